This design comes from an exercise in tuning for small area on the open sky130 flow, not from production work. RTL that was checked went through simulation tests only; none was proved equivalent to the original. Runs are listed by start time; runs that overlapped did not see each other's results, and the first one shown may already differ from the original design. The series may have gaps, and a smaller design here may also do less where the tests do not look. No functional check of the RTL was part of runs 1 to 6.

==> flow/design.v <==
module flc_fine (
    input  wire               clk,
    input  wire               rst,         
    input  wire               med_en,      
    input  wire [6:0]         r1,          
    input  wire [5:0]         r2,          
    input  wire [6:0]         ntap,        
    input  wire               coef_we,
    input  wire [5:0]         coef_addr,
    input  wire [23:0]        coef_data,   
    input  wire               bit_en,
    input  wire               bit_in,
    output reg                out_valid,
    output reg signed [26:0]  out_data
);
    reg signed [19:0] int1, int2, int3;
    reg signed [19:0] comb1_d, comb2_d, comb3_d;
    reg        [6:0]  dec_cnt;
    reg        [1:0]  warm;         
    reg               s_valid;
    reg signed [19:0] s_data;
    wire signed [19:0] x_in  = bit_in ? 20'sd1 : -20'sd1;
    wire signed [19:0] int1_n = int1 + x_in;
    wire signed [19:0] int2_n = int2 + int1_n;
    wire signed [19:0] int3_n = int3 + int2_n;
    wire signed [19:0] comb1 = int3_n - comb1_d;
    wire signed [19:0] comb2 = comb1 - comb2_d;
    wire signed [19:0] comb3 = comb2 - comb3_d;
    wire               dec_tick = bit_en && (dec_cnt == r1 - 7'd1);
    always @(posedge clk) begin
        if (rst) begin
            int1 <= 0; int2 <= 0; int3 <= 0;
            comb1_d <= 0; comb2_d <= 0; comb3_d <= 0;
            dec_cnt <= 0;
            warm    <= 0;
            s_valid <= 1'b0;
            s_data  <= 0;
        end else begin
            s_valid <= 1'b0;
            if (bit_en) begin
                int1 <= int1_n;
                int2 <= int2_n;
                int3 <= int3_n;
                if (dec_tick) begin
                    dec_cnt <= 0;
                    comb1_d <= int3_n;
                    comb2_d <= comb1;
                    comb3_d <= comb2;
                    if (warm == 2'd2) begin
                        s_valid <= 1'b1;
                        s_data  <= comb3;
                    end else begin
                        warm <= warm + 2'd1;
                    end
                end else begin
                    dec_cnt <= dec_cnt + 7'd1;
                end
            end
        end
    end
    reg signed [19:0] win [0:3];    
    reg               win_full;
    reg               m_valid;
    reg signed [19:0] m_data;
    wire signed [19:0] cand [0:4];
    assign cand[0] = s_data;
    assign cand[1] = win_full ? win[0] : s_data;
    assign cand[2] = win_full ? win[1] : s_data;
    assign cand[3] = win_full ? win[2] : s_data;
    assign cand[4] = win_full ? win[3] : s_data;
    reg        [2:0]  rank [0:4];
    reg signed [19:0] median;
    integer a, b;
    always @(*) begin
        median = cand[0];
        for (a = 0; a < 5; a = a + 1) begin
            rank[a] = 3'd0;
            for (b = 0; b < 5; b = b + 1)
                if (b != a && (cand[b] < cand[a] || (cand[b] == cand[a] && b < a)))
                    rank[a] = rank[a] + 3'd1;
        end
        for (a = 0; a < 5; a = a + 1)
            if (rank[a] == 3'd2)
                median = cand[a];
    end
    integer w;
    always @(posedge clk) begin
        if (rst) begin
            win_full <= 1'b0;
            m_valid  <= 1'b0;
            m_data   <= 0;
            for (w = 0; w < 4; w = w + 1)
                win[w] <= 0;
        end else begin
            m_valid <= s_valid;
            if (s_valid) begin
                m_data   <= med_en ? median : s_data;
                win_full <= 1'b1;
                win[0]   <= s_data;
                win[1]   <= cand[1];
                win[2]   <= cand[2];
                win[3]   <= cand[3];
            end
        end
    end
    reg signed [23:0] coef [0:63];
    reg signed [19:0] hist [0:63];    
    reg        [5:0]  r2_cnt;
    reg               busy;
    reg        [5:0]  tap;
    reg signed [49:0] acc;
    wire signed [43:0] prod    = coef[tap] * hist[tap];
    wire signed [49:0] acc_n   = acc + {{6{prod[43]}}, prod};
    wire               last_tap = ({1'b0, tap} == ntap - 7'd1);
    always @(posedge clk) begin
        if (coef_we)
            coef[coef_addr] <= coef_data;
    end
    integer h;
    always @(posedge clk) begin
        if (rst) begin
            for (h = 0; h < 64; h = h + 1)
                hist[h] <= 0;
            r2_cnt    <= 0;
            busy      <= 1'b0;
            tap       <= 0;
            acc       <= 0;
            out_valid <= 1'b0;
            out_data  <= 0;
        end else begin
            out_valid <= 1'b0;
            if (m_valid) begin
                hist[0] <= m_data;
                for (h = 1; h < 64; h = h + 1)
                    hist[h] <= hist[h-1];
                if (r2_cnt == r2 - 6'd1) begin
                    r2_cnt <= 0;
                    busy   <= 1'b1;
                    tap    <= 0;
                    acc    <= 0;
                end else begin
                    r2_cnt <= r2_cnt + 6'd1;
                end
            end else if (busy) begin
                acc <= acc_n;
                tap <= tap + 6'd1;
                if (last_tap) begin
                    busy      <= 1'b0;
                    out_valid <= 1'b1;
                    out_data  <= acc_n[49:23];
                end
            end
        end
    end
endmodule
==> flow/run.sh <==
#!/bin/bash
# synth_recipe.tcl (not shown) runs the flow's synth.tcl, then flattens the netlist and writes it again
# the make line also repeats each setting of config.mk as NAME=value (left out here)
make -C /OpenROAD-flow-scripts/flow DESIGN_CONFIG=/design/flow/config.mk WORK_HOME=/design/flow/orfs CLKGATE_MAP_FILE= SYNTH_SCRIPT=/design/flow/synth_recipe.tcl finish
==> flow/config.mk <==
export PLATFORM = sky130hd
export DESIGN_NAME = flc_fine
export DESIGN_NICKNAME = flc_fine
export VERILOG_FILES = /design/flow/design.v
export SDC_FILE = /design/flow/constraint.sdc
export NUM_CORES = 4
export LEC_CHECK = 0
export CAP_MARGIN = 20
export CORE_MARGIN = 2
export CORE_UTILIZATION = 40
export PLACE_DENSITY = 0.6
export SLEW_MARGIN = 20
==> flow/constraint.sdc <==
create_clock -name core_clock -period 13.0 [get_ports {clk}]
set_input_delay 2.6000 -clock core_clock [delete_from_list [all_inputs] [get_ports {clk}]]
set_output_delay 2.6000 -clock core_clock [all_outputs]
set_load 0.01 [all_outputs]
==> flow_summary.toml, run 1 <==
[run_status]
status = "no timing/DRC/antenna violations"

[logic_synthesis]
synth-seq-area-share = 0.510
ys_ff_latch = 3165
synth_edf_count = 1536
yosysUniqueCellTypes = 87
synth_compound_area_frac = 0.0742
synth_xor_area_frac = 0.0128
yosys.area.top_type = "edfxtp_1"
synth_simple_gate_area_share = 0.0908
yosys_warnings = 4
synth_area_per_cell_sq_um = 12.1
synth_top_area_share = 0.299
muxShareOfSynthArea = 0.168
syn-cell-area_sq_mm = 0.154
synthAdderAreaFrac = 0.105
synth_comb_area_leader = "multiplexers"
syn-instance-count = 12700
synth_ff_type = "dfxtp_1"
async_reset_ff_frac = 0
synth_fp_nets = 13800
yosys-top-cells-area = "edfxtp_1 (30%), dfxtp_1 (21%), mux2i_1 (9.4%), mux4_2 (7.4%), fa_1 (6.5%)"

[critical_path]
start_kind = "flip-flop"
crit_fanout = 12
end_kind = "flip-flop"
crit_top_cell = "fa_1"
critPathSlowestCell = "fa_1"
path_class = "reg -> reg"
slowest_delay_ps = 580
worstPathArrival_ps = 13250
required_ps = 13780

[grt]
grt_max_degree = 203
antenna_found_initial = 23
grt_use_total = 0.229
use_met3 = 0.0395
grt_pass1_wl_um = 673000
met2_usage = 0.361
grt_pass1_vias = 99600
grt_util_met1 = 0.320
gr-total-overflow = 0
grt-busiest-layer = "met2"

[clock_tree]
htreeDepth = 5
clock_sinks = 3165
cts_buffers = 340
clk_latency_ps = 960
clk_pin_slew_ps = 60
cts_root_buffer = "clkbuf_16"
cts_tree = "done"
cts_buffer_depth = 4

[die]
die-area_sq_mm = 0.391
design.core.area_sq_mm = 0.385
start_util = 0.401
die_y_um = 625
dieWidth_um = 625
ios = 84
rows = 228

[sta]
period_share = 0.959
timing.fmax_mhz = 80.2
fin_setup_tns_ps = 0
final.min_clock_period_ps = 12470
hold_viol = 0
worstMarginPinSlew_ps = 1160
slew_headroom = 0.228
rsz0062_at_grt = "false"
fin_skew_ps = 95.0
setup_viol = 0
slew_violations = 0

[layout]
area_delta_synth_final_pct = 13.0
drive_gt1_frac = 0.124
layout.nets = 13800
n_fill_cell = 34900
final-seq-area_sq_mm = 0.0788
final_cells = 18000
multi_input_area_sq_mm = 0.0710

[hold_path]
min_path_type = "reg -> reg"

[detailed_routing]
wl_per_cell_um = 25.5
viasPerCell = 5.66
dr.pass1.iters = 6
vias = 102000
drc_errors = 0
final_antenna_net_count = 0
wl_um = 460000
drt_iter0_drc = 11400

[place]
place_congestion = 0.865
io_buffers = 83
dp_cells = 17400
dp_hpwl_um = 289000

[flow_run]
max_cap_violations = 0
[synth_stat cells (all sizes together) (80+ instances only)]
master and number:
a211oi 84, a21o 137, a21oi 351, a221oi 138, a22o 135, a22oi 361, and2 204, buf 217
clkbuf 562, dfxtp 1629, edfxtp 1536, fa 500, ha 499, inv 787, mux2i 1455, mux4 504
nand2 453, nand3 117, nand4 193, nor2 1835, nor2b 80, nor3 116, o21ai 122, xnor2 155
[state kept, by name (all words and copies together) (netlist names), 27 cells and up, named ones only]
name,count
acc,50
coef,1536
hist,1280
out_data,27
win,80
[what timing repair did]
action,CTS,global route
endpoints found under the setup margin,0,11
setup buffers,0,20
hold buffers,0,0
gates resized for setup,0,35
[worst max-delay path: cells and delay by family (launching register included)]
kind,cells,cell delay (ps)
buf+inv,7,1210
flops,1,390
compound gates,9,2310
simple gates,16,4130
fa+ha+maj,9,4180
[cell usage in the layout (no fill, tap or decap), types with 135 or more instances in the layout]
| master | count |
|---|---|
| buf_4 | 272 |
| mux2i_1 | 1455 |
| edfxtp_1 | 1536 |
| a22oi_1 | 361 |
| mux4_2 | 504 |
| a221oi_1 | 138 |
| and2_1 | 203 |
| a21o_1 | 137 |
| nand2_1 | 440 |
| dfxtp_1 | 1620 |
| a21oi_1 | 348 |
| nand4_1 | 193 |
| nor2_1 | 1714 |
| xnor2_1 | 155 |
| a22o_1 | 135 |
| fa_1 | 500 |
| inv_1 | 787 |
| ha_1 | 499 |
| clkbuf_16 | 343 |
[final timing paths]
check,start,to,slack (ps),cells past startpoint
setup / recovery,tap[3]$_SDFFE_PP0P_,out_data[23]$_SDFFE_PP0P_,530,41
hold / removal,comb3_d[18]$_SDFFE_PP0P_,comb3_d[18]$_SDFFE_PP0P_,460,2
setup reg to reg,tap[3]$_SDFFE_PP0P_,out_data[23]$_SDFFE_PP0P_,530,41
hold reg to reg,comb3_d[18]$_SDFFE_PP0P_,comb3_d[18]$_SDFFE_PP0P_,460,2
[per-layer routing]
metal | part of all wire | up-vias
met5 | 0.000080 | -
met4 | 0.039 | 6
met3 | 0.082 | 872
met2 | 0.45 | 4043
met1 | 0.43 | 51300
li1 | - | 46000
[logic make-up after synthesis]
family / after synthesis
flip-flops: 3165
multiplexers: 1960
XOR/XNOR: 223
AND/OR/NAND/NOR: 3186
adder cells (fa/ha/maj): 999
AO/OA/AOI/OAI: 1614
buffers and inverters: 1567
[per-stage QoR]
step	cell area [sq um]	hold slack [ps]	utilization	worst slack, ps
final	174000	462	0.453	533
after detailed placement	163000	456	0.422	390
after floorplan	154000	436	-	1440
after global placement	162000	444	0.422	463
after global routing	174000	475	0.453	8.31
after CTS	174000	465	0.452	327
[layout make-up]
| type | instances | area share |
|---|---|---|
| tap | 5060 | 0.0363 |
| antenna | 10 | 0.000143 |
| clock buffer | 459 | 0.0545 |
| multi-input combinational | 7984 | 0.407 |
| clock inverter | 166 | 0.00997 |
| inverter | 788 | 0.0170 |
| sequential | 3165 | 0.452 |
| timing repair buffer | 417 | 0.0235 |
Power of run 1 is not shown: the default activity estimate is doubtful for this run.
==> inputs of run 2 (changes only) <==
--- a/flow/design.v
+++ b/flow/design.v
@@ -103,53 +103,79 @@
             end
         end
     end
-    reg signed [23:0] coef [0:63];
-    reg signed [19:0] hist [0:63];    
+    reg signed [23:0] coef [0:31];
+    reg signed [19:0] xr [0:63];
+    reg        [5:0]  ph;          
+    reg        [5:0]  ns;          
+    reg               pend;        
+    reg        [6:0]  cnt;         
     reg        [5:0]  r2_cnt;
-    reg               busy;
-    reg        [5:0]  tap;
+    reg               prep, busy;
+    reg        [5:0]  pc;
+    reg        [4:0]  cidx;        
+    reg               cval;        
     reg signed [49:0] acc;
-    wire signed [43:0] prod    = coef[tap] * hist[tap];
-    wire signed [49:0] acc_n   = acc + {{6{prod[43]}}, prod};
-    wire               last_tap = ({1'b0, tap} == ntap - 7'd1);
+    wire               ins   = pend && (ph == ns);
+    wire signed [19:0] xport = ins ? m_data : xr[63];
     always @(posedge clk) begin
-        if (coef_we)
-            coef[coef_addr] <= coef_data;
+        if (coef_we && !coef_addr[5])
+            coef[coef_addr[4:0]] <= coef_data;
     end
     integer h;
     always @(posedge clk) begin
+        xr[0] <= xport;
+        for (h = 1; h < 64; h = h + 1)
+            xr[h] <= xr[h-1];
+    end
+    wire [5:0] age_n  = ns - (ph + 6'd1);
+    wire [6:0] age7   = {1'b0, age_n};
+    wire       val_n  = (age7 < ntap) && (age7 < cnt);
+    wire [6:0] mir    = ntap - 7'd1 - age7;
+    wire [4:0] cidx_n = ({age7, 1'b0} < {1'b0, ntap}) ? age_n[4:0] : mir[4:0];
+    wire signed [19:0] xm   = cval ? xport : 20'sd0;
+    wire signed [43:0] prod = coef[cidx] * xm;
+    wire signed [49:0] acc_n = (busy ? acc : 50'sd0) + {{6{prod[43]}}, prod};
+    always @(posedge clk) begin
+        ph   <= ph + 6'd1;
+        cidx <= cidx_n;
+        cval <= val_n && (prep || (busy && pc != 6'd0));
+        acc  <= acc_n;
         if (rst) begin
-            for (h = 0; h < 64; h = h + 1)
-                hist[h] <= 0;
-            r2_cnt    <= 0;
+            pend      <= 1'b0;
+            cnt       <= 7'd0;
+            r2_cnt    <= 6'd0;
+            prep      <= 1'b0;
             busy      <= 1'b0;
-            tap       <= 0;
-            acc       <= 0;
+            pc        <= 6'd0;
             out_valid <= 1'b0;
-            out_data  <= 0;
         end else begin
             out_valid <= 1'b0;
+            prep      <= 1'b0;
+            if (ins)
+                pend <= 1'b0;
             if (m_valid) begin
-                hist[0] <= m_data;
-                for (h = 1; h < 64; h = h + 1)
-                    hist[h] <= hist[h-1];
+                ns   <= ns + 6'd1;
+                pend <= 1'b1;
+                if (!cnt[6])
+                    cnt <= cnt + 7'd1;
                 if (r2_cnt == r2 - 6'd1) begin
-                    r2_cnt <= 0;
-                    busy   <= 1'b1;
-                    tap    <= 0;
-                    acc    <= 0;
+                    r2_cnt <= 6'd0;
+                    prep   <= 1'b1;
                 end else begin
                     r2_cnt <= r2_cnt + 6'd1;
                 end
+            end
+            if (prep) begin
+                busy <= 1'b1;
+                pc   <= 6'd63;
             end else if (busy) begin
-                acc <= acc_n;
-                tap <= tap + 6'd1;
-                if (last_tap) begin
+                pc <= pc - 6'd1;
+                if (pc == 6'd0) begin
                     busy      <= 1'b0;
                     out_valid <= 1'b1;
-                    out_data  <= acc_n[49:23];
                 end
             end
         end
     end
+    always @(*) out_data = acc[49:23];
 endmodule
==> run 2 against run 1 <==
  * Still clean on timing, DRC and antenna
  * Worst hold slack worse by 190 ps
  * Setup slack better by 300 ps
  * Global-route usage fell by 5.2 points
  * Critical path depth rose by 3
  * Via count is 44% lower
  * Critical endpoint is now acc[49]$_DFF_P_
==> flow_summary.toml, run 2 <==
[place]
dp_hpwl_um = 152000
dp_cells = 11100
place_congestion = 0.868
io_buffers = 83

[sta]
setup_viol = 0
hold_viol = 0
slew_headroom = 0.224
final.min_clock_period_ps = 12170
fin_setup_tns_ps = 0
fin_skew_ps = 103
timing.fmax_mhz = 82.2
worstMarginPinSlew_ps = 1160
period_share = 0.936
rsz0062_at_grt = "false"
slew_violations = 0

[clock_tree]
cts_resized = 0
clock_sinks = 2391
post_cts_buffers = 0
clk_pin_slew_ps = 70
clk_latency_ps = 890
cts_buffers = 231
cts_buffer_depth = 3
cts_hold_buf = 0
cts_tree = "done"
htreeDepth = 4
cts_root_buffer = "clkbuf_16"

[critical_path]
path_delay_family = "adder cells"
required_ps = 13770
start_kind = "flip-flop"
critPathSlowestCell = "dfxtp_4"
ff2ff_setup_slack_ps = 830
end_kind = "flip-flop"
slowest_delay_ps = 680
worstPathArrival_ps = 12940
crit_top_cell = "fa_1"
crit_buf_inv = 5
crit_fanout = 49
path_class = "reg -> reg"
r2r_end = "acc[49]$_DFF_P_"
cp.depth = 44
ff2ff_path_depth = 44

[die]
rows = 183
die_y_um = 503
ios = 84
start_util = 0.402
dieWidth_um = 503
design.core.area_sq_mm = 0.248
die-area_sq_mm = 0.253

[logic_synthesis]
synth_fp_nets = 8904
synth_commonest_cells = "dfxtp_1 (1617), inv_1 (836), edfxtp_1 (774)"
ys_ff_latch = 2391
syn-instance-count = 7824
yosys-top-cells-area = "dfxtp_1 (32%), edfxtp_1 (23%), fa_1 (10%), ha_1 (6.6%), mux4_2 (5.4%)"
yosys_warnings = 4
synth-seq-area-share = 0.558
syn-cell-area_sq_mm = 0.0997
yosys.area.top_type = "dfxtp_1"
synth_ff_type = "dfxtp_1"
synth_area_per_cell_sq_um = 12.7
async_reset_ff_frac = 0
synth.most_common_cell = "dfxtp_1"
synth_edf_count = 774
synth_top_area_share = 0.325
yosysUniqueCellTypes = 83

[hold_path]
min_path_cells = 0
whs_endpoint = "xr[1][6]$_DFF_P_"
hold_start = "xr[0][6]$_DFF_P_"
min_path_type = "reg -> reg"

[layout]
multi_input_area_sq_mm = 0.0399
final-seq-area_sq_mm = 0.0556
final_cells = 11500
n_fill_cell = 22300
layout.nets = 9062
regMostFlops = "xr"
layout_commonest_cell = "dfxtp_1"
area_delta_synth_final_pct = 12.9
drive_gt1_frac = 0.107
final_cell_mix = "dfxtp_1 (1609), inv_1 (835), edfxtp_1 (774), nand2_1 (537), ha_1 (523)"
largest_reg_flops = 1280

[run_status]
status = "no timing/DRC/antenna violations"

[detailed_routing]
vias = 57500
drt_iter0_drc = 4187
final_antenna_net_count = 0
wl_per_cell_um = 19.4
dr.pass1.iters = 5
drc_errors = 0
wl_um = 223000
viasPerCell = 4.99

[grt]
grt_max_degree = 79
gr-total-overflow = 0
grt_pass1_wl_um = 346000
antenna_found_initial = 12
grt_use_total = 0.178
grt_pass1_vias = 58900

[flow_run]
max_cap_violations = 0
## run 2: stage by stage
stage	hold slack [ps]	setup WS [ps]	area, sq um	utilization
final	270	831	113000	0.454
after global routing	267	62.9	113000	0.454
after CTS	262	839	113000	0.454
after detailed placement	312	861	105000	0.422
after global placement	310	1030	105000	0.422
after floorplan	310	1570	99700	-
## run 2: final cells by class
| class | instances | area share |
|---|---|---|
| Sequential cell | 2391 | 0.494 |
| Multi-Input combinational cell | 4312 | 0.354 |
| Clock buffer | 310 | 0.0574 |
| Tap cell | 3330 | 0.0370 |
| Inverter | 836 | 0.0279 |
| Timing Repair Buffer | 210 | 0.0166 |
| Clock inverter | 121 | 0.0128 |
| Antenna cell | 2 | 0.0000444 |
## run 2: cells by family (layout without fill, tap and decap cells)
logic type                 after synthesis  after routing  share of synthesized area
buffers and inverters                 1121           1477                     0.0435
muxes                                  374            374                     0.0681
xor gates and xnor gates               257            257                     0.0226
DFF                                   2391           2391                      0.558
and+or+nand+nor                       1681           1681                     0.0787
other                                    0              2                          0
adders and majority gates             1024           1024                      0.166
AOI/OAI and AO/OA                      976            976                     0.0633
## run 2: worst max-delay path by stage
stage                          from               to  slack [ps]
after CTS                 flip-flop  acc[49]$_DFF_P_         840
final                     flip-flop  acc[49]$_DFF_P_         830
after global routing      flip-flop  acc[49]$_DFF_P_          60
after global placement    flip-flop  acc[48]$_DFF_P_        1030
after floorplan           flip-flop  acc[49]$_DFF_P_        1570
after detailed placement  flip-flop  acc[49]$_DFF_P_         860
## run 2: routing by layer
metal	GRT usage	wire length (um)	part of all wire	vias to the layer above
met2	0.296	107000	0.48	1377
met4	0.0603	7380	0.033	8
met3	0.0307	12100	0.054	419
met5	0	48	0.00021	-
li1	-	-	-	27000
met1	0.234	96800	0.43	28700
Power of run 2 is not shown: the default activity estimate is doubtful for this run.
==> inputs of run 3 (changes only) <==
==> flow/design.v (replaced) <==
module flc_fine (
    input  wire               clk,
    input  wire               rst,         
    input  wire               med_en,      
    input  wire [6:0]         r1,          
    input  wire [5:0]         r2,          
    input  wire [6:0]         ntap,        
    input  wire               coef_we,
    input  wire [5:0]         coef_addr,
    input  wire [23:0]        coef_data,   
    input  wire               bit_en,
    input  wire               bit_in,
    output reg                out_valid,
    output reg signed [26:0]  out_data
);
    reg [4:0] phi;
    wire      phi0 = (phi == 5'd0);
    wire      phil = (phi == 5'd19);
    always @(posedge clk)
        phi <= (phil || phi[4] && phi[3]) ? 5'd0 : phi + 5'd1;
    reg pbv, pb, ab;
    reg act, dec, fresh;
    reg [6:0] dec_cnt;
    reg [1:0] warm;
    wire start = phil && pbv;     
    reg [19:0] ri1, ri2, ri3, rc1, rc2, rc3;
    reg        c1, c2, c3, k1, k2, k3;
    wire i1 = fresh ? 1'b0 : ri1[19];
    wire i2 = fresh ? 1'b0 : ri2[19];
    wire i3 = fresh ? 1'b0 : ri3[19];
    wire xb = act && (phi0 || !ab);               
    wire s1 = i1 ^ xb ^ c1;
    wire a2 = act && s1;
    wire s2 = i2 ^ a2 ^ c2;
    wire a3 = act && s2;
    wire s3 = i3 ^ a3 ^ c3;
    wire dact = act && dec;
    wire d1 = (warm == 2'd0) ? 1'b0 : rc1[19];
    wire d2 = (warm == 2'd0) ? 1'b0 : rc2[19];
    wire d3 = (warm == 2'd0) ? 1'b0 : rc3[19];
    wire k1e = phi0 | k1, k2e = phi0 | k2, k3e = phi0 | k3;
    wire y1 = s3 ^ ~d1 ^ k1e;                     
    wire y2 = y1 ^ ~d2 ^ k2e;                     
    wire y3 = y2 ^ ~d3 ^ k3e;                     
    always @(posedge clk) begin
        ri1 <= {ri1[18:0], s1};
        ri2 <= {ri2[18:0], s2};
        ri3 <= {ri3[18:0], s3};
        rc1 <= {rc1[18:0], dact ? s3 : rc1[19]};
        rc2 <= {rc2[18:0], dact ? y1 : rc2[19]};
        rc3 <= {rc3[18:0], dact ? y2 : rc3[19]};
        c1  <= act && !phil && ((i1 & xb) | (i1 & c1) | (xb & c1));
        c2  <= act && !phil && ((i2 & a2) | (i2 & c2) | (a2 & c2));
        c3  <= act && !phil && ((i3 & a3) | (i3 & c3) | (a3 & c3));
        k1  <= (s3 & ~d1) | (s3 & k1e) | (~d1 & k1e);
        k2  <= (y1 & ~d2) | (y1 & k2e) | (~d2 & k2e);
        k3  <= (y2 & ~d3) | (y2 & k3e) | (~d3 & k3e);
    end
    reg [19:0] w0, w1, w2, w3, w4;
    reg        full;
    reg        mact, medp;
    reg [9:0]  f;           
    wire cd0 = y3;
    wire cd1 = full ? w0[19] : y3;
    wire cd2 = full ? w1[19] : y3;
    wire cd3 = full ? w2[19] : y3;
    wire cd4 = full ? w3[19] : y3;
    wire [4:0] cd = {cd4, cd3, cd2, cd1, cd0};
    wire [9:0] pa = {cd3, cd2, cd2, cd1, cd1, cd1, cd0, cd0, cd0, cd0};
    wire [9:0] pbb= {cd4, cd4, cd3, cd4, cd3, cd2, cd4, cd3, cd2, cd1};
    wire [9:0] f_n = ((pa ^ pbb) & (phil ? pbb : pa)) | (~(pa ^ pbb) & (phi0 ? 10'd0 : f));
    always @(posedge clk) begin
        w0 <= {w0[18:0], mact ? cd0 : w0[19]};
        w1 <= {w1[18:0], mact ? cd1 : w1[19]};
        w2 <= {w2[18:0], mact ? cd2 : w2[19]};
        w3 <= {w3[18:0], mact ? cd3 : w3[19]};
        w4 <= {w4[18:0], mact ? cd4 : w4[19]};
        if (mact)
            f <= f_n;
    end
    wire f01 = f[0], f02 = f[1], f03 = f[2], f04 = f[3], f12 = f[4],
         f13 = f[5], f14 = f[6], f23 = f[7], f24 = f[8], f34 = f[9];
    wire [2:0] rk0 = f01 + f02 + f03 + f04;
    wire [2:0] rk1 = !f01 + f12 + f13 + f14;
    wire [2:0] rk2 = !f02 + !f12 + f23 + f24;
    wire [2:0] rk3 = !f03 + !f13 + !f23 + f34;
    wire       mbit = !med_en       ? w0[19] :
                      (rk0 == 3'd2) ? w0[19] :
                      (rk1 == 3'd2) ? w1[19] :
                      (rk2 == 3'd2) ? w2[19] :
                      (rk3 == 3'd2) ? w3[19] : w4[19];
    reg [18:0] m_data;      
    reg        m_valid;
    always @(posedge clk) begin
        if (medp && !phi0)
            m_data <= {mbit, m_data[18:1]};
    end
    always @(posedge clk) begin
        if (rst) begin
            pbv     <= 1'b0;
            act     <= 1'b0;
            fresh   <= 1'b1;
            dec_cnt <= 7'd0;
            warm    <= 2'd0;
            full    <= 1'b0;
            mact    <= 1'b0;
            medp    <= 1'b0;
            m_valid <= 1'b0;
        end else begin
            if (bit_en) begin
                pbv <= 1'b1;
                pb  <= bit_in;
            end else if (start) begin
                pbv <= 1'b0;
            end
            m_valid <= medp && phil;
            if (phil) begin
                act  <= pbv;
                mact <= 1'b0;
                if (act) begin
                    fresh <= 1'b0;
                    if (dec && warm != 2'd2)
                        warm <= warm + 2'd1;
                end
                if (mact)
                    full <= 1'b1;
                if (pbv) begin
                    ab      <= pb;
                    dec     <= (dec_cnt == r1 - 7'd1);
                    mact    <= (dec_cnt == r1 - 7'd1) && (warm == 2'd2 || (act && dec && warm == 2'd1));
                    dec_cnt <= (dec_cnt == r1 - 7'd1) ? 7'd0 : dec_cnt + 7'd1;
                end
            end
            if (phil)
                medp <= mact;
        end
    end
    reg signed [23:0] coef [0:31];
    reg        [18:0] xr [0:63];
    reg        [5:0]  ph;          
    reg        [5:0]  ns;          
    reg               pend;        
    reg        [6:0]  cnt;         
    reg        [5:0]  r2c;
    reg               prep, busy;
    reg        [5:0]  pc;
    reg        [4:0]  cidx;        
    reg               cval;        
    reg signed [49:0] acc;
    wire        hit   = (r2c == r2 - 6'd1);
    wire [5:0]  r2c_n = hit ? 6'd0 : r2c + 6'd1;
    wire        ins   = pend && (ph == ns);
    wire        ins2  = pend && (ph[4:0] == ns[4:0]) && (ph[5] != ns[5]);
    wire [18:0] xport = (ins || m_valid) ? m_data : xr[63];
    always @(posedge clk) begin
        if (coef_we && !coef_addr[5])
            coef[coef_addr[4:0]] <= coef_data;
    end
    integer h;
    always @(posedge clk) begin
        xr[0] <= ins ? m_data : xr[63];
        for (h = 1; h < 64; h = h + 1)
            xr[h] <= xr[h-1];
        if (ins2)
            xr[32] <= m_data;
    end
    wire [5:0] ager   = ns - (ph + 6'd1);
    wire [6:0] agem   = {1'b0, ager} + 7'd1;
    wire       val_n  = (agem < ntap) && ({1'b0, ager} < cnt);
    wire [6:0] mir    = ntap - 7'd1 - agem;
    wire [4:0] cidx_n = ({agem, 1'b0} < {1'b0, ntap}) ? agem[4:0] : mir[4:0];
    wire               tv   = m_valid ? hit : cval;
    wire        [4:0]  ci   = m_valid ? 5'd0 : cidx;
    wire signed [19:0] xm   = tv ? {xport, r1[0]} : 20'sd0;
    wire signed [43:0] prod = coef[ci] * xm;
    wire signed [49:0] acc_n = (prep ? 50'sd0 : acc) + {{6{prod[43]}}, prod};
    always @(posedge clk) begin
        ph   <= ph + 6'd1;
        cidx <= cidx_n;
        cval <= val_n && (prep || (busy && pc != 6'd0));
        if (rst) begin
            pend      <= 1'b0;
            cnt       <= 7'd0;
            r2c       <= 6'd0;
            prep      <= 1'b0;
            busy      <= 1'b0;
            pc        <= 6'd0;
            acc       <= 50'sd0;
            out_valid <= 1'b0;
        end else begin
            acc       <= acc_n;
            out_valid <= m_valid && hit;
            prep      <= m_valid && (r2c_n == r2 - 6'd1);
            if (ins || ins2)
                pend <= 1'b0;
            if (m_valid) begin
                ns   <= ns + 6'd1;
                pend <= 1'b1;
                r2c  <= r2c_n;
                if (!cnt[6])
                    cnt <= cnt + 7'd1;
            end
            if (prep) begin
                busy <= 1'b1;
                pc   <= 6'd63;
            end else if (busy) begin
                pc <= pc - 6'd1;
                if (pc == 6'd0)
                    busy <= 1'b0;
            end
        end
    end
    always @(*) out_data = acc[49:23];
endmodule
==> run 3 against run 2 <==
  * Highest routed layer unchanged
  * Global-route usage decreased by 1.0 points
  * Die area decreased by 12%
  * Sequential share of layout area increased by 4.8 points
  * Critical path depth increased by 2
  * Cell count decreased by 15%
  * Synthesized area decreased by 13%
  * Worst hold slack improved by 24 ps
  * Via count decreased by 19%
  * Non-clock buffer count increased by 317
  * Critical endpoint is now acc[49]$_SDFF_PP0_
  * Largest cell class unchanged
  * Routed wire length decreased by 17%
  * Synthesized cell count decreased by 20%
  * Critical path type is now in -> reg
  * Count of clock-buffer cells in the layout decreased by 23
==> flow_summary.toml, run 3 <==
[logic_synthesis]
ys_ff_latch = 2354
syn-instance-count = 6256
synth_comb_area_leader = "adder cells"
synth_compound_area_frac = 0.0462
synth_ff_type = "dfxtp_1"
yosys-top-cells-area = "dfxtp_1 (36%), edfxtp_1 (28%), fa_1 (12%), ha_1 (3.0%), inv_1 (2.8%)"
synth_edf_count = 806
synth_commonest_cells = "dfxtp_1 (1548), edfxtp_1 (806), inv_1 (651)"
yosysUniqueCellTypes = 72
yosys.area.top_type = "dfxtp_1"
synth-seq-area-share = 0.633
yosys_warnings = 2
synth_area_per_cell_sq_um = 13.9
synth_simple_gate_area_share = 0.0640
synthAdderAreaFrac = 0.146
synth_fp_nets = 7029
muxShareOfSynthArea = 0.0521
synth.most_common_cell = "dfxtp_1"
async_reset_ff_frac = 0
synth_xor_area_frac = 0.0171
syn-cell-area_sq_mm = 0.0872
synth_top_area_share = 0.355

[detailed_routing]
wl_per_cell_um = 19.0
vias = 46700
dr.pass1.iters = 5
drc_errors = 0
viasPerCell = 4.79
wl_um = 185000
final_antenna_net_count = 0
drt_iter0_drc = 3134

[sta]
setup_viol = 0
fin_skew_ps = 63.4
setup_ws_ps = 441
period_share = 0.966
slew_violations = 0
whs_ps = 294
worstMarginPinSlew_ps = 1100
final.min_clock_period_ps = 12560
hold_viol = 0
timing.fmax_mhz = 79.6
slew_headroom = 0.266

[critical_path]
crit_top_cell = "fa_1"
slowest_delay_ps = 600
crit_buf_inv = 8
end_kind = "flip-flop"
path_delay_family = "adder cells"
ff2ff_path_depth = 43
critPathSlowestCell = "fa_2"
required_ps = 13760
crit_fanout = 17
cp.depth = 46
worstPathArrival_ps = 13320
start_kind = "primary input"
r2r-start = "m_valid$_SDFF_PP0_"
cp-startpoint = "r2[4]"
path_class = "in -> reg"

[clock_tree]
htreeDepth = 4
clk_pin_slew_ps = 60
cts_buffers = 212
clock_sinks = 2354
cts_buffer_depth = 3
cts_tree = "done"
cts_root_buffer = "clkbuf_16"
clk_latency_ps = 840

[layout]
layout.nets = 7500
final_cells = 9763
n_fill_cell = 18900
area_delta_synth_final_pct = 16.8
layout_commonest_cell = "dfxtp_1"
drive_gt1_frac = 0.172
final_cell_mix = "dfxtp_1 (1545), edfxtp_1 (806), inv_1 (650), fa_1 (501), buf_4 (424)"
post-route-util = 0.469
regMostFlops = "xr"
multi_input_area_sq_mm = 0.0290
largest_reg_flops = 1216
final-seq-area_sq_mm = 0.0552

[grt]
grt_max_degree = 108
grt_use_total = 0.168
grt_pass1_wl_um = 287000
grt_pass1_vias = 48200
gr-total-overflow = 0
antenna_found_initial = 13

[die]
die_y_um = 471
ios = 84
design.core.area_sq_mm = 0.217
rows = 171
dieWidth_um = 471
die-area_sq_mm = 0.222
start_util = 0.402

[hold_path]
min_path_cells = 0
hold_start = "xr[28][5]$_DFF_P_"
min_path_type = "reg -> reg"

[place]
io_buffers = 83
place_congestion = 0.875
pre_cts_slack_ps = -1390
dp_hpwl_um = 124000
dp_cells = 9350

[flow_run]
max_cap_violations = 0

[run_status]
status = "no timing/DRC/antenna violations"
==> run 3: cell types whose count changed after synthesis, moves of 60 or more <==
cell | before | now
a21o_1 | 117 | 45
a21oi_1 | 354 | 127
dfxtp_1 | 1617 | 1548
ha_1 | 523 | 212
inv_1 | 836 | 651
mux2_2 | 25 | 130
mux4_2 | 241 | 98
nand2_1 | 537 | 374
nand2b_1 | 94 | 34
nor2_1 | 525 | 329
nor2b_1 | 93 | 154
o21ai_0 | 145 | 82
xnor2_1 | 198 | 102
==> run 3: final timing paths <==
kind                        endpoint  slack (ps)
setup / recovery  acc[49]$_SDFF_PP0_         440
hold / removal     xr[29][5]$_DFF_P_         290
setup reg to reg  acc[49]$_SDFF_PP0_         680
hold reg to reg    xr[29][5]$_DFF_P_         290
==> run 3: metrics by stage <==
step                setup TNS (ps)  instance area, sq um
finish                           0                102000
global route                  -103                102000
global placement            -14450                 94100
detailed placement          -20110                 94100
CTS                              0                101000
floorplan                        0                 87200
==> run 3: routing by layer <==
layer	up-vias	GRT usage	share of wire
met5	-	0	0.000070
met4	2	0.0487	0.025
met3	288	0.0266	0.050
met2	1130	0.274	0.47
met1	23400	0.230	0.46
li1	21900	-	-
==> run 3: cell type report <==
type                       instances  share of cell area
sequential                      2354               0.542
antenna                            7            0.000172
clock buffer                     287              0.0605
multi-input combinational       2981               0.285
clock inverter                   102              0.0107
tap                             2854              0.0351
timing repair buffer             527              0.0424
inverter                         651              0.0240
==> run 3: repair_timing <==
action | 4_1_cts | 5_1_grt
setup buffers | 3 | 11
pin swaps | 3 | 24
cloned | 2 | 1
gates resized for setup | 24 | 70
hold buffers | 0 | 0
endpoints found under the setup margin | 16 | 18
==> run 3: cells by family (layout without fill, tap and decap cells) <==
logic type,Yosys count,count (layout)
muxes,315,317
adders and majority gates,718,718
and+or+nand+nor,1192,1192
other,0,7
buffers and inverters,923,1567
DFF,2354,2354
AOI/OAI and AO/OA,586,586
xor gates and xnor gates,168,168
Power of run 3 is not shown: the default activity estimate is doubtful for this run.
==> inputs of run 4 (changes only) <==
--- a/flow/design.v
+++ b/flow/design.v
@@ -135,79 +135,156 @@
                 medp <= mact;
         end
     end
-    reg signed [23:0] coef [0:31];
-    reg        [18:0] xr [0:63];
-    reg        [5:0]  ph;          
-    reg        [5:0]  ns;          
-    reg               pend;        
+    reg        [23:0] cr [0:31];
+    reg        [23:0] c0;
+    reg        [18:0] ar [0:31];
+    reg        [18:0] ae;
+    reg        [18:0] br [0:31];
+    reg        [18:0] buf_b;
+    reg        [4:0]  ta;
+    reg               aold;        
+    reg        [4:0]  lapa;        
+    reg               bpre;        
+    reg        [4:0]  lapb;        
+    reg        [1:0]  since;       
+    reg               needbuf;
     reg        [6:0]  cnt;         
     reg        [5:0]  r2c;
-    reg               prep, busy;
-    reg        [5:0]  pc;
-    reg        [4:0]  cidx;        
-    reg               cval;        
+    reg               fin1, fin2;  
+    reg               pw1, pw2, pst;  
+    reg               pass;
+    reg        [5:0]  vc;          
+    reg               pdup;        
     reg signed [49:0] acc;
-    wire        hit   = (r2c == r2 - 6'd1);
-    wire [5:0]  r2c_n = hit ? 6'd0 : r2c + 6'd1;
-    wire        ins   = pend && (ph == ns);
-    wire        ins2  = pend && (ph[4:0] == ns[4:0]) && (ph[5] != ns[5]);
-    wire [18:0] xport = (ins || m_valid) ? m_data : xr[63];
-    always @(posedge clk) begin
-        if (coef_we && !coef_addr[5])
-            coef[coef_addr[4:0]] <= coef_data;
-    end
-    integer h;
-    always @(posedge clk) begin
-        xr[0] <= ins ? m_data : xr[63];
-        for (h = 1; h < 64; h = h + 1)
-            xr[h] <= xr[h-1];
-        if (ins2)
-            xr[32] <= m_data;
-    end
-    wire [5:0] ager   = ns - (ph + 6'd1);
-    wire [6:0] agem   = {1'b0, ager} + 7'd1;
-    wire       val_n  = (agem < ntap) && ({1'b0, ager} < cnt);
-    wire [6:0] mir    = ntap - 7'd1 - agem;
-    wire [4:0] cidx_n = ({agem, 1'b0} < {1'b0, ntap}) ? agem[4:0] : mir[4:0];
-    wire               tv   = m_valid ? hit : cval;
-    wire        [4:0]  ci   = m_valid ? 5'd0 : cidx;
-    wire signed [19:0] xm   = tv ? {xport, r1[0]} : 20'sd0;
-    wire signed [43:0] prod = coef[ci] * xm;
-    wire signed [49:0] acc_n = (prep ? 50'sd0 : acc) + {{6{prod[43]}}, prod};
-    always @(posedge clk) begin
-        ph   <= ph + 6'd1;
-        cidx <= cidx_n;
-        cval <= val_n && (prep || (busy && pc != 6'd0));
+    wire       p     = r1[0];      
+    wire [6:0] hh    = (ntap + 7'd1) >> 1;
+    wire [6:0] lo    = (ntap > 7'd32) ? ntap - 7'd33 : 7'd0;
+    wire [4:0] tb    = ntap[4:0] - 5'd2 - lo[4:0];
+    wire       lapa_on = lapa[0];
+    wire       lapb_on = (lapb != 5'd0);
+    wire       hit   = (r2c == r2 - 6'd1);
+    wire [5:0] r2c_n = hit ? 6'd0 : r2c + 6'd1;
+    wire [18:0] port_a = aold ? ((ta == 5'd31) ? m_data : ar[31])
+                          : (lapa_on ? ae : ar[31]);
+    wire [18:0] port_b = aold ? (lapb_on ? ((lapb == 5'd1) ? buf_b : br[29])
+                                       : (bpre ? br[29] : br[30]))
+                            : ((lapb_on || bpre) ? br[30] : br[31]);
+    wire [23:0] pc = aold ? cr[30] : cr[31];
+    wire [18:0] anext = aold ? ((ta == 5'd30) ? m_data : ar[30])
+                             : ((lapa_on && ta != 5'd31) ? ar[31] : ar[30]);
+    wire [4:0] j     = aold ? ta + 5'd2 : ta + 5'd1;
+    wire [6:0] j7    = {2'b00, j};
+    wire       jin   = j7 < hh;
+    wire       av    = jin && (j != 5'd0) && ((j7 - 7'd1) < cnt);
+    wire       bv    = jin && ((ntap - 7'd1 - j7) != j7) && ((ntap - 7'd2 - j7) < cnt);
+    wire       dup   = pass && !aold && pdup && (ta == 5'd0);
+    wire       vis   = pass && !dup;
+    wire        hi    = fin2 || (!fin1 && vc[5]);
+    wire [23:0] cw    = (fin1 || fin2) ? c0 : pc;
+    wire signed [12:0] ch = hi ? {cw[23], cw[23:12]} : {1'b0, cw[11:0]};
+    wire signed [19:0] xav = (fin1 || fin2) ? {m_data, p} : ((vis && av) ? {port_a, p} : 20'sd0);
+    wire       usen  = ((ntap - 7'd2 - j7) == lo) && (bpre || lapb_on);
+    wire signed [19:0] xbv = (vis && bv && !fin1 && !fin2) ? {usen ? anext : port_b, p} : 20'sd0;
+    wire signed [20:0] ps = xav + xbv;
+    wire signed [33:0] prod = ps * ch;
+    wire signed [49:0] addend = hi ? {{4{prod[33]}}, prod, 12'd0} : {{16{prod[33]}}, prod};
+    wire        first = pst;
+    wire signed [49:0] acc_n = (first ? 50'sd0 : acc) + addend;
+    wire [4:0] wk = ta + 5'd1 - coef_addr[4:0];
+    wire       cwe = coef_we && !coef_addr[5];
+    integer k;
+    always @(posedge clk) begin
+        cr[0] <= (cwe && wk == 5'd0) ? coef_data : cr[31];
+        for (k = 1; k < 32; k = k + 1)
+            cr[k] <= (cwe && wk == k) ? coef_data : cr[k-1];
+        if (coef_we && coef_addr == 6'd0)
+            c0 <= coef_data;
+    end
+    always @(posedge clk) begin
+        ar[0] <= lapa_on ? ae : ar[31];
+        for (k = 1; k < 32; k = k + 1)
+            ar[k] <= ar[k-1];
+        ae <= (ta == 5'd31 && (aold || m_valid)) ? m_data : ar[31];
+        br[0] <= lapb_on ? br[30] : br[31];
+        for (k = 1; k < 31; k = k + 1)
+            br[k] <= br[k-1];
+        br[31] <= (lapb == 5'd1) ? buf_b : br[30];
+        if (m_valid && lo == 7'd0)
+            buf_b <= m_data;
+        else if (capture)
+            buf_b <= port_a;
+    end
+    wire loade   = (ta == 5'd31) && (aold || m_valid);
+    wire bstart  = bpre && (since == 2'd3) && (ta + 5'd1 == tb);
+    wire capture = needbuf && (aold ? (ta != 5'd31 && ta + 5'd1 == lo[4:0]) : (ta == lo[4:0]));
+    always @(posedge clk) begin
+        ta <= ta + 5'd1;
         if (rst) begin
-            pend      <= 1'b0;
-            cnt       <= 7'd0;
-            r2c       <= 6'd0;
-            prep      <= 1'b0;
-            busy      <= 1'b0;
-            pc        <= 6'd0;
-            acc       <= 50'sd0;
+            aold    <= 1'b0;
+            lapa    <= 5'd0;
+            bpre    <= 1'b0;
+            lapb    <= 5'd0;
+            needbuf <= 1'b0;
+            since   <= 2'd0;
+            cnt     <= 7'd0;
+            r2c     <= 6'd0;
+            fin1    <= 1'b0;
+            fin2    <= 1'b0;
+            pw1     <= 1'b0;
+            pw2     <= 1'b0;
+            pst     <= 1'b0;
+            pass    <= 1'b0;
+            vc      <= 6'd0;
+            pdup    <= 1'b0;
+            acc     <= 50'sd0;
             out_valid <= 1'b0;
         end else begin
-            acc       <= acc_n;
-            out_valid <= m_valid && hit;
-            prep      <= m_valid && (r2c_n == r2 - 6'd1);
-            if (ins || ins2)
-                pend <= 1'b0;
+            if (loade) begin
+                aold <= 1'b0;
+                lapa <= 5'd1;
+            end else begin
+                if (m_valid)
+                    aold <= 1'b1;
+                if (ta == 5'd31)
+                    lapa <= 5'd0;
+            end
             if (m_valid) begin
-                ns   <= ns + 6'd1;
-                pend <= 1'b1;
-                r2c  <= r2c_n;
+                bpre    <= 1'b1;
+                since   <= 2'd0;
+                needbuf <= (lo != 7'd0);
+            end else begin
+                if (since != 2'd3)
+                    since <= since + 2'd1;
+                if (bstart) begin
+                    bpre <= 1'b0;
+                    lapb <= 5'd31;
+                end else if (lapb_on) begin
+                    lapb <= lapb - 5'd1;
+                end
+                if (capture)
+                    needbuf <= 1'b0;
+            end
+            if (m_valid) begin
+                r2c <= r2c_n;
                 if (!cnt[6])
                     cnt <= cnt + 7'd1;
             end
-            if (prep) begin
-                busy <= 1'b1;
-                pc   <= 6'd63;
-            end else if (busy) begin
-                pc <= pc - 6'd1;
-                if (pc == 6'd0)
-                    busy <= 1'b0;
-            end
+            fin1 <= m_valid && hit;
+            fin2 <= fin1;
+            pw1  <= m_valid && (r2c_n == r2 - 6'd1);
+            pw2  <= pw1;
+            pst  <= pw2;
+            out_valid <= fin2;
+            acc  <= acc_n;
+            if (pst) begin
+                pass <= 1'b1;
+                vc   <= 6'd0;
+            end else if (vis) begin
+                vc <= vc + 6'd1;
+                if (vc == 6'd63)
+                    pass <= 1'b0;
+            end
+            pdup <= pass && aold;
         end
     end
     always @(*) out_data = acc[49:23];
==> run 4 against run 3 <==
  * Worst hold slack lost 54 ps
  * Maximum frequency fell by 6.5%
  * Routed wire length fell by 6.7%
  * Non-clock buffer count is 179 higher
  * Cell count grew 1.5%
  * Synthesized area shrank 6.8%
  * Sequential share of layout area shrank 4.4 points
  * Now fails the layout checks on negative setup slack
==> flow_summary.toml, run 4 <==
[sta]
hold_viol = 0
final.min_clock_period_ps = 13430
worstMarginPinSlew_ps = 1010
setup_viol = 25
fin_skew_ps = 103
timing.fmax_mhz = 74.5
fin_setup_tns_ps = -7060
setup_ws_ps = -431
slew_violations = 0
slew_headroom = 0.324
rsz0062_at_grt = "true"
period_share = 1.03

[critical_path]
slowest_delay_ps = 570
cp-endpoint = "acc[29]$_SDFF_PP0_"
r2r_end = "acc[29]$_SDFF_PP0_"
ff2ff_path_depth = 61
cp-startpoint = "ntap[0]"
end_kind = "flip-flop"
crit_top_cell = "fa_1"
path_class = "in -> reg"
start_kind = "primary input"
ff2ff_setup_slack_ps = 60
crit_fanout = 8
critPathSlowestCell = "fa_1"
worstPathArrival_ps = 14150
required_ps = 13720
r2r-start = "ta[0]$_DFF_P_"

[logic_synthesis]
synth_commonest_cells = "dfxtp_1 (2343), mux2_2 (760), nand2_1 (433)"
syn-instance-count = 6430
syn-cell-area_sq_mm = 0.0812
async_reset_ff_frac = 0
synth_area_per_cell_sq_um = 12.6
yosys_warnings = 4
synth.most_common_cell = "dfxtp_1"
ys_ff_latch = 2418
yosysUniqueCellTypes = 79
synth_fp_nets = 6975
synth_top_area_share = 0.577
synth_ff_type = "dfxtp_1"
yosys.area.top_type = "dfxtp_1"
yosys-top-cells-area = "dfxtp_1 (58%), mux2_2 (11%), fa_1 (6.6%), ha_1 (3.4%), edfxtp_1 (2.8%)"
synth_edf_count = 75
synth-seq-area-share = 0.605

[die]
rows = 165
start_util = 0.402
design.core.area_sq_mm = 0.202
ios = 84
die-area_sq_mm = 0.207
die_y_um = 455
dieWidth_um = 455

[grt]
grt_use_total = 0.168
antenna_found_initial = 4
grt_pass1_vias = 47500
gr-total-overflow = 0
grt_max_degree = 71
grt_pass1_wl_um = 273000

[layout]
area_delta_synth_final_pct = 21.5
final_cell_mix = "dfxtp_1 (2341), mux2_2 (760), buf_4 (602), nand2_1 (427), nor2_1 (290)"
layout.nets = 7581
largest_reg_flops = 768
regMostFlops = "cr"
drive_gt1_frac = 0.287
layout_commonest_cell = "dfxtp_1"
n_fill_cell = 17700

[detailed_routing]
wl_per_cell_um = 17.5
final_antenna_net_count = 0
drc_errors = 0
viasPerCell = 4.70
drt_iter0_drc = 2218
vias = 46600
wl_um = 173000
dr.pass1.iters = 5

[clock_tree]
clk_pin_slew_ps = 60
cts_tree = "done"
cts_hold_buf = 0
clk_latency_ps = 880
cts_buffer_depth = 3
htreeDepth = 4
cts_buffers = 226
clock_sinks = 2418
cts_root_buffer = "clkbuf_16"

[run_status]
status = "finished with violations"
violations = "negative setup slack"

[place]
dp_hpwl_um = 115000
io_buffers = 83
place_congestion = 0.861

[hold_path]
min_path_type = "reg -> reg"

[flow_run]
max_cap_violations = 0
## run 4: cell count changes after synthesis, moves of 75 or more
cell | before | now
dfxtp_1 | 1548 | 2343
edfxtp_1 | 806 | 75
mux2_2 | 130 | 760
inv_1 | 651 | 306
fa_1 | 505 | 266
a211oi_1 | 152 | 26
mux2_1 | 0 | 113
mux4_2 | 98 | 11
clkbuf_1 | 189 | 264
## run 4: area by class of cell
| cell class | count | area [sq um] | share of cell area |
|---|---|---|---|
| sequential | 2418 | 49200 | 0.498 |
| tap | 2672 | 3340 | 0.0339 |
| clock inverter | 102 | 1560 | 0.0158 |
| timing repair buffer | 706 | 5630 | 0.0571 |
| multi-input combinational | 3377 | 31100 | 0.316 |
| clock buffer | 322 | 6640 | 0.0673 |
| antenna | 7 | 17.5 | 0.000178 |
| inverter | 307 | 1160 | 0.0118 |
## run 4: critical path: cells and delay by family
family,cells,cell delay (ps)
multiplexers,1,120
AO/OA/AOI/OAI,19,3160
adder cells (fa/ha/maj),10,3950
XOR/XNOR,4,790
AND/OR/NAND/NOR,9,1650
buffers and inverters,14,1860
## run 4: cells by family after synthesis
family | synth area share
AND/OR/NAND/NOR | 0.0643
flip-flops | 0.605
XOR/XNOR | 0.0221
buffers and inverters | 0.0308
adder cells (fa/ha/maj) | 0.0999
multiplexers | 0.130
AO/OA/AOI/OAI | 0.0473
## run 4: layer usage
metal / global-route usage / up-vias / routed length, um
met3: 0.0266 / 297 / 7000
met4: 0.0541 / 2 / 4690
li1: - / 22600 / -
met5: 0 / - / 13
met2: 0.260 / 814 / 76500
met1: 0.239 / 22900 / 84800
## run 4: worst min-delay path by stage
stage	from	endpoint	slack, ps	cells past startpoint
CTS	ar[3][15]$_DFF_P_	ar[4][15]$_DFF_P_	230	0
detailed placement	ar[26][16]$_DFF_P_	ar[27][16]$_DFF_P_	310	0
global route	ar[3][15]$_DFF_P_	ar[4][15]$_DFF_P_	240	0
floorplan	ar[9][0]$_DFF_P_	ar[10][0]$_DFF_P_	310	0
finish	ar[3][15]$_DFF_P_	ar[4][15]$_DFF_P_	240	0
global placement	ar[17][11]$_DFF_P_	ar[18][11]$_DFF_P_	310	0
## run 4: timing repair
action | CTS | global route
resized for setup | 198 | 76
setup endpoints to repair | 33 | 35
hold endpoints to repair | 0 | 0
setup buffers | 62 | 25
pin swaps | 171 | 97
cloned | 2 | 0
## run 4: through the flow
| step | std cells | instance area (sq um) | hold slack [ps] | worst slack (ps) | util |
|---|---|---|---|---|---|
| floorplan | 6430 | 81600 | 310 | -902 | - |
| global placement | 9395 | 88600 | 310 | -1980 | 0.438 |
| detailed placement | 9395 | 88600 | 312 | -2050 | 0.438 |
| CTS | 9880 | 98100 | 234 | -288 | 0.486 |
| global route | 9904 | 98600 | 240 | -935 | 0.488 |
| finish | 9911 | 98700 | 240 | -431 | 0.488 |
Power of run 4 is not shown: the default activity estimate is doubtful for this run.
==> inputs of run 5 (changes only) <==
--- a/flow/design.v
+++ b/flow/design.v
@@ -169,7 +169,7 @@
     wire [18:0] port_b = aold ? (lapb_on ? ((lapb == 5'd1) ? buf_b : br[29])
                                        : (bpre ? br[29] : br[30]))
                             : ((lapb_on || bpre) ? br[30] : br[31]);
-    wire [23:0] pc = aold ? cr[30] : cr[31];
+    wire [23:0] pc = aold ? cr[30] : ~cr[31];
     wire [18:0] anext = aold ? ((ta == 5'd30) ? m_data : ar[30])
                              : ((lapa_on && ta != 5'd31) ? ar[31] : ar[30]);
     wire [4:0] j     = aold ? ta + 5'd2 : ta + 5'd1;
@@ -194,9 +194,9 @@
     wire       cwe = coef_we && !coef_addr[5];
     integer k;
     always @(posedge clk) begin
-        cr[0] <= (cwe && wk == 5'd0) ? coef_data : cr[31];
+        cr[0] <= (cwe && wk == 5'd0) ? coef_data : ~cr[31];
         for (k = 1; k < 32; k = k + 1)
-            cr[k] <= (cwe && wk == k) ? coef_data : cr[k-1];
+            cr[k] <= (cwe && wk == k) ? ((k % 2 == 1) ? ~coef_data : coef_data) : ~cr[k-1];
         if (coef_we && coef_addr == 6'd0)
             c0 <= coef_data;
     end
--- a/flow/config.mk
+++ b/flow/config.mk
@@ -8,5 +8,8 @@
 export CAP_MARGIN = 20
 export CORE_MARGIN = 2
 export CORE_UTILIZATION = 40
+export CTS_BUF_LIST = sky130_fd_sc_hd__clkbuf_16
+export CTS_CLUSTER_DIAMETER = 100
+export CTS_CLUSTER_SIZE = 30
 export PLACE_DENSITY = 0.6
 export SLEW_MARGIN = 20
==> run 5 against run 4 <==
  * The layout still fails its checks (negative setup slack)
  * Setup slack got worse by 320 ps
  * Global-route usage decreased by 0.81 points
  * Critical path depth grew 2
  * Largest cell class unchanged
  * Critical endpoint is now acc[48]$_SDFF_PP0_
  * Highest routed layer is now met4
  * Routed wire length fell by 5.0%
  * Core utilization shrank 2.8 points
  * First-iteration DRC count up 24%
  * Via count is 0.47% lower
  * Flip-flop and latch count unchanged
==> flow_summary.toml, run 5 <==
[logic_synthesis]
synth_commonest_cells = "dfxtp_1 (2343), nor2_1 (689), a21oi_1 (570)"
yosys.area.top_type = "dfxtp_1"
synth_compound_area_frac = 0.0737
muxShareOfSynthArea = 0.0705
syn-cell-area_sq_mm = 0.0803
synth-seq-area-share = 0.612
ys_ff_latch = 2418
synth.most_common_cell = "dfxtp_1"
yosys-top-cells-area = "dfxtp_1 (58%), fa_1 (6.6%), mux2i_1 (5.3%), a21oi_1 (3.6%), ha_1 (3.5%)"
async_reset_ff_frac = 0
synth_comb_area_leader = "adder cells"
synth_simple_gate_area_share = 0.0844
synth_fp_nets = 7470
synth_xor_area_frac = 0.0232
yosysUniqueCellTypes = 87
synth_edf_count = 75
yosys_warnings = 4
synth_top_area_share = 0.584
synth_area_per_cell_sq_um = 11.6
synth_ff_type = "dfxtp_1"
synthAdderAreaFrac = 0.101
syn-instance-count = 6925

[critical_path]
worstPathArrival_ps = 14380
r2r-start = "ta[1]$_DFF_P_"
r2r_end = "acc[48]$_SDFF_PP0_"
crit_fanout = 10
path_class = "in -> reg"
critPathSlowestCell = "fa_1"
crit_top_cell = "buf_4"
ff2ff_path_depth = 61
start_kind = "primary input"
ff2ff_setup_slack_ps = 60
required_ps = 13630
slowest_delay_ps = 550
end_kind = "flip-flop"

[clock_tree]
cts_tree = "done"
cts_buffer_depth = 3
clk_pin_slew_ps = 100
clock_sinks = 2418
htreeDepth = 3
clk_latency_ps = 780
cts_root_buffer = "clkbuf_16"
cts_buffers = 97

[run_status]
violations = "negative setup slack"
status = "finished with violations"

[sta]
slew_headroom = 0.290
setup_ws_ps = -753
hold_viol = 0
fin_setup_tns_ps = -9230
fin_skew_ps = 45.9
worstMarginPinSlew_ps = 1070
timing.fmax_mhz = 72.7
rsz0062_at_grt = "true"
setup_viol = 22
final.min_clock_period_ps = 13750
period_share = 1.06
slew_violations = 0

[place]
place_congestion = 0.876
io_buffers = 83
dp_hpwl_um = 115000

[detailed_routing]
drc_errors = 0
final_antenna_net_count = 0
wl_um = 164000
vias = 46400
dr.pass1.iters = 5
drt_iter0_drc = 2760
wl_per_cell_um = 16.4
viasPerCell = 4.62

[die]
die-area_sq_mm = 0.204
die_y_um = 452
design.core.area_sq_mm = 0.200
start_util = 0.402
dieWidth_um = 452
ios = 84
rows = 164

[layout]
final_cell_mix = "dfxtp_1 (2341), nor2_1 (678), buf_4 (604), a21oi_1 (526), nand2_1 (456)"
regMostFlops = "cr"
post-route-util = 0.460
drive_gt1_frac = 0.148
largest_reg_flops = 768
n_fill_cell = 18200
area_delta_synth_final_pct = 14.4
layout.nets = 7892
layout_commonest_cell = "dfxtp_1"

[hold_path]
min_path_type = "reg -> reg"
whs_endpoint = "br[24][15]$_DFF_P_"
min_path_cells = 0
hold_start = "br[23][15]$_DFF_P_"

[flow_run]
max_cap_violations = 0

[grt]
gr-total-overflow = 0
grt_use_total = 0.160
grt_pass1_vias = 46400
antenna_found_initial = 9
grt_max_degree = 75
grt_pass1_wl_um = 261000
[run 5: changes by cell type after synthesis, moves of 24 or more]
cell / previous run / this run
mux2i_1: 50 / 429
mux2_2: 760 / 98
nor2_1: 303 / 689
o21ai_0: 128 / 152
a21oi_1: 160 / 570
nand2_1: 433 / 460
mux2_1: 113 / 0
[run 5: logic make-up (layout without fill, tap and decap cells)]
| kind of cell | after synthesis | count (layout) |
|---|---|---|
| other | 0 | 3 |
| AO/OA/AOI/OAI | 1006 | 1006 |
| adder cells (fa/ha/maj) | 489 | 489 |
| flip-flops | 2418 | 2418 |
| XOR/XNOR | 213 | 213 |
| multiplexers | 539 | 539 |
| buffers and inverters | 706 | 1160 |
| AND/OR/NAND/NOR | 1554 | 1554 |
[run 5: what timing repair did]
action	4_1_cts	5_1_grt
gates resized for setup	100	77
setup buffers	18	19
pin swaps	80	65
setup endpoints to repair	34	32
hold buffers	0	0
[run 5: worst max-delay path by stage]
stage | to | from | slack [ps]
global placement | acc[47]$_SDFF_PP0_ | ntap[1] | -2140
detailed placement | acc[47]$_SDFF_PP0_ | ntap[1] | -2250
finish | acc[48]$_SDFF_PP0_ | ntap[1] | -750
global route | acc[45]$_SDFF_PP0_ | ntap[1] | -1390
CTS | acc[49]$_SDFF_PP0_ | ntap[1] | -630
floorplan | acc[49]$_SDFF_PP0_ | ntap[1] | -970
[run 5: critical path, delay by kind of cell]
kind	cells	cell delay, ps
XOR/XNOR	3	640
multiplexers	1	130
buffers and inverters	12	1310
AND/OR/NAND/NOR	8	1480
adder cells (fa/ha/maj)	10	3740
AO/OA/AOI/OAI	25	4430
[run 5: final cells by class]
cell class	instances	area [sq um]	share of cell area
clock buffer	99	2480	0.0270
clock inverter	32	439	0.00478
inverter	330	1240	0.0135
antenna	3	7.51	0.0000817
tap	2656	3320	0.0362
multi-input combinational	3801	29600	0.323
timing repair buffer	699	5540	0.0603
sequential	2418	49200	0.535
[run 5: through the flow]
stage	std cells	hold slack, ps	cell area, sq um	setup slack, ps
after detailed placement	9868	312	87800	-2250
after global routing	10000	311	91800	-1390
after global placement	9868	310	87800	-2140
after CTS	10000	299	91300	-629
after floorplan	6925	310	80700	-966
final	10000	299	91800	-753
[run 5: metal layers]
layer  share of wire  up-vias  GRT usage
li1                -    23400          -
met1            0.50    22200      0.230
met2            0.45      676      0.254
met5               0        -          0
met4           0.021        0     0.0415
met3           0.036      174     0.0189
Power of run 5 is not shown: the default activity estimate is doubtful for this run.
==> inputs of run 6 (changes only) <==
--- a/flow/config.mk
+++ b/flow/config.mk
@@ -8,8 +8,8 @@
 export CAP_MARGIN = 20
 export CORE_MARGIN = 2
 export CORE_UTILIZATION = 40
-export CTS_BUF_LIST = sky130_fd_sc_hd__clkbuf_16
-export CTS_CLUSTER_DIAMETER = 100
-export CTS_CLUSTER_SIZE = 30
+export CTS_BUF_LIST = sky130_fd_sc_hd__clkbuf_8
+export CTS_CLUSTER_DIAMETER = 60
+export CTS_CLUSTER_SIZE = 16
 export PLACE_DENSITY = 0.6
 export SLEW_MARGIN = 20
==> run 6 against run 5 <==
  * Still fails the layout checks on negative setup slack
  * Global-route usage rose by 0.22 points
  * Worst hold slack lost 5.5 ps
  * Maximum frequency up 1.9%
  * Synthesized area is the same
  * Clock skew increased by 14 ps
  * Critical path depth increased by 1
  * First-iteration DRC count down 6.3%
  * Cell count rose by 1.3%
  * Non-clock buffer count is 7 higher
  * Highest routed layer unchanged
==> flow_summary.toml, run 6 <==
[detailed_routing]
dr.pass1.iters = 5
final_antenna_net_count = 0
wl_um = 166000
viasPerCell = 4.62
vias = 46900
drt_iter0_drc = 2587
drc_errors = 0
wl_per_cell_um = 16.4

[grt]
use_met3 = 0.0252
antenna_found_initial = 9
grt_use_total = 0.162
met2_usage = 0.254
gr-total-overflow = 0
grt_util_met1 = 0.229
grt_pass1_wl_um = 264000
grt_max_degree = 75
grt-busiest-layer = "met2"
grt_pass1_vias = 47100

[critical_path]
path_class = "in -> reg"
crit_buf_inv = 11
worstPathArrival_ps = 14360
critPathSlowestCell = "fa_1"
slowest_delay_ps = 550
path_delay_family = "adder cells"
required_ps = 13860
end_kind = "flip-flop"
start_kind = "primary input"
crit_top_cell = "a21o_1"
crit_fanout = 6

[sta]
worstMarginPinSlew_ps = 1040
slew_violations = 0
fin_setup_tns_ps = -5690
slew_headroom = 0.289
setup_ws_ps = -500
period_share = 1.04
final.min_clock_period_ps = 13500
hold_viol = 0
rsz0062_at_grt = "true"
timing.fmax_mhz = 74.1
fin_skew_ps = 59.5
setup_viol = 15

[clock_tree]
htreeDepth = 4
clock_sinks = 2418
cts_tree = "done"
cts_buffers = 184
cts_buffer_depth = 3
cts_hold_buf = 0
clk_latency_ps = 970
clk_pin_slew_ps = 100
cts_root_buffer = "clkbuf_8"

[logic_synthesis]
yosysUniqueCellTypes = 87
synth_edf_count = 75
synth_area_per_cell_sq_um = 11.6
synth_ff_type = "dfxtp_1"
synth_top_area_share = 0.584
synth_commonest_cells = "dfxtp_1 (2343), nor2_1 (689), a21oi_1 (570)"
async_reset_ff_frac = 0
synth-seq-area-share = 0.612
syn-cell-area_sq_mm = 0.0803
synth_fp_nets = 7470
yosys.area.top_type = "dfxtp_1"
yosys_warnings = 4
yosys-top-cells-area = "dfxtp_1 (58%), fa_1 (6.6%), mux2i_1 (5.3%), a21oi_1 (3.6%), ha_1 (3.5%)"
synth.most_common_cell = "dfxtp_1"
syn-instance-count = 6925
ys_ff_latch = 2418

[run_status]
violations = "negative setup slack"
status = "finished with violations"

[layout]
final_cell_mix = "dfxtp_1 (2341), nor2_1 (677), buf_4 (602), a21oi_1 (522), nand2_1 (455)"
largest_reg_flops = 768
n_fill_cell = 18100
area_delta_synth_final_pct = 15.0
regMostFlops = "cr"
drive_gt1_frac = 0.165
layout_commonest_cell = "dfxtp_1"
final_area_sq_mm = 0.0923
layout.nets = 7986

[place]
placedInstanceArea_sq_mm = 0.0878
dp_hpwl_um = 115000
place_congestion = 0.876
io_buffers = 83

[flow_run]
max_cap_violations = 0

[die]
dieWidth_um = 452
ios = 84
design.core.area_sq_mm = 0.200
rows = 164
start_util = 0.402
die_y_um = 452
die-area_sq_mm = 0.204

[hold_path]
min_path_type = "reg -> reg"
[run 6: cell type report]
cell class | instances | area [sq um] | area share
Sequential cell | 2418 | 49200 | 0.532
Multi-Input combinational cell | 3801 | 29700 | 0.322
Timing Repair Buffer | 706 | 5640 | 0.0611
Tap cell | 2656 | 3320 | 0.0360
Clock buffer | 191 | 2630 | 0.0285
Inverter | 330 | 1240 | 0.0135
Clock inverter | 58 | 567 | 0.00614
Antenna cell | 5 | 12.5 | 0.000136
[run 6: what timing repair did]
action	4_1_cts	5_1_grt
endpoints found under the setup margin	32	32
resized for setup	77	142
pin swaps	65	97
setup buffers	15	31
[run 6: logic make-up after synthesis]
| family | count (synthesis) | synth area share |
|---|---|---|
| buffers and inverters | 706 | 0.0347 |
| XOR/XNOR | 213 | 0.0232 |
| AO/OA/AOI/OAI | 1006 | 0.0737 |
| flip-flops | 2418 | 0.612 |
| AND/OR/NAND/NOR | 1554 | 0.0844 |
| adder cells (fa/ha/maj) | 489 | 0.101 |
| multiplexers | 539 | 0.0705 |
[run 6: layer usage]
| layer | vias up | routed length (um) |
|---|---|---|
| met5 | - | 0 |
| met4 | 0 | 3970 |
| met3 | 228 | 6540 |
| met2 | 772 | 73800 |
| met1 | 22400 | 82000 |
| li1 | 23600 | - |
[run 6: worst paths after layout]
kind / startpoint / slack (ps) / to / depth (start not counted)
worst min-delay path: br[6][5]$_DFF_P_ / 290 / br[7][5]$_DFF_P_ / 0
worst max-delay path: ntap[1] / -500 / acc[49]$_SDFF_PP0_ / 60
worst max register to register: ta[1]$_DFF_P_ / 120 / acc[49]$_SDFF_PP0_ / 63
worst min register to register: br[6][5]$_DFF_P_ / 290 / br[7][5]$_DFF_P_ / 0
[run 6: per-stage QoR]
stage,std cells,hold WS (ps),setup WS [ps],utilization
after global placement,9868,310,-2140,0.440
after CTS,10100,295,-432,0.458
after detailed placement,9868,312,-2250,0.440
after floorplan,6925,310,-966,-
final,10200,294,-500,0.462
after global routing,10200,302,-1090,0.462
Power of run 6 is not shown: the default activity estimate is doubtful for this run.
--- run 7: outline of the changes from run 6 ---
flow/design.v: 291 -> 2444 lines; modules unchanged: 0
  flc_fine: edited, 291 -> 2444 lines, shown in part
==> module flc_fine, changes in run 7, first 32 of 2188 lines <==
@@ -172,24 +172,2177 @@
     wire [23:0] pc = aold ? cr[30] : ~cr[31];
     wire [18:0] anext = aold ? ((ta == 5'd30) ? m_data : ar[30])
                              : ((lapa_on && ta != 5'd31) ? ar[31] : ar[30]);
-    wire [4:0] j     = aold ? ta + 5'd2 : ta + 5'd1;
-    wire [6:0] j7    = {2'b00, j};
-    wire       jin   = j7 < hh;
-    wire       av    = jin && (j != 5'd0) && ((j7 - 7'd1) < cnt);
-    wire       bv    = jin && ((ntap - 7'd1 - j7) != j7) && ((ntap - 7'd2 - j7) < cnt);
+    reg        av, bv, ueq;
+    wire       aold_n = (ta == 5'd31 && (aold || m_valid)) ? 1'b0 : (m_valid || aold);
+    wire [4:0] jn     = aold_n ? ta + 5'd3 : ta + 5'd2;
+    wire [6:0] jn7    = {2'b00, jn};
+    always @(posedge clk) begin
+        av  <= (jn7 < hh) && (jn != 5'd0) && ((jn7 - 7'd1) < cnt);
+        bv  <= (jn7 < hh) && ((ntap - 7'd1 - jn7) != jn7) && ((ntap - 7'd2 - jn7) < cnt);
+        ueq <= ((ntap - 7'd2 - jn7) == lo);
+    end
     wire       dup   = pass && !aold && pdup && (ta == 5'd0);
     wire       vis   = pass && !dup;
     wire        hi    = fin2 || (!fin1 && vc[5]);
     wire [23:0] cw    = (fin1 || fin2) ? c0 : pc;
     wire signed [12:0] ch = hi ? {cw[23], cw[23:12]} : {1'b0, cw[11:0]};
     wire signed [19:0] xav = (fin1 || fin2) ? {m_data, p} : ((vis && av) ? {port_a, p} : 20'sd0);
-    wire       usen  = ((ntap - 7'd2 - j7) == lo) && (bpre || lapb_on);
+    wire       usen  = ueq && (bpre || lapb_on);
     wire signed [19:0] xbv = (vis && bv && !fin1 && !fin2) ? {usen ? anext : port_b, p} : 20'sd0;
-    wire signed [20:0] ps = xav + xbv;
-    wire signed [33:0] prod = ps * ch;
+    wire signed [20:0] ps;
+    wire signed [33:0] prod;
+    wire        [49:0] acc0   = pst ? 50'd0 : acc;
==> run 7 against run 6 <==
  * Now clean on timing, DRC and antenna
  * Worst hold slack gained 12 ps
  * Non-clock buffer count fell by 303
  * Global-route usage fell by 0.15 points
  * Clock skew shrank 13 ps
  * Critical path depth is 9 lower
  * Core utilization decreased by 1.7 points
  * First-iteration DRC count fell by 3.2%
  * Maximum frequency up 8.6%
  * Via count is 8.6% lower
  * Cell count fell by 8.9%
  * Critical path type unchanged
  * Critical endpoint unchanged
==> flow_summary.toml, run 7 <==
[sta]
hold_viol = 0
fin_skew_ps = 46.0
slew_violations = 0
final.min_clock_period_ps = 12430
worstMarginPinSlew_ps = 1070
timing.fmax_mhz = 80.5
slew_headroom = 0.284
period_share = 0.956
setup_viol = 0
setup_ws_ps = 571

[detailed_routing]
final_antenna_net_count = 0
wl_per_cell_um = 17.1
wl_um = 158000
drt_iter0_drc = 2503
vias = 42900
viasPerCell = 4.63
drc_errors = 0
dr.pass1.iters = 6

[logic_synthesis]
synth-seq-area-share = 0.632
synth_commonest_cells = "dfxtp_1 (2346), nor2_1 (732), a21oi_1 (481)"
syn-instance-count = 6441
synth.most_common_cell = "dfxtp_1"
synth_top_area_share = 0.603
synthAdderAreaFrac = 0.0982
synth_area_per_cell_sq_um = 12.1
synth_comb_area_leader = "adder cells"
synth_ff_type = "dfxtp_1"
async_reset_ff_frac = 0
synth_fp_nets = 6942
synth_compound_area_frac = 0.0584
ys_ff_latch = 2421
synth_edf_count = 75
synth_simple_gate_area_share = 0.0768
yosys_warnings = 4
muxShareOfSynthArea = 0.0779
yosysUniqueCellTypes = 88
yosys.area.top_type = "dfxtp_1"
yosys-top-cells-area = "dfxtp_1 (60%), fa_1 (7.1%), mux2i_1 (6.0%), nor2_1 (3.5%), a21oi_1 (3.1%)"
syn-cell-area_sq_mm = 0.0779
synth_xor_area_frac = 0.0188

[die]
design.core.area_sq_mm = 0.193
ios = 84
rows = 161
die_y_um = 445
dieWidth_um = 445
start_util = 0.404
die-area_sq_mm = 0.198

[hold_path]
min_path_cells = 0
min_path_type = "reg -> reg"

[grt]
gr-total-overflow = 0
grt_util_met1 = 0.223
met2_usage = 0.252
use_met3 = 0.0318
grt-busiest-layer = "met2"
grt_pass1_wl_um = 251000
grt_use_total = 0.160
antenna_found_initial = 9
grt_max_degree = 62
grt_pass1_vias = 43500

[clock_tree]
cts_buffers = 179
cts_root_buffer = "clkbuf_8"
cts_buffer_depth = 3
clk_pin_slew_ps = 90
clock_sinks = 2421
cts_tree = "done"
htreeDepth = 4
clk_latency_ps = 920

[critical_path]
path_class = "in -> reg"
slowest_delay_ps = 580
critPathSlowestCell = "fa_1"
ff2ff_path_depth = 57
worstPathArrival_ps = 13220
required_ps = 13800
start_kind = "primary input"
crit_fanout = 3
end_kind = "flip-flop"

[layout]
area_delta_synth_final_pct = 10.5
largest_reg_flops = 768
layout.nets = 7176
layout_commonest_cell = "dfxtp_1"
drive_gt1_frac = 0.112
regMostFlops = "cr"
final_cell_mix = "dfxtp_1 (2342), nor2_1 (726), a21oi_1 (475), mux2i_1 (464), inv_1 (372)"

[run_status]
status = "no timing/DRC/antenna violations"

[place]
place_congestion = 0.915
pre_cts_slack_ps = -1380
dp_hpwl_um = 107000
io_buffers = 83

[flow_run]
max_cap_violations = 0
[run 7: cell count changes after synthesis, sizes merged, moves of 28 or more]
| cell | before | now |
|---|---|---|
| nand2 | 461 | 301 |
| a21oi | 572 | 483 |
| clkbuf | 286 | 212 |
| ha | 223 | 168 |
| o21ai | 169 | 115 |
| buf | 90 | 138 |
| and2 | 61 | 14 |
| nor2 | 691 | 734 |
| mux2i | 429 | 464 |
| nand3 | 65 | 34 |
| xor2 | 95 | 67 |
[run 7: cell families (layout without fill, tap and decap cells)]
family / count (synthesis) / after routing
DFF: 2421 / 2421
and+or+nand+nor: 1355 / 1355
AOI/OAI and AO/OA: 789 / 789
buffers and inverters: 703 / 994
muxes: 565 / 565
adders and majority gates: 445 / 445
xor gates and xnor gates: 163 / 163
other: 0 / 5
[run 7: final cells by class]
| cell class | instances | area (sq um) |
|---|---|---|
| antenna | 5 | 12.5 |
| clock buffer | 183 | 2520 |
| clock inverter | 55 | 483 |
| fill | 17700 | 107000 |
| inverter | 353 | 1330 |
| multi-input combinational | 3317 | 26000 |
| sequential | 2421 | 49200 |
| tap | 2526 | 3160 |
| timing repair buffer | 403 | 3300 |
[run 7: worst paths after layout]
path | end | startpoint | slack (ps)
min | br[29][5]$_DFF_P_ | br[28][5]$_DFF_P_ | 310
max reg2reg | acc[49]$_SDFF_PP0_ | ta[0]$_DFF_P_ | 660
max | acc[49]$_SDFF_PP0_ | r1[0] | 570
min reg2reg | br[29][5]$_DFF_P_ | br[28][5]$_DFF_P_ | 310
[run 7: routing by layer]
metal / share of wire / vias to the layer above
met5: 0.00037 / -
met2: 0.45 / 743
met1: 0.48 / 20700
met3: 0.049 / 255
met4: 0.026 / 10
li1: - / 21300
[run 7: stage by stage]
| step | setup TNS, ps | util | hold WS (ps) | cells | cell area (sq um) |
|---|---|---|---|---|---|
| after floorplan | 0 | - | 310 | 6441 | 77900 |
| after global placement | -22480 | 0.428 | 310 | 9006 | 82700 |
| after detailed placement | -24380 | 0.428 | 312 | 9006 | 82700 |
| after CTS | 0 | 0.444 | 306 | 9245 | 85700 |
| after global routing | -22.5 | 0.446 | 305 | 9261 | 86000 |
| final | 0 | 0.446 | 305 | 9263 | 86000 |
[run 7: critical path: cells and delay by family]
family                     cells  cell delay, ps
xor gates and xnor gates       3             420
and+or+nand+nor                7             680
adders and majority gates     13            5130
buffers and inverters          7             650
AOI/OAI and AO/OA             21            3730
[run 7: what timing repair did]
item | CTS | global route
setup buffers | 1 | 13
pin swaps | 8 | 17
endpoints found under the setup margin | 6 | 20
hold buffers | 0 | 0
gates resized for setup | 15 | 56
gates cloned | 0 | 0
Power of run 7 is not shown: the default activity estimate is doubtful for this run.
==> inputs of run 8 (changes only) <==
==> flow/design.v (replaced) <==
module flc_fine (
    input  wire               clk,
    input  wire               rst,         
    input  wire               med_en,      
    input  wire [6:0]         r1,          
    input  wire [5:0]         r2,          
    input  wire [6:0]         ntap,        
    input  wire               coef_we,
    input  wire [5:0]         coef_addr,
    input  wire [23:0]        coef_data,   
    input  wire               bit_en,
    input  wire               bit_in,
    output reg                out_valid,
    output reg signed [26:0]  out_data
);
    reg [4:0] phi;
    wire      phi0 = (phi == 5'd0);
    wire      phil = (phi == 5'd19);
    always @(posedge clk)
        phi <= (phil || phi[4] && phi[3]) ? 5'd0 : phi + 5'd1;
    reg pbv, pb, ab;
    reg act, dec, fresh;
    reg [6:0] dec_cnt;
    reg [1:0] warm;
    wire start = phil && pbv;     
    reg [19:0] ri1, ri2, ri3, rc1, rc2, rc3;
    reg        c1, c2, c3, k1, k2, k3;
    wire i1 = fresh ? 1'b0 : ri1[19];
    wire i2 = fresh ? 1'b0 : ri2[19];
    wire i3 = fresh ? 1'b0 : ri3[19];
    wire xb = act && (phi0 || !ab);               
    wire s1 = i1 ^ xb ^ c1;
    wire a2 = act && s1;
    wire s2 = i2 ^ a2 ^ c2;
    wire a3 = act && s2;
    wire s3 = i3 ^ a3 ^ c3;
    wire dact = act && dec;
    wire d1 = (warm == 2'd0) ? 1'b0 : rc1[19];
    wire d2 = (warm == 2'd0) ? 1'b0 : rc2[19];
    wire d3 = (warm == 2'd0) ? 1'b0 : rc3[19];
    wire k1e = phi0 | k1, k2e = phi0 | k2, k3e = phi0 | k3;
    wire y1 = s3 ^ ~d1 ^ k1e;                     
    wire y2 = y1 ^ ~d2 ^ k2e;                     
    wire y3 = y2 ^ ~d3 ^ k3e;                     
    always @(posedge clk) begin
        ri1 <= {ri1[18:0], s1};
        ri2 <= {ri2[18:0], s2};
        ri3 <= {ri3[18:0], s3};
        rc1 <= {rc1[18:0], dact ? s3 : rc1[19]};
        rc2 <= {rc2[18:0], dact ? y1 : rc2[19]};
        rc3 <= {rc3[18:0], dact ? y2 : rc3[19]};
        c1  <= act && !phil && ((i1 & xb) | (i1 & c1) | (xb & c1));
        c2  <= act && !phil && ((i2 & a2) | (i2 & c2) | (a2 & c2));
        c3  <= act && !phil && ((i3 & a3) | (i3 & c3) | (a3 & c3));
        k1  <= (s3 & ~d1) | (s3 & k1e) | (~d1 & k1e);
        k2  <= (y1 & ~d2) | (y1 & k2e) | (~d2 & k2e);
        k3  <= (y2 & ~d3) | (y2 & k3e) | (~d3 & k3e);
    end
    reg [19:0] w0, w1, w2, w3, w4;
    reg        full;
    reg        mact, medp;
    reg [9:0]  f;           
    wire cd0 = y3;
    wire cd1 = full ? w0[19] : y3;
    wire cd2 = full ? w1[19] : y3;
    wire cd3 = full ? w2[19] : y3;
    wire cd4 = full ? w3[19] : y3;
    wire [4:0] cd = {cd4, cd3, cd2, cd1, cd0};
    wire [9:0] pa = {cd3, cd2, cd2, cd1, cd1, cd1, cd0, cd0, cd0, cd0};
    wire [9:0] pbb= {cd4, cd4, cd3, cd4, cd3, cd2, cd4, cd3, cd2, cd1};
    wire [9:0] f_n = ((pa ^ pbb) & (phil ? pbb : pa)) | (~(pa ^ pbb) & (phi0 ? 10'd0 : f));
    always @(posedge clk) begin
        w0 <= {w0[18:0], mact ? cd0 : w0[19]};
        w1 <= {w1[18:0], mact ? cd1 : w1[19]};
        w2 <= {w2[18:0], mact ? cd2 : w2[19]};
        w3 <= {w3[18:0], mact ? cd3 : w3[19]};
        w4 <= {w4[18:0], mact ? cd4 : w4[19]};
        if (mact)
            f <= f_n;
    end
    wire f01 = f[0], f02 = f[1], f03 = f[2], f04 = f[3], f12 = f[4],
         f13 = f[5], f14 = f[6], f23 = f[7], f24 = f[8], f34 = f[9];
    wire [2:0] rk0 = f01 + f02 + f03 + f04;
    wire [2:0] rk1 = !f01 + f12 + f13 + f14;
    wire [2:0] rk2 = !f02 + !f12 + f23 + f24;
    wire [2:0] rk3 = !f03 + !f13 + !f23 + f34;
    wire       mbit = !med_en       ? w0[19] :
                      (rk0 == 3'd2) ? w0[19] :
                      (rk1 == 3'd2) ? w1[19] :
                      (rk2 == 3'd2) ? w2[19] :
                      (rk3 == 3'd2) ? w3[19] : w4[19];
    reg [18:0] m_data;      
    reg        m_valid;
    always @(posedge clk) begin
        if (medp && !phi0)
            m_data <= {mbit, m_data[18:1]};
    end
    always @(posedge clk) begin
        if (rst) begin
            pbv     <= 1'b0;
            act     <= 1'b0;
            fresh   <= 1'b1;
            dec_cnt <= 7'd0;
            warm    <= 2'd0;
            full    <= 1'b0;
            mact    <= 1'b0;
            medp    <= 1'b0;
            m_valid <= 1'b0;
        end else begin
            if (bit_en) begin
                pbv <= 1'b1;
                pb  <= bit_in;
            end else if (start) begin
                pbv <= 1'b0;
            end
            m_valid <= medp && phil;
            if (phil) begin
                act  <= pbv;
                mact <= 1'b0;
                if (act) begin
                    fresh <= 1'b0;
                    if (dec && warm != 2'd2)
                        warm <= warm + 2'd1;
                end
                if (mact)
                    full <= 1'b1;
                if (pbv) begin
                    ab      <= pb;
                    dec     <= (dec_cnt == r1 - 7'd1);
                    mact    <= (dec_cnt == r1 - 7'd1) && (warm == 2'd2 || (act && dec && warm == 2'd1));
                    dec_cnt <= (dec_cnt == r1 - 7'd1) ? 7'd0 : dec_cnt + 7'd1;
                end
            end
            if (phil)
                medp <= mact;
        end
    end
    reg        [23:0] cr [0:31];
    reg        [23:0] c0;
    reg        [18:0] ar [0:31];
    reg        [18:0] ae;
    reg        [18:0] br [0:31];
    reg        [18:0] buf_b;
    reg        [4:0]  ta;
    reg               aold;        
    reg        [4:0]  lapa;        
    reg               bpre;        
    reg        [4:0]  lapb;        
    reg        [1:0]  since;       
    reg               needbuf;
    reg        [6:0]  cnt;         
    reg        [5:0]  r2c;
    reg               fin1, fin2;  
    reg               pw1, pw2, pst;  
    reg               pass;
    reg        [5:0]  vc;          
    reg               pdup;        
    reg signed [49:0] acc;
    wire       p     = r1[0];      
    wire [6:0] hh    = (ntap + 7'd1) >> 1;
    wire [6:0] lo    = (ntap > 7'd32) ? ntap - 7'd33 : 7'd0;
    wire [4:0] tb    = ntap[4:0] - 5'd2 - lo[4:0];
    wire       lapa_on = lapa[0];
    wire       lapb_on = (lapb != 5'd0);
    wire       hit   = (r2c == r2 - 6'd1);
    wire [5:0] r2c_n = hit ? 6'd0 : r2c + 6'd1;
    wire [18:0] port_a = aold ? ((ta == 5'd31) ? m_data : ar[31])
                          : (lapa_on ? ae : ar[31]);
    wire [18:0] port_b = aold ? (lapb_on ? ((lapb == 5'd1) ? buf_b : br[29])
                                       : (bpre ? br[29] : br[30]))
                            : ((lapb_on || bpre) ? br[30] : br[31]);
    wire [23:0] pc = aold ? cr[30] : ~cr[31];
    wire [18:0] anext = aold ? ((ta == 5'd30) ? m_data : ar[30])
                             : ((lapa_on && ta != 5'd31) ? ar[31] : ar[30]);
    reg        av, bv, ueq;
    wire       aold_n = (ta == 5'd31 && (aold || m_valid)) ? 1'b0 : (m_valid || aold);
    wire [4:0] jn     = aold_n ? ta + 5'd3 : ta + 5'd2;
    wire [6:0] jn7    = {2'b00, jn};
    always @(posedge clk) begin
        av  <= (jn7 < hh) && (jn != 5'd0) && ((jn7 - 7'd1) < cnt);
        bv  <= (jn7 < hh) && ((ntap - 7'd1 - jn7) != jn7) && ((ntap - 7'd2 - jn7) < cnt);
        ueq <= ((ntap - 7'd2 - jn7) == lo);
    end
    wire       dup   = pass && !aold && pdup && (ta == 5'd0);
    wire       vis   = pass && !dup;
    wire        hi    = fin2 || (!fin1 && vc[5]);
    wire [23:0] cw    = (fin1 || fin2) ? c0 : pc;
    wire signed [12:0] ch = hi ? {cw[23], cw[23:12]} : {1'b0, cw[11:0]};
    wire signed [19:0] xav = (fin1 || fin2) ? {m_data, p} : ((vis && av) ? {port_a, p} : 20'sd0);
    wire       usen  = ueq && (bpre || lapb_on);
    wire signed [19:0] xbv = (vis && bv && !fin1 && !fin2) ? {usen ? anext : port_b, p} : 20'sd0;
    wire signed [20:0] ps = xav + xbv;
    wire signed [33:0] prod = ps * ch;
    wire signed [49:0] addend = hi ? {{4{prod[33]}}, prod, 12'd0} : {{16{prod[33]}}, prod};
    wire        first = pst;
    wire signed [49:0] acc_n = (first ? 50'sd0 : acc) + addend;
    wire [4:0] wk = ta + 5'd1 - coef_addr[4:0];
    wire       cwe = coef_we && !coef_addr[5];
    integer k;
    always @(posedge clk) begin
        cr[0] <= (cwe && wk == 5'd0) ? coef_data : ~cr[31];
        for (k = 1; k < 32; k = k + 1)
            cr[k] <= (cwe && wk == k) ? ((k % 2 == 1) ? ~coef_data : coef_data) : ~cr[k-1];
        if (coef_we && coef_addr == 6'd0)
            c0 <= coef_data;
    end
    always @(posedge clk) begin
        ar[0] <= lapa_on ? ae : ar[31];
        for (k = 1; k < 32; k = k + 1)
            ar[k] <= ar[k-1];
        ae <= (ta == 5'd31 && (aold || m_valid)) ? m_data : ar[31];
        br[0] <= lapb_on ? br[30] : br[31];
        for (k = 1; k < 31; k = k + 1)
            br[k] <= br[k-1];
        br[31] <= (lapb == 5'd1) ? buf_b : br[30];
        if (m_valid && lo == 7'd0)
            buf_b <= m_data;
        else if (capture)
            buf_b <= port_a;
    end
    wire loade   = (ta == 5'd31) && (aold || m_valid);
    wire bstart  = bpre && (since == 2'd3) && (ta + 5'd1 == tb);
    wire capture = needbuf && (aold ? (ta != 5'd31 && ta + 5'd1 == lo[4:0]) : (ta == lo[4:0]));
    always @(posedge clk) begin
        ta <= ta + 5'd1;
        if (rst) begin
            aold    <= 1'b0;
            lapa    <= 5'd0;
            bpre    <= 1'b0;
            lapb    <= 5'd0;
            needbuf <= 1'b0;
            since   <= 2'd0;
            cnt     <= 7'd0;
            r2c     <= 6'd0;
            fin1    <= 1'b0;
            fin2    <= 1'b0;
            pw1     <= 1'b0;
            pw2     <= 1'b0;
            pst     <= 1'b0;
            pass    <= 1'b0;
            vc      <= 6'd0;
            pdup    <= 1'b0;
            acc     <= 50'sd0;
            out_valid <= 1'b0;
        end else begin
            if (loade) begin
                aold <= 1'b0;
                lapa <= 5'd1;
            end else begin
                if (m_valid)
                    aold <= 1'b1;
                if (ta == 5'd31)
                    lapa <= 5'd0;
            end
            if (m_valid) begin
                bpre    <= 1'b1;
                since   <= 2'd0;
                needbuf <= (lo != 7'd0);
            end else begin
                if (since != 2'd3)
                    since <= since + 2'd1;
                if (bstart) begin
                    bpre <= 1'b0;
                    lapb <= 5'd31;
                end else if (lapb_on) begin
                    lapb <= lapb - 5'd1;
                end
                if (capture)
                    needbuf <= 1'b0;
            end
            if (m_valid) begin
                r2c <= r2c_n;
                if (!cnt[6])
                    cnt <= cnt + 7'd1;
            end
            fin1 <= m_valid && hit;
            fin2 <= fin1;
            pw1  <= m_valid && (r2c_n == r2 - 6'd1);
            pw2  <= pw1;
            pst  <= pw2;
            out_valid <= fin2;
            acc  <= acc_n;
            if (pst) begin
                pass <= 1'b1;
                vc   <= 6'd0;
            end else if (vis) begin
                vc <= vc + 6'd1;
                if (vc == 6'd63)
                    pass <= 1'b0;
            end
            pdup <= pass && aold;
        end
    end
    always @(*) out_data = acc[49:23];
endmodule
--- a/flow/config.mk
+++ b/flow/config.mk
@@ -8,8 +8,5 @@
 export CAP_MARGIN = 20
 export CORE_MARGIN = 2
 export CORE_UTILIZATION = 40
-export CTS_BUF_LIST = sky130_fd_sc_hd__clkbuf_8
-export CTS_CLUSTER_DIAMETER = 60
-export CTS_CLUSTER_SIZE = 16
 export PLACE_DENSITY = 0.6
 export SLEW_MARGIN = 20
==> run 8 against run 7 <==
  * Synthesized area grew 2.7%
  * Synthesized cell count up 5.0%
  * Setup slack improved by 34 ps
  * Worst hold slack got worse by 24 ps
  * Sequential share of layout area down 4.6 points
  * Still clean
  * Critical path depth down 2
  * Clock skew grew 7.8 ps
==> flow_summary.toml, run 8 <==
[grt]
gr-total-overflow = 0
grt_use_total = 0.165
grt_max_degree = 51
antenna_found_initial = 13
grt_pass1_vias = 47500
grt_pass1_wl_um = 268000

[place]
dp_hpwl_um = 112000
io_buffers = 83
placedInstanceArea_sq_mm = 0.0855
place_congestion = 0.879

[critical_path]
ff2ff_path_depth = 49
worstPathArrival_ps = 13110
crit_top_cell = "fa_1"
end_kind = "flip-flop"
start_kind = "primary input"
r2r-start = "lapb[0]$_SDFFE_PP0P_"
critPathSlowestCell = "fa_1"
ff2ff_setup_slack_ps = 800
r2r_end = "acc[48]$_SDFF_PP0_"
required_ps = 13710
slowest_delay_ps = 550
crit_fanout = 4
path_class = "in -> reg"

[clock_tree]
cts_root_buffer = "clkbuf_16"
htreeDepth = 4
cts_buffer_depth = 3
clk_latency_ps = 870
cts_tree = "done"
cts_hold_buf = 0
clock_sinks = 2421
clk_pin_slew_ps = 60
cts_buffers = 224

[run_status]
status = "no timing/DRC/antenna violations"

[hold_path]
whs_endpoint = "ar[23][9]$_DFF_P_"
min_path_cells = 0
min_path_type = "reg -> reg"
hold_start = "ar[22][9]$_DFF_P_"

[layout]
area_delta_synth_final_pct = 17.0
layout.nets = 7637
final_cell_mix = "dfxtp_1 (2344), nor2_1 (691), a21oi_1 (538), mux2i_1 (478), nand2_1 (372)"
drive_gt1_frac = 0.127
largest_reg_flops = 768
layout_commonest_cell = "dfxtp_1"
final-seq-area_sq_mm = 0.0492
multi_input_area_sq_mm = 0.0281
final_area_sq_mm = 0.0936
post-route-util = 0.470
regMostFlops = "cr"
n_fill_cell = 17700

[logic_synthesis]
async_reset_ff_frac = 0
syn-cell-area_sq_mm = 0.0800
synth_edf_count = 75
synth_top_area_share = 0.587
synth_commonest_cells = "dfxtp_1 (2346), nor2_1 (691), a21oi_1 (542)"
synth_fp_nets = 7311
synth.most_common_cell = "dfxtp_1"
syn-instance-count = 6764
yosys-top-cells-area = "dfxtp_1 (59%), fa_1 (6.6%), mux2i_1 (6.0%), ha_1 (3.5%), a21oi_1 (3.4%)"
synth-seq-area-share = 0.615
synth_area_per_cell_sq_um = 11.8
ys_ff_latch = 2421
synth_ff_type = "dfxtp_1"
yosys_warnings = 4
yosysUniqueCellTypes = 81
yosys.area.top_type = "dfxtp_1"

[die]
design.core.area_sq_mm = 0.199
rows = 164
die-area_sq_mm = 0.204
start_util = 0.401
die_y_um = 451
ios = 84
dieWidth_um = 451

[sta]
fin_skew_ps = 53.8
timing.fmax_mhz = 80.7
final.min_clock_period_ps = 12390
hold_viol = 0
slew_violations = 0
slew_headroom = 0.198
worstMarginPinSlew_ps = 1200
period_share = 0.953
setup_viol = 0
fin_setup_tns_ps = 0

[detailed_routing]
drc_errors = 0
viasPerCell = 4.65
final_antenna_net_count = 0
vias = 46200
wl_um = 168000
drt_iter0_drc = 2308
dr.pass1.iters = 5
wl_per_cell_um = 16.9

[flow_run]
max_cap_violations = 0
## run 8: cell count changes after synthesis, moves of 32 or more
cell,before,now
buf_2,80,46
o21ai_0,112,144
ha_1,168,226
a21oi_1,481,542
nand2_1,298,373
and2_1,13,46
nor2_1,732,691
buf_1,18,50
## run 8: worst max path at each step
stage                      from            endpoint  slack [ps]  cells after the start
after floorplan           r1[0]  acc[47]$_SDFF_PP0_         500                     44
after global placement    r1[0]  acc[48]$_SDFF_PP0_        -620                     45
after detailed placement  r1[0]  acc[48]$_SDFF_PP0_        -660                     44
after CTS                 r1[0]  acc[48]$_SDFF_PP0_         260                     44
after global routing      r1[0]  acc[48]$_SDFF_PP0_         -40                     45
final                     r1[0]  acc[34]$_SDFF_PP0_         610                     49
## run 8: cells by family (layout without fill, tap and decap cells)
kind of cell,count (synthesis),in the layout,synth area share
AND/OR/NAND/NOR,1428,1428,0.0776
other,0,4,0
buffers and inverters,695,1222,0.0347
adder cells (fa/ha/maj),491,491,0.102
multiplexers,592,592,0.0801
XOR/XNOR,201,201,0.0220
flip-flops,2421,2421,0.615
AO/OA/AOI/OAI,936,936,0.0685
## run 8: repair_timing
item                       CTS  global route
setup endpoints to repair    0            16
hold endpoints to repair     0             0
setup buffers                0             2
gates resized for setup      0            28
## run 8: area by class of cell
cell class | count | share of cell area
sequential | 2421 | 0.526
multi-input combinational | 3648 | 0.301
clock buffer | 321 | 0.0702
timing repair buffer | 459 | 0.0397
tap | 2656 | 0.0355
clock inverter | 106 | 0.0143
inverter | 336 | 0.0135
antenna | 4 | 0.000107
## run 8: stage by stage
stage / worst slack [ps] / hold slack (ps) / instances
floorplan: 505 / 310 / 6764
global placement: -615 / 310 / 9518
detailed placement: -659 / 312 / 9518
CTS: 259 / 264 / 9945
global route: -39.1 / 277 / 9948
finish: 605 / 281 / 9951
## run 8: layer usage
layer	wire, um	vias to the layer above	GRT usage
met3	6770	284	0.0261
met4	4480	0	0.0522
li1	-	22900	-
met1	80800	22200	0.228
met2	76100	796	0.265
met5	0	-	0
## run 8: critical path: cells and delay by family
family,cells,cell delay [ps]
mux,1,350
fa+ha+maj,10,4260
xor+xnor,2,450
simple gates,3,270
compound gates,24,3940
buf+inv,9,1190
Power of run 8 is not shown: the default activity estimate is doubtful for this run.
==> inputs of run 9 (changes only) <==
==> flow/design.v: back to that of run 7 <==
--- a/flow/config.mk
+++ b/flow/config.mk
@@ -7,6 +7,9 @@
 export LEC_CHECK = 0
 export CAP_MARGIN = 20
 export CORE_MARGIN = 2
-export CORE_UTILIZATION = 40
-export PLACE_DENSITY = 0.6
+export CORE_UTILIZATION = 60
+export CTS_BUF_LIST = sky130_fd_sc_hd__clkbuf_16
+export CTS_CLUSTER_DIAMETER = 80
+export CTS_CLUSTER_SIZE = 30
+export PLACE_DENSITY = 0.75
 export SLEW_MARGIN = 20
==> run 9 against run 8 <==
  * Routed wire length shrank 10%
  * Cell count shrank 16%
  * Clock skew shrank 4.5 ps
  * Critical path type unchanged
  * Synthesized area shrank 2.6%
  * Global-route usage grew 6.4 points
  * Die area shrank 35%
  * Sequential share of layout area grew 5.6 points
==> flow_summary.toml, run 9 <==
[sta]
hold_viol = 0
timing.fmax_mhz = 80.0
slew_violations = 0
whs_ps = 299
setup_viol = 0
period_share = 0.962
final.min_clock_period_ps = 12500
slew_headroom = 0.231
fin_setup_tns_ps = 0
fin_skew_ps = 49.3
worstMarginPinSlew_ps = 1150

[clock_tree]
cts_buffer_depth = 3
htreeDepth = 3
cts_tree = "done"
cts_hold_buf = 0
clk_latency_ps = 750
clock_sinks = 2421
clk_pin_slew_ps = 100
cts_root_buffer = "clkbuf_16"
cts_buffers = 98

[logic_synthesis]
synth.most_common_cell = "dfxtp_1"
ys_ff_latch = 2421
syn-cell-area_sq_mm = 0.0779
syn-instance-count = 6441
async_reset_ff_frac = 0
yosys.area.top_type = "dfxtp_1"
yosysUniqueCellTypes = 88
synth-seq-area-share = 0.632
synth_top_area_share = 0.603
synth_edf_count = 75
yosys-top-cells-area = "dfxtp_1 (60%), fa_1 (7.1%), mux2i_1 (6.0%), nor2_1 (3.5%), a21oi_1 (3.1%)"
synth_ff_type = "dfxtp_1"
synth_commonest_cells = "dfxtp_1 (2346), nor2_1 (732), a21oi_1 (481)"
synth_area_per_cell_sq_um = 12.1
yosys_warnings = 4
synth_fp_nets = 6942

[die]
design.core.area_sq_mm = 0.129
dieWidth_um = 364
die_y_um = 364
ios = 84
die-area_sq_mm = 0.133
start_util = 0.603
rows = 132

[hold_path]
min_path_type = "reg -> reg"

[run_status]
status = "no timing/DRC/antenna violations"

[critical_path]
worstPathArrival_ps = 13100
required_ps = 13600
crit_fanout = 3
start_kind = "primary input"
critPathSlowestCell = "fa_1"
slowest_delay_ps = 570
path_class = "in -> reg"
end_kind = "flip-flop"

[layout]
regMostFlops = "cr"
layout_commonest_cell = "dfxtp_1"
area_delta_synth_final_pct = 8.68
drive_gt1_frac = 0.0940
layout.nets = 7055
largest_reg_flops = 768
final_cell_mix = "dfxtp_1 (2343), nor2_1 (726), a21oi_1 (475), mux2i_1 (464), inv_1 (365)"

[detailed_routing]
drc_errors = 0
vias = 42900
wl_um = 151000
drt_iter0_drc = 2888
final_antenna_net_count = 0
dr.pass1.iters = 5
wl_per_cell_um = 18.1
viasPerCell = 5.15

[grt]
antenna_found_initial = 2
grt_pass1_vias = 43000
gr-total-overflow = 0
grt_use_total = 0.229
grt_pass1_wl_um = 239000
grt_max_degree = 111

[flow_run]
max_cap_violations = 0

[place]
place_congestion = 0.921
dp_hpwl_um = 101000
io_buffers = 83
==> run 9: final cells by class <==
class                           instances  area, sq um
Sequential cell                      2421        49200
Antenna cell                            2         5.00
Fill cell                            9669        44500
Timing Repair Buffer                  363         3000
Clock buffer                          100         2500
Multi-Input combinational cell       3317        26000
Inverter                              353         1330
Clock inverter                         39          437
Tap cell                             1742         2180
==> run 9: per-layer routing <==
| layer | share of wire | vias to the layer above | track usage |
|---|---|---|---|
| met5 | 0.000086 | - | 0 |
| met4 | 0.031 | 2 | 0.0778 |
| met3 | 0.042 | 249 | 0.0290 |
| met2 | 0.46 | 870 | 0.371 |
| met1 | 0.47 | 20800 | 0.321 |
| li1 | - | 21000 | - |
==> run 9: cells by family (layout without fill, tap and decap cells) <==
kind of cell | after synthesis | in the layout | synth area share
DFF | 2421 | 2421 | 0.632
and+or+nand+nor | 1355 | 1355 | 0.0768
AOI/OAI and AO/OA | 789 | 789 | 0.0584
buffers and inverters | 703 | 855 | 0.0379
muxes | 565 | 565 | 0.0779
adders and majority gates | 445 | 445 | 0.0982
xor gates and xnor gates | 163 | 163 | 0.0188
other | 0 | 2 | 0
==> run 9: path summary, 6_finish.rpt <==
check | startpoint | end | slack [ps] | depth (start not counted)
setup reg to reg | lapb[0]$_SDFFE_PP0P_ | acc[49]$_SDFF_PP0_ | 590 | 55
setup / recovery | r1[0] | acc[49]$_SDFF_PP0_ | 500 | 51
hold reg to reg | br[13][12]$_DFF_P_ | br[14][12]$_DFF_P_ | 300 | 0
hold / removal | br[13][12]$_DFF_P_ | br[14][12]$_DFF_P_ | 300 | 0
==> run 9: timing repair <==
action / 4_1_cts / 5_1_grt
setup buffers: 3 / 2
setup endpoints to repair: 12 / 25
cloned: 0 / 1
gates resized for setup: 26 / 33
pin swaps: 18 / 25
hold endpoints to repair: 0 / 0
==> run 9: critical path: cells and delay by family <==
family	cells	cell delay, ps
buf+inv	7	680
fa+ha+maj	13	5140
compound gates	21	3550
xor+xnor	3	480
simple gates	7	640
==> run 9: metrics by stage <==
step | std cells | setup WS, ps | utilization | area [sq um]
5_1_grt | 8335 | -41.8 | 0.655 | 84600
4_1_cts | 8332 | 18.2 | 0.654 | 84500
2_1_floorplan | 6441 | 6.46 | - | 77900
3_3_place_gp | 8190 | -1000 | 0.630 | 81400
6_report | 8337 | 499 | 0.655 | 84600
3_5_place_dp | 8190 | -1100 | 0.630 | 81400
Power of run 9 is not shown: the default activity estimate is doubtful for this run.
==> inputs of run 10 (changes only) <==
--- a/flow/config.mk
+++ b/flow/config.mk
@@ -5,11 +5,11 @@
 export SDC_FILE = /design/flow/constraint.sdc
 export NUM_CORES = 4
 export LEC_CHECK = 0
-export CAP_MARGIN = 20
+export CAP_MARGIN = 0
 export CORE_MARGIN = 2
 export CORE_UTILIZATION = 60
 export CTS_BUF_LIST = sky130_fd_sc_hd__clkbuf_16
 export CTS_CLUSTER_DIAMETER = 80
 export CTS_CLUSTER_SIZE = 30
 export PLACE_DENSITY = 0.75
-export SLEW_MARGIN = 20
+export SLEW_MARGIN = 0
==> run 10 against run 9 <==
  * Still clean
  * Flip-flop and latch count stayed put
  * Non-clock buffer count unchanged
  * Global-route usage did not move
  * Die area unchanged
  * Synthesized cell count is the same
  * Critical path depth is the same
  * Cell count is the same
  * Critical endpoint unchanged
==> flow_summary.toml, run 10 <==
[critical_path]
path_class = "in -> reg"
start_kind = "primary input"
slowest_delay_ps = 570
end_kind = "flip-flop"
required_ps = 13600
worstPathArrival_ps = 13100
critPathSlowestCell = "fa_1"
crit_fanout = 3

[die]
rows = 132
design.core.area_sq_mm = 0.129
die-area_sq_mm = 0.133
start_util = 0.603
die_y_um = 364
dieWidth_um = 364
ios = 84

[detailed_routing]
drt_iter0_drc = 2888
wl_per_cell_um = 18.1
vias = 42900
wl_um = 151000
dr.pass1.iters = 5
final_antenna_net_count = 0
viasPerCell = 5.15
drc_errors = 0

[logic_synthesis]
yosysUniqueCellTypes = 88
synth_commonest_cells = "dfxtp_1 (2346), nor2_1 (732), a21oi_1 (481)"
synth_edf_count = 75
syn-instance-count = 6441
synth-seq-area-share = 0.632
yosys.area.top_type = "dfxtp_1"
synth_fp_nets = 6942
synth_ff_type = "dfxtp_1"
yosys_warnings = 4
synth.most_common_cell = "dfxtp_1"
yosys-top-cells-area = "dfxtp_1 (60%), fa_1 (7.1%), mux2i_1 (6.0%), nor2_1 (3.5%), a21oi_1 (3.1%)"
synth_area_per_cell_sq_um = 12.1
ys_ff_latch = 2421
synth_top_area_share = 0.603
async_reset_ff_frac = 0
syn-cell-area_sq_mm = 0.0779

[place]
io_buffers = 83
dp_cells = 8190
dp_hpwl_um = 101000
place_congestion = 0.921

[layout]
multi_input_area_sq_mm = 0.0260
final_cell_mix = "dfxtp_1 (2343), nor2_1 (726), a21oi_1 (475), mux2i_1 (464), inv_1 (365)"
drive_gt1_frac = 0.0940
final_cells = 8337
largest_reg_flops = 768
area_delta_synth_final_pct = 8.68
layout_commonest_cell = "dfxtp_1"
regMostFlops = "cr"
layout.nets = 7055
final-seq-area_sq_mm = 0.0492
n_fill_cell = 9669

[sta]
timing.fmax_mhz = 80.0
period_share = 0.962
setup_viol = 0
slew_violations = 0
worstMarginPinSlew_ps = 1150
fin_skew_ps = 49.3
hold_viol = 0
slew_headroom = 0.231
final.min_clock_period_ps = 12500

[clock_tree]
cts_root_buffer = "clkbuf_16"
cts_buffers = 98
cts_tree = "done"
clk_latency_ps = 750
clk_pin_slew_ps = 100
htreeDepth = 3
cts_buffer_depth = 3
clock_sinks = 2421

[grt]
antenna_found_initial = 2
grt_max_degree = 111
grt_pass1_vias = 43000
grt_pass1_wl_um = 239000
grt_use_total = 0.229
gr-total-overflow = 0

[flow_run]
max_cap_violations = 0

[run_status]
status = "no timing/DRC/antenna violations"

[hold_path]
min_path_type = "reg -> reg"
-- run 10: cell counts in the layout (fill, tap and decap cells not counted) --
Identical to the previous run, type by type.
-- run 10: per-stage QoR --
stage          cell area [sq um]  setup TNS [ps]  setup WS [ps]  hold WS [ps]  utilization
4_1_cts                    84500               0           18.2           287        0.654
2_1_floorplan              77900               0           6.46           310            -
6_report                   84600               0            499           299        0.655
5_1_grt                    84600            -102          -41.8           298        0.655
3_3_place_gp               81400          -14240          -1000           309        0.630
3_5_place_dp               81400          -16040          -1100           312        0.630
-- run 10: cell families after synthesis --
family                     after synthesis  synth area share
AOI/OAI and AO/OA                      789            0.0584
muxes                                  565            0.0779
adders and majority gates              445            0.0982
buffers and inverters                  703            0.0379
and+or+nand+nor                       1355            0.0768
DFF                                   2421             0.632
xor gates and xnor gates               163            0.0188
-- run 10: area by class of cell --
type	count	share of cell area
clock buffer	100	0.0296
inverter	353	0.0157
multi-input combinational	3317	0.307
clock inverter	39	0.00516
sequential	2421	0.582
antenna	2	0.0000591
tap	1742	0.0258
timing repair buffer	363	0.0354
-- run 10: worst max-delay path: cells and delay by family --
family	cells	cell delay [ps]
buffers and inverters	7	680
adder cells (fa/ha/maj)	13	5140
XOR/XNOR	3	480
AND/OR/NAND/NOR	7	640
AO/OA/AOI/OAI	21	3550
-- run 10: final timing paths --
path	start	end	slack, ps	depth (start not counted)
min reg2reg	br[13][12]$_DFF_P_	br[14][12]$_DFF_P_	300	0
max	r1[0]	acc[49]$_SDFF_PP0_	500	51
min	br[13][12]$_DFF_P_	br[14][12]$_DFF_P_	300	0
max reg2reg	lapb[0]$_SDFFE_PP0P_	acc[49]$_SDFF_PP0_	590	55
-- run 10: timing repair --
action / 4_1_cts / 5_1_grt
gates cloned: 0 / 1
hold buffers: 0 / 0
pin swaps: 18 / 25
endpoints found under the setup margin: 12 / 25
resized for setup: 26 / 33
setup buffers: 3 / 2
-- run 10: metal layers --
layer  share of wire  vias up  track usage
li1                -    21000            -
met2            0.46      870        0.371
met4           0.031        2       0.0778
met5        0.000086        -            0
met3           0.042      249       0.0290
met1            0.47    20800        0.321
Power of run 10 is not shown: the default activity estimate is doubtful for this run.
==> inputs of run 11 (changes only) <==
==> flow/config.mk (replaced) <==
export PLATFORM = sky130hd
export DESIGN_NAME = flc_fine
export DESIGN_NICKNAME = flc_fine
export VERILOG_FILES = /design/flow/design.v
export SDC_FILE = /design/flow/constraint.sdc
export NUM_CORES = 4
export LEC_CHECK = 0
export CAP_MARGIN = 20
export CORE_MARGIN = 2
export CORE_UTILIZATION = 70
export CTS_BUF_LIST = sky130_fd_sc_hd__clkbuf_16
export CTS_CLUSTER_DIAMETER = 80
export CTS_CLUSTER_SIZE = 30
export PLACE_DENSITY = 0.85
export SLEW_MARGIN = 20
==> run 11 against run 10 <==
  * Still clean on timing, DRC and antenna
  * Register-to-register slack worse by 130 ps
  * Critical path depth unchanged
  * Die area decreased by 14%
  * Non-clock buffer count is 9 higher
  * Count of clock-buffer cells in the layout fell by 5
  * Cell area decreased by 0.26%
  * Global-route usage rose by 5.7 points
  * Flip-flop and latch count is the same
  * Maximum frequency shrank 1.4%
  * Sequential share of layout area grew 0.15 points
  * Synthesized area unchanged
  * Critical path type unchanged
==> flow_summary.toml, run 11 <==
[run_status]
status = "no timing/DRC/antenna violations"

[logic_synthesis]
syn-cell-area_sq_mm = 0.0779
synth.most_common_cell = "dfxtp_1"
synth_fp_nets = 6942
yosysUniqueCellTypes = 88
syn-instance-count = 6441
synth_commonest_cells = "dfxtp_1 (2346), nor2_1 (732), a21oi_1 (481)"
synth_edf_count = 75
ys_ff_latch = 2421
yosys-top-cells-area = "dfxtp_1 (60%), fa_1 (7.1%), mux2i_1 (6.0%), nor2_1 (3.5%), a21oi_1 (3.1%)"
yosys.area.top_type = "dfxtp_1"
synth_top_area_share = 0.603
synth_area_per_cell_sq_um = 12.1
yosys_warnings = 4
synth-seq-area-share = 0.632
synth_ff_type = "dfxtp_1"
async_reset_ff_frac = 0

[place]
dp_cells = 7936
io_buffers = 83
dp_hpwl_um = 105000
place_congestion = 0.925

[die]
start_util = 0.705
dieWidth_um = 338
die_y_um = 338
rows = 122
ios = 84
design.core.area_sq_mm = 0.111
die-area_sq_mm = 0.114

[critical_path]
required_ps = 13560
critPathSlowestCell = "fa_1"
path_class = "in -> reg"
crit_fanout = 3
crit_top_cell = "fa_2"
slowest_delay_ps = 540
worstPathArrival_ps = 13230
start_kind = "primary input"
end_kind = "flip-flop"

[grt]
grt_max_degree = 111
grt_pass1_wl_um = 254000
grt-busiest-layer = "met2"
use_met3 = 0.0357
gr-total-overflow = 0
grt_util_met1 = 0.378
antenna_found_initial = 7
met2_usage = 0.480
grt_pass1_vias = 46000
grt_use_total = 0.286

[detailed_routing]
drc_errors = 0
wl_per_cell_um = 20.0
drt_iter0_drc = 3091
vias = 44400
dr.pass1.iters = 5
viasPerCell = 5.49
final_antenna_net_count = 0
wl_um = 161000

[layout]
layout_commonest_cell = "dfxtp_1"
area_delta_synth_final_pct = 8.40
largest_reg_flops = 768
drive_gt1_frac = 0.0975
regMostFlops = "cr"
final_cell_mix = "dfxtp_1 (2344), nor2_1 (726), a21oi_1 (471), mux2i_1 (463), inv_1 (362)"
layout.nets = 7061
final_cells = 8086
post-route-util = 0.764

[sta]
hold_viol = 0
timing.fmax_mhz = 78.9
period_share = 0.975
worstMarginPinSlew_ps = 1160
final.min_clock_period_ps = 12670
slew_violations = 0
slew_headroom = 0.227
fin_skew_ps = 68.7
setup_viol = 0
whs_ps = 311

[clock_tree]
cts_root_buffer = "clkbuf_16"
clock_sinks = 2421
cts_buffer_depth = 3
cts_tree = "done"
htreeDepth = 3
clk_pin_slew_ps = 110
clk_latency_ps = 770
cts_buffers = 95

[hold_path]
min_path_type = "reg -> reg"

[flow_run]
max_cap_violations = 0
run 11: final timing paths:
check	start	end	slack, ps	cells after the start
worst max-delay path	r1[0]	acc[49]$_SDFF_PP0_	330	51
worst max register to register	lapb[0]$_SDFFE_PP0P_	acc[49]$_SDFF_PP0_	460	55
worst min-delay path	br[5][0]$_DFF_P_	br[6][0]$_DFF_P_	310	0
worst min register to register	br[5][0]$_DFF_P_	br[6][0]$_DFF_P_	310	0
run 11: what timing repair did:
| action | in CTS | in global routing |
|---|---|---|
| setup endpoints to repair | 15 | 22 |
| resized for setup | 22 | 71 |
| endpoints found under the hold margin | 0 | 0 |
| hold buffers | 0 | 0 |
| pin swaps | 13 | 51 |
| setup buffers | 6 | 9 |
run 11: cell type report:
class | instances | area [sq um]
flip-flops and latches | 2421 | 49200
inverters | 353 | 1330
clock buffers | 95 | 2380
well taps | 1488 | 1860
repair buffers | 372 | 3060
clock inverters | 34 | 440
diodes | 6 | 15.0
fillers | 6812 | 26100
multi-input cells | 3317 | 26100
run 11: worst max-delay path, delay by kind of cell:
kind	cells	cell delay, ps
multiplexers	1	80
AO/OA/AOI/OAI	8	1530
AND/OR/NAND/NOR	9	1490
buffers and inverters	14	1510
adder cells (fa/ha/maj)	16	5520
XOR/XNOR	3	470
run 11: per-layer routing:
| layer | routed length [um] | share of wire |
|---|---|---|
| met1 | 69000 | 0.43 |
| met2 | 77700 | 0.48 |
| met3 | 8370 | 0.052 |
| met4 | 6360 | 0.039 |
| met5 | 0 | 0 |
run 11: through the flow:
stage               TNS [ps]  setup slack [ps]  area (sq um)
CTS                        0              3.87         84000
floorplan                  0              6.46         77900
finish                     0               326         84400
detailed placement    -19280             -1240         81100
global placement      -14050              -949         81100
global route            -220              -106         84400
run 11: kinds of logic (layout without fill, tap and decap cells):
family | count (synthesis) | after routing | synth area share
flops | 2421 | 2421 | 0.632
compound gates | 789 | 789 | 0.0584
mux | 565 | 565 | 0.0779
xor+xnor | 163 | 163 | 0.0188
simple gates | 1355 | 1355 | 0.0768
other cells | 0 | 6 | 0
buf+inv | 703 | 854 | 0.0379
fa+ha+maj | 445 | 445 | 0.0982
Power of run 11 is not shown: the default activity estimate is doubtful for this run.
==> inputs of run 12 (changes only) <==
--- a/flow/config.mk
+++ b/flow/config.mk
@@ -7,9 +7,10 @@
 export LEC_CHECK = 0
 export CAP_MARGIN = 20
 export CORE_MARGIN = 2
-export CORE_UTILIZATION = 70
+export CORE_UTILIZATION = 60
 export CTS_BUF_LIST = sky130_fd_sc_hd__clkbuf_16
 export CTS_CLUSTER_DIAMETER = 80
 export CTS_CLUSTER_SIZE = 30
-export PLACE_DENSITY = 0.85
+export GPL_TIMING_DRIVEN = 0
+export PLACE_DENSITY = 0.75
 export SLEW_MARGIN = 20
==> run 12 against run 11 <==
  * Register-to-register slack got worse by 100 ps
  * Flip-flop and latch count did not move
  * Synthesized cell count did not move
  * Critical path depth fell by 3
  * Non-clock buffer count rose by 104
  * Routed wire length rose by 6.4%
  * Via count rose by 0.73%
  * Still clean
  * Setup slack improved by 13 ps
  * Synthesized area did not move
  * Largest cell class unchanged
==> flow_summary.toml, run 12 <==
[run_status]
status = "no timing/DRC/antenna violations"

[logic_synthesis]
ys_ff_latch = 2421
yosys-top-cells-area = "dfxtp_1 (60%), fa_1 (7.1%), mux2i_1 (6.0%), nor2_1 (3.5%), a21oi_1 (3.1%)"
syn-instance-count = 6441
synth.most_common_cell = "dfxtp_1"
synth_comb_area_leader = "adder cells"
yosysUniqueCellTypes = 88
synth_simple_gate_area_share = 0.0768
syn-cell-area_sq_mm = 0.0779
synth_edf_count = 75
synth_xor_area_frac = 0.0188
synth_ff_type = "dfxtp_1"
yosys_warnings = 4
async_reset_ff_frac = 0
synth_fp_nets = 6942
synth-seq-area-share = 0.632
synth_commonest_cells = "dfxtp_1 (2346), nor2_1 (732), a21oi_1 (481)"
synth_top_area_share = 0.603
yosys.area.top_type = "dfxtp_1"
synth_compound_area_frac = 0.0584
synthAdderAreaFrac = 0.0982
muxShareOfSynthArea = 0.0779
synth_area_per_cell_sq_um = 12.1

[grt]
antenna_found_initial = 4
grt_max_degree = 32
grt-busiest-layer = "met2"
grt_util_met1 = 0.356
gr-total-overflow = 0
use_met3 = 0.0396
grt_pass1_vias = 44300
met2_usage = 0.415
grt_pass1_wl_um = 260000
grt_use_total = 0.258

[clock_tree]
clock_sinks = 2421
clk_latency_ps = 780
clk_pin_slew_ps = 100
htreeDepth = 3
cts_tree = "done"
cts_buffer_depth = 3
cts_buffers = 99
cts_root_buffer = "clkbuf_16"
cts_hold_buf = 0

[flow_run]
max_cap_violations = 0

[critical_path]
start_kind = "primary input"
critPathSlowestCell = "fa_2"
slowest_delay_ps = 670
crit_top_cell = "fa_1"
required_ps = 13570
worstPathArrival_ps = 13230
crit_fanout = 8
path_class = "in -> reg"
end_kind = "flip-flop"

[sta]
fin_skew_ps = 71.0
slew_headroom = 0.270
period_share = 0.974
slew_violations = 0
timing.fmax_mhz = 79.0
worstMarginPinSlew_ps = 1090
setup_viol = 0
final.min_clock_period_ps = 12660
hold_viol = 0

[layout]
area_delta_synth_final_pct = 9.51
final-seq-area_sq_mm = 0.0492
multi_input_area_sq_mm = 0.0264
layout_commonest_cell = "dfxtp_1"
layout.nets = 7169
regMostFlops = "cr"
n_fill_cell = 9738
post-route-util = 0.660
largest_reg_flops = 768
drive_gt1_frac = 0.0904
final_cell_mix = "dfxtp_1 (2342), nor2_1 (722), a21oi_1 (469), mux2i_1 (464), inv_1 (351)"

[hold_path]
min_path_type = "reg -> reg"

[die]
ios = 84
design.core.area_sq_mm = 0.129
die_y_um = 364
rows = 132
dieWidth_um = 364
die-area_sq_mm = 0.133
start_util = 0.603

[detailed_routing]
wl_per_cell_um = 20.3
dr.pass1.iters = 5
wl_um = 172000
final_antenna_net_count = 0
drc_errors = 0
vias = 44700
viasPerCell = 5.29
drt_iter0_drc = 3201

[place]
dp_hpwl_um = 123000
io_buffers = 82
place_congestion = 0.948
-- run 12: cells by family after synthesis --
family                   after synthesis
XOR/XNOR                             163
AO/OA/AOI/OAI                        789
adder cells (fa/ha/maj)              445
buffers and inverters                703
AND/OR/NAND/NOR                     1355
flip-flops                          2421
multiplexers                         565
-- run 12: critical path: cells and delay by family --
family / cells / cell delay (ps)
buffers and inverters: 10 / 930
adders and majority gates: 16 / 5740
xor gates and xnor gates: 2 / 300
and+or+nand+nor: 10 / 1960
AOI/OAI and AO/OA: 10 / 1670
-- run 12: stage by stage --
stage	TNS [ps]	hold slack, ps	cell area (sq um)	setup WS [ps]	std cells
3_5_place_dp	-49840	312	81000	-2370	8269
5_1_grt	-27.7	315	85300	-25.2	8447
3_3_place_gp	-44690	310	80900	-2190	8265
4_1_cts	0	297	84600	3.34	8421
2_1_floorplan	0	310	77900	6.46	6441
6_report	0	303	85300	339	8451
-- run 12: what timing repair did --
item	in CTS	in global routing
pin swaps	29	63
gates cloned	0	0
setup endpoints to repair	32	18
setup buffers	18	29
resized for setup	148	120
-- run 12: final cells by class --
class | instances | area share
inverters | 353 | 0.0156
repair buffers | 132 | 0.0140
well taps | 1742 | 0.0256
plain buffers | 344 | 0.0216
diodes | 4 | 0.000117
clock buffers | 102 | 0.0299
flip-flops and latches | 2421 | 0.577
clock inverters | 36 | 0.00581
multi-input cells | 3317 | 0.310
-- run 12: layer usage --
layer | vias up | part of all wire
li1 | 21200 | -
met3 | 315 | 0.060
met4 | 2 | 0.036
met5 | - | 0.000076
met2 | 1272 | 0.46
met1 | 21900 | 0.45
-- run 12: worst paths after layout --
path / depth (start not counted) / slack, ps / to / from
max reg2reg: 54 / 360 / acc[49]$_SDFF_PP0_ / ta[0]$_DFF_P_
max: 48 / 340 / acc[49]$_SDFF_PP0_ / r1[0]
min: 0 / 300 / ar[2][17]$_DFF_P_ / ar[1][17]$_DFF_P_
min reg2reg: 0 / 300 / ar[2][17]$_DFF_P_ / ar[1][17]$_DFF_P_
Power of run 12 is not shown: the default activity estimate is doubtful for this run.
==> inputs of run 13 (changes only) <==
--- a/flow/design.v
+++ b/flow/design.v
@@ -155,7 +155,7 @@
     reg               pass;
     reg        [5:0]  vc;          
     reg               pdup;        
-    reg signed [49:0] acc;
+    reg signed [48:0] acc;        
     wire       p     = r1[0];      
     wire [6:0] hh    = (ntap + 7'd1) >> 1;
     wire [6:0] lo    = (ntap > 7'd32) ? ntap - 7'd33 : 7'd0;
@@ -166,9 +166,8 @@
     wire [5:0] r2c_n = hit ? 6'd0 : r2c + 6'd1;
     wire [18:0] port_a = aold ? ((ta == 5'd31) ? m_data : ar[31])
                           : (lapa_on ? ae : ar[31]);
-    wire [18:0] port_b = aold ? (lapb_on ? ((lapb == 5'd1) ? buf_b : br[29])
-                                       : (bpre ? br[29] : br[30]))
-                            : ((lapb_on || bpre) ? br[30] : br[31]);
+    wire [18:0] port_b = aold ? ((lapb_on || bpre) ? br[29] : br[30])
+                              : ((lapb_on || bpre) ? br[30] : br[31]);
     wire [23:0] pc = aold ? cr[30] : ~cr[31];
     wire [18:0] anext = aold ? ((ta == 5'd30) ? m_data : ar[30])
                              : ((lapa_on && ta != 5'd31) ? ar[31] : ar[30]);
@@ -191,9 +190,9 @@
     wire signed [19:0] xbv = (vis && bv && !fin1 && !fin2) ? {usen ? anext : port_b, p} : 20'sd0;
     wire signed [20:0] ps;
     wire signed [33:0] prod;
-    wire        [49:0] acc0   = pst ? 50'd0 : acc;
-    wire signed [49:0] addend = hi ? {{4{prod[33]}}, prod, 12'd0} : {{16{prod[33]}}, prod};
-    wire        [49:0] acc_n;
+    wire        [48:0] acc0   = pst ? 49'd0 : acc;
+    wire signed [48:0] addend = hi ? {{3{prod[33]}}, prod, 12'd0} : {{15{prod[33]}}, prod};
+    wire        [48:0] acc_n;
     wire mq_1;
     wire mq_2;
     wire mq_3;
@@ -1210,12 +1209,6 @@
     wire mq_1014;
     wire mq_1015;
     wire mq_1016;
-    wire mq_1017;
-    wire mq_1018;
-    wire mq_1019;
-    wire mq_1020;
-    wire mq_1021;
-    wire mq_1022;
     assign mq_1 = xav[0] ^ xbv[0];
     assign mq_22 = xav[0] & xbv[0];
     assign mq_2 = xav[1] ^ xbv[1];
@@ -2012,337 +2005,330 @@
     assign prod[32] = mq_585 ^ mq_683;
     assign prod[33] = mq_586 ^ mq_739;
     assign mq_741 = acc0[0] ^ addend[0];
-    assign mq_791 = acc0[0] & addend[0];
+    assign mq_790 = acc0[0] & addend[0];
     assign mq_742 = acc0[1] ^ addend[1];
-    assign mq_792 = acc0[1] & addend[1];
+    assign mq_791 = acc0[1] & addend[1];
     assign mq_743 = acc0[2] ^ addend[2];
-    assign mq_793 = acc0[2] & addend[2];
+    assign mq_792 = acc0[2] & addend[2];
     assign mq_744 = acc0[3] ^ addend[3];
-    assign mq_794 = acc0[3] & addend[3];
+    assign mq_793 = acc0[3] & addend[3];
     assign mq_745 = acc0[4] ^ addend[4];
-    assign mq_795 = acc0[4] & addend[4];
+    assign mq_794 = acc0[4] & addend[4];
     assign mq_746 = acc0[5] ^ addend[5];
-    assign mq_796 = acc0[5] & addend[5];
+    assign mq_795 = acc0[5] & addend[5];
     assign mq_747 = acc0[6] ^ addend[6];
-    assign mq_797 = acc0[6] & addend[6];
+    assign mq_796 = acc0[6] & addend[6];
     assign mq_748 = acc0[7] ^ addend[7];
-    assign mq_798 = acc0[7] & addend[7];
+    assign mq_797 = acc0[7] & addend[7];
     assign mq_749 = acc0[8] ^ addend[8];
-    assign mq_799 = acc0[8] & addend[8];
+    assign mq_798 = acc0[8] & addend[8];
     assign mq_750 = acc0[9] ^ addend[9];
-    assign mq_800 = acc0[9] & addend[9];
+    assign mq_799 = acc0[9] & addend[9];
     assign mq_751 = acc0[10] ^ addend[10];
-    assign mq_801 = acc0[10] & addend[10];
+    assign mq_800 = acc0[10] & addend[10];
     assign mq_752 = acc0[11] ^ addend[11];
-    assign mq_802 = acc0[11] & addend[11];
+    assign mq_801 = acc0[11] & addend[11];
     assign mq_753 = acc0[12] ^ addend[12];
-    assign mq_803 = acc0[12] & addend[12];
+    assign mq_802 = acc0[12] & addend[12];
     assign mq_754 = acc0[13] ^ addend[13];
-    assign mq_804 = acc0[13] & addend[13];
+    assign mq_803 = acc0[13] & addend[13];
     assign mq_755 = acc0[14] ^ addend[14];
-    assign mq_805 = acc0[14] & addend[14];
+    assign mq_804 = acc0[14] & addend[14];
     assign mq_756 = acc0[15] ^ addend[15];
-    assign mq_806 = acc0[15] & addend[15];
+    assign mq_805 = acc0[15] & addend[15];
     assign mq_757 = acc0[16] ^ addend[16];
-    assign mq_807 = acc0[16] & addend[16];
+    assign mq_806 = acc0[16] & addend[16];
     assign mq_758 = acc0[17] ^ addend[17];
-    assign mq_808 = acc0[17] & addend[17];
+    assign mq_807 = acc0[17] & addend[17];
     assign mq_759 = acc0[18] ^ addend[18];
-    assign mq_809 = acc0[18] & addend[18];
+    assign mq_808 = acc0[18] & addend[18];
     assign mq_760 = acc0[19] ^ addend[19];
-    assign mq_810 = acc0[19] & addend[19];
+    assign mq_809 = acc0[19] & addend[19];
     assign mq_761 = acc0[20] ^ addend[20];
-    assign mq_811 = acc0[20] & addend[20];
+    assign mq_810 = acc0[20] & addend[20];
     assign mq_762 = acc0[21] ^ addend[21];
-    assign mq_812 = acc0[21] & addend[21];
+    assign mq_811 = acc0[21] & addend[21];
     assign mq_763 = acc0[22] ^ addend[22];
-    assign mq_813 = acc0[22] & addend[22];
+    assign mq_812 = acc0[22] & addend[22];
     assign mq_764 = acc0[23] ^ addend[23];
-    assign mq_814 = acc0[23] & addend[23];
+    assign mq_813 = acc0[23] & addend[23];
     assign mq_765 = acc0[24] ^ addend[24];
-    assign mq_815 = acc0[24] & addend[24];
+    assign mq_814 = acc0[24] & addend[24];
     assign mq_766 = acc0[25] ^ addend[25];
-    assign mq_816 = acc0[25] & addend[25];
+    assign mq_815 = acc0[25] & addend[25];
     assign mq_767 = acc0[26] ^ addend[26];
-    assign mq_817 = acc0[26] & addend[26];
+    assign mq_816 = acc0[26] & addend[26];
     assign mq_768 = acc0[27] ^ addend[27];
-    assign mq_818 = acc0[27] & addend[27];
+    assign mq_817 = acc0[27] & addend[27];
     assign mq_769 = acc0[28] ^ addend[28];
-    assign mq_819 = acc0[28] & addend[28];
+    assign mq_818 = acc0[28] & addend[28];
     assign mq_770 = acc0[29] ^ addend[29];
-    assign mq_820 = acc0[29] & addend[29];
+    assign mq_819 = acc0[29] & addend[29];
     assign mq_771 = acc0[30] ^ addend[30];
-    assign mq_821 = acc0[30] & addend[30];
+    assign mq_820 = acc0[30] & addend[30];
     assign mq_772 = acc0[31] ^ addend[31];
-    assign mq_822 = acc0[31] & addend[31];
+    assign mq_821 = acc0[31] & addend[31];
     assign mq_773 = acc0[32] ^ addend[32];
-    assign mq_823 = acc0[32] & addend[32];
+    assign mq_822 = acc0[32] & addend[32];
     assign mq_774 = acc0[33] ^ addend[33];
-    assign mq_824 = acc0[33] & addend[33];
+    assign mq_823 = acc0[33] & addend[33];
     assign mq_775 = acc0[34] ^ addend[34];
-    assign mq_825 = acc0[34] & addend[34];
+    assign mq_824 = acc0[34] & addend[34];
     assign mq_776 = acc0[35] ^ addend[35];
-    assign mq_826 = acc0[35] & addend[35];
+    assign mq_825 = acc0[35] & addend[35];
     assign mq_777 = acc0[36] ^ addend[36];
-    assign mq_827 = acc0[36] & addend[36];
+    assign mq_826 = acc0[36] & addend[36];
     assign mq_778 = acc0[37] ^ addend[37];
-    assign mq_828 = acc0[37] & addend[37];
+    assign mq_827 = acc0[37] & addend[37];
     assign mq_779 = acc0[38] ^ addend[38];
-    assign mq_829 = acc0[38] & addend[38];
+    assign mq_828 = acc0[38] & addend[38];
     assign mq_780 = acc0[39] ^ addend[39];
-    assign mq_830 = acc0[39] & addend[39];
+    assign mq_829 = acc0[39] & addend[39];
     assign mq_781 = acc0[40] ^ addend[40];
-    assign mq_831 = acc0[40] & addend[40];
+    assign mq_830 = acc0[40] & addend[40];
     assign mq_782 = acc0[41] ^ addend[41];
-    assign mq_832 = acc0[41] & addend[41];
+    assign mq_831 = acc0[41] & addend[41];
     assign mq_783 = acc0[42] ^ addend[42];
-    assign mq_833 = acc0[42] & addend[42];
+    assign mq_832 = acc0[42] & addend[42];
     assign mq_784 = acc0[43] ^ addend[43];
-    assign mq_834 = acc0[43] & addend[43];
+    assign mq_833 = acc0[43] & addend[43];
     assign mq_785 = acc0[44] ^ addend[44];
-    assign mq_835 = acc0[44] & addend[44];
+    assign mq_834 = acc0[44] & addend[44];
     assign mq_786 = acc0[45] ^ addend[45];
-    assign mq_836 = acc0[45] & addend[45];
+    assign mq_835 = acc0[45] & addend[45];
     assign mq_787 = acc0[46] ^ addend[46];
-    assign mq_837 = acc0[46] & addend[46];
+    assign mq_836 = acc0[46] & addend[46];
     assign mq_788 = acc0[47] ^ addend[47];
-    assign mq_838 = acc0[47] & addend[47];
+    assign mq_837 = acc0[47] & addend[47];
     assign mq_789 = acc0[48] ^ addend[48];
-    assign mq_839 = acc0[48] & addend[48];
-    assign mq_790 = acc0[49] ^ addend[49];
-    assign mq_840 = acc0[49] & addend[49];
-    assign mq_841 = mq_792 | (mq_742 & mq_791);
-    assign mq_842 = mq_742 & mq_741;
-    assign mq_843 = mq_794 | (mq_744 & mq_793);
-    assign mq_844 = mq_744 & mq_743;
-    assign mq_845 = mq_796 | (mq_746 & mq_795);
-    assign mq_846 = mq_746 & mq_745;
-    assign mq_847 = mq_798 | (mq_748 & mq_797);
-    assign mq_848 = mq_748 & mq_747;
-    assign mq_849 = mq_800 | (mq_750 & mq_799);
-    assign mq_850 = mq_750 & mq_749;
-    assign mq_851 = mq_802 | (mq_752 & mq_801);
-    assign mq_852 = mq_752 & mq_751;
-    assign mq_853 = mq_804 | (mq_754 & mq_803);
-    assign mq_854 = mq_754 & mq_753;
-    assign mq_855 = mq_806 | (mq_756 & mq_805);
-    assign mq_856 = mq_756 & mq_755;
-    assign mq_857 = mq_808 | (mq_758 & mq_807);
-    assign mq_858 = mq_758 & mq_757;
-    assign mq_859 = mq_810 | (mq_760 & mq_809);
-    assign mq_860 = mq_760 & mq_759;
-    assign mq_861 = mq_812 | (mq_762 & mq_811);
-    assign mq_862 = mq_762 & mq_761;
-    assign mq_863 = mq_814 | (mq_764 & mq_813);
-    assign mq_864 = mq_764 & mq_763;
-    assign mq_865 = mq_816 | (mq_766 & mq_815);
-    assign mq_866 = mq_766 & mq_765;
-    assign mq_867 = mq_818 | (mq_768 & mq_817);
-    assign mq_868 = mq_768 & mq_767;
-    assign mq_869 = mq_820 | (mq_770 & mq_819);
-    assign mq_870 = mq_770 & mq_769;
-    assign mq_871 = mq_822 | (mq_772 & mq_821);
-    assign mq_872 = mq_772 & mq_771;
-    assign mq_873 = mq_824 | (mq_774 & mq_823);
-    assign mq_874 = mq_774 & mq_773;
-    assign mq_875 = mq_826 | (mq_776 & mq_825);
-    assign mq_876 = mq_776 & mq_775;
-    assign mq_877 = mq_828 | (mq_778 & mq_827);
-    assign mq_878 = mq_778 & mq_777;
-    assign mq_879 = mq_830 | (mq_780 & mq_829);
-    assign mq_880 = mq_780 & mq_779;
-    assign mq_881 = mq_832 | (mq_782 & mq_831);
-    assign mq_882 = mq_782 & mq_781;
-    assign mq_883 = mq_834 | (mq_784 & mq_833);
-    assign mq_884 = mq_784 & mq_783;
-    assign mq_885 = mq_836 | (mq_786 & mq_835);
-    assign mq_886 = mq_786 & mq_785;
-    assign mq_887 = mq_838 | (mq_788 & mq_837);
-    assign mq_888 = mq_788 & mq_787;
-    assign mq_889 = mq_840 | (mq_790 & mq_839);
-    assign mq_890 = mq_790 & mq_789;
-    assign mq_891 = mq_843 | (mq_844 & mq_841);
-    assign mq_892 = mq_844 & mq_842;
-    assign mq_893 = mq_847 | (mq_848 & mq_845);
-    assign mq_894 = mq_848 & mq_846;
-    assign mq_895 = mq_851 | (mq_852 & mq_849);
-    assign mq_896 = mq_852 & mq_850;
-    assign mq_897 = mq_855 | (mq_856 & mq_853);
-    assign mq_898 = mq_856 & mq_854;
-    assign mq_899 = mq_859 | (mq_860 & mq_857);
-    assign mq_900 = mq_860 & mq_858;
-    assign mq_901 = mq_863 | (mq_864 & mq_861);
-    assign mq_902 = mq_864 & mq_862;
-    assign mq_903 = mq_867 | (mq_868 & mq_865);
-    assign mq_904 = mq_868 & mq_866;
-    assign mq_905 = mq_871 | (mq_872 & mq_869);
-    assign mq_906 = mq_872 & mq_870;
-    assign mq_907 = mq_875 | (mq_876 & mq_873);
-    assign mq_908 = mq_876 & mq_874;
-    assign mq_909 = mq_879 | (mq_880 & mq_877);
-    assign mq_910 = mq_880 & mq_878;
-    assign mq_911 = mq_883 | (mq_884 & mq_881);
-    assign mq_912 = mq_884 & mq_882;
-    assign mq_913 = mq_887 | (mq_888 & mq_885);
-    assign mq_914 = mq_888 & mq_886;
-    assign mq_915 = mq_893 | (mq_894 & mq_891);
-    assign mq_916 = mq_894 & mq_892;
-    assign mq_917 = mq_897 | (mq_898 & mq_895);
-    assign mq_918 = mq_898 & mq_896;
-    assign mq_919 = mq_901 | (mq_902 & mq_899);
-    assign mq_920 = mq_902 & mq_900;
-    assign mq_921 = mq_905 | (mq_906 & mq_903);
-    assign mq_922 = mq_906 & mq_904;
-    assign mq_923 = mq_909 | (mq_910 & mq_907);
-    assign mq_924 = mq_910 & mq_908;
-    assign mq_925 = mq_913 | (mq_914 & mq_911);
-    assign mq_926 = mq_914 & mq_912;
-    assign mq_927 = mq_917 | (mq_918 & mq_915);
-    assign mq_928 = mq_918 & mq_916;
-    assign mq_929 = mq_921 | (mq_922 & mq_919);
-    assign mq_930 = mq_922 & mq_920;
-    assign mq_931 = mq_925 | (mq_926 & mq_923);
-    assign mq_932 = mq_926 & mq_924;
-    assign mq_933 = mq_929 | (mq_930 & mq_927);
-    assign mq_934 = mq_930 & mq_928;
-    assign mq_935 = mq_931 | (mq_932 & mq_933);
-    assign mq_936 = mq_932 & mq_934;
-    assign mq_937 = mq_919 | (mq_920 & mq_927);
-    assign mq_938 = mq_920 & mq_928;
-    assign mq_939 = mq_923 | (mq_924 & mq_933);
-    assign mq_940 = mq_924 & mq_934;
-    assign mq_941 = mq_895 | (mq_896 & mq_915);
-    assign mq_942 = mq_896 & mq_916;
-    assign mq_943 = mq_899 | (mq_900 & mq_927);
-    assign mq_944 = mq_900 & mq_928;
-    assign mq_945 = mq_903 | (mq_904 & mq_937);
-    assign mq_946 = mq_904 & mq_938;
-    assign mq_947 = mq_907 | (mq_908 & mq_933);
-    assign mq_948 = mq_908 & mq_934;
-    assign mq_949 = mq_911 | (mq_912 & mq_939);
-    assign mq_950 = mq_912 & mq_940;
-    assign mq_951 = mq_845 | (mq_846 & mq_891);
-    assign mq_952 = mq_846 & mq_892;
-    assign mq_953 = mq_849 | (mq_850 & mq_915);
-    assign mq_954 = mq_850 & mq_916;
-    assign mq_955 = mq_853 | (mq_854 & mq_941);
-    assign mq_956 = mq_854 & mq_942;
-    assign mq_957 = mq_857 | (mq_858 & mq_927);
-    assign mq_958 = mq_858 & mq_928;
-    assign mq_959 = mq_861 | (mq_862 & mq_943);
-    assign mq_960 = mq_862 & mq_944;
-    assign mq_961 = mq_865 | (mq_866 & mq_937);
-    assign mq_962 = mq_866 & mq_938;
-    assign mq_963 = mq_869 | (mq_870 & mq_945);
-    assign mq_964 = mq_870 & mq_946;
-    assign mq_965 = mq_873 | (mq_874 & mq_933);
-    assign mq_966 = mq_874 & mq_934;
-    assign mq_967 = mq_877 | (mq_878 & mq_947);
-    assign mq_968 = mq_878 & mq_948;
-    assign mq_969 = mq_881 | (mq_882 & mq_939);
-    assign mq_970 = mq_882 & mq_940;
-    assign mq_971 = mq_885 | (mq_886 & mq_949);
-    assign mq_972 = mq_886 & mq_950;
-    assign mq_973 = mq_889 | (mq_890 & mq_935);
-    assign mq_974 = mq_890 & mq_936;
-    assign mq_975 = mq_793 | (mq_743 & mq_841);
-    assign mq_976 = mq_743 & mq_842;
-    assign mq_977 = mq_795 | (mq_745 & mq_891);
-    assign mq_978 = mq_745 & mq_892;
-    assign mq_979 = mq_797 | (mq_747 & mq_951);
-    assign mq_980 = mq_747 & mq_952;
-    assign mq_981 = mq_799 | (mq_749 & mq_915);
-    assign mq_982 = mq_749 & mq_916;
-    assign mq_983 = mq_801 | (mq_751 & mq_953);
-    assign mq_984 = mq_751 & mq_954;
-    assign mq_985 = mq_803 | (mq_753 & mq_941);
-    assign mq_986 = mq_753 & mq_942;
-    assign mq_987 = mq_805 | (mq_755 & mq_955);
-    assign mq_988 = mq_755 & mq_956;
-    assign mq_989 = mq_807 | (mq_757 & mq_927);
-    assign mq_990 = mq_757 & mq_928;
-    assign mq_991 = mq_809 | (mq_759 & mq_957);
-    assign mq_992 = mq_759 & mq_958;
-    assign mq_993 = mq_811 | (mq_761 & mq_943);
-    assign mq_994 = mq_761 & mq_944;
-    assign mq_995 = mq_813 | (mq_763 & mq_959);
-    assign mq_996 = mq_763 & mq_960;
-    assign mq_997 = mq_815 | (mq_765 & mq_937);
-    assign mq_998 = mq_765 & mq_938;
-    assign mq_999 = mq_817 | (mq_767 & mq_961);
-    assign mq_1000 = mq_767 & mq_962;
-    assign mq_1001 = mq_819 | (mq_769 & mq_945);
-    assign mq_1002 = mq_769 & mq_946;
-    assign mq_1003 = mq_821 | (mq_771 & mq_963);
-    assign mq_1004 = mq_771 & mq_964;
-    assign mq_1005 = mq_823 | (mq_773 & mq_933);
-    assign mq_1006 = mq_773 & mq_934;
-    assign mq_1007 = mq_825 | (mq_775 & mq_965);
-    assign mq_1008 = mq_775 & mq_966;
-    assign mq_1009 = mq_827 | (mq_777 & mq_947);
-    assign mq_1010 = mq_777 & mq_948;
-    assign mq_1011 = mq_829 | (mq_779 & mq_967);
-    assign mq_1012 = mq_779 & mq_968;
-    assign mq_1013 = mq_831 | (mq_781 & mq_939);
-    assign mq_1014 = mq_781 & mq_940;
-    assign mq_1015 = mq_833 | (mq_783 & mq_969);
-    assign mq_1016 = mq_783 & mq_970;
-    assign mq_1017 = mq_835 | (mq_785 & mq_949);
-    assign mq_1018 = mq_785 & mq_950;
-    assign mq_1019 = mq_837 | (mq_787 & mq_971);
-    assign mq_1020 = mq_787 & mq_972;
-    assign mq_1021 = mq_839 | (mq_789 & mq_935);
-    assign mq_1022 = mq_789 & mq_936;
+    assign mq_838 = acc0[48] & addend[48];
+    assign mq_839 = mq_791 | (mq_742 & mq_790);
+    assign mq_840 = mq_742 & mq_741;
+    assign mq_841 = mq_793 | (mq_744 & mq_792);
+    assign mq_842 = mq_744 & mq_743;
+    assign mq_843 = mq_795 | (mq_746 & mq_794);
+    assign mq_844 = mq_746 & mq_745;
+    assign mq_845 = mq_797 | (mq_748 & mq_796);
+    assign mq_846 = mq_748 & mq_747;
+    assign mq_847 = mq_799 | (mq_750 & mq_798);
+    assign mq_848 = mq_750 & mq_749;
+    assign mq_849 = mq_801 | (mq_752 & mq_800);
+    assign mq_850 = mq_752 & mq_751;
+    assign mq_851 = mq_803 | (mq_754 & mq_802);
+    assign mq_852 = mq_754 & mq_753;
+    assign mq_853 = mq_805 | (mq_756 & mq_804);
+    assign mq_854 = mq_756 & mq_755;
+    assign mq_855 = mq_807 | (mq_758 & mq_806);
+    assign mq_856 = mq_758 & mq_757;
+    assign mq_857 = mq_809 | (mq_760 & mq_808);
+    assign mq_858 = mq_760 & mq_759;
+    assign mq_859 = mq_811 | (mq_762 & mq_810);
+    assign mq_860 = mq_762 & mq_761;
+    assign mq_861 = mq_813 | (mq_764 & mq_812);
+    assign mq_862 = mq_764 & mq_763;
+    assign mq_863 = mq_815 | (mq_766 & mq_814);
+    assign mq_864 = mq_766 & mq_765;
+    assign mq_865 = mq_817 | (mq_768 & mq_816);
+    assign mq_866 = mq_768 & mq_767;
+    assign mq_867 = mq_819 | (mq_770 & mq_818);
+    assign mq_868 = mq_770 & mq_769;
+    assign mq_869 = mq_821 | (mq_772 & mq_820);
+    assign mq_870 = mq_772 & mq_771;
+    assign mq_871 = mq_823 | (mq_774 & mq_822);
+    assign mq_872 = mq_774 & mq_773;
+    assign mq_873 = mq_825 | (mq_776 & mq_824);
+    assign mq_874 = mq_776 & mq_775;
+    assign mq_875 = mq_827 | (mq_778 & mq_826);
+    assign mq_876 = mq_778 & mq_777;
+    assign mq_877 = mq_829 | (mq_780 & mq_828);
+    assign mq_878 = mq_780 & mq_779;
+    assign mq_879 = mq_831 | (mq_782 & mq_830);
+    assign mq_880 = mq_782 & mq_781;
+    assign mq_881 = mq_833 | (mq_784 & mq_832);
+    assign mq_882 = mq_784 & mq_783;
+    assign mq_883 = mq_835 | (mq_786 & mq_834);
+    assign mq_884 = mq_786 & mq_785;
+    assign mq_885 = mq_837 | (mq_788 & mq_836);
+    assign mq_886 = mq_788 & mq_787;
+    assign mq_887 = mq_841 | (mq_842 & mq_839);
+    assign mq_888 = mq_842 & mq_840;
+    assign mq_889 = mq_845 | (mq_846 & mq_843);
+    assign mq_890 = mq_846 & mq_844;
+    assign mq_891 = mq_849 | (mq_850 & mq_847);
+    assign mq_892 = mq_850 & mq_848;
+    assign mq_893 = mq_853 | (mq_854 & mq_851);
+    assign mq_894 = mq_854 & mq_852;
+    assign mq_895 = mq_857 | (mq_858 & mq_855);
+    assign mq_896 = mq_858 & mq_856;
+    assign mq_897 = mq_861 | (mq_862 & mq_859);
+    assign mq_898 = mq_862 & mq_860;
+    assign mq_899 = mq_865 | (mq_866 & mq_863);
+    assign mq_900 = mq_866 & mq_864;
+    assign mq_901 = mq_869 | (mq_870 & mq_867);
+    assign mq_902 = mq_870 & mq_868;
+    assign mq_903 = mq_873 | (mq_874 & mq_871);
+    assign mq_904 = mq_874 & mq_872;
+    assign mq_905 = mq_877 | (mq_878 & mq_875);
+    assign mq_906 = mq_878 & mq_876;
+    assign mq_907 = mq_881 | (mq_882 & mq_879);
+    assign mq_908 = mq_882 & mq_880;
+    assign mq_909 = mq_885 | (mq_886 & mq_883);
+    assign mq_910 = mq_886 & mq_884;
+    assign mq_911 = mq_889 | (mq_890 & mq_887);
+    assign mq_912 = mq_890 & mq_888;
+    assign mq_913 = mq_893 | (mq_894 & mq_891);
+    assign mq_914 = mq_894 & mq_892;
+    assign mq_915 = mq_897 | (mq_898 & mq_895);
+    assign mq_916 = mq_898 & mq_896;
+    assign mq_917 = mq_901 | (mq_902 & mq_899);
+    assign mq_918 = mq_902 & mq_900;
+    assign mq_919 = mq_905 | (mq_906 & mq_903);
+    assign mq_920 = mq_906 & mq_904;
+    assign mq_921 = mq_909 | (mq_910 & mq_907);
+    assign mq_922 = mq_910 & mq_908;
+    assign mq_923 = mq_913 | (mq_914 & mq_911);
+    assign mq_924 = mq_914 & mq_912;
+    assign mq_925 = mq_917 | (mq_918 & mq_915);
+    assign mq_926 = mq_918 & mq_916;
+    assign mq_927 = mq_921 | (mq_922 & mq_919);
+    assign mq_928 = mq_922 & mq_920;
+    assign mq_929 = mq_925 | (mq_926 & mq_923);
+    assign mq_930 = mq_926 & mq_924;
+    assign mq_931 = mq_927 | (mq_928 & mq_929);
+    assign mq_932 = mq_928 & mq_930;
+    assign mq_933 = mq_915 | (mq_916 & mq_923);
+    assign mq_934 = mq_916 & mq_924;
+    assign mq_935 = mq_919 | (mq_920 & mq_929);
+    assign mq_936 = mq_920 & mq_930;
+    assign mq_937 = mq_891 | (mq_892 & mq_911);
+    assign mq_938 = mq_892 & mq_912;
+    assign mq_939 = mq_895 | (mq_896 & mq_923);
+    assign mq_940 = mq_896 & mq_924;
+    assign mq_941 = mq_899 | (mq_900 & mq_933);
+    assign mq_942 = mq_900 & mq_934;
+    assign mq_943 = mq_903 | (mq_904 & mq_929);
+    assign mq_944 = mq_904 & mq_930;
+    assign mq_945 = mq_907 | (mq_908 & mq_935);
+    assign mq_946 = mq_908 & mq_936;
+    assign mq_947 = mq_843 | (mq_844 & mq_887);
+    assign mq_948 = mq_844 & mq_888;
+    assign mq_949 = mq_847 | (mq_848 & mq_911);
+    assign mq_950 = mq_848 & mq_912;
+    assign mq_951 = mq_851 | (mq_852 & mq_937);
+    assign mq_952 = mq_852 & mq_938;
+    assign mq_953 = mq_855 | (mq_856 & mq_923);
+    assign mq_954 = mq_856 & mq_924;
+    assign mq_955 = mq_859 | (mq_860 & mq_939);
+    assign mq_956 = mq_860 & mq_940;
+    assign mq_957 = mq_863 | (mq_864 & mq_933);
+    assign mq_958 = mq_864 & mq_934;
+    assign mq_959 = mq_867 | (mq_868 & mq_941);
+    assign mq_960 = mq_868 & mq_942;
+    assign mq_961 = mq_871 | (mq_872 & mq_929);
+    assign mq_962 = mq_872 & mq_930;
+    assign mq_963 = mq_875 | (mq_876 & mq_943);
+    assign mq_964 = mq_876 & mq_944;
+    assign mq_965 = mq_879 | (mq_880 & mq_935);
+    assign mq_966 = mq_880 & mq_936;
+    assign mq_967 = mq_883 | (mq_884 & mq_945);
+    assign mq_968 = mq_884 & mq_946;
+    assign mq_969 = mq_792 | (mq_743 & mq_839);
+    assign mq_970 = mq_743 & mq_840;
+    assign mq_971 = mq_794 | (mq_745 & mq_887);
+    assign mq_972 = mq_745 & mq_888;
+    assign mq_973 = mq_796 | (mq_747 & mq_947);
+    assign mq_974 = mq_747 & mq_948;
+    assign mq_975 = mq_798 | (mq_749 & mq_911);
+    assign mq_976 = mq_749 & mq_912;
+    assign mq_977 = mq_800 | (mq_751 & mq_949);
+    assign mq_978 = mq_751 & mq_950;
+    assign mq_979 = mq_802 | (mq_753 & mq_937);
+    assign mq_980 = mq_753 & mq_938;
+    assign mq_981 = mq_804 | (mq_755 & mq_951);
+    assign mq_982 = mq_755 & mq_952;
+    assign mq_983 = mq_806 | (mq_757 & mq_923);
+    assign mq_984 = mq_757 & mq_924;
+    assign mq_985 = mq_808 | (mq_759 & mq_953);
+    assign mq_986 = mq_759 & mq_954;
+    assign mq_987 = mq_810 | (mq_761 & mq_939);
+    assign mq_988 = mq_761 & mq_940;
+    assign mq_989 = mq_812 | (mq_763 & mq_955);
+    assign mq_990 = mq_763 & mq_956;
+    assign mq_991 = mq_814 | (mq_765 & mq_933);
+    assign mq_992 = mq_765 & mq_934;
+    assign mq_993 = mq_816 | (mq_767 & mq_957);
+    assign mq_994 = mq_767 & mq_958;
+    assign mq_995 = mq_818 | (mq_769 & mq_941);
+    assign mq_996 = mq_769 & mq_942;
+    assign mq_997 = mq_820 | (mq_771 & mq_959);
+    assign mq_998 = mq_771 & mq_960;
+    assign mq_999 = mq_822 | (mq_773 & mq_929);
+    assign mq_1000 = mq_773 & mq_930;
+    assign mq_1001 = mq_824 | (mq_775 & mq_961);
+    assign mq_1002 = mq_775 & mq_962;
+    assign mq_1003 = mq_826 | (mq_777 & mq_943);
+    assign mq_1004 = mq_777 & mq_944;
+    assign mq_1005 = mq_828 | (mq_779 & mq_963);
+    assign mq_1006 = mq_779 & mq_964;
+    assign mq_1007 = mq_830 | (mq_781 & mq_935);
+    assign mq_1008 = mq_781 & mq_936;
+    assign mq_1009 = mq_832 | (mq_783 & mq_965);
+    assign mq_1010 = mq_783 & mq_966;
+    assign mq_1011 = mq_834 | (mq_785 & mq_945);
+    assign mq_1012 = mq_785 & mq_946;
+    assign mq_1013 = mq_836 | (mq_787 & mq_967);
+    assign mq_1014 = mq_787 & mq_968;
+    assign mq_1015 = mq_838 | (mq_789 & mq_931);
+    assign mq_1016 = mq_789 & mq_932;
     assign acc_n[0] = mq_741;
-    assign acc_n[1] = mq_742 ^ mq_791;
-    assign acc_n[2] = mq_743 ^ mq_841;
-    assign acc_n[3] = mq_744 ^ mq_975;
-    assign acc_n[4] = mq_745 ^ mq_891;
-    assign acc_n[5] = mq_746 ^ mq_977;
-    assign acc_n[6] = mq_747 ^ mq_951;
-    assign acc_n[7] = mq_748 ^ mq_979;
-    assign acc_n[8] = mq_749 ^ mq_915;
-    assign acc_n[9] = mq_750 ^ mq_981;
-    assign acc_n[10] = mq_751 ^ mq_953;
-    assign acc_n[11] = mq_752 ^ mq_983;
-    assign acc_n[12] = mq_753 ^ mq_941;
-    assign acc_n[13] = mq_754 ^ mq_985;
-    assign acc_n[14] = mq_755 ^ mq_955;
-    assign acc_n[15] = mq_756 ^ mq_987;
-    assign acc_n[16] = mq_757 ^ mq_927;
-    assign acc_n[17] = mq_758 ^ mq_989;
-    assign acc_n[18] = mq_759 ^ mq_957;
-    assign acc_n[19] = mq_760 ^ mq_991;
-    assign acc_n[20] = mq_761 ^ mq_943;
-    assign acc_n[21] = mq_762 ^ mq_993;
-    assign acc_n[22] = mq_763 ^ mq_959;
-    assign acc_n[23] = mq_764 ^ mq_995;
-    assign acc_n[24] = mq_765 ^ mq_937;
-    assign acc_n[25] = mq_766 ^ mq_997;
-    assign acc_n[26] = mq_767 ^ mq_961;
-    assign acc_n[27] = mq_768 ^ mq_999;
-    assign acc_n[28] = mq_769 ^ mq_945;
-    assign acc_n[29] = mq_770 ^ mq_1001;
-    assign acc_n[30] = mq_771 ^ mq_963;
-    assign acc_n[31] = mq_772 ^ mq_1003;
-    assign acc_n[32] = mq_773 ^ mq_933;
-    assign acc_n[33] = mq_774 ^ mq_1005;
-    assign acc_n[34] = mq_775 ^ mq_965;
-    assign acc_n[35] = mq_776 ^ mq_1007;
-    assign acc_n[36] = mq_777 ^ mq_947;
-    assign acc_n[37] = mq_778 ^ mq_1009;
-    assign acc_n[38] = mq_779 ^ mq_967;
-    assign acc_n[39] = mq_780 ^ mq_1011;
-    assign acc_n[40] = mq_781 ^ mq_939;
-    assign acc_n[41] = mq_782 ^ mq_1013;
-    assign acc_n[42] = mq_783 ^ mq_969;
-    assign acc_n[43] = mq_784 ^ mq_1015;
-    assign acc_n[44] = mq_785 ^ mq_949;
-    assign acc_n[45] = mq_786 ^ mq_1017;
-    assign acc_n[46] = mq_787 ^ mq_971;
-    assign acc_n[47] = mq_788 ^ mq_1019;
-    assign acc_n[48] = mq_789 ^ mq_935;
-    assign acc_n[49] = mq_790 ^ mq_1021;
+    assign acc_n[1] = mq_742 ^ mq_790;
+    assign acc_n[2] = mq_743 ^ mq_839;
+    assign acc_n[3] = mq_744 ^ mq_969;
+    assign acc_n[4] = mq_745 ^ mq_887;
+    assign acc_n[5] = mq_746 ^ mq_971;
+    assign acc_n[6] = mq_747 ^ mq_947;
+    assign acc_n[7] = mq_748 ^ mq_973;
+    assign acc_n[8] = mq_749 ^ mq_911;
+    assign acc_n[9] = mq_750 ^ mq_975;
+    assign acc_n[10] = mq_751 ^ mq_949;
+    assign acc_n[11] = mq_752 ^ mq_977;
+    assign acc_n[12] = mq_753 ^ mq_937;
+    assign acc_n[13] = mq_754 ^ mq_979;
+    assign acc_n[14] = mq_755 ^ mq_951;
+    assign acc_n[15] = mq_756 ^ mq_981;
+    assign acc_n[16] = mq_757 ^ mq_923;
+    assign acc_n[17] = mq_758 ^ mq_983;
+    assign acc_n[18] = mq_759 ^ mq_953;
+    assign acc_n[19] = mq_760 ^ mq_985;
+    assign acc_n[20] = mq_761 ^ mq_939;
+    assign acc_n[21] = mq_762 ^ mq_987;
+    assign acc_n[22] = mq_763 ^ mq_955;
+    assign acc_n[23] = mq_764 ^ mq_989;
+    assign acc_n[24] = mq_765 ^ mq_933;
+    assign acc_n[25] = mq_766 ^ mq_991;
+    assign acc_n[26] = mq_767 ^ mq_957;
+    assign acc_n[27] = mq_768 ^ mq_993;
+    assign acc_n[28] = mq_769 ^ mq_941;
+    assign acc_n[29] = mq_770 ^ mq_995;
+    assign acc_n[30] = mq_771 ^ mq_959;
+    assign acc_n[31] = mq_772 ^ mq_997;
+    assign acc_n[32] = mq_773 ^ mq_929;
+    assign acc_n[33] = mq_774 ^ mq_999;
+    assign acc_n[34] = mq_775 ^ mq_961;
+    assign acc_n[35] = mq_776 ^ mq_1001;
+    assign acc_n[36] = mq_777 ^ mq_943;
+    assign acc_n[37] = mq_778 ^ mq_1003;
+    assign acc_n[38] = mq_779 ^ mq_963;
+    assign acc_n[39] = mq_780 ^ mq_1005;
+    assign acc_n[40] = mq_781 ^ mq_935;
+    assign acc_n[41] = mq_782 ^ mq_1007;
+    assign acc_n[42] = mq_783 ^ mq_965;
+    assign acc_n[43] = mq_784 ^ mq_1009;
+    assign acc_n[44] = mq_785 ^ mq_945;
+    assign acc_n[45] = mq_786 ^ mq_1011;
+    assign acc_n[46] = mq_787 ^ mq_967;
+    assign acc_n[47] = mq_788 ^ mq_1013;
+    assign acc_n[48] = mq_789 ^ mq_931;
     wire [4:0] wk = ta + 5'd1 - coef_addr[4:0];
     wire       cwe = coef_we && !coef_addr[5];
     integer k;
@@ -2389,7 +2375,7 @@
             pass    <= 1'b0;
             vc      <= 6'd0;
             pdup    <= 1'b0;
-            acc     <= 50'sd0;
+            acc     <= 49'sd0;
             out_valid <= 1'b0;
         end else begin
             if (loade) begin
@@ -2440,5 +2426,5 @@
             pdup <= pass && aold;
         end
     end
-    always @(*) out_data = acc[49:23];
+    always @(*) out_data = {acc[48], acc[48:23]};
 endmodule
--- a/flow/config.mk
+++ b/flow/config.mk
@@ -11,6 +11,5 @@
 export CTS_BUF_LIST = sky130_fd_sc_hd__clkbuf_16
 export CTS_CLUSTER_DIAMETER = 80
 export CTS_CLUSTER_SIZE = 30
-export GPL_TIMING_DRIVEN = 0
 export PLACE_DENSITY = 0.75
 export SLEW_MARGIN = 20
==> run 13 against run 12 <==
  * Sequential share of layout area is 0.67 points higher
  * Global-route usage is 2.9 points lower
  * Die area is 0.16% lower
  * Critical endpoint is now acc[46]$_SDFF_PP0_
  * Synthesized area is 0.16% lower
==> flow_summary.toml, run 13 <==
[detailed_routing]
final_antenna_net_count = 0
drt_iter0_drc = 2896
wl_um = 150000
dr.pass1.iters = 5
viasPerCell = 5.15
vias = 43000
wl_per_cell_um = 18.0
drc_errors = 0

[hold_path]
whs_endpoint = "br[3][3]$_DFF_P_"
min_path_type = "reg -> reg"
min_path_cells = 0
hold_start = "br[2][3]$_DFF_P_"

[die]
rows = 132
ios = 84
die-area_sq_mm = 0.132
die_y_um = 364
start_util = 0.603
design.core.area_sq_mm = 0.129
dieWidth_um = 364

[layout]
final_cells = 8342
final_area_sq_mm = 0.0843
final_cell_mix = "dfxtp_1 (2343), nor2_1 (715), a21oi_1 (495), mux2i_1 (414), inv_1 (392)"
layout.nets = 7057
drive_gt1_frac = 0.0887
layout_commonest_cell = "dfxtp_1"
regMostFlops = "cr"
area_delta_synth_final_pct = 8.37
largest_reg_flops = 768

[flow_run]
max_cap_violations = 0

[clock_tree]
cts_tree = "done"
cts_buffers = 96
clock_sinks = 2420
cts_hold_buf = 0
cts_root_buffer = "clkbuf_16"
cts_buffer_depth = 3
htreeDepth = 3
clk_pin_slew_ps = 100
clk_latency_ps = 760

[place]
io_buffers = 83
dp_hpwl_um = 100000
dp_cells = 8190
place_congestion = 0.907
placedInstanceArea_sq_mm = 0.0812

[logic_synthesis]
synth_top_area_share = 0.604
yosysUniqueCellTypes = 87
async_reset_ff_frac = 0
synth_fp_nets = 6959
synth-seq-area-share = 0.633
yosys-top-cells-area = "dfxtp_1 (60%), fa_1 (7.1%), mux2i_1 (5.3%), nor2_1 (3.5%), a21oi_1 (3.2%)"
synth.most_common_cell = "dfxtp_1"
synth_commonest_cells = "dfxtp_1 (2345), nor2_1 (718), a21oi_1 (499)"
synth_edf_count = 75
ys_ff_latch = 2420
syn-instance-count = 6459
yosys.area.top_type = "dfxtp_1"
synth_area_per_cell_sq_um = 12.0
synth_ff_type = "dfxtp_1"
syn-cell-area_sq_mm = 0.0777
yosys_warnings = 4

[sta]
fin_skew_ps = 36.2
setup_viol = 0
hold_viol = 0
slew_violations = 0
worstMarginPinSlew_ps = 1170
timing.fmax_mhz = 79.7
period_share = 0.966
slew_headroom = 0.220
final.min_clock_period_ps = 12550

[critical_path]
ff2ff_setup_slack_ps = 550
r2r-start = "ta[0]$_DFF_P_"
r2r_end = "acc[46]$_SDFF_PP0_"
worstPathArrival_ps = 13170
path_class = "in -> reg"
ff2ff_path_depth = 50
required_ps = 13610
end_kind = "flip-flop"
crit_top_cell = "fa_1"
critPathSlowestCell = "fa_1"
crit_fanout = 10
slowest_delay_ps = 570
start_kind = "primary input"

[grt]
grt_use_total = 0.229
grt_pass1_wl_um = 238000
grt_pass1_vias = 42700
grt_max_degree = 140
gr-total-overflow = 0
antenna_found_initial = 6

[run_status]
status = "no timing/DRC/antenna violations"
-- run 13: worst max path at each step --
| stage | startpoint | endpoint | slack [ps] | cells past startpoint |
|---|---|---|---|---|
| final | r1[0] | acc[46]$_SDFF_PP0_ | 450 | 47 |
| after global routing | r1[0] | acc[47]$_SDFF_PP0_ | -90 | 49 |
| after CTS | r1[0] | acc[47]$_SDFF_PP0_ | 7 | 48 |
| after detailed placement | r1[0] | acc[47]$_SDFF_PP0_ | -1460 | 48 |
| after global placement | r1[0] | acc[47]$_SDFF_PP0_ | -1230 | 48 |
| after floorplan | r1[0] | acc[47]$_SDFF_PP0_ | 30 | 46 |
-- run 13: cell families (layout without fill, tap and decap cells) --
logic type	Yosys count	after routing	share of synthesized area
adders and majority gates	444	444	0.0981
other	0	4	0
and+or+nand+nor	1340	1340	0.0769
AOI/OAI and AO/OA	837	837	0.0627
buffers and inverters	730	867	0.0389
muxes	524	524	0.0716
xor gates and xnor gates	164	164	0.0190
DFF	2420	2420	0.633
-- run 13: routing by layer --
layer	up-vias	wire, um	GRT usage
li1	21100	-	-
met1	20800	70400	0.324
met2	855	68200	0.367
met3	207	6990	0.0303
met4	0	4190	0.0689
met5	-	0	0
-- run 13: worst max-delay path, delay by kind of cell --
family / cells / cell delay [ps]
adder cells (fa/ha/maj): 12 / 5200
AO/OA/AOI/OAI: 15 / 2760
buffers and inverters: 10 / 1170
AND/OR/NAND/NOR: 10 / 1420
-- run 13: final cells by class --
type,instances,area [sq um]
diodes,4,10.0
clock buffers,96,2400
clock inverters,41,399
fillers,9630,44700
inverters,376,1410
multi-input cells,3309,25800
flip-flops and latches,2420,49200
well taps,1742,2180
repair buffers,354,2890
-- run 13: repair_timing --
| action | CTS | global route |
|---|---|---|
| endpoints found under the setup margin | 9 | 23 |
| pin swaps | 6 | 43 |
| gates resized for setup | 9 | 43 |
| cloned | 0 | 0 |
| setup buffers | 1 | 10 |
-- run 13: per-stage QoR --
step / TNS (ps) / setup WS (ps) / hold WS [ps] / util
global route: -199 / -91.8 / 318 / 0.653
floorplan: 0 / 25.9 / 310 / -
detailed placement: -21810 / -1460 / 312 / 0.629
CTS: 0 / 6.56 / 313 / 0.651
finish: 0 / 448 / 307 / 0.653
global placement: -16740 / -1230 / 310 / 0.629
Power of run 13 is not shown: the default activity estimate is doubtful for this run.
==> inputs of run 14 (changes only) <==
--- a/flow/config.mk
+++ b/flow/config.mk
@@ -9,7 +9,7 @@
 export CORE_MARGIN = 2
 export CORE_UTILIZATION = 60
 export CTS_BUF_LIST = sky130_fd_sc_hd__clkbuf_16
-export CTS_CLUSTER_DIAMETER = 80
-export CTS_CLUSTER_SIZE = 30
+export CTS_CLUSTER_DIAMETER = 50
+export CTS_CLUSTER_SIZE = 40
 export PLACE_DENSITY = 0.75
 export SLEW_MARGIN = 20
==> run 14 against run 13 <==
  * Cell area is 3.2% higher
  * Register-to-register slack worse by 130 ps
  * Worst hold slack worse by 19 ps
  * First-iteration DRC count is 1.3% higher
  * Die area stayed put
  * Via count is 1.7% higher
  * Non-clock buffer count stayed put
  * Highest routed layer unchanged
==> flow_summary.toml, run 14 <==
[grt]
grt_use_total = 0.233
grt_max_degree = 140
antenna_found_initial = 7
grt_pass1_wl_um = 242000
grt_pass1_vias = 43500
gr-total-overflow = 0

[layout]
final_area_sq_mm = 0.0869
largest_reg_flops = 768
area_delta_synth_final_pct = 11.8
final_cell_mix = "dfxtp_1 (2343), nor2_1 (715), a21oi_1 (495), mux2i_1 (414), inv_1 (382)"
n_fill_cell = 9289
layout.nets = 7100
regMostFlops = "cr"
layout_commonest_cell = "dfxtp_1"
drive_gt1_frac = 0.107

[critical_path]
end_kind = "flip-flop"
path_class = "in -> reg"
crit_fanout = 4
ff2ff_path_depth = 51
crit_top_cell = "fa_1"
required_ps = 13660
slowest_delay_ps = 560
worstPathArrival_ps = 13320
critPathSlowestCell = "fa_1"
start_kind = "primary input"

[logic_synthesis]
synth_fp_nets = 6959
yosysUniqueCellTypes = 87
yosys-top-cells-area = "dfxtp_1 (60%), fa_1 (7.1%), mux2i_1 (5.3%), nor2_1 (3.5%), a21oi_1 (3.2%)"
synth_commonest_cells = "dfxtp_1 (2345), nor2_1 (718), a21oi_1 (499)"
yosys_warnings = 4
yosys.area.top_type = "dfxtp_1"
synth_area_per_cell_sq_um = 12.0
synth_simple_gate_area_share = 0.0769
async_reset_ff_frac = 0
synth_ff_type = "dfxtp_1"
synth.most_common_cell = "dfxtp_1"
synth-seq-area-share = 0.633
syn-cell-area_sq_mm = 0.0777
synthAdderAreaFrac = 0.0981
synth_compound_area_frac = 0.0627
synth_comb_area_leader = "adder cells"
synth_top_area_share = 0.604
syn-instance-count = 6459
synth_xor_area_frac = 0.0190
ys_ff_latch = 2420
synth_edf_count = 75
muxShareOfSynthArea = 0.0716

[clock_tree]
cts_root_buffer = "clkbuf_16"
clk_pin_slew_ps = 120
cts_buffer_depth = 3
clk_latency_ps = 820
htreeDepth = 4
cts_tree = "done"
clock_sinks = 2420
cts_buffers = 139

[die]
design.core.area_sq_mm = 0.129
ios = 84
die-area_sq_mm = 0.132
die_y_um = 364
dieWidth_um = 364
rows = 132
start_util = 0.603

[sta]
setup_viol = 0
slew_violations = 0
period_share = 0.974
fin_setup_tns_ps = 0
worstMarginPinSlew_ps = 1140
timing.fmax_mhz = 79.0
fin_skew_ps = 50.0
final.min_clock_period_ps = 12660
slew_headroom = 0.237
hold_viol = 0

[detailed_routing]
dr.pass1.iters = 5
final_antenna_net_count = 0
wl_per_cell_um = 18.1
wl_um = 153000
drt_iter0_drc = 2933
vias = 43700
viasPerCell = 5.16
drc_errors = 0

[flow_run]
max_cap_violations = 0

[hold_path]
min_path_cells = 0
min_path_type = "reg -> reg"

[place]
placedInstanceArea_sq_mm = 0.0812
dp_hpwl_um = 100000
place_congestion = 0.907
io_buffers = 83

[run_status]
status = "no timing/DRC/antenna violations"
==> run 14: cell counts after synthesis <==
No cell type changed its count.
==> run 14: routing by layer <==
metal | GRT usage | wire (um) | vias up
met2 | 0.375 | 70400 | 1018
met5 | 0 | 0 | -
met4 | 0.0768 | 4640 | 0
met3 | 0.0343 | 7100 | 249
li1 | - | - | 21200
met1 | 0.326 | 70900 | 21200
==> run 14: final cells by class <==
| type | count | area (sq um) | share of cell area |
|---|---|---|---|
| inverter | 376 | 1420 | 0.0163 |
| tap | 1742 | 2180 | 0.0251 |
| clock inverter | 114 | 1830 | 0.0211 |
| multi-input combinational | 3309 | 25800 | 0.297 |
| sequential | 2420 | 49200 | 0.566 |
| antenna | 5 | 12.5 | 0.000144 |
| clock buffer | 144 | 3600 | 0.0415 |
| timing repair buffer | 354 | 2890 | 0.0333 |
==> run 14: what timing repair did <==
action                                  CTS  global route
resized for setup                         8            49
pin swaps                                 6            35
setup buffers                             1            10
endpoints found under the setup margin    9            23
hold buffers                              0             0
==> run 14: kinds of logic after synthesis <==
group / after synthesis
flops: 2420
mux: 524
simple gates: 1340
buf+inv: 730
compound gates: 837
fa+ha+maj: 444
xor+xnor: 164
==> run 14: metrics by stage <==
stage	hold WS [ps]	utilization	std cells	setup slack (ps)
3_3_place_gp	310	0.629	8190	-1230
4_1_cts	289	0.672	8449	6.01
6_report	288	0.674	8464	342
3_5_place_dp	312	0.629	8190	-1460
2_1_floorplan	310	-	6459	25.9
5_1_grt	288	0.674	8459	-113
==> run 14: worst paths after layout <==
kind              slack (ps)                from                  to
hold / removal           290  ar[22][11]$_DFF_P_  ar[23][11]$_DFF_P_
setup reg to reg         420       ta[0]$_DFF_P_  acc[43]$_SDFF_PP0_
setup / recovery         340               r1[0]  acc[43]$_SDFF_PP0_
hold reg to reg          290  ar[22][11]$_DFF_P_  ar[23][11]$_DFF_P_
==> run 14: critical path: cells and delay by family <==
kind,cells,cell delay (ps)
fa+ha+maj,13,5290
xor+xnor,1,140
buf+inv,9,810
simple gates,8,1220
compound gates,16,3250
Power of run 14 is not shown: the default activity estimate is doubtful for this run.
==> inputs of run 15 (changes only) <==
--- a/flow/design.v
+++ b/flow/design.v
@@ -156,6 +156,7 @@
     reg        [5:0]  vc;          
     reg               pdup;        
     reg signed [48:0] acc;        
+    reg               az;          
     wire       p     = r1[0];      
     wire [6:0] hh    = (ntap + 7'd1) >> 1;
     wire [6:0] lo    = (ntap > 7'd32) ? ntap - 7'd33 : 7'd0;
@@ -190,7 +191,7 @@
     wire signed [19:0] xbv = (vis && bv && !fin1 && !fin2) ? {usen ? anext : port_b, p} : 20'sd0;
     wire signed [20:0] ps;
     wire signed [33:0] prod;
-    wire        [48:0] acc0   = pst ? 49'd0 : acc;
+    wire        [48:0] acc0   = (pst || az) ? 49'd0 : acc;
     wire signed [48:0] addend = hi ? {{3{prod[33]}}, prod, 12'd0} : {{15{prod[33]}}, prod};
     wire        [48:0] acc_n;
     wire mq_1;
@@ -2357,7 +2358,8 @@
     wire bstart  = bpre && (since == 2'd3) && (ta + 5'd1 == tb);
     wire capture = needbuf && (aold ? (ta != 5'd31 && ta + 5'd1 == lo[4:0]) : (ta == lo[4:0]));
     always @(posedge clk) begin
-        ta <= ta + 5'd1;
+        ta  <= ta + 5'd1;
+        acc <= acc_n;
         if (rst) begin
             aold    <= 1'b0;
             lapa    <= 5'd0;
@@ -2375,7 +2377,7 @@
             pass    <= 1'b0;
             vc      <= 6'd0;
             pdup    <= 1'b0;
-            acc     <= 49'sd0;
+            az      <= 1'b1;
             out_valid <= 1'b0;
         end else begin
             if (loade) begin
@@ -2414,7 +2416,8 @@
             pw2  <= pw1;
             pst  <= pw2;
             out_valid <= fin2;
-            acc  <= acc_n;
+            if (fin1 || pst)
+                az <= 1'b0;
             if (pst) begin
                 pass <= 1'b1;
                 vc   <= 6'd0;
--- a/flow/config.mk
+++ b/flow/config.mk
@@ -9,7 +9,7 @@
 export CORE_MARGIN = 2
 export CORE_UTILIZATION = 60
 export CTS_BUF_LIST = sky130_fd_sc_hd__clkbuf_16
-export CTS_CLUSTER_DIAMETER = 50
-export CTS_CLUSTER_SIZE = 40
+export CTS_CLUSTER_DIAMETER = 80
+export CTS_CLUSTER_SIZE = 30
 export PLACE_DENSITY = 0.75
 export SLEW_MARGIN = 20
==> run 15 against run 14 <==
  * Still clean
  * Die area fell by 0.67%
  * Register-to-register slack better by 270 ps
  * Routed wire length shrank 3.0%
  * Synthesized area decreased by 0.68%
  * Non-clock buffer count shrank 3
  * First-iteration DRC count decreased by 1.7%
  * Cell area down 3.5%
  * Largest cell class unchanged
==> flow_summary.toml, run 15 <==
[clock_tree]
cts_buffer_depth = 3
clk_latency_ps = 770
clock_sinks = 2421
cts_root_buffer = "clkbuf_16"
htreeDepth = 3
cts_tree = "done"
clk_pin_slew_ps = 100
cts_buffers = 97
cts_hold_buf = 0

[die]
die_y_um = 363
start_util = 0.605
ios = 84
design.core.area_sq_mm = 0.128
die-area_sq_mm = 0.132
dieWidth_um = 363
rows = 131

[layout]
final_area_sq_mm = 0.0839
final_cell_mix = "dfxtp_1 (2345), nor2_1 (671), a21oi_1 (484), mux2i_1 (412), inv_1 (398)"
area_delta_synth_final_pct = 8.65
drive_gt1_frac = 0.0830
regMostFlops = "cr"
layout.nets = 7001
n_fill_cell = 9429
layout_commonest_cell = "dfxtp_1"
largest_reg_flops = 768

[critical_path]
r2r-start = "ta[0]$_DFF_P_"
path_delay_family = "adder cells"
cp-startpoint = "r1[0]"
crit_top_cell = "fa_1"
critPathSlowestCell = "fa_1"
required_ps = 13630
slowest_delay_ps = 560
worstPathArrival_ps = 13070
path_class = "in -> reg"
crit_fanout = 9
end_kind = "flip-flop"
crit_buf_inv = 12
start_kind = "primary input"

[sta]
slew_headroom = 0.270
final.min_clock_period_ps = 12440
fin_setup_tns_ps = 0
rsz0062_at_grt = "false"
timing.fmax_mhz = 80.4
period_share = 0.957
setup_viol = 0
slew_violations = 0
worstMarginPinSlew_ps = 1090
setup_ws_ps = 558
hold_viol = 0
fin_skew_ps = 69.8

[grt]
grt_use_total = 0.227
grt_max_degree = 140
antenna_found_initial = 6
grt_pass1_vias = 43000
grt_pass1_wl_um = 237000
gr-total-overflow = 0

[detailed_routing]
drt_iter0_drc = 2883
viasPerCell = 5.20
drc_errors = 0
final_antenna_net_count = 0
dr.pass1.iters = 6
vias = 42700
wl_per_cell_um = 18.1
wl_um = 148000

[flow_run]
max_cap_violations = 0

[place]
io_buffers = 83
pre_cts_slack_ps = -1110
place_congestion = 0.890
dp_hpwl_um = 99300
placedInstanceArea_sq_mm = 0.0808

[hold_path]
min_path_type = "reg -> reg"
hold_start = "ar[19][17]$_DFF_P_"

[logic_synthesis]
yosys_warnings = 4
async_reset_ff_frac = 0
synth_commonest_cells = "dfxtp_1 (2346), nor2_1 (674), a21oi_1 (487)"
synth-seq-area-share = 0.637
yosys.area.top_type = "dfxtp_1"
syn-instance-count = 6399
ys_ff_latch = 2421
yosys-top-cells-area = "dfxtp_1 (61%), fa_1 (7.2%), mux2i_1 (5.3%), nor2_1 (3.3%), a21oi_1 (3.2%)"
syn-cell-area_sq_mm = 0.0772
synth_edf_count = 75
synth_ff_type = "dfxtp_1"
yosysUniqueCellTypes = 78
synth_fp_nets = 6899
synth.most_common_cell = "dfxtp_1"
synth_top_area_share = 0.608
synth_area_per_cell_sq_um = 12.1

[run_status]
status = "no timing/DRC/antenna violations"
==> run 15: cell count changes in the layout (fill, tap and decap cells not counted), moves of 16 or more <==
cell       delta
and2_1       +41
mux2_1       +18
nor2_1       -44
nor2b_1      -72
inv_1        +16
clkbuf_16    -42
mux2_4       -18
nand2_1      +16
xor2_1       +18
==> run 15: worst paths after layout <==
path / endpoint / slack (ps) / cells after the start
setup reg to reg: acc[43]$_DFF_P_ / 690 / 50
setup / recovery: acc[39]$_DFF_P_ / 560 / 49
hold reg to reg: ar[20][17]$_DFF_P_ / 300 / 0
hold / removal: ar[20][17]$_DFF_P_ / 300 / 0
==> run 15: cells by family after synthesis <==
group | Yosys count | share of synthesized area
flip-flops | 2421 | 0.637
AND/OR/NAND/NOR | 1280 | 0.0730
AO/OA/AOI/OAI | 838 | 0.0633
buffers and inverters | 727 | 0.0374
multiplexers | 521 | 0.0708
adder cells (fa/ha/maj) | 444 | 0.0988
XOR/XNOR | 168 | 0.0192
==> run 15: repair_timing <==
| action | CTS | global route |
|---|---|---|
| gates cloned | 0 | 0 |
| resized for setup | 10 | 31 |
| setup endpoints to repair | 10 | 28 |
| setup buffers | 2 | 1 |
| hold endpoints to repair | 0 | 0 |
| pin swaps | 2 | 14 |
==> run 15: final cells by class <==
class	instances	area, sq um	share of cell area
multi-input cells	3251	25300	0.302
well taps	1662	2080	0.0248
inverters	379	1420	0.0170
clock inverters	40	412	0.00491
clock buffers	102	2550	0.0304
repair buffers	351	2900	0.0346
diodes	1	2.50	0.0000298
flip-flops and latches	2421	49200	0.587
==> run 15: layer usage <==
metal | vias up | track usage | wire, um
met5 | - | 0 | 13
met1 | 20700 | 0.318 | 69900
met4 | 2 | 0.0704 | 4520
met3 | 243 | 0.0307 | 5660
li1 | 20900 | - | -
met2 | 803 | 0.369 | 68400
==> run 15: per-stage QoR <==
step,hold slack [ps],utilization,instances
final,301,0.657,8207
after global routing,293,0.657,8206
after floorplan,310,-,6399
after CTS,301,0.656,8205
after global placement,310,0.632,8061
after detailed placement,312,0.632,8061
Power of run 15 is not shown: the default activity estimate is doubtful for this run.
==> inputs of run 16 (changes only) <==
--- a/flow/design.v
+++ b/flow/design.v
@@ -56,44 +56,41 @@
         k2  <= (y1 & ~d2) | (y1 & k2e) | (~d2 & k2e);
         k3  <= (y2 & ~d3) | (y2 & k3e) | (~d3 & k3e);
     end
-    reg [19:0] w0, w1, w2, w3, w4;
+    reg [19:0] w0, w1, w2, w3;
     reg        full;
     reg        mact, medp;
     reg [9:0]  f;           
-    wire cd0 = y3;
-    wire cd1 = full ? w0[19] : y3;
-    wire cd2 = full ? w1[19] : y3;
-    wire cd3 = full ? w2[19] : y3;
-    wire cd4 = full ? w3[19] : y3;
-    wire [4:0] cd = {cd4, cd3, cd2, cd1, cd0};
+    reg [18:0] m_data;      
+    reg        m_valid;
+    wire sin = medp ? (phi0 ? r1[0] : m_data[0]) : y3;
+    wire cd0 = sin;
+    wire cd1 = full ? w0[19] : sin;
+    wire cd2 = full ? w1[19] : sin;
+    wire cd3 = full ? w2[19] : sin;
+    wire cd4 = full ? w3[19] : sin;
     wire [9:0] pa = {cd3, cd2, cd2, cd1, cd1, cd1, cd0, cd0, cd0, cd0};
     wire [9:0] pbb= {cd4, cd4, cd3, cd4, cd3, cd2, cd4, cd3, cd2, cd1};
     wire [9:0] f_n = ((pa ^ pbb) & (phil ? pbb : pa)) | (~(pa ^ pbb) & (phi0 ? 10'd0 : f));
-    always @(posedge clk) begin
-        w0 <= {w0[18:0], mact ? cd0 : w0[19]};
-        w1 <= {w1[18:0], mact ? cd1 : w1[19]};
-        w2 <= {w2[18:0], mact ? cd2 : w2[19]};
-        w3 <= {w3[18:0], mact ? cd3 : w3[19]};
-        w4 <= {w4[18:0], mact ? cd4 : w4[19]};
-        if (mact)
-            f <= f_n;
-    end
     wire f01 = f[0], f02 = f[1], f03 = f[2], f04 = f[3], f12 = f[4],
          f13 = f[5], f14 = f[6], f23 = f[7], f24 = f[8], f34 = f[9];
     wire [2:0] rk0 = f01 + f02 + f03 + f04;
     wire [2:0] rk1 = !f01 + f12 + f13 + f14;
     wire [2:0] rk2 = !f02 + !f12 + f23 + f24;
     wire [2:0] rk3 = !f03 + !f13 + !f23 + f34;
-    wire       mbit = !med_en       ? w0[19] :
-                      (rk0 == 3'd2) ? w0[19] :
-                      (rk1 == 3'd2) ? w1[19] :
-                      (rk2 == 3'd2) ? w2[19] :
-                      (rk3 == 3'd2) ? w3[19] : w4[19];
-    reg [18:0] m_data;      
-    reg        m_valid;
+    wire       mbit = !med_en       ? cd0 :
+                      (rk0 == 3'd2) ? cd0 :
+                      (rk1 == 3'd2) ? cd1 :
+                      (rk2 == 3'd2) ? cd2 :
+                      (rk3 == 3'd2) ? cd3 : cd4;
     always @(posedge clk) begin
-        if (medp && !phi0)
-            m_data <= {mbit, m_data[18:1]};
+        w0 <= {w0[18:0], medp ? cd0 : w0[19]};
+        w1 <= {w1[18:0], medp ? cd1 : w1[19]};
+        w2 <= {w2[18:0], medp ? cd2 : w2[19]};
+        w3 <= {w3[18:0], medp ? cd3 : w3[19]};
+        if (mact)
+            f <= f_n;
+        if ((mact || medp) && !phi0)
+            m_data <= {medp ? mbit : y3, m_data[18:1]};
     end
     always @(posedge clk) begin
         if (rst) begin
@@ -122,7 +119,7 @@
                     if (dec && warm != 2'd2)
                         warm <= warm + 2'd1;
                 end
-                if (mact)
+                if (medp)
                     full <= 1'b1;
                 if (pbv) begin
                     ab      <= pb;
==> run 16 against run 15 <==
  * Worst hold slack barely moved
  * Critical endpoint is now acc[43]$_DFF_P_
  * Critical path depth rose by 1
  * Die area fell by 0.68%
  * Still clean on timing, DRC and antenna
  * Flip-flop and latch count fell by 20
  * Global-route usage rose by 0.25 points
  * Routed wire length rose by 0.67%
  * Synthesized area fell by 0.69%
  * Highest routed layer unchanged
  * Via count fell by 0.20%
  * Maximum frequency barely moved
==> flow_summary.toml, run 16 <==
[logic_synthesis]
synth_area_per_cell_sq_um = 12.0
yosys_warnings = 4
async_reset_ff_frac = 0
synth_fp_nets = 6888
yosys-top-cells-area = "dfxtp_1 (61%), fa_1 (7.2%), mux2i_1 (5.4%), nor2_1 (3.4%), a21oi_1 (3.3%)"
synth.most_common_cell = "dfxtp_1"
syn-instance-count = 6388
yosysUniqueCellTypes = 77
synth_top_area_share = 0.607
synth_ff_type = "dfxtp_1"
ys_ff_latch = 2401
synth-seq-area-share = 0.637
synth_edf_count = 75
yosys.area.top_type = "dfxtp_1"
syn-cell-area_sq_mm = 0.0767
synth_commonest_cells = "dfxtp_1 (2326), nor2_1 (685), a21oi_1 (513)"

[die]
design.core.area_sq_mm = 0.127
ios = 84
die-area_sq_mm = 0.131
start_util = 0.603
rows = 131
die_y_um = 361
dieWidth_um = 361

[critical_path]
cp-startpoint = "ta[1]$_DFF_P_"
crit_fanout = 13
start_kind = "flip-flop"
worstPathArrival_ps = 13080
required_ps = 13630
end_kind = "flip-flop"
r2r-start = "ta[1]$_DFF_P_"
path_class = "reg -> reg"
crit_top_cell = "fa_1"
slowest_delay_ps = 590
critPathSlowestCell = "fa_1"

[clock_tree]
cts_hold_buf = 0
cts_root_buffer = "clkbuf_16"
clock_sinks = 2401
clk_latency_ps = 760
htreeDepth = 3
cts_buffer_depth = 3
cts_tree = "done"
cts_buffers = 97
clk_pin_slew_ps = 110

[sta]
hold_viol = 0
final.min_clock_period_ps = 12450
worstMarginPinSlew_ps = 1150
slew_headroom = 0.213
whs_ps = 302
timing.fmax_mhz = 80.3
slew_violations = 0
fin_skew_ps = 59.9
fin_setup_tns_ps = 0
period_share = 0.958
setup_viol = 0

[grt]
grt-busiest-layer = "met2"
use_met3 = 0.0358
grt_util_met1 = 0.321
antenna_found_initial = 5
gr-total-overflow = 0
met2_usage = 0.364
grt_pass1_vias = 42700
grt_use_total = 0.230
grt_pass1_wl_um = 238000
grt_max_degree = 74

[layout]
final_cell_mix = "dfxtp_1 (2325), nor2_1 (677), a21oi_1 (509), mux2i_1 (412), inv_1 (384)"
layout_commonest_cell = "dfxtp_1"
regMostFlops = "cr"
layout.nets = 6994
area_delta_synth_final_pct = 8.76
largest_reg_flops = 768
drive_gt1_frac = 0.0871
final_cells = 8200

[place]
place_congestion = 0.912
dp_cells = 8056
dp_hpwl_um = 100000
io_buffers = 83

[detailed_routing]
drt_iter0_drc = 2917
wl_per_cell_um = 18.2
final_antenna_net_count = 0
viasPerCell = 5.19
wl_um = 149000
dr.pass1.iters = 6
vias = 42600
drc_errors = 0

[run_status]
status = "no timing/DRC/antenna violations"

[hold_path]
hold_start = "br[12][18]$_DFF_P_"
min_path_type = "reg -> reg"

[flow_run]
max_cap_violations = 0
-- run 16: layout make-up --
class | instances | area (sq um)
clock inverter | 43 | 564
inverter | 372 | 1400
multi-input combinational | 3268 | 25200
fill | 9504 | 43800
tap | 1662 | 2080
clock buffer | 97 | 2430
sequential | 2401 | 48800
antenna | 3 | 7.51
timing repair buffer | 354 | 2860
-- run 16: kinds of logic after synthesis --
logic type      after synthesis  share of synthesized area
flops                      2401                      0.637
simple gates               1277                     0.0721
compound gates              865                     0.0651
buf+inv                     719                     0.0371
mux                         520                     0.0711
fa+ha+maj                   444                     0.0995
xor+xnor                    162                     0.0185
-- run 16: metrics by stage --
| step | setup slack (ps) | instance area [sq um] | utilization |
|---|---|---|---|
| 2_1_floorplan | 70.2 | 76700 | - |
| 3_3_place_gp | -850 | 80200 | 0.631 |
| 6_report | 550 | 83400 | 0.656 |
| 5_1_grt | -18.6 | 83400 | 0.656 |
| 3_5_place_dp | -945 | 80200 | 0.631 |
| 4_1_cts | 10.9 | 83200 | 0.654 |
-- run 16: path summary, 6_finish.rpt --
path                            slack [ps]                 end  cells past startpoint
worst min-delay path                   300  br[13][18]$_DFF_P_                      0
worst max register to register         550     acc[43]$_DFF_P_                     50
worst min register to register         300  br[13][18]$_DFF_P_                      0
worst max-delay path                   550     acc[43]$_DFF_P_                     50
-- run 16: repair_timing --
item | in CTS | in global routing
gates resized for setup | 4 | 36
cloned | 0 | 0
pin swaps | 1 | 16
endpoints found under the setup margin | 13 | 23
setup buffers | 0 | 1
-- run 16: routing by layer --
metal | vias up | share of wire
met2 | 940 | 0.45
met5 | - | 0.000094
met1 | 20600 | 0.46
met4 | 2 | 0.038
met3 | 238 | 0.049
li1 | 20800 | -
-- run 16: worst max-delay path, delay by kind of cell (launching register included) --
| kind | cells | cell delay, ps |
|---|---|---|
| DFF | 1 | 400 |
| buffers and inverters | 5 | 530 |
| xor gates and xnor gates | 2 | 330 |
| adders and majority gates | 14 | 5870 |
| and+or+nand+nor | 9 | 1310 |
| AOI/OAI and AO/OA | 20 | 3870 |
Power of run 16 is not shown: the default activity estimate is doubtful for this run.
==> inputs of run 17 (changes only) <==
--- a/flow/config.mk
+++ b/flow/config.mk
@@ -8,8 +8,8 @@
 export CAP_MARGIN = 20
 export CORE_MARGIN = 2
 export CORE_UTILIZATION = 60
-export CTS_BUF_LIST = sky130_fd_sc_hd__clkbuf_16
-export CTS_CLUSTER_DIAMETER = 80
-export CTS_CLUSTER_SIZE = 30
+export CTS_BUF_LIST = sky130_fd_sc_hd__clkbuf_8
+export CTS_CLUSTER_DIAMETER = 60
+export CTS_CLUSTER_SIZE = 20
 export PLACE_DENSITY = 0.75
 export SLEW_MARGIN = 20
==> run 17 against run 16 <==
  * Register-to-register slack improved by 140 ps
  * Maximum frequency shrank 0.42%
  * Critical endpoint is now acc[39]$_DFF_P_
  * Critical path depth decreased by 1
  * Flip-flop and latch count unchanged
  * Still clean
  * Non-clock buffer count rose by 1
  * First-iteration DRC count rose by 1.2%
  * Global-route usage is 0.085 points lower
==> flow_summary.toml, run 17 <==
[run_status]
status = "no timing/DRC/antenna violations"

[sta]
period_share = 0.962
rsz0062_at_grt = "true"
slew_violations = 0
timing.fmax_mhz = 80.0
setup_viol = 0
worstMarginPinSlew_ps = 1160
slew_headroom = 0.204
final.min_clock_period_ps = 12500
hold_viol = 0
fin_skew_ps = 52.2

[grt]
grt_pass1_wl_um = 236000
gr-total-overflow = 0
grt_max_degree = 74
grt_use_total = 0.229
grt_pass1_vias = 42900
antenna_found_initial = 4

[clock_tree]
cts_buffers = 152
cts_tree = "done"
clk_latency_ps = 970
cts_root_buffer = "clkbuf_8"
htreeDepth = 4
cts_buffer_depth = 3
clk_pin_slew_ps = 110
clock_sinks = 2401

[critical_path]
cp.depth = 49
ff2ff_path_depth = 50
worstPathArrival_ps = 13370
path_class = "in -> reg"
end_kind = "flip-flop"
crit_fanout = 4
crit_top_cell = "fa_1"
critPathSlowestCell = "fa_2"
slowest_delay_ps = 600
path_delay_family = "adder cells"
start_kind = "primary input"
crit_buf_inv = 12
required_ps = 13870

[logic_synthesis]
synth.most_common_cell = "dfxtp_1"
synth_top_area_share = 0.607
syn-instance-count = 6388
synth_area_per_cell_sq_um = 12.0
synth_edf_count = 75
syn-cell-area_sq_mm = 0.0767
ys_ff_latch = 2401
yosys_warnings = 4
synth-seq-area-share = 0.637
yosys.area.top_type = "dfxtp_1"
async_reset_ff_frac = 0
synth_commonest_cells = "dfxtp_1 (2326), nor2_1 (685), a21oi_1 (513)"
yosysUniqueCellTypes = 77
synth_fp_nets = 6888
synth_ff_type = "dfxtp_1"
yosys-top-cells-area = "dfxtp_1 (61%), fa_1 (7.2%), mux2i_1 (5.4%), nor2_1 (3.4%), a21oi_1 (3.3%)"

[layout]
multi_input_area_sq_mm = 0.0252
final_cell_mix = "dfxtp_1 (2325), nor2_1 (678), a21oi_1 (509), mux2i_1 (412), inv_1 (393)"
final-seq-area_sq_mm = 0.0488
area_delta_synth_final_pct = 8.54
n_fill_cell = 9590
regMostFlops = "cr"
post-route-util = 0.654
largest_reg_flops = 768
layout_commonest_cell = "dfxtp_1"
layout.nets = 7050
drive_gt1_frac = 0.0977

[die]
start_util = 0.603
die-area_sq_mm = 0.131
die_y_um = 361
ios = 84
rows = 131
dieWidth_um = 361
design.core.area_sq_mm = 0.127

[detailed_routing]
dr.pass1.iters = 5
wl_um = 148000
vias = 42800
viasPerCell = 5.17
final_antenna_net_count = 0
drt_iter0_drc = 2953
drc_errors = 0
wl_per_cell_um = 17.9

[place]
place_congestion = 0.912
dp_hpwl_um = 100000
io_buffers = 83

[flow_run]
max_cap_violations = 0

[hold_path]
min_path_cells = 0
min_path_type = "reg -> reg"
## run 17: changes by cell type in the layout (fill, tap and decap cells not counted), moves of 8 or more
cell,delta
clkbuf_16,-97
clkbuf_8,+155
clkinv_16,-8
inv_1,+9
## run 17: timing repair
action                     4_1_cts  5_1_grt
setup endpoints to repair        0       23
setup buffers                    0        2
hold buffers                     0        0
gates resized for setup          0       38
## run 17: worst paths after layout
kind | start | to | slack [ps]
hold reg to reg | br[18][14]$_DFF_P_ | br[19][14]$_DFF_P_ | 280
setup / recovery | r1[0] | acc[39]$_DFF_P_ | 500
hold / removal | br[18][14]$_DFF_P_ | br[19][14]$_DFF_P_ | 280
setup reg to reg | ta[1]$_DFF_P_ | acc[44]$_DFF_P_ | 690
## run 17: per-layer routing
layer / wire, um / track usage
met5: 0 / 0
met2: 65700 / 0.356
met3: 8120 / 0.0424
met1: 68800 / 0.319
met4: 5610 / 0.0909
## run 17: worst reg2reg max path, delay by kind of cell (launching register included)
family	cells	cell delay, ps
buf+inv	7	780
flops	1	390
simple gates	13	1850
compound gates	15	3250
fa+ha+maj	14	5780
xor+xnor	1	180
## run 17: area by class of cell
type,count,area share
antenna,7,0.000210
clock buffer,155,0.0256
clock inverter,68,0.00809
inverter,372,0.0168
multi-input combinational,3268,0.303
sequential,2401,0.587
tap,1662,0.0250
timing repair buffer,355,0.0345
## run 17: cell families after synthesis
family | count (synthesis) | synth area share
XOR/XNOR | 162 | 0.0185
AND/OR/NAND/NOR | 1277 | 0.0721
adder cells (fa/ha/maj) | 444 | 0.0995
multiplexers | 520 | 0.0711
buffers and inverters | 719 | 0.0371
AO/OA/AOI/OAI | 865 | 0.0651
flip-flops | 2401 | 0.637
## run 17: stage by stage
stage                     setup TNS, ps  hold WS [ps]  instances  setup WS, ps  instance area (sq um)
after detailed placement         -17510           312       8056          -945                  80200
after global routing              -66.8           280       8284         -21.0                  83200
after CTS                             0           273       8279           103                  83000
final                                 0           281       8288           498                  83200
after global placement           -13840           310       8056          -850                  80200
after floorplan                       0           310       6388          70.2                  76700
Power of run 17 is not shown: the default activity estimate is doubtful for this run.
==> inputs of run 18 (changes only) <==
--- a/flow/config.mk
+++ b/flow/config.mk
@@ -8,8 +8,9 @@
 export CAP_MARGIN = 20
 export CORE_MARGIN = 2
 export CORE_UTILIZATION = 60
-export CTS_BUF_LIST = sky130_fd_sc_hd__clkbuf_8
-export CTS_CLUSTER_DIAMETER = 60
-export CTS_CLUSTER_SIZE = 20
+export CTS_BUF_LIST = sky130_fd_sc_hd__clkbuf_16
+export CTS_CLUSTER_DIAMETER = 80
+export CTS_CLUSTER_SIZE = 30
+export GPL_ROUTABILITY_DRIVEN = 0
 export PLACE_DENSITY = 0.75
 export SLEW_MARGIN = 20
==> run 18 against run 17 <==
  * Via count is 0.31% lower
  * Clock skew fell by 15 ps
  * Non-clock buffer count decreased by 13
  * Sequential share of layout area down 0.12 points
  * Cell count shrank 1.2%
  * Routed wire length down 1.9%
  * Largest cell class unchanged
  * Highest routed layer is now met5
==> flow_summary.toml, run 18 <==
[run_status]
status = "no timing/DRC/antenna violations"

[critical_path]
end_kind = "flip-flop"
worstPathArrival_ps = 13150
start_kind = "primary input"
r2r_end = "acc[43]$_DFF_P_"
r2r-start = "ta[0]$_DFF_P_"
required_ps = 13640
path_class = "in -> reg"
crit_top_cell = "fa_1"
critPathSlowestCell = "fa_1"
slowest_delay_ps = 530
ff2ff_setup_slack_ps = 680
crit_fanout = 4
ff2ff_path_depth = 49

[clock_tree]
htreeDepth = 3
cts_root_buffer = "clkbuf_16"
clock_sinks = 2401
cts_buffers = 99
cts_tree = "done"
clk_pin_slew_ps = 100
clk_latency_ps = 760
cts_buffer_depth = 3

[logic_synthesis]
yosys.area.top_type = "dfxtp_1"
synth_fp_nets = 6888
ys_ff_latch = 2401
syn-instance-count = 6388
synth_top_area_share = 0.607
synth-seq-area-share = 0.637
yosys_warnings = 4
syn-cell-area_sq_mm = 0.0767
synth_commonest_cells = "dfxtp_1 (2326), nor2_1 (685), a21oi_1 (513)"
synth_area_per_cell_sq_um = 12.0
synth_edf_count = 75
yosysUniqueCellTypes = 77
synth.most_common_cell = "dfxtp_1"
synth_ff_type = "dfxtp_1"
yosys-top-cells-area = "dfxtp_1 (61%), fa_1 (7.2%), mux2i_1 (5.4%), nor2_1 (3.4%), a21oi_1 (3.3%)"
async_reset_ff_frac = 0

[die]
die_y_um = 361
die-area_sq_mm = 0.131
dieWidth_um = 361
ios = 84
start_util = 0.603
rows = 131
design.core.area_sq_mm = 0.127

[place]
io_buffers = 83
dp_hpwl_um = 96500
pre_cts_slack_ps = -927
placedInstanceArea_sq_mm = 0.0801

[sta]
worstMarginPinSlew_ps = 1190
setup_ws_ps = 489
setup_viol = 0
timing.fmax_mhz = 79.9
fin_skew_ps = 37.1
final.min_clock_period_ps = 12510
slew_headroom = 0.199
hold_viol = 0
slew_violations = 0
period_share = 0.962

[detailed_routing]
wl_per_cell_um = 17.8
dr.pass1.iters = 6
wl_um = 146000
drc_errors = 0
viasPerCell = 5.21
final_antenna_net_count = 0
vias = 42700
drt_iter0_drc = 3160

[layout]
num_antenna_cells = 0
final_cell_mix = "dfxtp_1 (2325), nor2_1 (678), a21oi_1 (508), mux2i_1 (412), inv_1 (386)"
final_area_sq_mm = 0.0834
layout.nets = 6984
drive_gt1_frac = 0.0870
layout_commonest_cell = "dfxtp_1"
area_delta_synth_final_pct = 8.76
largest_reg_flops = 768
regMostFlops = "cr"

[grt]
gr-total-overflow = 0
grt_max_degree = 76
grt_use_total = 0.223
grt_pass1_vias = 42400
antenna_found_initial = 5
grt_pass1_wl_um = 232000

[hold_path]
hold_start = "br[22][14]$_DFF_P_"
min_path_type = "reg -> reg"
min_path_cells = 0
whs_endpoint = "br[23][14]$_DFF_P_"

[flow_run]
max_cap_violations = 0
==> run 18: cell counts after synthesis <==
Identical to the previous run, type by type.
==> run 18: cell type report <==
cell class / count / area, sq um
Timing Repair Buffer: 342 / 2770
Fill cell: 9351 / 43800
Clock buffer: 100 / 2500
Multi-Input combinational cell: 3268 / 25300
Clock inverter: 44 / 552
Inverter: 372 / 1400
Sequential cell: 2401 / 48800
Tap cell: 1662 / 2080
==> run 18: kinds of logic after synthesis <==
logic type / synth area share
muxes: 0.0711
AOI/OAI and AO/OA: 0.0651
buffers and inverters: 0.0371
adders and majority gates: 0.0995
DFF: 0.637
xor gates and xnor gates: 0.0185
and+or+nand+nor: 0.0721
==> run 18: worst max-delay path by stage <==
stage                     depth (start not counted)               to  startpoint  slack, ps
after floorplan                                  46  acc[43]$_DFF_P_       r1[0]         70
after global placement                           47  acc[43]$_DFF_P_       r1[0]       -670
after detailed placement                         48  acc[31]$_DFF_P_       r1[0]       -930
after CTS                                        50  acc[31]$_DFF_P_       r1[0]         30
after global routing                             50  acc[31]$_DFF_P_       r1[0]        -20
final                                            48  acc[39]$_DFF_P_       r1[0]        490
==> run 18: metrics by stage <==
| stage | TNS (ps) | hold slack [ps] | instances | util |
|---|---|---|---|---|
| after detailed placement | -18380 | 312 | 8036 | 0.630 |
| after floorplan | 0 | 310 | 6388 | - |
| after global routing | -20.9 | 291 | 8189 | 0.656 |
| after CTS | 0 | 293 | 8180 | 0.654 |
| final | 0 | 299 | 8189 | 0.656 |
| after global placement | -10760 | 310 | 8036 | 0.630 |
==> run 18: critical path, delay by kind of cell <==
family	cells	cell delay (ps)
adders and majority gates	13	5340
and+or+nand+nor	7	1000
buffers and inverters	11	1340
xor gates and xnor gates	2	420
AOI/OAI and AO/OA	15	2450
==> run 18: metal layers <==
metal,part of all wire,GRT usage,up-vias
met3,0.050,0.0311,254
li1,-,-,20800
met2,0.45,0.355,1078
met5,0.000089,0,-
met4,0.033,0.0799,2
met1,0.47,0.312,20500
==> run 18: repair_timing <==
action	in CTS	in global routing
endpoints found under the setup margin	7	24
hold buffers	0	0
gates cloned	0	0
resized for setup	4	45
pin swaps	1	25
setup buffers	0	9
Power of run 18 is not shown: the default activity estimate is doubtful for this run.
==> inputs of run 19 (changes only) <==
--- a/flow/config.mk
+++ b/flow/config.mk
@@ -7,10 +7,9 @@
 export LEC_CHECK = 0
 export CAP_MARGIN = 20
 export CORE_MARGIN = 2
-export CORE_UTILIZATION = 60
+export CORE_UTILIZATION = 55
 export CTS_BUF_LIST = sky130_fd_sc_hd__clkbuf_16
 export CTS_CLUSTER_DIAMETER = 80
 export CTS_CLUSTER_SIZE = 30
-export GPL_ROUTABILITY_DRIVEN = 0
-export PLACE_DENSITY = 0.75
+export PLACE_DENSITY = 0.65
 export SLEW_MARGIN = 20
==> run 19 against run 18 <==
  * Via count is 1.6% lower
  * Clock skew increased by 36 ps
  * Die area increased by 9.0%
  * Global-route usage down 1.1 points
  * Sequential share of layout area shrank 0.27 points
  * Cell count grew 2.9%
  * Cell area rose by 0.46%
  * Setup slack better by 26 ps
  * Flip-flop and latch count unchanged
  * Register-to-register slack got worse by 50 ps
  * First-iteration DRC count shrank 20%
  * Synthesized area is the same
  * Critical endpoint unchanged
  * Largest cell class unchanged
==> flow_summary.toml, run 19 <==
[logic_synthesis]
ys_ff_latch = 2401
synth.most_common_cell = "dfxtp_1"
synth_commonest_cells = "dfxtp_1 (2326), nor2_1 (685), a21oi_1 (513)"
synth-seq-area-share = 0.637
async_reset_ff_frac = 0
yosysUniqueCellTypes = 77
synth_top_area_share = 0.607
synth_comb_area_leader = "adder cells"
syn-cell-area_sq_mm = 0.0767
synth_xor_area_frac = 0.0185
synth_edf_count = 75
synth_fp_nets = 6888
muxShareOfSynthArea = 0.0711
yosys-top-cells-area = "dfxtp_1 (61%), fa_1 (7.2%), mux2i_1 (5.4%), nor2_1 (3.4%), a21oi_1 (3.3%)"
synth_ff_type = "dfxtp_1"
yosys.area.top_type = "dfxtp_1"
synthAdderAreaFrac = 0.0995
yosys_warnings = 4
synth_area_per_cell_sq_um = 12.0
synth_simple_gate_area_share = 0.0721
synth_compound_area_frac = 0.0651
syn-instance-count = 6388

[critical_path]
crit_buf_inv = 11
crit_top_cell = "fa_1"
start_kind = "primary input"
path_delay_family = "adder cells"
required_ps = 13630
critPathSlowestCell = "fa_1"
worstPathArrival_ps = 13120
r2r-start = "ta[1]$_DFF_P_"
slowest_delay_ps = 520
cp-startpoint = "r1[0]"
path_class = "in -> reg"
crit_fanout = 4
end_kind = "flip-flop"

[die]
dieWidth_um = 377
die_y_um = 377
die-area_sq_mm = 0.142
rows = 137
ios = 84
start_util = 0.552
design.core.area_sq_mm = 0.139

[detailed_routing]
viasPerCell = 4.99
vias = 42000
highest_layer = "met5"
wl_um = 149000
drc_errors = 0
dr.pass1.iters = 5
drt_iter0_drc = 2527
wl_met2_um = 66100
final_antenna_net_count = 0
wl_met1_um = 72300
wl_per_cell_um = 17.6
routed-wl-met3_um = 5760

[layout]
drive_gt1_frac = 0.0860
layout_commonest_cell = "dfxtp_1"
regMostFlops = "cr"
final_cell_mix = "dfxtp_1 (2325), nor2_1 (679), a21oi_1 (512), mux2i_1 (412), inv_1 (385)"
area_delta_synth_final_pct = 9.27
final_cells = 8428
layout.nets = 7005
n_fill_cell = 11200
largest_reg_flops = 768

[grt]
antenna_found_initial = 3
grt_pass1_wl_um = 236000
grt_max_degree = 84
grt_pass1_vias = 41500
grt_use_total = 0.211
gr-total-overflow = 0

[clock_tree]
cts_buffers = 99
cts_tree = "done"
cts_root_buffer = "clkbuf_16"
clk_latency_ps = 780
clk_pin_slew_ps = 100
cts_buffer_depth = 3
cts_hold_buf = 0
htreeDepth = 3
clock_sinks = 2401

[hold_path]
min_path_type = "reg -> reg"
hold_start = "ar[22][13]$_DFF_P_"

[sta]
final.min_clock_period_ps = 12480
setup_viol = 0
fin_skew_ps = 72.8
slew_headroom = 0.331
worstMarginPinSlew_ps = 1000
setup_ws_ps = 515
timing.fmax_mhz = 80.1
slew_violations = 0
rsz0062_at_grt = "false"
fin_setup_tns_ps = 0
period_share = 0.960
hold_viol = 0

[place]
dp_cells = 8278
io_buffers = 83
dp_hpwl_um = 101000
pre_cts_slack_ps = -931
place_congestion = 0.878

[run_status]
status = "no timing/DRC/antenna violations"

[flow_run]
max_cap_violations = 0
==> run 19: changes by cell type in the layout (fill, tap and decap cells not counted), moves of 4 or more <==
cell	change
a21oi_1	+4
buf_4	+19
fa_2	-9
o21ai_0	+4
fa_1	+9
a21oi_2	-5
==> run 19: cells by family (layout without fill, tap and decap cells) <==
| group | after synthesis | after routing |
|---|---|---|
| other cells | 0 | 3 |
| compound gates | 865 | 865 |
| mux | 520 | 520 |
| buf+inv | 719 | 880 |
| flops | 2401 | 2401 |
| simple gates | 1277 | 1277 |
| xor+xnor | 162 | 162 |
| fa+ha+maj | 444 | 444 |
==> run 19: cell type report <==
class,instances,area [sq um],area share
timing repair buffer,363,2940,0.0351
multi-input combinational,3268,25200,0.300
antenna,3,7.51,0.0000896
inverter,372,1400,0.0167
clock inverter,44,578,0.00690
tap,1876,2350,0.0280
clock buffer,101,2530,0.0302
sequential,2401,48800,0.583
==> run 19: path summary, 6_finish.rpt <==
path,endpoint,slack (ps),cells after the start
worst min register to register,ar[23][13]$_DFF_P_,300,0
worst min-delay path,ar[23][13]$_DFF_P_,300,0
worst max-delay path,acc[39]$_DFF_P_,520,48
worst max register to register,acc[39]$_DFF_P_,630,47
==> run 19: through the flow <==
stage                     area (sq um)  utilization  hold WS (ps)
after floorplan                  76700            -           310
after global placement           80600        0.580           310
after detailed placement         80600        0.580           312
after CTS                        83700        0.602           304
after global routing             83800        0.603           308
final                            83800        0.603           303
==> run 19: repair_timing <==
| action | CTS | global route |
|---|---|---|
| setup endpoints to repair | 12 | 18 |
| pin swaps | 1 | 8 |
| resized for setup | 8 | 15 |
| setup buffers | 0 | 1 |
| endpoints found under the hold margin | 0 | 0 |
==> run 19: routing by layer <==
layer  global-route usage  up-vias
met3               0.0302      201
met1                0.302    20200
li1                     -    20900
met2                0.335      714
met5                    0        -
met4               0.0617        2
Power of run 19 is not shown: the default activity estimate is doubtful for this run.

[what the ideal ports hide]
The results above use ideal ports. As a check the final layouts listed here were re-extracted and re-timed, cells and wires unchanged.
Step 1: set_driving_cell puts a clkbuf_16 on clk and a buf_2 on each other input, an assumption about the parent block.
Step 2, shift: input delay + t, output delay - t, t = (earliest + latest rising clock arrival at the registers) / 2. This alone moves slack from input paths to output paths.
Slacks: no drivers / after step 1 / after step 2; pairs: no drivers / after step 1.
| run | t, ns | slack for setup (ns) | worst setup path after step 2 | latest minus earliest clock arrival (ns) |
|---|---|---|---|---|
| run 1 | 1.020 | 0.533 / 0.533 / 0.533 | register to register | 0.098 / 0.097 |
| run 2 | 0.939 | 0.831 / 0.831 / 0.831 | register to register | 0.106 / 0.106 |
| run 3 | 0.904 | 0.441 / 0.507 / -0.397 | input to register | 0.066 / 0.066 |
| run 4 | 0.919 | -0.431 / -0.417 / -1.336 | input to register | 0.105 / 0.106 |
| run 5 | 0.843 | -0.753 / -0.710 / -1.553 | input to register | 0.051 / 0.052 |
| run 6 | 1.014 | -0.500 / -0.489 / -1.502 | input to register | 0.079 / 0.079 |
| run 7 | 0.987 | 0.571 / 0.628 / -0.359 | input to register | 0.054 / 0.054 |
| run 8 | 0.929 | 0.605 / 0.656 / -0.273 | input to register | 0.061 / 0.060 |
| run 9 | 0.811 | 0.499 / 0.555 / -0.256 | input to register | 0.064 / 0.064 |
| run 10 | 0.811 | 0.499 / 0.555 / -0.256 | input to register | 0.064 / 0.064 |
| run 11 | 0.818 | 0.326 / 0.379 / -0.438 | input to register | 0.069 / 0.069 |
| run 12 | 0.823 | 0.339 / 0.364 / -0.433 | input to register | 0.080 / 0.079 |
| run 13 | 0.819 | 0.448 / 0.501 / -0.318 | input to register | 0.037 / 0.038 |
| run 14 | 0.887 | 0.342 / 0.403 / -0.484 | input to register | 0.062 / 0.063 |
| run 15 | 0.802 | 0.558 / 0.524 / -0.279 | input to register | 0.083 / 0.083 |
| run 16 | 0.808 | 0.550 / 0.550 / -0.224 | input to register | 0.061 / 0.060 |
| run 17 | 1.008 | 0.498 / 0.452 / -0.555 | input to register | 0.065 / 0.065 |
| run 18 | 0.817 | 0.489 / 0.459 / -0.357 | input to register | 0.055 / 0.055 |
| run 19 | 0.820 | 0.515 / 0.568 / -0.251 | input to register | 0.073 / 0.073 |
With both steps, setup timing fails in 14 of these runs, where it was met with ideal ports. The setup slack of run 17, which loses most, moves by -0.046 ns with the drivers and by -1.053 ns with both steps.
